Context: an optimization exercise on an open-source flow, tuned for a short achievable clock period and few clock cycles per item. The choices shown serve that exercise and are no tape-out recipe.
At most, simulation tests tie the RTL to the original design; equivalence was not proved.
The runs stand in the order in which they began. Some may have run side by side, so a run need not build on the results above it, and the first need not be the original design.
The series may have gaps, and a smaller design here may also do less where the tests do not look.
No functional check of the RTL was part of runs 2 and 3.
Power and IR drop assume default switching activity.

==> run.sh <==
#!/bin/bash
# synth_recipe.tcl (not shown) runs the flow's synth.tcl, then flattens the netlist and writes it again
# the make line also repeats each setting of config.mk as NAME=value (left out here)
make -C /OpenROAD-flow-scripts/flow DESIGN_CONFIG=/design/flow/config.mk WORK_HOME=/design/flow/orfs CLKGATE_MAP_FILE= SYNTH_SCRIPT=/design/flow/synth_recipe.tcl finish
==> config.mk <==
export PLATFORM = sky130hd
export DESIGN_NAME = filt_chain
export DESIGN_NICKNAME = filt_chain
export VERILOG_FILES = /design/flow/design.v
export SDC_FILE = /design/flow/constraint.sdc
export NUM_CORES = 4
export LEC_CHECK = 0
export CAP_MARGIN = 20
export CORE_MARGIN = 2
export CORE_UTILIZATION = 40
export PLACE_DENSITY = 0.6
export SLEW_MARGIN = 20
==> constraint.sdc <==
create_clock -name core_clock -period 13.0 [get_ports {clk}]
set_input_delay 2.6000 -clock core_clock [delete_from_list [all_inputs] [get_ports {clk}]]
set_output_delay 2.6000 -clock core_clock [all_outputs]
set_load 0.01 [all_outputs]
==> design.v <==
module filt_chain (
    input  wire        clk,
    input  wire        rst,
    input  wire        restart,
    input  wire [1:0]  cfg_nstage,    
    input  wire [43:0] cfg_len,       
    input  wire [43:0] cfg_dec,       
    input  wire [19:0] cfg_shift,     
    input  wire        cfg_trunc,     
    input  wire        in_valid,
    output wire        in_ready,
    input  wire [31:0] in_data,
    input  wire        in_missing,
    input  wire        in_invalid,
    input  wire        in_simulated,
    output reg         out_valid,
    output reg  [31:0] out_data,
    output reg         out_sat,
    output reg         out_missing,
    output reg         out_invalid,
    output reg         out_simulated,
    output wire        mem_rd_en,
    output wire [11:0] mem_rd_addr,
    input  wire [35:0] mem_rd_data,
    output wire        mem_wr_en,
    output wire [11:0] mem_wr_addr,
    output wire [35:0] mem_wr_data
);
    localparam [1:0] S_IDLE = 2'd0, S_ACCESS = 2'd1, S_UPDATE = 2'd2;
    reg [1:0]  state;
    reg [1:0]  stg;           
    reg [31:0] x;             
    reg [3:0]  xf;            
    reg signed [47:0] acc   [0:3];
    reg [10:0] cnt_sat [0:3];
    reg [10:0] cnt_mis [0:3];
    reg [10:0] cnt_inv [0:3];
    reg [10:0] cnt_sim [0:3];
    reg [10:0] fill    [0:3];    
    reg [9:0]  ptr     [0:3];    
    reg [10:0] dcnt    [0:3];    
    wire [10:0] len   = cfg_len[stg*11 +: 11];
    wire [10:0] dec   = cfg_dec[stg*11 +: 11];
    wire [4:0]  shift = cfg_shift[stg*5 +: 5];
    assign in_ready = (state == S_IDLE) && !rst && !restart;
    assign mem_rd_en   = (state == S_ACCESS);
    assign mem_rd_addr = {stg, ptr[stg]};
    assign mem_wr_en   = (state == S_ACCESS);
    assign mem_wr_addr = {stg, ptr[stg]};
    assign mem_wr_data = {xf, x};
    wire        old_init = (fill[stg] < len);
    wire [31:0] old_val  = old_init ? 32'd0 : mem_rd_data[31:0];
    wire [3:0]  old_f    = old_init ? 4'b0100 : mem_rd_data[35:32];
    wire signed [47:0] acc_new = acc[stg] + {{16{x[31]}}, x}
                                          - {{16{old_val[31]}}, old_val};
    wire [10:0] cs_new = cnt_sat[stg] + {10'd0, xf[0]} - {10'd0, old_f[0]};
    wire [10:0] cm_new = cnt_mis[stg] + {10'd0, xf[1]} - {10'd0, old_f[1]};
    wire [10:0] ci_new = cnt_inv[stg] + {10'd0, xf[2]} - {10'd0, old_f[2]};
    wire [10:0] cv_new = cnt_sim[stg] + {10'd0, xf[3]} - {10'd0, old_f[3]};
    wire signed [47:0] rnd     = (shift == 5'd0 || cfg_trunc) ? 48'sd0
                                 : (48'sd1 <<< (shift - 5'd1));
    wire signed [47:0] shifted = (acc_new + rnd) >>> shift;
    wire sat_hi = (shifted > 48'sh0000_7FFF_FFFF);
    wire sat_lo = (shifted < -48'sh0000_8000_0000);
    wire [31:0] y  = sat_hi ? 32'h7FFF_FFFF
                   : sat_lo ? 32'h8000_0000 : shifted[31:0];
    wire [3:0]  yf = {cv_new != 11'd0, ci_new != 11'd0, cm_new != 11'd0,
                      (cs_new != 11'd0) | sat_hi | sat_lo};
    wire out_now = (dcnt[stg] == dec - 11'd1);
    wire last    = (stg == cfg_nstage);
    integer i;
    always @(posedge clk) begin
        out_valid <= 1'b0;
        if (rst || restart) begin
            state <= S_IDLE;
            stg   <= 2'd0;
            for (i = 0; i < 4; i = i + 1) begin
                acc[i]     <= 48'sd0;
                cnt_sat[i] <= 11'd0;
                cnt_mis[i] <= 11'd0;
                cnt_inv[i] <= cfg_len[i*11 +: 11];
                cnt_sim[i] <= 11'd0;
                fill[i]    <= 11'd0;
                ptr[i]     <= 10'd0;
                dcnt[i]    <= 11'd0;
            end
        end else begin
            case (state)
                S_IDLE: begin
                    if (in_valid) begin
                        x     <= in_data;
                        xf    <= {in_simulated, in_invalid, in_missing, 1'b0};
                        stg   <= 2'd0;
                        state <= S_ACCESS;
                    end
                end
                S_ACCESS: begin
                    state <= S_UPDATE;
                end
                S_UPDATE: begin
                    acc[stg]     <= acc_new;
                    cnt_sat[stg] <= cs_new;
                    cnt_mis[stg] <= cm_new;
                    cnt_inv[stg] <= ci_new;
                    cnt_sim[stg] <= cv_new;
                    if (old_init)
                        fill[stg] <= fill[stg] + 11'd1;
                    ptr[stg] <= ({1'b0, ptr[stg]} == len - 11'd1) ? 10'd0
                                                                    : ptr[stg] + 10'd1;
                    if (out_now) begin
                        dcnt[stg] <= 11'd0;
                        if (last) begin
                            out_valid     <= 1'b1;
                            out_data      <= y;
                            out_sat       <= yf[0];
                            out_missing   <= yf[1];
                            out_invalid   <= yf[2];
                            out_simulated <= yf[3];
                            state         <= S_IDLE;
                        end else begin
                            x     <= y;
                            xf    <= yf;
                            stg   <= stg + 2'd1;
                            state <= S_ACCESS;
                        end
                    end else begin
                        dcnt[stg] <= dcnt[stg] + 11'd1;
                        state     <= S_IDLE;
                    end
                end
                default: state <= S_IDLE;
            endcase
        end
    end
endmodule
==> impl_metrics.prom, run 1 <==
# TYPE chip_impl_metric gauge
chip_impl_metric{name="synthesis.instances",unit=""} 3590
chip_impl_metric{name="vdd_drop_max",unit="mV"} 0.08015
chip_impl_metric{name="grt_antenna_before_repair",unit=""} 0
chip_impl_metric{name="drt-wirelength-per-cell",unit="um"} 24.46
chip_impl_metric{name="crit_path_max_fanout",unit=""} 31
chip_impl_metric{name="post-route-drc-count",unit=""} 0
chip_impl_metric{name="ios",unit=""} 286
chip_impl_metric{name="grt_pass1_vias",unit=""} 29830
chip_impl_metric{name="clkTransAtPathRegs",unit="ps"} 60
chip_impl_metric{name="largest_net_degree_at_the_start_of_global_routing",unit=""} 67
chip_impl_metric{name="synth_warnings",unit=""} 1
chip_impl_metric{name="tns",unit="ps"} 0
chip_impl_info{name="synth_ff_type",value="sky130_fd_sc_hd__edfxtp_1"} 1
chip_impl_metric{name="summed_instance_area_of_the_synthesized_netlist",unit="um2"} 37650
chip_impl_metric{name="yosysTopAreaCellShare",unit=""} 0.4530
chip_impl_metric{name="design.die.area",unit="um2"} 96600
chip_impl_info{name="ctsRootBufferMaster",value="sky130_fd_sc_hd__clkbuf_16"} 1
chip_impl_metric{name="die_span_in_y",unit="um"} 310.8
chip_impl_metric{name="count_of_cell_types_in_the_netlist",unit=""} 95
chip_impl_metric{name="port_buffers",unit=""} 285
chip_impl_metric{name="dp.cells",unit=""} 5092
chip_impl_metric{name="antenna_diode_instance_count",unit=""} 0
chip_impl_metric{name="fmax",unit="MHz"} 80.40
chip_impl_metric{name="post-dp-hpwl",unit="um"} 90520
chip_impl_info{name="crit_path_end_kind",value="flop"} 1
chip_impl_metric{name="first_iter_violations",unit=""} 2947
chip_impl_info{name="worst_setup_sp_type",value="primary input"} 1
chip_impl_metric{name="clock_latency",unit="ps"} 620
chip_impl_info{name="status",value="complete, no violations"} 1
chip_impl_metric{name="critPathArrivalTime",unit="ps"} 12850
chip_impl_metric{name="route.vias.total",unit=""} 30330
chip_impl_metric{name="finalWirelength",unit="um"} 127300
chip_impl_metric{name="postSynthAreaPerCell",unit="um2"} 10.49
chip_impl_metric{name="synthToLayoutAreaGrowth",unit="%"} 19.27
chip_impl_metric{name="firstDrtPassIters",unit=""} 5
chip_impl_metric{name="cts-root-to-sink-buffers",unit=""} 3
chip_impl_metric{name="global_route_wire_length_before_repair",unit="um"} 187600
chip_impl_metric{name="power_leakage",unit="nW"} 17.74
chip_impl_metric{name="slew_headroom",unit=""} 0.2491
chip_impl_metric{name="slowest_cell_delay_on_critical_path",unit="ps"} 500
chip_impl_metric{name="reported_max_cap_violation_count",unit=""} 0
chip_impl_metric{name="cts_made_buffers",unit=""} 66
chip_impl_metric{name="ys_async_sr_fraction",unit=""} 0
chip_impl_metric{name="floorplan.initialDensity",unit=""} 0.4034
chip_impl_metric{name="power.density",unit="nW/um2"} 129.2
chip_impl_metric{name="cts_max_level",unit=""} 3
chip_impl_metric{name="detail_route.vias_per_cell",unit=""} 5.828
chip_impl_metric{name="std_cell_rows",unit=""} 112
chip_impl_metric{name="maxSlewViolCount",unit=""} 0
chip_impl_metric{name="finished_layout_cells",unit=""} 5204
chip_impl_metric{name="postcts_setup_bufs",unit=""} 0
chip_impl_metric{name="worst_pin_slew",unit="ps"} 1126
chip_impl_metric{name="final_layout_size_suffix_gt1_frac",unit=""} 0.1362
chip_impl_info{name="synth_largest_area_cell",value="sky130_fd_sc_hd__edfxtp_1"} 1
chip_impl_metric{name="synth_edf_count",unit=""} 568
chip_impl_metric{name="grt_overflow",unit=""} 0
chip_impl_info{name="synth_top_cells_by_area",value="sky130_fd_sc_hd__edfxtp_1, sky130_fd_sc_hd__mux4_2, sky130_fd_sc_hd__nor2_1"} 1
chip_impl_info{name="cp_slowest_cell",value="sky130_fd_sc_hd__fa_1"} 1
chip_impl_metric{name="detailedPlace.worstSlack",unit="ps"} -68.87
chip_impl_metric{name="routabilityCongestion",unit=""} 1.005
chip_impl_metric{name="die_w",unit="um"} 310.8
chip_impl_metric{name="clock_sinks",unit=""} 575
chip_impl_metric{name="globalRouteTotalUtil",unit=""} 0.2568
chip_impl_metric{name="setup-violations-final",unit=""} 0
chip_impl_info{name="cts_tree",value="built"} 1
chip_impl_metric{name="design.final.nets",unit=""} 4285
chip_impl_metric{name="synth.ff_latch_count",unit=""} 575
chip_impl_metric{name="worst_slack",unit="ps"} 561.7
chip_impl_metric{name="timing.final.hold_violations",unit=""} 0
chip_impl_metric{name="layout_worst_path_cycle_share",unit=""} 0.9568
chip_impl_metric{name="synth_seq_area_share",unit=""} 0.4567
chip_impl_info{name="crit_type",value="in2reg"} 1
chip_impl_info{name="worst_min_delay_path_class",value="reg2reg"} 1
chip_impl_metric{name="core",unit="um2"} 93330
chip_impl_metric{name="final.setup_skew",unit="ps"} 30.00
chip_impl_metric{name="timing.critical_path.required",unit="ps"} 13410
chip_impl_metric{name="drt.antenna.violating_nets",unit=""} 0
chip_impl_metric{name="period_needed",unit="ps"} 12440
==> cell type report <==
class	count	area, um2
clock buffers	77	1714
flip-flops and latches	575	17210
fillers	8671	48420
well taps	1254	1569
multi-input cells	2570	18930
inverters	227	854.6
repair buffers	467	4285
clock inverters	34	344.1
==> cell usage after synthesis (all sizes together) (5+ instances only) <==
cell type	n
and2	49
xor2	72
nor2	526
inv	227
o311ai	8
nand2	343
o22ai	11
o211ai	50
nor4	25
o31ai	9
mux4	145
nor3b	5
and3	35
or3	27
o21a	20
a221oi	6
a21boi	11
o2111ai	6
dfxtp	7
edfxtp	568
a211o	6
nor2b	17
buf	81
a22oi	6
o21ai	181
nand2b	33
nor3	62
nand4	45
ha	140
or2	23
a211oi	30
or4	9
a31o	6
and4	7
a21o	46
a21oi	176
a31oi	22
mux2i	75
o21bai	30
mux2	20
fa	52
nand3	89
clkbuf	137
xnor2	90
==> per-layer routing <==
metal  global-route usage  wire length, um
met4               0.1044             5198
met5                    0                0
met3              0.03879            10260
met1               0.3389            51640
met2               0.4242            60170
==> what timing repair did <==
action                                  CTS  global route
hold endpoints to repair                  0             0
resized for setup                         0            25
hold buffers                              0             0
endpoints found under the setup margin    0            64
==> power breakdown <==
part           internal [W]  switching [W]
combinational      0.000692        0.00113
sequential          0.00212      0.0000254
clock               0.00106       0.000776
total               0.00388        0.00193
==> stage by stage <==
stage	hold slack (ps)	utilization	power, W	area, um2
floorplan	494.8	-	0.003271	37650
global placement	557.2	0.4582	0.003951	42760
detailed placement	565.4	0.4582	0.003951	42760
CTS	574.5	0.4802	0.005783	44820
global route	601.1	0.4812	0.006030	44910
finish	576.7	0.4812	0.005803	44910
==> placed cells by master, fill, tap and decap left out, types with 52 or more instances in the layout <==
| cell type | instances |
|---|---|
| sky130_fd_sc_hd__a21oi_1 | 174 |
| sky130_fd_sc_hd__mux4_2 | 145 |
| sky130_fd_sc_hd__inv_1 | 226 |
| sky130_fd_sc_hd__nand2_1 | 337 |
| sky130_fd_sc_hd__ha_1 | 140 |
| sky130_fd_sc_hd__mux2i_1 | 75 |
| sky130_fd_sc_hd__clkbuf_16 | 67 |
| sky130_fd_sc_hd__buf_4 | 176 |
| sky130_fd_sc_hd__xnor2_1 | 90 |
| sky130_fd_sc_hd__nand3_1 | 87 |
| sky130_fd_sc_hd__edfxtp_1 | 568 |
| sky130_fd_sc_hd__xor2_1 | 69 |
| sky130_fd_sc_hd__o21ai_0 | 155 |
| sky130_fd_sc_hd__nor3_1 | 60 |
| sky130_fd_sc_hd__fa_1 | 52 |
| sky130_fd_sc_hd__nor2_1 | 520 |
| sky130_fd_sc_hd__clkdlybuf4s50_1 | 285 |
==> flip-flops by register name, summed over array words and instances (netlist names), named ones only <==
| signal | cells |
|---|---|
| ptr | 40 |
| fill | 44 |
| dcnt | 44 |
| out_sat | 1 |
| cnt_mis | 44 |
| cnt_sat | 44 |
| stg | 2 |
| acc | 192 |
| out_simulated | 1 |
| out_invalid | 1 |
| cnt_inv | 44 |
| state | 2 |
| out_valid | 1 |
| x | 32 |
| out_data | 32 |
| out_missing | 1 |
| cnt_sim | 44 |
| xf | 4 |
==> path summary, 6_finish.rpt <==
| check | from | end | slack [ps] | cells after the start |
|---|---|---|---|---|
| worst max register to register | flop | x[17] | 2210 | 46 |
| worst min register to register | state[0] | state[1] | 580 | 1 |
| worst max-delay path | cfg_len[34] | x[17] | 560 | 48 |
| worst min-delay path | state[0] | state[1] | 580 | 1 |
==> worst max-delay path, delay by kind of cell <==
family                   cells  cell delay, ps
adder cells (fa/ha/maj)      4            1500
AND/OR/NAND/NOR             16            2620
buffers and inverters        9            1760
multiplexers                 2             670
AO/OA/AOI/OAI               16            3500
XOR/XNOR                     1             190
==> kinds of logic (layout without fill, tap and decap cells) <==
kind of cell | after synthesis | count (layout) | share of synthesized area
AO/OA/AOI/OAI | 670 | 670 | 0.1134
flip-flops | 575 | 575 | 0.4567
XOR/XNOR | 162 | 162 | 0.03788
adder cells (fa/ha/maj) | 192 | 192 | 0.07417
buffers and inverters | 445 | 805 | 0.04699
other | 1 | 1 | 0.00009959
multiplexers | 240 | 240 | 0.1126
AND/OR/NAND/NOR | 1305 | 1305 | 0.1581
Testbench counts, summed over its fixed seeds: cycles 490,117, items 118,615.
==> inputs of run 2 (changes only) <==
==> design.v (replaced) <==
module fc_stage #(parameter FLOP = 1) (
    input  wire        clk,
    input  wire        kill,       
    input  wire [10:0] len,
    input  wire [10:0] lm1,
    input  wire [4:0]  sh,
    input  wire [43:0] rnd,
    input  wire        mm,         
    input  wire        last,       
    input  wire [35:0] rd_q,       
    input  wire        v0,
    input  wire [31:0] x0,
    input  wire [3:0]  f0,         
    input  wire [3:0]  tg0,        
    output wire        ov_next,    
    output wire [31:0] y_next,
    output wire [3:0]  yf_next,
    output wire        nv_next,    
    output reg         vo,
    output reg  [31:0] yo,
    output reg  [3:0]  fo,
    output reg  [3:0]  tgo
);
    reg [10:0] fill;
    wire init0 = (fill < len);
    always @(posedge clk)
        if (kill) fill <= 11'd0;
        else if (v0 && init0) fill <= fill + 11'd1;
    reg        v1, v2, v3, v4;
    reg [31:0] x1, x2;
    reg [3:0]  f1, f2;
    reg [3:0]  tg1, tg2, tg3, tg4;
    reg        init1, init2;
    reg [35:0] tap1, tap2;
    generate if (FLOP) begin : g_win
        reg [128*36-1:0] sr;
        always @(posedge clk)
            if (v0) sr <= {sr[127*36-1:0], f0, x0};
        wire [128*36-1:0] m0 = sr;
        wire [64*36-1:0]  m1;
        wire [32*36-1:0]  m2;
        wire [16*36-1:0]  m3;
        wire [8*36-1:0]   m4;
        wire [4*36-1:0]   m5;
        wire [2*36-1:0]   m6;
        wire [35:0]       m7;
        genvar i;
        for (i = 0; i < 64; i = i + 1) begin : l1
            assign m1[i*36 +: 36] = lm1[0] ? m0[(2*i+1)*36 +: 36] : m0[2*i*36 +: 36];
        end
        for (i = 0; i < 32; i = i + 1) begin : l2
            assign m2[i*36 +: 36] = lm1[1] ? m1[(2*i+1)*36 +: 36] : m1[2*i*36 +: 36];
        end
        for (i = 0; i < 16; i = i + 1) begin : l3
            assign m3[i*36 +: 36] = lm1[2] ? m2[(2*i+1)*36 +: 36] : m2[2*i*36 +: 36];
        end
        for (i = 0; i < 8; i = i + 1) begin : l4
            assign m4[i*36 +: 36] = lm1[3] ? m3[(2*i+1)*36 +: 36] : m3[2*i*36 +: 36];
        end
        for (i = 0; i < 4; i = i + 1) begin : l5
            assign m5[i*36 +: 36] = lm1[4] ? m4[(2*i+1)*36 +: 36] : m4[2*i*36 +: 36];
        end
        for (i = 0; i < 2; i = i + 1) begin : l6
            assign m6[i*36 +: 36] = lm1[5] ? m5[(2*i+1)*36 +: 36] : m5[2*i*36 +: 36];
        end
        assign m7 = lm1[6] ? m6[71:36] : m6[35:0];
        always @(posedge clk) begin
            tap1 <= m7;
            tap2 <= tap1;
        end
    end else begin : g_nowin
        always @(posedge clk) begin
            tap1 <= 36'd0;
            tap2 <= 36'd0;
        end
    end endgenerate
    always @(posedge clk) begin
        v1 <= v0 & ~kill;
        v2 <= v1 & ~kill;
        x1 <= x0;  f1 <= f0;  tg1 <= tg0;  init1 <= init0;
        x2 <= x1;  f2 <= f1;  tg2 <= tg1;  init2 <= init1;
    end
    wire [35:0] old = init2 ? {4'b0100, 32'd0} : (mm ? rd_q : tap2);
    wire [32:0] d   = {x2[31], x2} - {old[31], old[31:0]};
    wire [3:0]  inc = f2 & ~old[35:32];
    wire [3:0]  dec = ~f2 & old[35:32];
    reg [32:0] d3;
    reg [3:0]  inc3, dec3;
    always @(posedge clk) begin
        v3 <= v2 & ~kill;
        d3 <= d;  inc3 <= inc;  dec3 <= dec;  tg3 <= tg2;
    end
    reg signed [43:0] acc;        
    reg [10:0] cnt [0:3];
    integer k;
    always @(posedge clk) begin
        v4  <= v3 & ~kill;
        tg4 <= tg3;
        if (kill) begin
            acc <= rnd;
            cnt[0] <= 11'd0;
            cnt[1] <= 11'd0;
            cnt[2] <= len;
            cnt[3] <= 11'd0;
        end else if (v3) begin
            acc <= acc + {{11{d3[32]}}, d3};
            for (k = 0; k < 4; k = k + 1)
                cnt[k] <= cnt[k] + {10'd0, inc3[k]} - {10'd0, dec3[k]};
        end
    end
    wire signed [43:0] s = acc >>> sh;
    wire sat_hi = ~s[43] & (|s[42:31]);
    wire sat_lo =  s[43] & ~(&s[42:31]);
    assign y_next  = sat_hi ? 32'h7FFF_FFFF : sat_lo ? 32'h8000_0000 : s[31:0];
    assign yf_next = {cnt[3] != 11'd0, cnt[2] != 11'd0, cnt[1] != 11'd0,
                      (cnt[0] != 11'd0) | sat_hi | sat_lo};
    wire outs = v4 & tg4[0] & ~kill;
    assign ov_next = outs & last;
    assign nv_next = outs & ~last;
    always @(posedge clk) begin
        vo  <= nv_next;
        yo  <= y_next;
        fo  <= yf_next;
        tgo <= {1'b0, tg4[3:1]};
    end
endmodule
module filt_chain (
    input  wire        clk,
    input  wire        rst,
    input  wire        restart,
    input  wire [1:0]  cfg_nstage,    
    input  wire [43:0] cfg_len,       
    input  wire [43:0] cfg_dec,       
    input  wire [19:0] cfg_shift,     
    input  wire        cfg_trunc,     
    input  wire        in_valid,
    output wire        in_ready,
    input  wire [31:0] in_data,
    input  wire        in_missing,
    input  wire        in_invalid,
    input  wire        in_simulated,
    output reg         out_valid,
    output reg  [31:0] out_data,
    output reg         out_sat,
    output reg         out_missing,
    output reg         out_invalid,
    output reg         out_simulated,
    output wire        mem_rd_en,
    output wire [11:0] mem_rd_addr,
    input  wire [35:0] mem_rd_data,
    output wire        mem_wr_en,
    output wire [11:0] mem_wr_addr,
    output wire [35:0] mem_wr_data
);
    wire rs_in = rst | restart;
    reg  rs_q;
    always @(posedge clk) rs_q <= rs_in;
    reg [1:0]  nst_q;
    reg [10:0] len_q [0:3];
    reg [10:0] lm1_q [0:3];
    reg [10:0] rm1_q [0:3];
    reg [4:0]  sh_q  [0:3];
    reg [43:0] rnd_q [0:3];
    reg [3:0]  mm_q;              
    reg [3:0]  last_q;
    integer i;
    always @(posedge clk) begin
        nst_q <= cfg_nstage;
        for (i = 0; i < 4; i = i + 1) begin
            len_q[i] <= cfg_len[i*11 +: 11];
            lm1_q[i] <= cfg_len[i*11 +: 11] - 11'd1;
            rm1_q[i] <= cfg_dec[i*11 +: 11] - 11'd1;
            sh_q[i]  <= cfg_shift[i*5 +: 5];
            rnd_q[i] <= (cfg_shift[i*5 +: 5] == 5'd0 || cfg_trunc) ? 44'd0
                        : (44'd1 << (cfg_shift[i*5 +: 5] - 5'd1));
            last_q[i] <= (cfg_nstage == i);
            mm_q[i]  <= (i == 0) || ((cfg_len[i*11 +: 11] > 11'd128) && (cfg_nstage >= i));
        end
    end
    reg         in_ready_q;
    assign in_ready = in_ready_q;
    wire accept = in_valid & in_ready_q & ~rs_in;
    reg  [10:0] pc [0:3];
    wire [10:0] pce0 = rs_q ? 11'd0 : pc[0];
    wire [10:0] pce1 = rs_q ? 11'd0 : pc[1];
    wire [10:0] pce2 = rs_q ? 11'd0 : pc[2];
    wire [10:0] pce3 = rs_q ? 11'd0 : pc[3];
    wire [3:0]  o;
    assign o[0] = (pce0 == rm1_q[0]);
    assign o[1] = o[0] & (pce1 == rm1_q[1]);
    assign o[2] = o[1] & (pce2 == rm1_q[2]);
    assign o[3] = o[2] & (pce3 == rm1_q[3]);
    always @(posedge clk) begin
        if (accept) begin
            pc[0] <= o[0] ? 11'd0 : pce0 + 11'd1;
            pc[1] <= o[0] ? (o[1] ? 11'd0 : pce1 + 11'd1) : pce1;
            pc[2] <= o[1] ? (o[2] ? 11'd0 : pce2 + 11'd1) : pce2;
            pc[3] <= o[2] ? (o[3] ? 11'd0 : pce3 + 11'd1) : pce3;
        end else if (rs_q) begin
            pc[0] <= 11'd0; pc[1] <= 11'd0; pc[2] <= 11'd0; pc[3] <= 11'd0;
        end
    end
    reg [15:0] rsv1, rsv2, rsv3;
    wire [15:0] busy = rsv1 | rsv2 | rsv3;
    always @(posedge clk) begin
        if (rs_in) begin
            rsv1 <= 16'd0; rsv2 <= 16'd0; rsv3 <= 16'd0;
            in_ready_q <= 1'b1;
        end else begin
            rsv1 <= {1'b0, rsv1[15:1]} | {10'd0, accept & o[0] & mm_q[1], 5'd0};
            rsv2 <= {1'b0, rsv2[15:1]} | {5'd0, accept & o[1] & mm_q[2], 10'd0};
            rsv3 <= {1'b0, rsv3[15:1]} | {accept & o[2] & mm_q[3], 15'd0};
            in_ready_q <= ~(busy[2] | (mm_q[1] & busy[7]) | (mm_q[2] & busy[12]));
        end
    end
    reg        v0_1;
    reg [31:0] x0_1;
    reg [3:0]  f0_1, tg0_1;
    always @(posedge clk) begin
        v0_1  <= accept;
        x0_1  <= in_data;
        f0_1  <= {in_simulated, in_invalid, in_missing, 1'b0};
        tg0_1 <= o;
    end
    reg [35:0] rd_q;
    always @(posedge clk) rd_q <= mem_rd_data;
    wire        ov   [0:3];
    wire [31:0] yn   [0:3];
    wire [3:0]  yfn  [0:3];
    wire        nvn  [0:3];
    wire        vo   [0:3];
    wire [31:0] yo   [0:3];
    wire [3:0]  fo   [0:3];
    wire [3:0]  tgo  [0:3];
    fc_stage #(.FLOP(0)) st0 (
        .clk(clk), .kill(rs_q), .len(len_q[0]), .lm1(lm1_q[0]), .sh(sh_q[0]),
        .rnd(rnd_q[0]), .mm(1'b1), .last(last_q[0]), .rd_q(rd_q),
        .v0(v0_1), .x0(x0_1), .f0(f0_1), .tg0(tg0_1),
        .ov_next(ov[0]), .y_next(yn[0]), .yf_next(yfn[0]), .nv_next(nvn[0]),
        .vo(vo[0]), .yo(yo[0]), .fo(fo[0]), .tgo(tgo[0]));
    genvar g;
    generate for (g = 1; g < 4; g = g + 1) begin : g_st
        fc_stage #(.FLOP(1)) st (
            .clk(clk), .kill(rs_q), .len(len_q[g]), .lm1(lm1_q[g]), .sh(sh_q[g]),
            .rnd(rnd_q[g]), .mm(mm_q[g]), .last(last_q[g]), .rd_q(rd_q),
            .v0(vo[g-1]), .x0(yo[g-1]), .f0(fo[g-1]), .tg0(tgo[g-1]),
            .ov_next(ov[g]), .y_next(yn[g]), .yf_next(yfn[g]), .nv_next(nvn[g]),
            .vo(vo[g]), .yo(yo[g]), .fo(fo[g]), .tgo(tgo[g]));
    end endgenerate
    reg  [9:0]  ptr [0:3];
    wire [9:0]  ptr0e = rs_q ? 10'd0 : ptr[0];
    wire req1 = nvn[0] & mm_q[1];
    wire req2 = nvn[1] & mm_q[2];
    wire req3 = nvn[2] & mm_q[3];
    reg        men_q;
    reg [11:0] maddr_q;
    reg [35:0] mdata_q;
    always @(posedge clk) begin
        men_q <= accept | req1 | req2 | req3;
        if (req1) begin
            maddr_q <= {2'd1, ptr[1]};
            mdata_q <= {yfn[0], yn[0]};
        end else if (req2) begin
            maddr_q <= {2'd2, ptr[2]};
            mdata_q <= {yfn[1], yn[1]};
        end else if (req3) begin
            maddr_q <= {2'd3, ptr[3]};
            mdata_q <= {yfn[2], yn[2]};
        end else begin
            maddr_q <= {2'd0, ptr0e};
            mdata_q <= {in_simulated, in_invalid, in_missing, 1'b0, in_data};
        end
        if (accept)
            ptr[0] <= ({1'b0, ptr0e} == lm1_q[0]) ? 10'd0 : ptr0e + 10'd1;
        else if (rs_q)
            ptr[0] <= 10'd0;
        if (rs_q) ptr[1] <= 10'd0;
        else if (req1) ptr[1] <= ({1'b0, ptr[1]} == lm1_q[1]) ? 10'd0 : ptr[1] + 10'd1;
        if (rs_q) ptr[2] <= 10'd0;
        else if (req2) ptr[2] <= ({1'b0, ptr[2]} == lm1_q[2]) ? 10'd0 : ptr[2] + 10'd1;
        if (rs_q) ptr[3] <= 10'd0;
        else if (req3) ptr[3] <= ({1'b0, ptr[3]} == lm1_q[3]) ? 10'd0 : ptr[3] + 10'd1;
    end
    assign mem_rd_en   = men_q;
    assign mem_wr_en   = men_q;
    assign mem_rd_addr = maddr_q;
    assign mem_wr_addr = maddr_q;
    assign mem_wr_data = mdata_q;
    always @(posedge clk) begin
        out_valid <= ~rs_in & (ov[0] | ov[1] | ov[2] | ov[3]);
        case (nst_q)
            2'd0: {out_simulated, out_invalid, out_missing, out_sat, out_data} <= {yfn[0], yn[0]};
            2'd1: {out_simulated, out_invalid, out_missing, out_sat, out_data} <= {yfn[1], yn[1]};
            2'd2: {out_simulated, out_invalid, out_missing, out_sat, out_data} <= {yfn[2], yn[2]};
            default: {out_simulated, out_invalid, out_missing, out_sat, out_data} <= {yfn[3], yn[3]};
        endcase
    end
endmodule
==> run 2 against run 1 <==
Compared with the run above: register-to-register slack better by 5500 ps; still clean; non-clock buffer count is 250 higher; critical path depth is 47 lower; power grew to 19 times the previous value; first-iteration DRC count grew to 11 times the previous value; via count grew to 9.3 times the previous value; die area grew to 16 times the previous value; clock power grew to 25 times the previous value.
==> impl_metrics.prom, run 2 <==
# TYPE chip_impl_metric gauge
chip_impl_metric{name="critPathArrivalTime",unit="ps"} 3080
chip_impl_info{name="largest_register",value="g_st.st.g_win.sr"} 1
chip_impl_info{name="status",value="complete, no violations"} 1
chip_impl_metric{name="std_cell_rows",unit=""} 453
chip_impl_metric{name="crit_path_max_fanout",unit=""} 8
chip_impl_metric{name="grt_overflow",unit=""} 0
chip_impl_info{name="worst_min_delay_path_class",value="reg2reg"} 1
chip_impl_metric{name="hold_buffers",unit=""} 0
chip_impl_info{name="cts_tree",value="built"} 1
chip_impl_metric{name="final_layout_size_suffix_gt1_frac",unit=""} 0.2539
chip_impl_metric{name="setup-violations-final",unit=""} 0
chip_impl_info{name="synth_ff_type",value="sky130_fd_sc_hd__edfxtp_1"} 1
chip_impl_metric{name="final.setup_skew",unit="ps"} 150.6
chip_impl_metric{name="slowest_cell_delay_on_critical_path",unit="ps"} 890
chip_impl_metric{name="cts_made_buffers",unit=""} 1658
chip_impl_metric{name="reported_max_cap_violation_count",unit=""} 0
chip_impl_metric{name="firstDrtPassIters",unit=""} 6
chip_impl_info{name="cp_slowest_cell",value="sky130_fd_sc_hd__dfxtp_1"} 1
chip_impl_info{name="ctsRootBufferMaster",value="sky130_fd_sc_hd__clkbuf_16"} 1
chip_impl_metric{name="clock_latency",unit="ps"} 1430
chip_impl_info{name="final_common_cell",value="sky130_fd_sc_hd__edfxtp_1"} 1
chip_impl_metric{name="postPlaceCellArea",unit="um2"} 636400
chip_impl_metric{name="fmax",unit="MHz"} 176.0
chip_impl_metric{name="ys_async_sr_fraction",unit=""} 0
chip_impl_metric{name="detail_route.vias_per_cell",unit=""} 5.520
chip_impl_metric{name="vdd_drop_max",unit="mV"} 0.1332
chip_impl_info{name="timing.rr.start",value="lm1_q[2][0]"} 1
chip_impl_metric{name="design.final.nets",unit=""} 30320
chip_impl_info{name="worst_path_dominant_cell_family",value="flip-flops"} 1
chip_impl_info{name="worstSetupStartpoint",value="out_data[5]"} 1
chip_impl_metric{name="slew_headroom",unit=""} 0.1415
chip_impl_metric{name="maxSlewViolCount",unit=""} 0
chip_impl_info{name="worst_setup_sp_type",value="flop"} 1
chip_impl_metric{name="synthesis.instances",unit=""} 28540
chip_impl_info{name="synth_largest_area_cell",value="sky130_fd_sc_hd__edfxtp_1"} 1
chip_impl_metric{name="post-dp-hpwl",unit="um"} 766500
chip_impl_metric{name="grt_antenna_before_repair",unit=""} 152
chip_impl_metric{name="layout.core_utilization",unit=""} 0.4534
chip_impl_metric{name="postCtsResizedCells",unit=""} 0
chip_impl_metric{name="postcts_setup_bufs",unit=""} 0
chip_impl_metric{name="timing.critical_path.required",unit="ps"} 10400
chip_impl_metric{name="layout_worst_path_cycle_share",unit=""} 0.4370
chip_impl_metric{name="drt-wirelength-per-cell",unit="um"} 24.93
chip_impl_metric{name="count_of_cell_types_in_the_netlist",unit=""} 104
chip_impl_metric{name="power.density",unit="nW/um2"} 161.4
chip_impl_metric{name="final.fill_count",unit=""} 126100
chip_impl_metric{name="period_needed",unit="ps"} 5681
chip_impl_metric{name="die_w",unit="um"} 1238
chip_impl_metric{name="cts-root-to-sink-buffers",unit=""} 6
chip_impl_metric{name="timing.final.hold_violations",unit=""} 0
chip_impl_metric{name="synth_warnings",unit=""} 19
chip_impl_metric{name="synth_seq_area_share",unit=""} 0.7444
chip_impl_metric{name="summed_instance_area_of_the_synthesized_netlist",unit="um2"} 609200
chip_impl_info{name="largest_registers",value="g_st.st.g_win.sr: 13824 flops, g_st.st.acc: 132 flops, g_st.st.cnt: 132 flops"} 1
chip_impl_metric{name="cts_max_level",unit=""} 7
chip_impl_metric{name="route.vias.total",unit=""} 282800
chip_impl_metric{name="finalWirelength",unit="um"} 1277000
chip_impl_metric{name="stdcell_area",unit="um2"} 689300
chip_impl_metric{name="clkTransAtPathRegs",unit="ps"} 60
chip_impl_metric{name="post-route-drc-count",unit=""} 0
chip_impl_metric{name="global_route_wire_length_before_repair",unit="um"} 1924000
chip_impl_metric{name="first_iter_violations",unit=""} 31970
chip_impl_metric{name="largest_net_degree_at_the_start_of_global_routing",unit=""} 234
chip_impl_metric{name="ios",unit=""} 286
chip_impl_info{name="synth_top_cells_by_area",value="sky130_fd_sc_hd__edfxtp_1, sky130_fd_sc_hd__mux4_2, sky130_fd_sc_hd__dfxtp_1"} 1
chip_impl_info{name="top_cells_by_count_synth",value="sky130_fd_sc_hd__edfxtp_1, sky130_fd_sc_hd__mux4_2, sky130_fd_sc_hd__dfxtp_1, sky130_fd_sc_hd__clkbuf_1, sky130_fd_sc_hd__nor2_1"} 1
chip_impl_info{name="yosysMostFrequentCell",value="sky130_fd_sc_hd__edfxtp_1"} 1
chip_impl_info{name="crit_path_end_kind",value="output port"} 1
chip_impl_info{name="rsz0062_at_grt",value="no"} 1
chip_impl_metric{name="routabilityCongestion",unit=""} 0.8684
chip_impl_metric{name="globalRouteTotalUtil",unit=""} 0.1621
chip_impl_metric{name="design.die.area",unit="um2"} 1533000
chip_impl_metric{name="fin_hold_ws",unit="ps"} 300.0
chip_impl_metric{name="core",unit="um2"} 1520000
chip_impl_metric{name="die_span_in_y",unit="um"} 1238
chip_impl_metric{name="synthToLayoutAreaGrowth",unit="%"} 13.15
chip_impl_metric{name="largest_reg_flops",unit=""} 13820
chip_impl_metric{name="grt_pass1_vias",unit=""} 292300
chip_impl_metric{name="synth_edf_count",unit=""} 14040
chip_impl_metric{name="port_buffers",unit=""} 285
chip_impl_info{name="crit_type",value="reg2out"} 1
chip_impl_metric{name="tns",unit="ps"} 0
chip_impl_metric{name="cp_num_buf_inv",unit=""} 1
chip_impl_metric{name="power_leakage",unit="nW"} 217.8
chip_impl_metric{name="floorplan.initialDensity",unit=""} 0.4007
chip_impl_info{name="hold_path_startpoint",value="g_st[2].st.x1[31]"} 1
chip_impl_metric{name="postSynthAreaPerCell",unit="um2"} 21.34
chip_impl_info{name="mostFrequentLayoutCells",value="sky130_fd_sc_hd__edfxtp_1, sky130_fd_sc_hd__mux4_2, sky130_fd_sc_hd__clkbuf_16"} 1
chip_impl_metric{name="worst_pin_slew",unit="ps"} 1288
chip_impl_metric{name="drt.antenna.violating_nets",unit=""} 0
chip_impl_metric{name="clock_sinks",unit=""} 15630
chip_impl_info{name="critical_path.cell_chain",value="clkdlybuf4s50_1"} 1
chip_impl_metric{name="yosysTopAreaCellShare",unit=""} 0.6923
chip_impl_metric{name="synth.ff_latch_count",unit=""} 15630
-- run 2: changes by cell type in the layout (fill, tap and decap cells not counted), moves of 264 or more --
cell,previous run,this run
sky130_fd_sc_hd__edfxtp_1,568,14044
sky130_fd_sc_hd__mux4_2,145,4627
sky130_fd_sc_hd__clkbuf_16,67,1691
sky130_fd_sc_hd__dfxtp_1,3,1541
sky130_fd_sc_hd__ha_1,140,590
sky130_fd_sc_hd__a21oi_1,174,564
sky130_fd_sc_hd__clkbuf_1,10,390
sky130_fd_sc_hd__nand2_1,337,717
sky130_fd_sc_hd__nor2_1,520,852
sky130_fd_sc_hd__clkinv_2,13,302
sky130_fd_sc_hd__mux2i_1,75,357
sky130_fd_sc_hd__o21ai_0,155,419
-- run 2: path summary, 6_finish.rpt --
check                             to  slack [ps]  cells past startpoint
setup reg to reg  g_st[2].st.tap1[1]        7700                      7
hold reg to reg    g_st[2].st.x2[31]         300                      0
setup / recovery         out_data[5]        7320                      1
hold / removal     g_st[2].st.x2[31]         300                      0
-- run 2: where the power goes --
group / internal (W) / switching [W] / leakage, nW
clock network: 0.0267 / 0.0191 / 25.7
logic: 0.00439 / 0.00487 / 52.4
registers: 0.0549 / 0.00131 / 140
-- run 2: worst reg2reg max path: cells and delay by family (launching register included) --
family / cells / cell delay [ps]
muxes: 4 / 2170
buffers and inverters: 3 / 2010
DFF: 1 / 890
-- run 2: metal layers --
layer | global-route usage | up-vias | routed length, um
met3 | 0.03148 | 1886 | 88160
met4 | 0.04312 | 22 | 32290
li1 | - | 120700 | -
met1 | 0.2411 | 151200 | 570900
met5 | 0 | - | 135
met2 | 0.2463 | 8983 | 585500
-- run 2: cell families (layout without fill, tap and decap cells) --
| kind of cell | Yosys count | after routing | synth area share |
|---|---|---|---|
| AOI/OAI and AO/OA | 1973 | 1973 | 0.02057 |
| xor gates and xnor gates | 575 | 575 | 0.008267 |
| adders and majority gates | 613 | 613 | 0.01287 |
| buffers and inverters | 1867 | 4174 | 0.01203 |
| DFF | 15630 | 15630 | 0.7444 |
| muxes | 5196 | 5196 | 0.1809 |
| other | 1 | 136 | 0.000006156 |
| and+or+nand+nor | 2687 | 2687 | 0.02102 |
-- run 2: layout make-up --
cell class | count | area (um2) | area share
clock inverter | 795 | 6979 | 0.01012
inverter | 464 | 1742 | 0.002527
sequential | 15630 | 453600 | 0.6581
antenna | 132 | 330.3 | 0.0004792
clock buffer | 2198 | 45370 | 0.06582
timing repair buffer | 717 | 7405 | 0.01074
tap | 20250 | 25330 | 0.03675
multi-input combinational | 11050 | 148500 | 0.2155
-- run 2: metrics by stage --
| step | setup slack [ps] | total power (W) | cells |
|---|---|---|---|
| after floorplan | -22140 | 0.06310 | 28550 |
| after global placement | 6154 | 0.06647 | 48100 |
| after detailed placement | 6218 | 0.06654 | 48100 |
| after CTS | 7248 | 0.1127 | 51090 |
| after global routing | 7282 | 0.1152 | 51190 |
| final | 7319 | 0.1112 | 51230 |
==> inputs of run 3 (changes only) <==
--- a/config.mk
+++ b/config.mk
@@ -7,2 +7,3 @@
 export LEC_CHECK = 0
+export ABC_CLOCK_PERIOD_IN_PS = 4000
 export CAP_MARGIN = 20
@@ -11,2 +12,3 @@
 export PLACE_DENSITY = 0.6
+export SETUP_SLACK_MARGIN = 5
 export SLEW_MARGIN = 20
==> run 3 against run 2 <==
Compared with the run above: fmax stayed put; power is the same; synthesized cell count unchanged; design area unchanged; critical endpoint unchanged; largest power group unchanged.
==> impl_metrics.prom, run 3 <==
# TYPE chip_impl_metric gauge
chip_impl_info{name="status",value="complete, no violations"} 1
chip_impl_metric{name="postPlaceCellArea",unit="um2"} 636400
chip_impl_metric{name="floorplan.initialDensity",unit=""} 0.4007
chip_impl_metric{name="postCtsResizedCells",unit=""} 0
chip_impl_metric{name="critPathArrivalTime",unit="ps"} 3080
chip_impl_metric{name="clock_sinks",unit=""} 15630
chip_impl_metric{name="cts_made_buffers",unit=""} 1658
chip_impl_metric{name="detail_route.vias_per_cell",unit=""} 5.520
chip_impl_info{name="synth_top_cells_by_area",value="sky130_fd_sc_hd__edfxtp_1, sky130_fd_sc_hd__mux4_2, sky130_fd_sc_hd__dfxtp_1"} 1
chip_impl_metric{name="synth_seq_area_share",unit=""} 0.7444
chip_impl_metric{name="summed_instance_area_of_the_synthesized_netlist",unit="um2"} 609200
chip_impl_metric{name="cts-root-to-sink-buffers",unit=""} 6
chip_impl_info{name="synth_ff_type",value="sky130_fd_sc_hd__edfxtp_1"} 1
chip_impl_metric{name="stdcell_area",unit="um2"} 689300
chip_impl_metric{name="synth_warnings",unit=""} 19
chip_impl_info{name="worst_path_dominant_cell_family",value="flip-flops"} 1
chip_impl_metric{name="synthToLayoutAreaGrowth",unit="%"} 13.15
chip_impl_metric{name="drt-wirelength-per-cell",unit="um"} 24.93
chip_impl_metric{name="die_span_in_y",unit="um"} 1238
chip_impl_info{name="mostFrequentLayoutCells",value="sky130_fd_sc_hd__edfxtp_1, sky130_fd_sc_hd__mux4_2, sky130_fd_sc_hd__clkbuf_16"} 1
chip_impl_info{name="synth_largest_area_cell",value="sky130_fd_sc_hd__edfxtp_1"} 1
chip_impl_metric{name="firstDrtPassIters",unit=""} 6
chip_impl_metric{name="largest_net_degree_at_the_start_of_global_routing",unit=""} 234
chip_impl_info{name="crit_type",value="reg2out"} 1
chip_impl_metric{name="timing.critical_path.required",unit="ps"} 10400
chip_impl_metric{name="final_layout_size_suffix_gt1_frac",unit=""} 0.2539
chip_impl_info{name="cp_slowest_cell",value="sky130_fd_sc_hd__dfxtp_1"} 1
chip_impl_metric{name="grt_overflow",unit=""} 0
chip_impl_metric{name="synthesis.instances",unit=""} 28540
chip_impl_metric{name="slowest_cell_delay_on_critical_path",unit="ps"} 890
chip_impl_metric{name="routabilityCongestion",unit=""} 0.8684
chip_impl_metric{name="synth.ff_latch_count",unit=""} 15630
chip_impl_metric{name="worst-r2r-setup-slack",unit="ps"} 7700
chip_impl_info{name="worst_min_delay_path_class",value="reg2reg"} 1
chip_impl_metric{name="first_iter_violations",unit=""} 31970
chip_impl_metric{name="clkTransAtPathRegs",unit="ps"} 60
chip_impl_metric{name="ios",unit=""} 286
chip_impl_info{name="cts_tree",value="built"} 1
chip_impl_metric{name="period_needed",unit="ps"} 5681
chip_impl_metric{name="design.final.nets",unit=""} 30320
chip_impl_metric{name="post-route-drc-count",unit=""} 0
chip_impl_metric{name="hold_path_cells",unit=""} 0
chip_impl_metric{name="count_of_cell_types_in_the_netlist",unit=""} 104
chip_impl_info{name="worst_setup_sp_type",value="flop"} 1
chip_impl_metric{name="yosysTopAreaCellShare",unit=""} 0.6923
chip_impl_metric{name="largest_reg_flops",unit=""} 13820
chip_impl_metric{name="std_cell_rows",unit=""} 453
chip_impl_metric{name="reported_max_cap_violation_count",unit=""} 0
chip_impl_info{name="top_cells_by_count_synth",value="sky130_fd_sc_hd__edfxtp_1, sky130_fd_sc_hd__mux4_2, sky130_fd_sc_hd__dfxtp_1, sky130_fd_sc_hd__clkbuf_1, sky130_fd_sc_hd__nor2_1"} 1
chip_impl_metric{name="design.die.area",unit="um2"} 1533000
chip_impl_metric{name="hold_buffers",unit=""} 0
chip_impl_metric{name="layout_worst_path_cycle_share",unit=""} 0.4370
chip_impl_metric{name="cell_depth_of_the_worst_setup_path",unit=""} 1
chip_impl_metric{name="grt_pass1_vias",unit=""} 292300
chip_impl_info{name="largest_register",value="g_st.st.g_win.sr"} 1
chip_impl_info{name="rsz0062_at_grt",value="no"} 1
chip_impl_info{name="ctsRootBufferMaster",value="sky130_fd_sc_hd__clkbuf_16"} 1
chip_impl_metric{name="globalRouteTotalUtil",unit=""} 0.1621
chip_impl_metric{name="final.setup_skew",unit="ps"} 150.6
chip_impl_info{name="worstReg2RegEnd",value="g_st[2].st.tap1[1]"} 1
chip_impl_info{name="crit_path_end_kind",value="output port"} 1
chip_impl_metric{name="postSynthAreaPerCell",unit="um2"} 21.34
chip_impl_metric{name="slew_headroom",unit=""} 0.1415
chip_impl_metric{name="timing.reg2reg.worst_path_depth",unit=""} 7
chip_impl_info{name="holdPathEnd",value="g_st[2].st.x2[31]"} 1
chip_impl_metric{name="cp_num_buf_inv",unit=""} 1
chip_impl_metric{name="setup-violations-final",unit=""} 0
chip_impl_metric{name="route.vias.total",unit=""} 282800
chip_impl_metric{name="timing.final.hold_violations",unit=""} 0
chip_impl_metric{name="drt.antenna.violating_nets",unit=""} 0
chip_impl_info{name="final_common_cell",value="sky130_fd_sc_hd__edfxtp_1"} 1
chip_impl_metric{name="finalWirelength",unit="um"} 1277000
chip_impl_metric{name="core",unit="um2"} 1520000
chip_impl_metric{name="ys_async_sr_fraction",unit=""} 0
chip_impl_info{name="timing.rr.start",value="lm1_q[2][0]"} 1
chip_impl_metric{name="port_buffers",unit=""} 285
chip_impl_metric{name="global_route_wire_length_before_repair",unit="um"} 1924000
chip_impl_metric{name="crit_path_max_fanout",unit=""} 8
chip_impl_metric{name="worst_pin_slew",unit="ps"} 1288
chip_impl_metric{name="vdd_drop_max",unit="mV"} 0.1332
chip_impl_metric{name="maxSlewViolCount",unit=""} 0
chip_impl_metric{name="clock_latency",unit="ps"} 1430
chip_impl_info{name="yosysMostFrequentCell",value="sky130_fd_sc_hd__edfxtp_1"} 1
chip_impl_metric{name="postcts_setup_bufs",unit=""} 0
chip_impl_metric{name="post-dp-hpwl",unit="um"} 766500
chip_impl_metric{name="tns",unit="ps"} 0
chip_impl_metric{name="cts_max_level",unit=""} 7
chip_impl_metric{name="fmax",unit="MHz"} 176.0
chip_impl_info{name="critical_path.cell_chain",value="clkdlybuf4s50_1"} 1
chip_impl_metric{name="die_w",unit="um"} 1238
chip_impl_info{name="largest_registers",value="g_st.st.g_win.sr: 13824 flops, g_st.st.acc: 132 flops, g_st.st.cnt: 132 flops"} 1
chip_impl_metric{name="synth_edf_count",unit=""} 14040
chip_impl_metric{name="power.density",unit="nW/um2"} 161.4
chip_impl_metric{name="power_leakage",unit="nW"} 217.8
chip_impl_info{name="hold_path_startpoint",value="g_st[2].st.x1[31]"} 1
chip_impl_metric{name="grt_antenna_before_repair",unit=""} 152
run 3: through the flow:
stage          hold slack [ps]  setup WS (ps)    util  instances  power, W
3_5_place_dp             312.1           6218  0.4186      48100   0.06654
4_1_cts                  309.6           7248  0.4531      51090    0.1127
6_report                 300.0           7319  0.4534      51230    0.1112
3_3_place_gp             309.6           6154  0.4186      48100   0.06647
2_1_floorplan            309.6         -22140       -      28550   0.06310
5_1_grt                  310.6           7282  0.4534      51190    0.1152
run 3: final cells by class:
cell class,count,area (um2)
repair buffers,717,7405
inverters,464,1742
fillers,126100,830800
well taps,20250,25330
diodes,132,330.3
flip-flops and latches,15630,453600
clock buffers,2198,45370
multi-input cells,11050,148500
clock inverters,795,6979
run 3: how the worst max path moves through the flow:
| stage | start | slack (ps) | end |
|---|---|---|---|
| detailed placement | restart | 6220 | pc[3][8] |
| global route | out_data[5] | 7280 | out_data[5] |
| finish | out_data[5] | 7320 | out_data[5] |
| floorplan | st0.vo | -22140 | g_st[1].st.fill[7] |
| global placement | restart | 6150 | pc[3][10] |
| CTS | out_data[3] | 7250 | out_data[3] |
run 3: metal layers:
| metal | routed length, um | part of all wire | global-route usage |
|---|---|---|---|
| met1 | 570900 | 0.45 | 0.2411 |
| met2 | 585500 | 0.46 | 0.2463 |
| met3 | 88160 | 0.069 | 0.03148 |
| met4 | 32290 | 0.025 | 0.04312 |
| met5 | 135 | 0.00011 | 0 |
run 3: cell families after synthesis:
kind of cell / after synthesis / share of synthesized area
flip-flops: 15630 / 0.7444
XOR/XNOR: 575 / 0.008267
AO/OA/AOI/OAI: 1973 / 0.02057
other: 1 / 0.000006156
multiplexers: 5196 / 0.1809
adder cells (fa/ha/maj): 613 / 0.01287
AND/OR/NAND/NOR: 2687 / 0.02102
buffers and inverters: 1867 / 0.01203
run 3: power by group:
part / internal [W] / switching (W) / total, W
combinational: 0.00439 / 0.00487 / 0.00927
sequential: 0.0549 / 0.00131 / 0.0562
clock: 0.0267 / 0.0191 / 0.0458
total: 0.0860 / 0.0253 / 0.111
==> inputs of run 4 (changes only) <==
--- a/design.v
+++ b/design.v
@@ -23,4 +23,14 @@
 );
-    reg [10:0] fill;
+    reg [10:0] fill;                  
+    reg [10:0] age [0:3];             
     wire init0 = (fill < len);
+    wire [3:0] fw;                    
+    genvar q;
+    generate for (q = 0; q < 4; q = q + 1) begin : g_age
+        wire [10:0] an = f0[q] ? 11'd0 : (age[q][10] ? age[q] : age[q] + 11'd1);
+        assign fw[q] = (an < len) | ((q == 2) && (fill + 11'd1 < len));
+        always @(posedge clk)
+            if (kill) age[q] <= 11'h400;
+            else if (v0) age[q] <= an;
+    end endgenerate
     always @(posedge clk)
@@ -30,40 +40,19 @@
     reg [31:0] x1, x2;
-    reg [3:0]  f1, f2;
+    reg [3:0]  fw1, fw2, fw3, fw4;
     reg [3:0]  tg1, tg2, tg3, tg4;
     reg        init1, init2;
-    reg [35:0] tap1, tap2;
+    reg [31:0] tap1, tap2;
     generate if (FLOP) begin : g_win
-        reg [128*36-1:0] sr;
-        always @(posedge clk)
-            if (v0) sr <= {sr[127*36-1:0], f0, x0};
-        wire [128*36-1:0] m0 = sr;
-        wire [64*36-1:0]  m1;
-        wire [32*36-1:0]  m2;
-        wire [16*36-1:0]  m3;
-        wire [8*36-1:0]   m4;
-        wire [4*36-1:0]   m5;
-        wire [2*36-1:0]   m6;
-        wire [35:0]       m7;
-        genvar i;
-        for (i = 0; i < 64; i = i + 1) begin : l1
-            assign m1[i*36 +: 36] = lm1[0] ? m0[(2*i+1)*36 +: 36] : m0[2*i*36 +: 36];
-        end
-        for (i = 0; i < 32; i = i + 1) begin : l2
-            assign m2[i*36 +: 36] = lm1[1] ? m1[(2*i+1)*36 +: 36] : m1[2*i*36 +: 36];
-        end
-        for (i = 0; i < 16; i = i + 1) begin : l3
-            assign m3[i*36 +: 36] = lm1[2] ? m2[(2*i+1)*36 +: 36] : m2[2*i*36 +: 36];
-        end
-        for (i = 0; i < 8; i = i + 1) begin : l4
-            assign m4[i*36 +: 36] = lm1[3] ? m3[(2*i+1)*36 +: 36] : m3[2*i*36 +: 36];
-        end
-        for (i = 0; i < 4; i = i + 1) begin : l5
-            assign m5[i*36 +: 36] = lm1[4] ? m4[(2*i+1)*36 +: 36] : m4[2*i*36 +: 36];
-        end
-        for (i = 0; i < 2; i = i + 1) begin : l6
-            assign m6[i*36 +: 36] = lm1[5] ? m5[(2*i+1)*36 +: 36] : m5[2*i*36 +: 36];
-        end
-        assign m7 = lm1[6] ? m6[71:36] : m6[35:0];
+        reg [127:0]       sel;       
+        reg [128*32-1:0]  sr;
+        integer j;
         always @(posedge clk) begin
-            tap1 <= m7;
+            for (j = 0; j < 128; j = j + 1)
+                sel[j] <= (lm1[6:0] == j);
+            if (v0) begin
+                for (j = 0; j < 127; j = j + 1)
+                    sr[j*32 +: 32] <= sel[j] ? x0 : sr[(j+1)*32 +: 32];
+                sr[127*32 +: 32] <= x0;
+            end
+            tap1 <= sr[31:0];
             tap2 <= tap1;
@@ -72,4 +61,4 @@
         always @(posedge clk) begin
-            tap1 <= 36'd0;
-            tap2 <= 36'd0;
+            tap1 <= 32'd0;
+            tap2 <= 32'd0;
         end
@@ -79,32 +68,20 @@
         v2 <= v1 & ~kill;
-        x1 <= x0;  f1 <= f0;  tg1 <= tg0;  init1 <= init0;
-        x2 <= x1;  f2 <= f1;  tg2 <= tg1;  init2 <= init1;
-    end
-    wire [35:0] old = init2 ? {4'b0100, 32'd0} : (mm ? rd_q : tap2);
-    wire [32:0] d   = {x2[31], x2} - {old[31], old[31:0]};
-    wire [3:0]  inc = f2 & ~old[35:32];
-    wire [3:0]  dec = ~f2 & old[35:32];
+        x1 <= x0;  fw1 <= fw;  tg1 <= tg0;  init1 <= init0;
+        x2 <= x1;  fw2 <= fw1; tg2 <= tg1;  init2 <= init1;
+    end
+    wire [31:0] old = init2 ? 32'd0 : (mm ? rd_q[31:0] : tap2);
+    wire [32:0] d   = {x2[31], x2} - {old[31], old};
     reg [32:0] d3;
-    reg [3:0]  inc3, dec3;
-    always @(posedge clk) begin
-        v3 <= v2 & ~kill;
-        d3 <= d;  inc3 <= inc;  dec3 <= dec;  tg3 <= tg2;
+    always @(posedge clk) begin
+        v3  <= v2 & ~kill;
+        d3  <= d;  fw3 <= fw2;  tg3 <= tg2;
     end
     reg signed [43:0] acc;        
-    reg [10:0] cnt [0:3];
-    integer k;
     always @(posedge clk) begin
         v4  <= v3 & ~kill;
-        tg4 <= tg3;
-        if (kill) begin
+        tg4 <= tg3;  fw4 <= fw3;
+        if (kill)
             acc <= rnd;
-            cnt[0] <= 11'd0;
-            cnt[1] <= 11'd0;
-            cnt[2] <= len;
-            cnt[3] <= 11'd0;
-        end else if (v3) begin
+        else if (v3)
             acc <= acc + {{11{d3[32]}}, d3};
-            for (k = 0; k < 4; k = k + 1)
-                cnt[k] <= cnt[k] + {10'd0, inc3[k]} - {10'd0, dec3[k]};
-        end
     end
@@ -114,4 +91,3 @@
     assign y_next  = sat_hi ? 32'h7FFF_FFFF : sat_lo ? 32'h8000_0000 : s[31:0];
-    assign yf_next = {cnt[3] != 11'd0, cnt[2] != 11'd0, cnt[1] != 11'd0,
-                      (cnt[0] != 11'd0) | sat_hi | sat_lo};
+    assign yf_next = {fw4[3:1], fw4[0] | sat_hi | sat_lo};
     wire outs = v4 & tg4[0] & ~kill;
==> flow/run.sh (new file) <==
#!/bin/bash
set -euo pipefail
bash standard.sh SETUP_SLACK_MARGIN=8.5 TNS_END_PERCENT=10 finish > standard_flow.log 2>&1
==> standard.sh (new file) <==
#!/bin/bash
# synth_recipe.tcl (not shown) runs the flow's synth.tcl, then flattens the netlist and writes it again
# the make line also repeats each setting of config.mk as NAME=value (left out here)
make -C /OpenROAD-flow-scripts/flow DESIGN_CONFIG=/design/flow/config.mk WORK_HOME=/design/flow/orfs CLKGATE_MAP_FILE= SYNTH_SCRIPT=/design/flow/synth_recipe.tcl "${@:-finish}"
--- a/config.mk
+++ b/config.mk
@@ -7,3 +7,2 @@
 export LEC_CHECK = 0
-export ABC_CLOCK_PERIOD_IN_PS = 4000
 export CAP_MARGIN = 20
@@ -12,3 +11,2 @@
 export PLACE_DENSITY = 0.6
-export SETUP_SLACK_MARGIN = 5
 export SLEW_MARGIN = 20
removed: run.sh
==> run 4 against run 3 <==
Compared with the run above: now fails the layout checks on antenna violations; non-clock buffer count grew 357; via count grew 9.6%; combinational power shrank 2%; utilization shrank 0.50 points; worst hold slack lost 44 ps; fmax grew 21%; power shrank 5.7%; die area grew 0.77%; first-iteration DRC count shrank 18%; flip-flop and latch count shrank 1180; highest routed layer unchanged.
==> impl_metrics.prom, run 4 <==
# TYPE chip_impl_metric gauge
chip_impl_info{name="status",value="complete, but fails checks"} 1
chip_impl_info{name="failed_layout_checks",value="antenna violations"} 1
chip_impl_metric{name="synthMuxAreaShare",unit=""} 0.2375
chip_impl_metric{name="die_w",unit="um"} 1243
chip_impl_metric{name="cts_max_level",unit=""} 7
chip_impl_metric{name="netSwitchingFraction",unit=""} 0.2502
chip_impl_metric{name="grt_overflow",unit=""} 0
chip_impl_metric{name="slew_headroom",unit=""} 0.1553
chip_impl_info{name="rsz0062_at_grt",value="yes"} 1
chip_impl_info{name="worst_min_delay_path_class",value="reg2reg"} 1
chip_impl_metric{name="power.internal",unit="W"} 0.07865
chip_impl_info{name="synth_largest_area_cell",value="sky130_fd_sc_hd__edfxtp_1"} 1
chip_impl_metric{name="seqPwrFrac",unit=""} 0.497
chip_impl_metric{name="drt-wirelength-per-cell",unit="um"} 23.52
chip_impl_metric{name="reported_max_cap_violation_count",unit=""} 0
chip_impl_metric{name="final_layout_size_suffix_gt1_frac",unit=""} 0.4185
chip_impl_metric{name="layout.core_utilization",unit=""} 0.4485
chip_impl_metric{name="timing.reg2reg.worst_path_depth",unit=""} 10
chip_impl_metric{name="share_clk_of_total_power",unit=""} 0.416
chip_impl_metric{name="critPathArrivalTime",unit="ps"} 2080
chip_impl_metric{name="design.final.nets",unit=""} 37470
chip_impl_metric{name="area_fraction_in_and_or_nand_and_nor_cells_after_synthesis",unit=""} 0.02498
chip_impl_metric{name="crit_path_max_fanout",unit=""} 1
chip_impl_metric{name="synthesis.instances",unit=""} 37320
chip_impl_metric{name="yosysTopAreaCellShare",unit=""} 0.6096
chip_impl_metric{name="synth.ff_latch_count",unit=""} 14450
chip_impl_metric{name="post-route-drc-count",unit=""} 0
chip_impl_metric{name="synth_edf_count",unit=""} 12460
chip_impl_metric{name="global_route_wire_length_before_repair",unit="um"} 2074000
chip_impl_metric{name="fmax",unit="MHz"} 213.5
chip_impl_info{name="ctsRootBufferMaster",value="sky130_fd_sc_hd__clkbuf_16"} 1
chip_impl_metric{name="synth_xor_xnor_area_share",unit=""} 0.008874
chip_impl_metric{name="finalWirelength",unit="um"} 1372000
chip_impl_metric{name="final.setup_skew",unit="ps"} 145.9
chip_impl_info{name="yosysMostFrequentCell",value="sky130_fd_sc_hd__edfxtp_1"} 1
chip_impl_metric{name="slowest_cell_delay_on_critical_path",unit="ps"} 520
chip_impl_metric{name="grt_pass1_vias",unit=""} 320600
chip_impl_metric{name="synth_compound_gate_area_share",unit=""} 0.02030
chip_impl_metric{name="route.vias.total",unit=""} 310000
chip_impl_info{name="largest_registers",value="g_st.st.g_win.sr: 12288 flops, g_st.st.g_win.sel: 381 flops"} 1
chip_impl_info{name="critical_path.cell_chain",value="dlygate4sd2_1"} 1
chip_impl_metric{name="ios",unit=""} 286
chip_impl_metric{name="cp_num_buf_inv",unit=""} 1
chip_impl_info{name="cp_slowest_cell",value="sky130_fd_sc_hd__dlygate4sd2_1"} 1
chip_impl_metric{name="timing.critical_path.required",unit="ps"} 10400
chip_impl_metric{name="clkTransAtPathRegs",unit="ps"} 70
chip_impl_metric{name="drt.antenna.violating_nets",unit=""} 2
chip_impl_info{name="main_combinational_cell_family_by_area_after_synthesis",value="multiplexers"} 1
chip_impl_metric{name="std_cell_rows",unit=""} 455
chip_impl_metric{name="timing.final.hold_violations",unit=""} 0
chip_impl_metric{name="detail_route.vias_per_cell",unit=""} 5.315
chip_impl_metric{name="worst_slack",unit="ps"} 8316
chip_impl_info{name="largest_register",value="g_st.st.g_win.sr"} 1
chip_impl_info{name="final_common_cell",value="sky130_fd_sc_hd__edfxtp_1"} 1
chip_impl_metric{name="power_leakage",unit="nW"} 222.9
chip_impl_info{name="worst_setup_sp_type",value="flop"} 1
chip_impl_metric{name="power_frac_comb",unit=""} 0.087
chip_impl_metric{name="detailedPlace.worstSlack",unit="ps"} 7247
chip_impl_metric{name="post-dp-hpwl",unit="um"} 818300
chip_impl_info{name="crit_path_end_kind",value="output port"} 1
chip_impl_info{name="synth_top_cells_by_area",value="sky130_fd_sc_hd__edfxtp_1, sky130_fd_sc_hd__mux2_2, sky130_fd_sc_hd__dfxtp_1"} 1
chip_impl_metric{name="period_needed",unit="ps"} 4684
chip_impl_metric{name="die_span_in_y",unit="um"} 1243
chip_impl_metric{name="tns",unit="ps"} 0
chip_impl_info{name="synth_ff_type",value="sky130_fd_sc_hd__edfxtp_1"} 1
chip_impl_metric{name="postPlaceCellArea",unit="um2"} 636400
chip_impl_info{name="worstReg2RegEnd",value="mdata_q[12]"} 1
chip_impl_metric{name="layout_worst_path_cycle_share",unit=""} 0.3603
chip_impl_info{name="worst_path_dominant_cell_family",value="buffers and inverters"} 1
chip_impl_metric{name="cts_made_buffers",unit=""} 1606
chip_impl_metric{name="synth_seq_area_share",unit=""} 0.6744
chip_impl_metric{name="ys_async_sr_fraction",unit=""} 0
chip_impl_metric{name="power.net_switching",unit="W"} 0.02625
chip_impl_metric{name="cts-root-to-sink-buffers",unit=""} 6
chip_impl_metric{name="design.die.area",unit="um2"} 1545000
chip_impl_metric{name="clock_latency",unit="ps"} 1380
chip_impl_metric{name="largest_reg_flops",unit=""} 12290
chip_impl_metric{name="grt_antenna_before_repair",unit=""} 155
chip_impl_info{name="cts_tree",value="built"} 1
chip_impl_metric{name="synth_warnings",unit=""} 19
chip_impl_metric{name="stdcell_area",unit="um2"} 687300
chip_impl_metric{name="worst_pin_slew",unit="ps"} 1256
chip_impl_metric{name="synth_fa_ha_area_frac",unit=""} 0.01206
chip_impl_metric{name="finalPower",unit="W"} 0.1049
chip_impl_metric{name="port_buffers",unit=""} 281
chip_impl_info{name="holdPathEnd",value="g_st[3].st.fw2[1]"} 1
chip_impl_info{name="timing.rr.start",value="sh_q[2][1]"} 1
chip_impl_info{name="mostFrequentLayoutCells",value="sky130_fd_sc_hd__edfxtp_1, sky130_fd_sc_hd__mux2_2, sky130_fd_sc_hd__dfxtp_1"} 1
chip_impl_info{name="hold_path_startpoint",value="g_st[3].st.fw1[1]"} 1
chip_impl_metric{name="routabilityCongestion",unit=""} 0.8745
chip_impl_metric{name="floorplan.initialDensity",unit=""} 0.4006
chip_impl_metric{name="firstDrtPassIters",unit=""} 7
chip_impl_metric{name="vdd_drop_max",unit="mV"} 0.1346
chip_impl_metric{name="synthToLayoutAreaGrowth",unit="%"} 11.95
chip_impl_metric{name="summed_instance_area_of_the_synthesized_netlist",unit="um2"} 613900
chip_impl_metric{name="count_of_cell_types_in_the_netlist",unit=""} 107
chip_impl_info{name="crit_type",value="reg2out"} 1
chip_impl_metric{name="setup-violations-final",unit=""} 0
chip_impl_metric{name="globalRouteTotalUtil",unit=""} 0.1715
chip_impl_info{name="top_cells_by_count_synth",value="sky130_fd_sc_hd__edfxtp_1, sky130_fd_sc_hd__mux2_2, sky130_fd_sc_hd__clkbuf_1, sky130_fd_sc_hd__dfxtp_1, sky130_fd_sc_hd__nor2_1"} 1
chip_impl_metric{name="hold_path_cells",unit=""} 0
chip_impl_metric{name="first_iter_violations",unit=""} 26350
chip_impl_metric{name="largest_net_degree_at_the_start_of_global_routing",unit=""} 197
chip_impl_metric{name="clock_sinks",unit=""} 14450
chip_impl_metric{name="worst-r2r-setup-slack",unit="ps"} 8580
chip_impl_metric{name="power.density",unit="nW/um2"} 152.6
chip_impl_metric{name="postSynthAreaPerCell",unit="um2"} 16.45
chip_impl_metric{name="core",unit="um2"} 1533000
chip_impl_metric{name="maxSlewViolCount",unit=""} 0
## run 4: power groups by stage
| stage | clock network [W] | registers (W) | logic, W |
|---|---|---|---|
| 2_1_floorplan | 0 | 0.0517 | 0.00617 |
| 3_3_place_gp | 0 | 0.0532 | 0.00890 |
| 3_5_place_dp | 0 | 0.0532 | 0.00894 |
| 4_1_cts | 0.0448 | 0.0522 | 0.00899 |
| 5_1_grt | 0.0464 | 0.0522 | 0.00986 |
| 6_report | 0.0436 | 0.0521 | 0.00910 |
## run 4: final cells by class
type | instances | area [um2]
fill | 132100 | 845300
sequential | 14450 | 414600
multi-input combinational | 19340 | 186600
clock buffer | 2114 | 43930
tap | 20340 | 25440
timing repair buffer | 1074 | 9759
clock inverter | 742 | 6021
inverter | 223 | 842.1
antenna | 53 | 132.6
## run 4: worst max path at each step
stage | from | slack, ps | cells past startpoint | end
6_report | mdata_q[27] | 8320 | 1 | mem_wr_data[27]
5_1_grt | mdata_q[34] | 8270 | 1 | mem_wr_data[34]
4_1_cts | out_data[6] | 8220 | 1 | out_data[6]
3_5_place_dp | restart | 7250 | 12 | pc[2][9]
3_3_place_gp | restart | 7140 | 12 | pc[2][9]
2_1_floorplan | g_st[2].st.vo | -18960 | 3 | g_st[3].st.fill[6]
## run 4: repair_timing
item | CTS | global route
hold buffers | 0 | 0
setup buffers | 0 | 6
gates resized for setup | 327 | 31
gates cloned | 0 | 0
endpoints found under the setup margin | 175 | 315
## run 4: metrics by stage
stage | cells | hold WS [ps]
floorplan | 37320 | 309.6
global placement | 55400 | 310.2
detailed placement | 55400 | 312.1
CTS | 58250 | 240.2
global route | 58280 | 241.9
finish | 58330 | 255.6
## run 4: routing by layer
| metal | vias up | track usage | part of all wire |
|---|---|---|---|
| li1 | 139700 | - | - |
| met1 | 162000 | 0.2411 | 0.46 |
| met2 | 6201 | 0.2785 | 0.47 |
| met3 | 2118 | 0.02201 | 0.044 |
| met4 | 18 | 0.05245 | 0.032 |
| met5 | - | 0 | 0.000085 |
## run 4: cell families (layout without fill, tap and decap cells)
kind of cell / Yosys count / count (layout)
adders and majority gates: 587 / 587
other: 1 / 57
xor gates and xnor gates: 622 / 622
AOI/OAI and AO/OA: 1956 / 1956
buffers and inverters: 3533 / 4153
muxes: 12840 / 12840
DFF: 14450 / 14450
and+or+nand+nor: 3326 / 3326
Testbench counts for the RTL of run 4, summed over its fixed seeds: cycles 119,992, items 118,615.
==> inputs of run 5 (changes only) <==
==> run.sh (new file) <==
#!/bin/bash
# synth_recipe.tcl (not shown) runs the flow's synth.tcl, then flattens the netlist and writes it again
# the make line also repeats each setting of config.mk as NAME=value (left out here)
make -C /OpenROAD-flow-scripts/flow DESIGN_CONFIG=/design/flow/config.mk WORK_HOME=/design/flow/orfs CLKGATE_MAP_FILE= SYNTH_SCRIPT=/design/flow/synth_recipe.tcl finish
removed: flow/run.sh
removed: standard.sh
==> run 5 against run 4 <==
Compared with the run above: now clean on timing, DRC and antenna; clock power about the same; die area unchanged; flip-flop and latch count unchanged; critical path type unchanged; design area about the same; combinational power about the same.
==> impl_metrics.prom, run 5 <==
# TYPE chip_impl_metric gauge
chip_impl_info{name="status",value="complete, no violations"} 1
chip_impl_info{name="worstReg2RegEnd",value="out_data[10]"} 1
chip_impl_metric{name="slowest_cell_delay_on_critical_path",unit="ps"} 1000
chip_impl_metric{name="netSwitchingFraction",unit=""} 0.2502
chip_impl_metric{name="cts_made_buffers",unit=""} 1606
chip_impl_metric{name="reported_max_cap_violation_count",unit=""} 0
chip_impl_info{name="rsz0062_at_grt",value="no"} 1
chip_impl_info{name="worst_min_delay_path_class",value="reg2reg"} 1
chip_impl_info{name="mostFrequentLayoutCells",value="sky130_fd_sc_hd__edfxtp_1, sky130_fd_sc_hd__mux2_2, sky130_fd_sc_hd__dfxtp_1"} 1
chip_impl_info{name="ctsRootBufferMaster",value="sky130_fd_sc_hd__clkbuf_16"} 1
chip_impl_metric{name="synthesis.instances",unit=""} 37320
chip_impl_metric{name="share_clk_of_total_power",unit=""} 0.416
chip_impl_metric{name="timing.final.hold_violations",unit=""} 0
chip_impl_metric{name="synth_warnings",unit=""} 19
chip_impl_metric{name="tns",unit="ps"} 0
chip_impl_info{name="crit_type",value="reg2out"} 1
chip_impl_metric{name="cts-root-to-sink-buffers",unit=""} 6
chip_impl_metric{name="final.setup_skew",unit="ps"} 147.1
chip_impl_metric{name="cp_num_buf_inv",unit=""} 1
chip_impl_metric{name="layout_worst_path_cycle_share",unit=""} 0.4357
chip_impl_metric{name="largest_net_degree_at_the_start_of_global_routing",unit=""} 197
chip_impl_metric{name="crit_path_max_fanout",unit=""} 1
chip_impl_metric{name="summed_instance_area_of_the_synthesized_netlist",unit="um2"} 613900
chip_impl_metric{name="fmax",unit="MHz"} 176.6
chip_impl_info{name="holdPathEnd",value="g_st[3].st.fw2[1]"} 1
chip_impl_metric{name="clock_latency",unit="ps"} 1380
chip_impl_info{name="hold_path_startpoint",value="g_st[3].st.fw1[1]"} 1
chip_impl_metric{name="std_cell_rows",unit=""} 455
chip_impl_metric{name="clock_sinks",unit=""} 14450
chip_impl_info{name="final_common_cell",value="sky130_fd_sc_hd__edfxtp_1"} 1
chip_impl_metric{name="cts_max_level",unit=""} 7
chip_impl_metric{name="power.density",unit="nW/um2"} 152.7
chip_impl_metric{name="die_span_in_y",unit="um"} 1243
chip_impl_metric{name="largest_reg_flops",unit=""} 12290
chip_impl_metric{name="postcts_setup_bufs",unit=""} 0
chip_impl_metric{name="power_leakage",unit="nW"} 222.6
chip_impl_metric{name="ios",unit=""} 286
chip_impl_info{name="yosysMostFrequentCell",value="sky130_fd_sc_hd__edfxtp_1"} 1
chip_impl_metric{name="grt_overflow",unit=""} 0
chip_impl_metric{name="slew_headroom",unit=""} 0.1607
chip_impl_metric{name="port_buffers",unit=""} 281
chip_impl_metric{name="postSynthAreaPerCell",unit="um2"} 16.45
chip_impl_metric{name="detail_route.vias_per_cell",unit=""} 5.313
chip_impl_metric{name="clkTransAtPathRegs",unit="ps"} 70
chip_impl_metric{name="worst-r2r-setup-slack",unit="ps"} 7600
chip_impl_metric{name="drt-wirelength-per-cell",unit="um"} 23.53
chip_impl_metric{name="die_w",unit="um"} 1243
chip_impl_metric{name="first_iter_violations",unit=""} 26430
chip_impl_metric{name="power.internal",unit="W"} 0.07865
chip_impl_metric{name="design.final.nets",unit=""} 37460
chip_impl_info{name="critical_path.cell_chain",value="clkdlybuf4s50_1"} 1
chip_impl_metric{name="period_needed",unit="ps"} 5664
chip_impl_info{name="top_cells_by_count_synth",value="sky130_fd_sc_hd__edfxtp_1, sky130_fd_sc_hd__mux2_2, sky130_fd_sc_hd__clkbuf_1, sky130_fd_sc_hd__dfxtp_1, sky130_fd_sc_hd__nor2_1"} 1
chip_impl_info{name="cts_tree",value="built"} 1
chip_impl_metric{name="timing.critical_path.required",unit="ps"} 10400
chip_impl_metric{name="synth_seq_area_share",unit=""} 0.6744
chip_impl_metric{name="routabilityCongestion",unit=""} 0.8745
chip_impl_metric{name="grt_pass1_vias",unit=""} 320500
chip_impl_metric{name="globalRouteTotalUtil",unit=""} 0.1715
chip_impl_metric{name="floorplan.initialDensity",unit=""} 0.4006
chip_impl_info{name="cp_slowest_cell",value="sky130_fd_sc_hd__dfxtp_1"} 1
chip_impl_metric{name="hold_path_cells",unit=""} 0
chip_impl_info{name="synth_largest_area_cell",value="sky130_fd_sc_hd__edfxtp_1"} 1
chip_impl_metric{name="synth_edf_count",unit=""} 12460
chip_impl_metric{name="ys_async_sr_fraction",unit=""} 0
chip_impl_metric{name="setup-violations-final",unit=""} 0
chip_impl_metric{name="route.vias.total",unit=""} 309800
chip_impl_metric{name="timing.reg2reg.worst_path_depth",unit=""} 8
chip_impl_metric{name="power.net_switching",unit="W"} 0.02625
chip_impl_metric{name="seqPwrFrac",unit=""} 0.497
chip_impl_metric{name="post-route-drc-count",unit=""} 0
chip_impl_metric{name="global_route_wire_length_before_repair",unit="um"} 2074000
chip_impl_info{name="synth_ff_type",value="sky130_fd_sc_hd__edfxtp_1"} 1
chip_impl_metric{name="firstDrtPassIters",unit=""} 8
chip_impl_metric{name="hold_buffers",unit=""} 0
chip_impl_metric{name="synthToLayoutAreaGrowth",unit="%"} 11.90
chip_impl_metric{name="synth.ff_latch_count",unit=""} 14450
chip_impl_info{name="crit_path_end_kind",value="output port"} 1
chip_impl_metric{name="finalWirelength",unit="um"} 1372000
chip_impl_metric{name="drt.antenna.violating_nets",unit=""} 0
chip_impl_metric{name="vdd_drop_max",unit="mV"} 0.1353
chip_impl_info{name="synth_top_cells_by_area",value="sky130_fd_sc_hd__edfxtp_1, sky130_fd_sc_hd__mux2_2, sky130_fd_sc_hd__dfxtp_1"} 1
chip_impl_metric{name="final_layout_size_suffix_gt1_frac",unit=""} 0.4159
chip_impl_info{name="worst_path_dominant_cell_family",value="flip-flops"} 1
chip_impl_metric{name="grt_antenna_before_repair",unit=""} 159
chip_impl_metric{name="layout.core_utilization",unit=""} 0.4483
chip_impl_metric{name="count_of_cell_types_in_the_netlist",unit=""} 107
chip_impl_info{name="largest_register",value="g_st.st.g_win.sr"} 1
chip_impl_metric{name="critPathArrivalTime",unit="ps"} 3060
chip_impl_metric{name="post-dp-hpwl",unit="um"} 818300
chip_impl_metric{name="worst_pin_slew",unit="ps"} 1239
chip_impl_info{name="largest_registers",value="g_st.st.g_win.sr: 12288 flops, g_st.st.g_win.sel: 381 flops"} 1
chip_impl_metric{name="yosysTopAreaCellShare",unit=""} 0.6096
chip_impl_metric{name="power_frac_comb",unit=""} 0.087
chip_impl_info{name="timing.rr.start",value="sh_q[0][3]"} 1
chip_impl_metric{name="design.die.area",unit="um2"} 1545000
chip_impl_metric{name="core",unit="um2"} 1533000
chip_impl_metric{name="postCtsResizedCells",unit=""} 0
chip_impl_metric{name="maxSlewViolCount",unit=""} 0
chip_impl_info{name="worst_setup_sp_type",value="flop"} 1
[run 5: cell counts after synthesis]
Identical to the previous run, type by type.
[run 5: final cells by class]
type                       instances  area [um2]
fill                          132100      845600
sequential                     14450      414500
timing repair buffer            1068        9615
tap                            20340       25440
antenna                           40       100.1
multi-input combinational      19340      186500
inverter                         223       839.6
clock buffer                    2114       43930
clock inverter                   742        6021
[run 5: per-stage QoR]
stage                     hold WS (ps)  std cells  total power [W]  setup slack [ps]  cell area (um2)
after floorplan                  309.6      37320          0.05788            -18960           614000
after global placement           310.2      55400          0.06209              7141           636400
after detailed placement         312.1      55400          0.06213              7247           636400
after CTS                        240.2      58250           0.1060              7173           686400
after global routing             241.9      58280           0.1085              7293           686900
final                            255.2      58310           0.1049              7336           687000
[run 5: worst max path at each step]
stage	slack (ps)	depth (start not counted)	from	endpoint
after floorplan	-18960	3	g_st[2].st.vo	g_st[3].st.fill[6]
after global placement	7140	12	restart	pc[2][9]
after detailed placement	7250	12	restart	pc[2][9]
after CTS	7170	1	out_data[6]	out_data[6]
after global routing	7290	1	mdata_q[25]	mem_wr_data[25]
final	7340	1	out_data[6]	out_data[6]
[run 5: kinds of logic (layout without fill, tap and decap cells)]
| group | count (synthesis) | count (layout) | share of synthesized area |
|---|---|---|---|
| XOR/XNOR | 622 | 622 | 0.008874 |
| adder cells (fa/ha/maj) | 587 | 587 | 0.01206 |
| multiplexers | 12840 | 12840 | 0.2375 |
| other | 1 | 44 | 0.000006108 |
| buffers and inverters | 3533 | 4147 | 0.02191 |
| AND/OR/NAND/NOR | 3326 | 3326 | 0.02498 |
| flip-flops | 14450 | 14450 | 0.6744 |
| AO/OA/AOI/OAI | 1956 | 1956 | 0.02030 |
[run 5: layer usage]
layer,GRT usage,up-vias,part of all wire
met3,0.02203,2080,0.042
met4,0.05250,18,0.032
li1,-,139700,-
met1,0.2412,161900,0.46
met2,0.2784,6214,0.47
met5,0,-,0.000080
[run 5: power by group through the flow]
stage / clock, W / sequential [W] / combinational (W)
final: 0.0436 / 0.0521 / 0.00910
after global routing: 0.0464 / 0.0522 / 0.00985
after floorplan: 0 / 0.0517 / 0.00617
after global placement: 0 / 0.0532 / 0.00890
after CTS: 0.0448 / 0.0522 / 0.00900
after detailed placement: 0 / 0.0532 / 0.00894
==> inputs of run 6 (changes only) <==
--- a/design.v
+++ b/design.v
@@ -9,3 +9,3 @@
     input  wire        last,       
-    input  wire [35:0] rd_q,       
+    input  wire [35:0] rd_data,    
     input  wire        v0,
@@ -38,8 +38,8 @@
         else if (v0 && init0) fill <= fill + 11'd1;
-    reg        v1, v2, v3, v4;
-    reg [31:0] x1, x2;
-    reg [3:0]  fw1, fw2, fw3, fw4;
-    reg [3:0]  tg1, tg2, tg3, tg4;
-    reg        init1, init2;
-    reg [31:0] tap1, tap2;
+    reg        v1, v2;
+    reg [31:0] x1;
+    reg [3:0]  fw1, fw2;
+    reg [3:0]  tg1, tg2;
+    reg        init1;
+    reg [31:0] tap1;
     generate if (FLOP) begin : g_win
@@ -57,9 +57,5 @@
             tap1 <= sr[31:0];
-            tap2 <= tap1;
         end
     end else begin : g_nowin
-        always @(posedge clk) begin
-            tap1 <= 32'd0;
-            tap2 <= 32'd0;
-        end
+        always @(posedge clk) tap1 <= 32'd0;
     end endgenerate
@@ -67,21 +63,13 @@
         v1 <= v0 & ~kill;
-        v2 <= v1 & ~kill;
         x1 <= x0;  fw1 <= fw;  tg1 <= tg0;  init1 <= init0;
-        x2 <= x1;  fw2 <= fw1; tg2 <= tg1;  init2 <= init1;
-    end
-    wire [31:0] old = init2 ? 32'd0 : (mm ? rd_q[31:0] : tap2);
-    wire [32:0] d   = {x2[31], x2} - {old[31], old};
-    reg [32:0] d3;
-    always @(posedge clk) begin
-        v3  <= v2 & ~kill;
-        d3  <= d;  fw3 <= fw2;  tg3 <= tg2;
-    end
+    end
+    wire [31:0] old = init1 ? 32'd0 : (mm ? rd_data[31:0] : tap1);
     reg signed [43:0] acc;        
     always @(posedge clk) begin
-        v4  <= v3 & ~kill;
-        tg4 <= tg3;  fw4 <= fw3;
+        v2  <= v1 & ~kill;
+        tg2 <= tg1;  fw2 <= fw1;
         if (kill)
             acc <= rnd;
-        else if (v3)
-            acc <= acc + {{11{d3[32]}}, d3};
+        else if (v1)
+            acc <= acc + {{12{x1[31]}}, x1} - {{12{old[31]}}, old};
     end
@@ -91,4 +79,4 @@
     assign y_next  = sat_hi ? 32'h7FFF_FFFF : sat_lo ? 32'h8000_0000 : s[31:0];
-    assign yf_next = {fw4[3:1], fw4[0] | sat_hi | sat_lo};
-    wire outs = v4 & tg4[0] & ~kill;
+    assign yf_next = {fw2[3:1], fw2[0] | sat_hi | sat_lo};
+    wire outs = v2 & tg2[0] & ~kill;
     assign ov_next = outs & last;
@@ -99,3 +87,3 @@
         fo  <= yf_next;
-        tgo <= {1'b0, tg4[3:1]};
+        tgo <= {1'b0, tg2[3:1]};
     end
@@ -178,13 +166,13 @@
     end
-    reg [15:0] rsv1, rsv2, rsv3;
-    wire [15:0] busy = rsv1 | rsv2 | rsv3;
+    reg [9:0] rsv1, rsv2, rsv3;
+    wire [9:0] busy = rsv1 | rsv2 | rsv3;
     always @(posedge clk) begin
         if (rs_in) begin
-            rsv1 <= 16'd0; rsv2 <= 16'd0; rsv3 <= 16'd0;
+            rsv1 <= 10'd0; rsv2 <= 10'd0; rsv3 <= 10'd0;
             in_ready_q <= 1'b1;
         end else begin
-            rsv1 <= {1'b0, rsv1[15:1]} | {10'd0, accept & o[0] & mm_q[1], 5'd0};
-            rsv2 <= {1'b0, rsv2[15:1]} | {5'd0, accept & o[1] & mm_q[2], 10'd0};
-            rsv3 <= {1'b0, rsv3[15:1]} | {accept & o[2] & mm_q[3], 15'd0};
-            in_ready_q <= ~(busy[2] | (mm_q[1] & busy[7]) | (mm_q[2] & busy[12]));
+            rsv1 <= {1'b0, rsv1[9:1]} | {6'd0, accept & o[0] & mm_q[1], 3'd0};
+            rsv2 <= {1'b0, rsv2[9:1]} | {3'd0, accept & o[1] & mm_q[2], 6'd0};
+            rsv3 <= {1'b0, rsv3[9:1]} | {accept & o[2] & mm_q[3], 9'd0};
+            in_ready_q <= ~(busy[2] | (mm_q[1] & busy[5]) | (mm_q[2] & busy[8]));
         end
@@ -200,4 +188,2 @@
     end
-    reg [35:0] rd_q;
-    always @(posedge clk) rd_q <= mem_rd_data;
     wire        ov   [0:3];
@@ -212,3 +198,3 @@
         .clk(clk), .kill(rs_q), .len(len_q[0]), .lm1(lm1_q[0]), .sh(sh_q[0]),
-        .rnd(rnd_q[0]), .mm(1'b1), .last(last_q[0]), .rd_q(rd_q),
+        .rnd(rnd_q[0]), .mm(1'b1), .last(last_q[0]), .rd_data(mem_rd_data),
         .v0(v0_1), .x0(x0_1), .f0(f0_1), .tg0(tg0_1),
@@ -220,3 +206,3 @@
             .clk(clk), .kill(rs_q), .len(len_q[g]), .lm1(lm1_q[g]), .sh(sh_q[g]),
-            .rnd(rnd_q[g]), .mm(mm_q[g]), .last(last_q[g]), .rd_q(rd_q),
+            .rnd(rnd_q[g]), .mm(mm_q[g]), .last(last_q[g]), .rd_data(mem_rd_data),
             .v0(vo[g-1]), .x0(yo[g-1]), .f0(fo[g-1]), .tg0(tgo[g-1]),
==> flow/run.sh (new file) <==
#!/bin/bash
set -uo pipefail
RES=orfs/results/${FLOW_PLATFORM}/filt_chain/base
KNOBS="SETUP_SLACK_MARGIN=8.5 TNS_END_PERCENT=10"

antennas() {
    printf 'read_db %s\nputs "ANTENNAS [check_antennas]"\n' "$RES/6_final.odb" > check_antennas.tcl
    openroad -no_init -exit check_antennas.tcl > "check_antennas_$1.log" 2>&1
    sed -n 's/^ANTENNAS \([0-9]*\)$/\1/p' "check_antennas_$1.log" | tail -1
}

bash standard.sh $KNOBS finish > standard_flow_1.log 2>&1
n=$(antennas 1)
if [[ "$n" != "0" ]]; then
    mv orfs orfs_try1
    rm -f out/final.def
    bash standard.sh $KNOBS PLACE_DENSITY=0.63 finish > standard_flow_2.log 2>&1
fi
test -f out/final.def
==> standard.sh (new file) <==
#!/bin/bash
# synth_recipe.tcl (not shown) runs the flow's synth.tcl, then flattens the netlist and writes it again
# the make line also repeats each setting of config.mk as NAME=value (left out here)
make -C /OpenROAD-flow-scripts/flow DESIGN_CONFIG=/design/flow/config.mk WORK_HOME=/design/flow/orfs CLKGATE_MAP_FILE= SYNTH_SCRIPT=/design/flow/synth_recipe.tcl "${@:-finish}"
removed: run.sh
==> run 6 against run 5 <==
Compared with the run above: worst hold slack lost 2.7 ps; still clean on timing, DRC and antenna; critical path type is now in2reg; highest routed layer unchanged; die area shrank 1.6%; cell count fell by 1.0%.
==> impl_metrics.prom, run 6 <==
# TYPE chip_impl_metric gauge
chip_impl_metric{name="drt-wirelength-per-cell",unit="um"} 24.91
chip_impl_metric{name="synth_seq_area_share",unit=""} 0.6704
chip_impl_info{name="worstReg2RegEnd",value="g_st[3].st.acc[39]"} 1
chip_impl_metric{name="synthToLayoutAreaGrowth",unit="%"} 12.77
chip_impl_metric{name="firstDrtPassIters",unit=""} 6
chip_impl_metric{name="dp.cells",unit=""} 54600
chip_impl_info{name="crit_type",value="in2reg"} 1
chip_impl_metric{name="detail_route.vias_per_cell",unit=""} 5.349
chip_impl_metric{name="timing.final.hold_violations",unit=""} 0
chip_impl_metric{name="worst_slack",unit="ps"} 7725
chip_impl_metric{name="grt_overflow",unit=""} 0
chip_impl_metric{name="yosysTopAreaCellShare",unit=""} 0.6199
chip_impl_metric{name="layout_worst_path_cycle_share",unit=""} 0.4058
chip_impl_metric{name="design.final.nets",unit=""} 37280
chip_impl_metric{name="ys_async_sr_fraction",unit=""} 0
chip_impl_metric{name="clkTransAtPathRegs",unit="ps"} 60
chip_impl_metric{name="synth_edf_count",unit=""} 12460
chip_impl_metric{name="design.die.area",unit="um2"} 1519000
chip_impl_metric{name="finalWirelength",unit="um"} 1438000
chip_impl_metric{name="first_iter_violations",unit=""} 27910
chip_impl_metric{name="cts_max_level",unit=""} 7
chip_impl_info{name="synth_largest_area_cell",value="sky130_fd_sc_hd__edfxtp_1"} 1
chip_impl_metric{name="layout.core_utilization",unit=""} 0.4519
chip_impl_metric{name="synthesis.instances",unit=""} 36880
chip_impl_metric{name="final.setup_skew",unit="ps"} 159.3
chip_impl_metric{name="clock_latency",unit="ps"} 1340
chip_impl_metric{name="postSynthAreaPerCell",unit="um2"} 16.37
chip_impl_info{name="crit_path_end_kind",value="flop"} 1
chip_impl_info{name="critical_path.cell_chain",value="buf_16 -> buf_4 -> buf_12 -> mux2i_1 -> nor2_1 -> fa_1 -> inv_1 -> ha_4 -> a211oi_4 -> nor4_4 -> o21ai_4 -> nand3_4 -> o2111ai_4 -> a211oi_4 -> or3_4 -> a41oi_2 -> xor2_1 -> nor2_1"} 1
chip_impl_metric{name="slew_headroom",unit=""} 0.1552
chip_impl_info{name="rsz0062_at_grt",value="yes"} 1
chip_impl_metric{name="timing.reg2reg.worst_path_depth",unit=""} 19
chip_impl_metric{name="core",unit="um2"} 1507000
chip_impl_metric{name="route.met3.wl",unit="um"} 61930
chip_impl_metric{name="maxSlewViolCount",unit=""} 0
chip_impl_info{name="mostFrequentLayoutCells",value="sky130_fd_sc_hd__edfxtp_1, sky130_fd_sc_hd__mux2_2, sky130_fd_sc_hd__clkbuf_16"} 1
chip_impl_info{name="timing.rr.start",value="mm_q[3]"} 1
chip_impl_metric{name="timing.critical_path.required",unit="ps"} 13950
chip_impl_metric{name="fmax",unit="MHz"} 189.6
chip_impl_metric{name="postPlaceCellArea",unit="um2"} 626400
chip_impl_metric{name="global_route_wire_length_before_repair",unit="um"} 2149000
chip_impl_metric{name="port_buffers",unit=""} 281
chip_impl_info{name="top_cells_by_count_synth",value="sky130_fd_sc_hd__edfxtp_1, sky130_fd_sc_hd__mux2_2, sky130_fd_sc_hd__clkbuf_1, sky130_fd_sc_hd__dfxtp_1, sky130_fd_sc_hd__nor2_1"} 1
chip_impl_metric{name="ios",unit=""} 286
chip_impl_metric{name="worst-r2r-setup-slack",unit="ps"} 7980
chip_impl_metric{name="largest_reg_flops",unit=""} 12290
chip_impl_metric{name="drt.antenna.violating_nets",unit=""} 0
chip_impl_metric{name="grt_antenna_before_repair",unit=""} 181
chip_impl_info{name="synth_top_cells_by_area",value="sky130_fd_sc_hd__edfxtp_1, sky130_fd_sc_hd__mux2_2, sky130_fd_sc_hd__dfxtp_1"} 1
chip_impl_info{name="status",value="complete, no violations"} 1
chip_impl_metric{name="vdd_drop_max",unit="mV"} 0.1467
chip_impl_metric{name="cts_made_buffers",unit=""} 1575
chip_impl_metric{name="tns",unit="ps"} 0
chip_impl_info{name="largest_registers",value="g_st.st.g_win.sr: 12288 flops, g_st.st.g_win.sel: 381 flops"} 1
chip_impl_metric{name="post-dp-hpwl",unit="um"} 861300
chip_impl_metric{name="routabilityCongestion",unit=""} 0.8570
chip_impl_info{name="synth_ff_type",value="sky130_fd_sc_hd__edfxtp_1"} 1
chip_impl_metric{name="synth_warnings",unit=""} 19
chip_impl_metric{name="cts-root-to-sink-buffers",unit=""} 6
chip_impl_metric{name="summed_instance_area_of_the_synthesized_netlist",unit="um2"} 603800
chip_impl_metric{name="slowest_cell_delay_on_critical_path",unit="ps"} 580
chip_impl_metric{name="power_leakage",unit="nW"} 220.7
chip_impl_metric{name="finished_layout_cells",unit=""} 57730
chip_impl_info{name="yosysMostFrequentCell",value="sky130_fd_sc_hd__edfxtp_1"} 1
chip_impl_metric{name="globalRouteTotalUtil",unit=""} 0.1837
chip_impl_metric{name="worst_pin_slew",unit="ps"} 1267
chip_impl_info{name="worst_min_delay_path_class",value="reg2reg"} 1
chip_impl_metric{name="detailedPlace.worstSlack",unit="ps"} 3828
chip_impl_metric{name="die_w",unit="um"} 1233
chip_impl_metric{name="hold_path_cells",unit=""} 0
chip_impl_metric{name="crit_path_max_fanout",unit=""} 3
chip_impl_info{name="final_common_cell",value="sky130_fd_sc_hd__edfxtp_1"} 1
chip_impl_metric{name="route.met2.wl",unit="um"} 680800
chip_impl_info{name="top_layer",value="met5"} 1
chip_impl_metric{name="count_of_cell_types_in_the_netlist",unit=""} 92
chip_impl_metric{name="stdcell_area",unit="um2"} 680900
chip_impl_metric{name="clock_sinks",unit=""} 13990
chip_impl_metric{name="power.density",unit="nW/um2"} 162.5
chip_impl_metric{name="setup-violations-final",unit=""} 0
chip_impl_info{name="largest_register",value="g_st.st.g_win.sr"} 1
chip_impl_metric{name="std_cell_rows",unit=""} 451
chip_impl_metric{name="die_span_in_y",unit="um"} 1233
chip_impl_info{name="worst_setup_sp_type",value="primary input"} 1
chip_impl_metric{name="synth.ff_latch_count",unit=""} 13990
chip_impl_info{name="cts_tree",value="built"} 1
chip_impl_metric{name="floorplan.initialDensity",unit=""} 0.4007
chip_impl_metric{name="critPathArrivalTime",unit="ps"} 6230
chip_impl_info{name="holdPathEnd",value="g_st[2].st.tap1[5]"} 1
chip_impl_info{name="cp_slowest_cell",value="sky130_fd_sc_hd__fa_1"} 1
chip_impl_metric{name="final_layout_size_suffix_gt1_frac",unit=""} 0.4309
chip_impl_info{name="ctsRootBufferMaster",value="sky130_fd_sc_hd__clkbuf_16"} 1
chip_impl_metric{name="met1_length",unit="um"} 647600
chip_impl_metric{name="route.vias.total",unit=""} 308800
chip_impl_metric{name="period_needed",unit="ps"} 5275
chip_impl_metric{name="reported_max_cap_violation_count",unit=""} 0
chip_impl_info{name="hold_path_startpoint",value="g_st[2].st.g_win.sr[5]"} 1
chip_impl_metric{name="grt_pass1_vias",unit=""} 322800
chip_impl_metric{name="post-route-drc-count",unit=""} 0
chip_impl_metric{name="largest_net_degree_at_the_start_of_global_routing",unit=""} 200
chip_impl_metric{name="hold_buffers",unit=""} 0
[run 6: changes by cell type after synthesis, sizes merged, moves of 33 or more]
| cell | change |
|---|---|
| inv | +561 |
| dfxtp | -464 |
| fa | +164 |
| ha | -124 |
| xnor2 | -93 |
| or2 | -87 |
| a21o | -81 |
| nand3 | -63 |
| a21oi | -57 |
| o211ai | -47 |
| o21a | -38 |
| a211oi | -33 |
| o21ai | +33 |
[run 6: cell type report]
type | instances | area [um2]
Antenna cell | 88 | 220.2
Clock buffer | 2107 | 43220
Clock inverter | 711 | 5889
Fill cell | 129600 | 825800
Inverter | 784 | 2948
Multi-Input combinational cell | 18800 | 186200
Sequential cell | 13990 | 405200
Tap cell | 19930 | 24940
Timing Repair Buffer | 1324 | 12270
[run 6: metrics by stage]
stage / hold WS (ps) / total power, W
after CTS: 252.7 / 0.1110
after floorplan: 309.6 / 0.05947
after global placement: 310.5 / 0.06666
after detailed placement: 312.1 / 0.06647
final: 252.5 / 0.1107
after global routing: 253.3 / 0.1148
[run 6: worst max path at each step]
stage	from	cells after the start	end	slack, ps
2_1_floorplan	st0.vo	5	g_st[1].st.fill[9]	-15980
3_3_place_gp	mem_rd_data[0]	16	st0.acc[42]	3870
3_5_place_dp	mem_rd_data[0]	16	st0.acc[42]	3830
4_1_cts	mdata_q[29]	1	mem_wr_data[29]	7820
5_1_grt	mem_rd_data[1]	19	g_st[3].st.acc[40]	7690
6_report	mem_rd_data[1]	18	g_st[1].st.acc[37]	7720
[run 6: repair_timing]
item | in CTS | in global routing
resized for setup | 641 | 218
setup buffers | 142 | 72
setup endpoints to repair | 342 | 431
pin swaps | 199 | 140
[run 6: power by group]
group          switching [W]  internal, W  total (W)
clock network         0.0178       0.0250     0.0428
registers            0.00189       0.0491     0.0510
logic                 0.0114      0.00555     0.0169
[run 6: cell families after synthesis]
family,share of synthesized area
AOI/OAI and AO/OA,0.01753
other,0.000006211
xor gates and xnor gates,0.007267
buffers and inverters,0.02570
and+or+nand+nor,0.02387
muxes,0.2401
DFF,0.6704
adders and majority gates,0.01513
[run 6: routing by layer]
metal	vias to the layer above	GRT usage
met3	2162	0.02063
li1	137600	-
met1	162300	0.2575
met2	6733	0.3013
met5	-	0
met4	4	0.05643
[run 6: critical path: cells and delay by family]
| family | cells | cell delay, ps |
|---|---|---|
| compound gates | 5 | 1180 |
| mux | 1 | 160 |
| xor+xnor | 1 | 180 |
| buf+inv | 4 | 520 |
| simple gates | 5 | 760 |
| fa+ha+maj | 2 | 810 |
Testbench counts for the RTL of run 6, summed over its fixed seeds: cycles 119,518, items 118,615.
==> inputs of run 7 (changes only) <==
--- a/design.v
+++ b/design.v
@@ -66,3 +66,3 @@
     wire [31:0] old = init1 ? 32'd0 : (mm ? rd_data[31:0] : tap1);
-    reg signed [43:0] acc;        
+    reg  [32:0] d2;
     always @(posedge clk) begin
@@ -70,6 +70,14 @@
         tg2 <= tg1;  fw2 <= fw1;
+        d2  <= {x1[31], x1} - {old[31], old};
+    end
+    reg signed [43:0] acc;        
+    reg        v3;
+    reg [3:0]  fw3, tg3;
+    always @(posedge clk) begin
+        v3  <= v2 & ~kill;
+        tg3 <= tg2;  fw3 <= fw2;
         if (kill)
             acc <= rnd;
-        else if (v1)
-            acc <= acc + {{12{x1[31]}}, x1} - {{12{old[31]}}, old};
+        else if (v2)
+            acc <= acc + {{11{d2[32]}}, d2};
     end
@@ -79,4 +87,4 @@
     assign y_next  = sat_hi ? 32'h7FFF_FFFF : sat_lo ? 32'h8000_0000 : s[31:0];
-    assign yf_next = {fw2[3:1], fw2[0] | sat_hi | sat_lo};
-    wire outs = v2 & tg2[0] & ~kill;
+    assign yf_next = {fw3[3:1], fw3[0] | sat_hi | sat_lo};
+    wire outs = v3 & tg3[0] & ~kill;
     assign ov_next = outs & last;
@@ -87,3 +95,3 @@
         fo  <= yf_next;
-        tgo <= {1'b0, tg2[3:1]};
+        tgo <= {1'b0, tg3[3:1]};
     end
@@ -166,13 +174,13 @@
     end
-    reg [9:0] rsv1, rsv2, rsv3;
-    wire [9:0] busy = rsv1 | rsv2 | rsv3;
+    reg [12:0] rsv1, rsv2, rsv3;
+    wire [12:0] busy = rsv1 | rsv2 | rsv3;
     always @(posedge clk) begin
         if (rs_in) begin
-            rsv1 <= 10'd0; rsv2 <= 10'd0; rsv3 <= 10'd0;
+            rsv1 <= 13'd0; rsv2 <= 13'd0; rsv3 <= 13'd0;
             in_ready_q <= 1'b1;
         end else begin
-            rsv1 <= {1'b0, rsv1[9:1]} | {6'd0, accept & o[0] & mm_q[1], 3'd0};
-            rsv2 <= {1'b0, rsv2[9:1]} | {3'd0, accept & o[1] & mm_q[2], 6'd0};
-            rsv3 <= {1'b0, rsv3[9:1]} | {accept & o[2] & mm_q[3], 9'd0};
-            in_ready_q <= ~(busy[2] | (mm_q[1] & busy[5]) | (mm_q[2] & busy[8]));
+            rsv1 <= {1'b0, rsv1[12:1]} | {8'd0, accept & o[0] & mm_q[1], 4'd0};
+            rsv2 <= {1'b0, rsv2[12:1]} | {4'd0, accept & o[1] & mm_q[2], 8'd0};
+            rsv3 <= {1'b0, rsv3[12:1]} | {accept & o[2] & mm_q[3], 12'd0};
+            in_ready_q <= ~(busy[2] | (mm_q[1] & busy[6]) | (mm_q[2] & busy[10]));
         end
--- a/flow/run.sh
+++ b/flow/run.sh
@@ -3,3 +3,3 @@
 RES=orfs/results/${FLOW_PLATFORM}/filt_chain/base
-KNOBS="SETUP_SLACK_MARGIN=8.5 TNS_END_PERCENT=10"
+KNOBS="SETUP_SLACK_MARGIN=8.8 TNS_END_PERCENT=10"
 
@@ -16,3 +16,3 @@
     rm -f out/final.def
-    bash standard.sh $KNOBS PLACE_DENSITY=0.63 finish > standard_flow_2.log 2>&1
+    bash standard.sh $KNOBS PLACE_DENSITY=0.72 finish > standard_flow_2.log 2>&1
 fi
--- a/config.mk
+++ b/config.mk
@@ -9,4 +9,4 @@
 export CORE_MARGIN = 2
-export CORE_UTILIZATION = 40
-export PLACE_DENSITY = 0.6
+export CORE_UTILIZATION = 60
+export PLACE_DENSITY = 0.7
 export SLEW_MARGIN = 20
==> run 7 against run 6 <==
Compared with the run above: non-clock buffer count shrank 197; utilization grew 21 points; worst hold slack gained 16 ps; via count grew 1.3%; critical path type unchanged; largest power group unchanged.
==> impl_metrics.prom, run 7 <==
# TYPE chip_impl_metric gauge
chip_impl_info{name="status",value="complete, no violations"} 1
chip_impl_metric{name="grt_antenna_before_repair",unit=""} 148
chip_impl_info{name="largest_registers",value="g_st.st.g_win.sr: 12288 flops, g_st.st.g_win.sel: 381 flops"} 1
chip_impl_metric{name="synth_fa_ha_area_frac",unit=""} 0.01218
chip_impl_metric{name="post-dp-hpwl",unit="um"} 818500
chip_impl_metric{name="drt-wirelength-per-cell",unit="um"} 27.11
chip_impl_metric{name="synth_xor_xnor_area_share",unit=""} 0.008705
chip_impl_metric{name="cts-root-to-sink-buffers",unit=""} 6
chip_impl_metric{name="clock_sinks",unit=""} 14150
chip_impl_metric{name="synth_compound_gate_area_share",unit=""} 0.02095
chip_impl_metric{name="worst_pin_slew",unit="ps"} 1217
chip_impl_metric{name="final.setup_skew",unit="ps"} 126.5
chip_impl_metric{name="synthToLayoutAreaGrowth",unit="%"} 10.48
chip_impl_info{name="mostFrequentLayoutCells",value="sky130_fd_sc_hd__edfxtp_1, sky130_fd_sc_hd__mux2_2, sky130_fd_sc_hd__clkbuf_16"} 1
chip_impl_info{name="crit_type",value="in2reg"} 1
chip_impl_metric{name="maxSlewViolCount",unit=""} 0
chip_impl_metric{name="crit_path_max_fanout",unit=""} 4
chip_impl_metric{name="global_route.usage.met1",unit=""} 0.3968
chip_impl_metric{name="yosysTopAreaCellShare",unit=""} 0.6159
chip_impl_info{name="worst_min_delay_path_class",value="reg2reg"} 1
chip_impl_metric{name="cts_max_level",unit=""} 7
chip_impl_metric{name="count_of_cell_types_in_the_netlist",unit=""} 97
chip_impl_metric{name="core",unit="um2"} 1010000
chip_impl_metric{name="design.die.area",unit="um2"} 1021000
chip_impl_metric{name="clkTransAtPathRegs",unit="ps"} 60
chip_impl_metric{name="critPathArrivalTime",unit="ps"} 5580
chip_impl_metric{name="clock_latency",unit="ps"} 1290
chip_impl_metric{name="grt_util_met3",unit=""} 0.04174
chip_impl_info{name="cp_slowest_cell",value="sky130_fd_sc_hd__o41a_1"} 1
chip_impl_info{name="synth_ff_type",value="sky130_fd_sc_hd__edfxtp_1"} 1
chip_impl_metric{name="timing.critical_path.required",unit="ps"} 14060
chip_impl_metric{name="final.fill_count",unit=""} 67530
chip_impl_metric{name="largest_net_degree_at_the_start_of_global_routing",unit=""} 210
chip_impl_metric{name="area_used_by_multi_input_combinational_logic",unit="um2"} 187600
chip_impl_metric{name="layout.area.seq",unit="um2"} 408800
chip_impl_metric{name="design.final.nets",unit=""} 37210
chip_impl_info{name="final_common_cell",value="sky130_fd_sc_hd__edfxtp_1"} 1
chip_impl_metric{name="die_w",unit="um"} 1010
chip_impl_metric{name="groute.layer.met2.usage",unit=""} 0.4107
chip_impl_info{name="globalRoute.busiestLayer",value="met2"} 1
chip_impl_metric{name="ys_async_sr_fraction",unit=""} 0
chip_impl_info{name="cts_tree",value="built"} 1
chip_impl_info{name="rsz0062_at_grt",value="yes"} 1
chip_impl_metric{name="cts_made_buffers",unit=""} 1503
chip_impl_metric{name="first_iter_violations",unit=""} 33410
chip_impl_metric{name="fmax",unit="MHz"} 221.3
chip_impl_metric{name="port_buffers",unit=""} 281
chip_impl_metric{name="postSynthAreaPerCell",unit="um2"} 16.37
chip_impl_metric{name="area_fraction_in_and_or_nand_and_nor_cells_after_synthesis",unit=""} 0.02564
chip_impl_info{name="synth_largest_area_cell",value="sky130_fd_sc_hd__edfxtp_1"} 1
chip_impl_metric{name="cp_num_buf_inv",unit=""} 2
chip_impl_metric{name="final_layout_size_suffix_gt1_frac",unit=""} 0.4273
chip_impl_metric{name="globalRouteTotalUtil",unit=""} 0.2653
chip_impl_info{name="crit_path_end_kind",value="flop"} 1
chip_impl_metric{name="global_route_wire_length_before_repair",unit="um"} 2073000
chip_impl_info{name="worst_setup_sp_type",value="primary input"} 1
chip_impl_metric{name="tns",unit="ps"} 0
chip_impl_info{name="largest_register",value="g_st.st.g_win.sr"} 1
chip_impl_metric{name="layout_worst_path_cycle_share",unit=""} 0.3476
chip_impl_metric{name="vdd_drop_max",unit="mV"} 0.1256
chip_impl_info{name="ctsRootBufferMaster",value="sky130_fd_sc_hd__clkbuf_16"} 1
chip_impl_metric{name="summed_instance_area_of_the_synthesized_netlist",unit="um2"} 607700
chip_impl_info{name="top_cells_by_count_synth",value="sky130_fd_sc_hd__edfxtp_1, sky130_fd_sc_hd__mux2_2, sky130_fd_sc_hd__clkbuf_1, sky130_fd_sc_hd__dfxtp_1, sky130_fd_sc_hd__nor2_1"} 1
chip_impl_metric{name="fin_hold_ws",unit="ps"} 268.4
chip_impl_metric{name="synth.ff_latch_count",unit=""} 14150
chip_impl_metric{name="synth_edf_count",unit=""} 12460
chip_impl_metric{name="route.vias.total",unit=""} 312700
chip_impl_info{name="main_combinational_cell_family_by_area_after_synthesis",value="multiplexers"} 1
chip_impl_metric{name="grt_pass1_vias",unit=""} 318000
chip_impl_metric{name="synth_warnings",unit=""} 19
chip_impl_info{name="worst_path_dominant_cell_family",value="compound AO/OA/AOI/OAI gates"} 1
chip_impl_metric{name="floorplan.initialDensity",unit=""} 0.6018
chip_impl_metric{name="period_needed",unit="ps"} 4519
chip_impl_metric{name="grt_overflow",unit=""} 0
chip_impl_metric{name="slew_headroom",unit=""} 0.1889
chip_impl_metric{name="post-route-drc-count",unit=""} 0
chip_impl_metric{name="drt.antenna.violating_nets",unit=""} 0
chip_impl_metric{name="finalWirelength",unit="um"} 1383000
chip_impl_metric{name="synthMuxAreaShare",unit=""} 0.2387
chip_impl_info{name="synth_top_cells_by_area",value="sky130_fd_sc_hd__edfxtp_1, sky130_fd_sc_hd__mux2_2, sky130_fd_sc_hd__dfxtp_1"} 1
chip_impl_metric{name="die_span_in_y",unit="um"} 1010
chip_impl_info{name="yosysMostFrequentCell",value="sky130_fd_sc_hd__edfxtp_1"} 1
chip_impl_metric{name="largest_reg_flops",unit=""} 12290
chip_impl_metric{name="routabilityCongestion",unit=""} 0.9201
chip_impl_metric{name="timing.final.hold_violations",unit=""} 0
chip_impl_metric{name="synthesis.instances",unit=""} 37110
chip_impl_metric{name="reported_max_cap_violation_count",unit=""} 0
chip_impl_metric{name="power_leakage",unit="nW"} 219.0
chip_impl_metric{name="firstDrtPassIters",unit=""} 8
chip_impl_metric{name="ios",unit=""} 286
chip_impl_metric{name="std_cell_rows",unit=""} 369
chip_impl_metric{name="setup-violations-final",unit=""} 0
chip_impl_info{name="critical_path.cell_chain",value="buf_8 -> buf_12 -> mux2i_1 -> or2_4 -> ha_4 -> nor2b_4 -> o31a_1 -> o21ai_2 -> o2bb2ai_4 -> nor4_4 -> o31ai_4 -> a41o_1 -> o41a_1 -> a211oi_2 -> xnor2_1"} 1
chip_impl_metric{name="power.density",unit="nW/um2"} 152.7
chip_impl_metric{name="slowest_cell_delay_on_critical_path",unit="ps"} 460
chip_impl_metric{name="detail_route.vias_per_cell",unit=""} 6.132
chip_impl_metric{name="synth_seq_area_share",unit=""} 0.6716
-- run 7: changes by cell type in the layout (fill, tap and decap cells not counted), moves of 96 or more --
cell | previous run | this run
sky130_fd_sc_hd__inv_1 | 743 | 224
sky130_fd_sc_hd__a21oi_1 | 367 | 535
sky130_fd_sc_hd__buf_4 | 890 | 728
sky130_fd_sc_hd__fa_1 | 165 | 4
sky130_fd_sc_hd__ha_1 | 384 | 537
sky130_fd_sc_hd__a21o_1 | 122 | 218
-- run 7: stage by stage --
step	utilization	setup slack (ps)	power, W	cell area, um2	instances
5_1_grt	0.6648	8396	0.1057	671300	50960
3_3_place_gp	0.6153	5678	0.06153	621300	48170
2_1_floorplan	-	-15950	0.05689	607700	37120
6_report	0.6650	8481	0.1025	671400	51010
4_1_cts	0.6637	8504	0.1030	670200	50910
3_5_place_dp	0.6154	5763	0.06160	621300	48180
-- run 7: kinds of logic after synthesis --
family / Yosys count
adders and majority gates: 587
other: 1
muxes: 12790
DFF: 14150
buffers and inverters: 3550
xor gates and xnor gates: 604
AOI/OAI and AO/OA: 2025
and+or+nand+nor: 3402
-- run 7: layout make-up --
cell class	instances	area share
Multi-Input combinational cell	19410	0.2794
Timing Repair inverter	2	0.00001491
Timing Repair Buffer	1127	0.01540
Tap cell	13360	0.02489
Inverter	235	0.001331
Antenna cell	56	0.0002087
Sequential cell	14150	0.6089
Clock buffer	1979	0.06056
Clock inverter	684	0.009321
-- run 7: final timing paths --
path	start	endpoint	slack (ps)	depth (start not counted)
setup / recovery	mem_rd_data[1]	g_st[2].st.d2[31]	8480	15
hold / removal	g_st[2].st.fw1[1]	g_st[2].st.fw2[1]	270	0
setup reg to reg	sh_q[0][1]	out_data[8]	8660	11
hold reg to reg	g_st[2].st.fw1[1]	g_st[2].st.fw2[1]	270	0
-- run 7: per-layer routing --
metal,vias to the layer above,part of all wire
li1,138700,-
met1,162500,0.45
met2,9535,0.46
met3,1912,0.067
met4,16,0.027
met5,-,0.000067
-- run 7: where the power goes --
group          leakage, nW  internal [W]  switching [W]  total [W]
Clock                 23.0        0.0240         0.0173     0.0413
Sequential             126        0.0495        0.00177     0.0513
Combinational         69.8       0.00290        0.00700    0.00990
Total                  219        0.0764         0.0261      0.103
-- run 7: timing repair --
| action | CTS | global route |
|---|---|---|
| setup buffers | 73 | 23 |
| gates resized for setup | 861 | 171 |
| hold buffers | 0 | 0 |
| pin swaps | 90 | 49 |
| cloned | 1 | 1 |
| setup endpoints to repair | 512 | 1146 |
Testbench counts for the RTL of run 7, summed over its fixed seeds: cycles 119,755, items 118,615.
==> inputs of run 8 (changes only) <==
--- a/design.v
+++ b/design.v
@@ -38,8 +38,8 @@
         else if (v0 && init0) fill <= fill + 11'd1;
-    reg        v1, v2;
-    reg [31:0] x1;
-    reg [3:0]  fw1, fw2;
-    reg [3:0]  tg1, tg2;
-    reg        init1;
-    reg [31:0] tap1;
+    reg        v1, v2, v3, v4;
+    reg [31:0] x1, x2;
+    reg [3:0]  fw1, fw2, fw3, fw4;
+    reg [3:0]  tg1, tg2, tg3, tg4;
+    reg        init1, init2;
+    reg [31:0] tap1, tap2;
     generate if (FLOP) begin : g_win
@@ -57,5 +57,9 @@
             tap1 <= sr[31:0];
+            tap2 <= tap1;
         end
     end else begin : g_nowin
-        always @(posedge clk) tap1 <= 32'd0;
+        always @(posedge clk) begin
+            tap1 <= 32'd0;
+            tap2 <= 32'd0;
+        end
     end endgenerate
@@ -63,21 +67,21 @@
         v1 <= v0 & ~kill;
+        v2 <= v1 & ~kill;
         x1 <= x0;  fw1 <= fw;  tg1 <= tg0;  init1 <= init0;
-    end
-    wire [31:0] old = init1 ? 32'd0 : (mm ? rd_data[31:0] : tap1);
-    reg  [32:0] d2;
-    always @(posedge clk) begin
-        v2  <= v1 & ~kill;
-        tg2 <= tg1;  fw2 <= fw1;
-        d2  <= {x1[31], x1} - {old[31], old};
+        x2 <= x1;  fw2 <= fw1; tg2 <= tg1;  init2 <= init1;
+    end
+    wire [31:0] old = init2 ? 32'd0 : (mm ? rd_data[31:0] : tap2);
+    wire [32:0] d   = {x2[31], x2} - {old[31], old};
+    reg [32:0] d3;
+    always @(posedge clk) begin
+        v3  <= v2 & ~kill;
+        d3  <= d;  fw3 <= fw2;  tg3 <= tg2;
     end
     reg signed [43:0] acc;        
-    reg        v3;
-    reg [3:0]  fw3, tg3;
-    always @(posedge clk) begin
-        v3  <= v2 & ~kill;
-        tg3 <= tg2;  fw3 <= fw2;
+    always @(posedge clk) begin
+        v4  <= v3 & ~kill;
+        tg4 <= tg3;  fw4 <= fw3;
         if (kill)
             acc <= rnd;
-        else if (v2)
-            acc <= acc + {{11{d2[32]}}, d2};
+        else if (v3)
+            acc <= acc + {{11{d3[32]}}, d3};
     end
@@ -87,4 +91,4 @@
     assign y_next  = sat_hi ? 32'h7FFF_FFFF : sat_lo ? 32'h8000_0000 : s[31:0];
-    assign yf_next = {fw3[3:1], fw3[0] | sat_hi | sat_lo};
-    wire outs = v3 & tg3[0] & ~kill;
+    assign yf_next = {fw4[3:1], fw4[0] | sat_hi | sat_lo};
+    wire outs = v4 & tg4[0] & ~kill;
     assign ov_next = outs & last;
@@ -95,3 +99,3 @@
         fo  <= yf_next;
-        tgo <= {1'b0, tg3[3:1]};
+        tgo <= {1'b0, tg4[3:1]};
     end
@@ -151,3 +155,3 @@
     end
-    reg         in_ready_q;
+    reg         in_ready_q, in_ready_q2;
     assign in_ready = in_ready_q;
@@ -174,13 +178,14 @@
     end
-    reg [12:0] rsv1, rsv2, rsv3;
-    wire [12:0] busy = rsv1 | rsv2 | rsv3;
+    always @(posedge clk) in_ready_q <= in_ready_q2 | rs_in;
+    reg [15:0] rsv1, rsv2, rsv3;
+    wire [15:0] busy = rsv1 | rsv2 | rsv3;
     always @(posedge clk) begin
         if (rs_in) begin
-            rsv1 <= 13'd0; rsv2 <= 13'd0; rsv3 <= 13'd0;
-            in_ready_q <= 1'b1;
+            rsv1 <= 16'd0; rsv2 <= 16'd0; rsv3 <= 16'd0;
+            in_ready_q2 <= 1'b1;
         end else begin
-            rsv1 <= {1'b0, rsv1[12:1]} | {8'd0, accept & o[0] & mm_q[1], 4'd0};
-            rsv2 <= {1'b0, rsv2[12:1]} | {4'd0, accept & o[1] & mm_q[2], 8'd0};
-            rsv3 <= {1'b0, rsv3[12:1]} | {accept & o[2] & mm_q[3], 12'd0};
-            in_ready_q <= ~(busy[2] | (mm_q[1] & busy[6]) | (mm_q[2] & busy[10]));
+            rsv1 <= {1'b0, rsv1[15:1]} | {10'd0, accept & o[0] & mm_q[1], 5'd0};
+            rsv2 <= {1'b0, rsv2[15:1]} | {5'd0, accept & o[1] & mm_q[2], 10'd0};
+            rsv3 <= {1'b0, rsv3[15:1]} | {accept & o[2] & mm_q[3], 15'd0};
+            in_ready_q2 <= ~(busy[3] | (mm_q[1] & busy[8]) | (mm_q[2] & busy[13]));
         end
@@ -253,15 +258,27 @@
     end
-    assign mem_rd_en   = men_q;
-    assign mem_wr_en   = men_q;
-    assign mem_rd_addr = maddr_q;
-    assign mem_wr_addr = maddr_q;
-    assign mem_wr_data = mdata_q;
-    always @(posedge clk) begin
-        out_valid <= ~rs_in & (ov[0] | ov[1] | ov[2] | ov[3]);
+    reg        men_q2;
+    reg [11:0] maddr_q2;
+    reg [35:0] mdata_q2;
+    always @(posedge clk) begin
+        men_q2   <= men_q;
+        maddr_q2 <= maddr_q;
+        mdata_q2 <= mdata_q;
+    end
+    assign mem_rd_en   = men_q2;
+    assign mem_wr_en   = men_q2;
+    assign mem_rd_addr = maddr_q2;
+    assign mem_wr_addr = maddr_q2;
+    assign mem_wr_data = mdata_q2;
+    reg        ov1;
+    reg [35:0] oy1;
+    always @(posedge clk) begin
+        ov1 <= ~rs_in & (ov[0] | ov[1] | ov[2] | ov[3]);
         case (nst_q)
-            2'd0: {out_simulated, out_invalid, out_missing, out_sat, out_data} <= {yfn[0], yn[0]};
-            2'd1: {out_simulated, out_invalid, out_missing, out_sat, out_data} <= {yfn[1], yn[1]};
-            2'd2: {out_simulated, out_invalid, out_missing, out_sat, out_data} <= {yfn[2], yn[2]};
-            default: {out_simulated, out_invalid, out_missing, out_sat, out_data} <= {yfn[3], yn[3]};
+            2'd0: oy1 <= {yfn[0], yn[0]};
+            2'd1: oy1 <= {yfn[1], yn[1]};
+            2'd2: oy1 <= {yfn[2], yn[2]};
+            default: oy1 <= {yfn[3], yn[3]};
         endcase
+        out_valid <= ov1 & ~rs_in;
+        {out_simulated, out_invalid, out_missing, out_sat, out_data} <= oy1;
     end
==> run 8 against run 7 <==
Compared with the run above: die area grew 1.2%; synthesized area up 1.2%; critical path type is now reg2out; cell count is 1.8% higher; non-clock buffer count grew 42; first-iteration DRC count fell by 2.0%; fmax rose by 1.3%; flip-flop and latch count increased by 348; global-route usage is 0.61 points higher; sequential share of layout area up 0.17 points; wire length grew 3.7%; design area rose by 1.4%.
==> impl_metrics.prom, run 8 <==
# TYPE chip_impl_metric gauge
chip_impl_metric{name="synth_fa_ha_area_frac",unit=""} 0.01205
chip_impl_metric{name="timing.reg2reg.worst_path_depth",unit=""} 11
chip_impl_metric{name="cts_max_level",unit=""} 7
chip_impl_metric{name="period_needed",unit="ps"} 4463
chip_impl_metric{name="final.setup_skew",unit="ps"} 117.0
chip_impl_metric{name="crit_path_max_fanout",unit=""} 1
chip_impl_metric{name="synth_seq_area_share",unit=""} 0.6752
chip_impl_info{name="synth_ff_type",value="sky130_fd_sc_hd__edfxtp_1"} 1
chip_impl_metric{name="synthMuxAreaShare",unit=""} 0.2366
chip_impl_metric{name="final.fill_count",unit=""} 67760
chip_impl_metric{name="design.final.nets",unit=""} 37580
chip_impl_metric{name="slew_headroom",unit=""} 0.1465
chip_impl_info{name="mostFrequentLayoutCells",value="sky130_fd_sc_hd__edfxtp_1, sky130_fd_sc_hd__mux2_2, sky130_fd_sc_hd__dfxtp_1"} 1
chip_impl_metric{name="tns",unit="ps"} 0
chip_impl_metric{name="synth_compound_gate_area_share",unit=""} 0.02028
chip_impl_metric{name="clock_latency",unit="ps"} 1300
chip_impl_info{name="worst_path_dominant_cell_family",value="flip-flops"} 1
chip_impl_metric{name="grt_antenna_before_repair",unit=""} 167
chip_impl_metric{name="yosysTopAreaCellShare",unit=""} 0.6089
chip_impl_info{name="worst_min_delay_path_class",value="reg2reg"} 1
chip_impl_metric{name="finalPower",unit="W"} 0.1028
chip_impl_metric{name="core",unit="um2"} 1021000
chip_impl_info{name="yosysMostFrequentCell",value="sky130_fd_sc_hd__edfxtp_1"} 1
chip_impl_metric{name="vdd_drop_max",unit="mV"} 0.1267
chip_impl_metric{name="timing.critical_path.required",unit="ps"} 10400
chip_impl_metric{name="synth_edf_count",unit=""} 12460
chip_impl_metric{name="synthesis.instances",unit=""} 37420
chip_impl_metric{name="postSynthAreaPerCell",unit="um2"} 16.43
chip_impl_metric{name="largest_net_degree_at_the_start_of_global_routing",unit=""} 199
chip_impl_metric{name="drt-wirelength-per-cell",unit="um"} 27.62
chip_impl_metric{name="synth.ff_latch_count",unit=""} 14500
chip_impl_metric{name="area_fraction_in_and_or_nand_and_nor_cells_after_synthesis",unit=""} 0.02498
chip_impl_metric{name="synthToLayoutAreaGrowth",unit="%"} 10.73
chip_impl_metric{name="routabilityCongestion",unit=""} 0.8953
chip_impl_metric{name="floorplan.initialDensity",unit=""} 0.6022
chip_impl_info{name="status",value="complete, no violations"} 1
chip_impl_metric{name="largest_reg_flops",unit=""} 12290
chip_impl_metric{name="global_route_wire_length_before_repair",unit="um"} 2127000
chip_impl_info{name="crit_type",value="reg2out"} 1
chip_impl_metric{name="power_leakage",unit="nW"} 223.0
chip_impl_metric{name="finalWirelength",unit="um"} 1434000
chip_impl_metric{name="synth_warnings",unit=""} 19
chip_impl_metric{name="design.die.area",unit="um2"} 1033000
chip_impl_metric{name="power.density",unit="nW/um2"} 151.1
chip_impl_metric{name="slowest_cell_delay_on_critical_path",unit="ps"} 350
chip_impl_info{name="ctsRootBufferMaster",value="sky130_fd_sc_hd__clkbuf_16"} 1
chip_impl_metric{name="globalRouteTotalUtil",unit=""} 0.2715
chip_impl_metric{name="port_buffers",unit=""} 281
chip_impl_info{name="main_combinational_cell_family_by_area_after_synthesis",value="multiplexers"} 1
chip_impl_metric{name="std_cell_rows",unit=""} 371
chip_impl_metric{name="summed_instance_area_of_the_synthesized_netlist",unit="um2"} 614700
chip_impl_metric{name="grt_pass1_vias",unit=""} 319600
chip_impl_metric{name="layout.core_utilization",unit=""} 0.6668
chip_impl_metric{name="cts_made_buffers",unit=""} 1532
chip_impl_metric{name="reported_max_cap_violation_count",unit=""} 0
chip_impl_metric{name="maxSlewViolCount",unit=""} 0
chip_impl_info{name="synth_largest_area_cell",value="sky130_fd_sc_hd__edfxtp_1"} 1
chip_impl_info{name="top_cells_by_count_synth",value="sky130_fd_sc_hd__edfxtp_1, sky130_fd_sc_hd__mux2_2, sky130_fd_sc_hd__clkbuf_1, sky130_fd_sc_hd__dfxtp_1, sky130_fd_sc_hd__nor2_1"} 1
chip_impl_metric{name="ys_async_sr_fraction",unit=""} 0
chip_impl_metric{name="post-dp-hpwl",unit="um"} 857100
chip_impl_metric{name="die_span_in_y",unit="um"} 1016
chip_impl_metric{name="route.vias.total",unit=""} 316000
chip_impl_metric{name="critPathArrivalTime",unit="ps"} 1860
chip_impl_info{name="critical_path.cell_chain",value="dlygate4sd2_1"} 1
chip_impl_metric{name="cts-root-to-sink-buffers",unit=""} 6
chip_impl_metric{name="fmax",unit="MHz"} 224.1
chip_impl_metric{name="synth_xor_xnor_area_share",unit=""} 0.009104
chip_impl_info{name="cts_tree",value="built"} 1
chip_impl_metric{name="timing.final.hold_violations",unit=""} 0
chip_impl_info{name="largest_registers",value="g_st.st.g_win.sr: 12288 flops, g_st.st.g_win.sel: 381 flops"} 1
chip_impl_metric{name="firstDrtPassIters",unit=""} 8
chip_impl_info{name="worst_setup_sp_type",value="flop"} 1
chip_impl_metric{name="setup-violations-final",unit=""} 0
chip_impl_metric{name="first_iter_violations",unit=""} 32730
chip_impl_metric{name="post-route-drc-count",unit=""} 0
chip_impl_metric{name="die_w",unit="um"} 1016
chip_impl_metric{name="count_of_cell_types_in_the_netlist",unit=""} 92
chip_impl_metric{name="grt_overflow",unit=""} 0
chip_impl_metric{name="worst_pin_slew",unit="ps"} 1280
chip_impl_info{name="rsz0062_at_grt",value="yes"} 1
chip_impl_info{name="largest_register",value="g_st.st.g_win.sr"} 1
chip_impl_info{name="final_common_cell",value="sky130_fd_sc_hd__edfxtp_1"} 1
chip_impl_metric{name="cp_num_buf_inv",unit=""} 1
chip_impl_metric{name="cell_depth_of_the_worst_setup_path",unit=""} 1
chip_impl_metric{name="final_layout_size_suffix_gt1_frac",unit=""} 0.4217
chip_impl_info{name="crit_path_end_kind",value="output port"} 1
chip_impl_metric{name="ios",unit=""} 286
chip_impl_metric{name="hold_buffers",unit=""} 0
chip_impl_info{name="synth_top_cells_by_area",value="sky130_fd_sc_hd__edfxtp_1, sky130_fd_sc_hd__mux2_2, sky130_fd_sc_hd__dfxtp_1"} 1
chip_impl_metric{name="layout_worst_path_cycle_share",unit=""} 0.3433
chip_impl_metric{name="drt.antenna.violating_nets",unit=""} 0
chip_impl_metric{name="hold_path_cells",unit=""} 0
chip_impl_metric{name="clock_sinks",unit=""} 14500
chip_impl_metric{name="clkTransAtPathRegs",unit="ps"} 70
chip_impl_info{name="cp_slowest_cell",value="sky130_fd_sc_hd__dfxtp_1"} 1
chip_impl_metric{name="detail_route.vias_per_cell",unit=""} 6.088
run 8: layer usage:
layer,global-route usage,vias to the layer above,wire (um)
li1,-,140100,-
met1,0.3905,164300,623200
met2,0.4327,9378,677700
met3,0.03669,2238,83020
met4,0.09021,18,49690
met5,0,-,110
run 8: kinds of logic after synthesis:
| group | count (synthesis) |
|---|---|
| buffers and inverters | 3543 |
| AOI/OAI and AO/OA | 1987 |
| DFF | 14500 |
| adders and majority gates | 587 |
| and+or+nand+nor | 3339 |
| xor gates and xnor gates | 639 |
| muxes | 12820 |
| other | 1 |
run 8: report_power, final:
part           internal [W]  switching, W  total [W]
Clock                0.0246        0.0178     0.0424
Sequential           0.0506       0.00178     0.0524
Combinational       0.00249       0.00562    0.00811
run 8: final timing paths:
check | start | end | slack [ps]
max | out_data[10] | out_data[10] | 8540
min | x0_1[21] | st0.x1[21] | 290
max reg2reg | sh_q[2][2] | mdata_q[5] | 8580
min reg2reg | x0_1[21] | st0.x1[21] | 290
run 8: repair_timing:
action / 4_1_cts / 5_1_grt
resized for setup: 653 / 39
gates cloned: 2 / 1
pin swaps: 84 / 3
setup buffers: 71 / 3
endpoints found under the setup margin: 1297 / 1530
run 8: layout make-up:
type	count	area (um2)	area share
diodes	300	750.7	0.001103
clock buffers	2007	41650	0.06119
clock inverters	724	6504	0.009555
inverters	221	840.8	0.001235
multi-input cells	19370	187500	0.2755
flip-flops and latches	14500	415600	0.6106
well taps	13610	17030	0.02502
repair buffers	1169	10780	0.01584
repair inverters	2	10.01	0.00001471
run 8: per-stage QoR:
stage                     instance area [um2]  setup WS (ps)  hold slack [ps]  std cells
after floorplan                        614800         -18960            309.6      37420
after global placement                 629000           5298            309.8      48780
after detailed placement               629100           5360            312.1      48790
after CTS                              679400           8467            286.1      51600
after global routing                   680600           8471            274.6      51880
final                                  680700           8537            291.8      51910
Testbench counts for the RTL of run 8, summed over its fixed seeds: cycles 120,088, items 118,615.
==> inputs of run 9 (changes only) <==
--- a/flow/run.sh
+++ b/flow/run.sh
@@ -3,3 +3,3 @@
 RES=orfs/results/${FLOW_PLATFORM}/filt_chain/base
-KNOBS="SETUP_SLACK_MARGIN=8.8 TNS_END_PERCENT=10"
+KNOBS="SETUP_SLACK_MARGIN=9.0 TNS_END_PERCENT=20 MATCH_CELL_FOOTPRINT=0"
 
==> run 9 against run 8 <==
Compared with the run above: still clean; clock skew down 19 ps; sequential share of layout area about the same; worst setup slack better by 110 ps; largest power group unchanged.
==> impl_metrics.prom, run 9 <==
# TYPE chip_impl_metric gauge
chip_impl_metric{name="slew_headroom",unit=""} 0.1477
chip_impl_metric{name="first_iter_violations",unit=""} 33070
chip_impl_metric{name="netSwitchingFraction",unit=""} 0.2441
chip_impl_metric{name="routabilityCongestion",unit=""} 0.8953
chip_impl_metric{name="synth_seq_area_share",unit=""} 0.6752
chip_impl_metric{name="power.internal",unit="W"} 0.07797
chip_impl_info{name="worst_setup_sp_type",value="flop"} 1
chip_impl_metric{name="ios",unit=""} 286
chip_impl_metric{name="grt_util_met3",unit=""} 0.04027
chip_impl_metric{name="globalRouteTotalUtil",unit=""} 0.2717
chip_impl_metric{name="synth_edf_count",unit=""} 12460
chip_impl_metric{name="vdd_drop_max",unit="mV"} 0.1366
chip_impl_metric{name="timing.critical_path.required",unit="ps"} 10400
chip_impl_metric{name="crit_path_max_fanout",unit=""} 2
chip_impl_metric{name="layout_worst_path_cycle_share",unit=""} 0.3349
chip_impl_metric{name="tns",unit="ps"} 0
chip_impl_metric{name="power_frac_comb",unit=""} 0.079
chip_impl_metric{name="synth.ff_latch_count",unit=""} 14500
chip_impl_metric{name="critPathArrivalTime",unit="ps"} 1750
chip_impl_metric{name="clock_sinks",unit=""} 14500
chip_impl_metric{name="maxSlewViolCount",unit=""} 0
chip_impl_info{name="cp_slowest_cell",value="sky130_fd_sc_hd__dfxtp_4"} 1
chip_impl_metric{name="std_cell_rows",unit=""} 371
chip_impl_metric{name="reported_max_cap_violation_count",unit=""} 0
chip_impl_metric{name="global_route_wire_length_before_repair",unit="um"} 2130000
chip_impl_metric{name="post-dp-hpwl",unit="um"} 857100
chip_impl_info{name="ctsRootBufferMaster",value="sky130_fd_sc_hd__clkbuf_16"} 1
chip_impl_metric{name="fmax",unit="MHz"} 229.7
chip_impl_metric{name="route.vias.total",unit=""} 315900
chip_impl_metric{name="detailedPlace.worstSlack",unit="ps"} 5355
chip_impl_metric{name="clock_latency",unit="ps"} 1270
chip_impl_info{name="final_common_cell",value="sky130_fd_sc_hd__edfxtp_1"} 1
chip_impl_metric{name="die_span_in_y",unit="um"} 1016
chip_impl_metric{name="grt_pass1_vias",unit=""} 319200
chip_impl_info{name="rsz0062_at_grt",value="yes"} 1
chip_impl_metric{name="grt_overflow",unit=""} 0
chip_impl_metric{name="port_buffers",unit=""} 281
chip_impl_metric{name="die_w",unit="um"} 1016
chip_impl_metric{name="timing.final.hold_violations",unit=""} 0
chip_impl_metric{name="power.density",unit="nW/um2"} 151.4
chip_impl_metric{name="worst_pin_slew",unit="ps"} 1265
chip_impl_info{name="largest_register",value="g_st.st.g_win.sr"} 1
chip_impl_metric{name="firstDrtPassIters",unit=""} 6
chip_impl_info{name="cts_tree",value="built"} 1
chip_impl_metric{name="design.final.nets",unit=""} 37600
chip_impl_info{name="largest_registers",value="g_st.st.g_win.sr: 12288 flops, g_st.st.g_win.sel: 381 flops"} 1
chip_impl_info{name="end_point_of_the_critical_path",value="mem_rd_en"} 1
chip_impl_metric{name="period_needed",unit="ps"} 4353
chip_impl_metric{name="ys_async_sr_fraction",unit=""} 0
chip_impl_metric{name="final_layout_size_suffix_gt1_frac",unit=""} 0.4242
chip_impl_info{name="top_cells_by_count_synth",value="sky130_fd_sc_hd__edfxtp_1, sky130_fd_sc_hd__mux2_2, sky130_fd_sc_hd__clkbuf_1, sky130_fd_sc_hd__dfxtp_1, sky130_fd_sc_hd__nor2_1"} 1
chip_impl_info{name="synth_largest_area_cell",value="sky130_fd_sc_hd__edfxtp_1"} 1
chip_impl_info{name="worst_path_dominant_cell_family",value="flip-flops"} 1
chip_impl_metric{name="yosysTopAreaCellShare",unit=""} 0.6089
chip_impl_info{name="worstReg2RegEnd",value="g_st[3].st.acc[42]"} 1
chip_impl_info{name="synth_ff_type",value="sky130_fd_sc_hd__edfxtp_1"} 1
chip_impl_metric{name="setup-violations-final",unit=""} 0
chip_impl_info{name="timing.rr.start",value="g_st[3].st.acc[0]"} 1
chip_impl_info{name="crit_type",value="reg2out"} 1
chip_impl_info{name="worstSetupStartpoint",value="men_q2"} 1
chip_impl_metric{name="clkTransAtPathRegs",unit="ps"} 60
chip_impl_metric{name="postSynthAreaPerCell",unit="um2"} 16.43
chip_impl_metric{name="synth_warnings",unit=""} 19
chip_impl_metric{name="worst_slack",unit="ps"} 8647
chip_impl_metric{name="power.net_switching",unit="W"} 0.02517
chip_impl_metric{name="detail_route.vias_per_cell",unit=""} 6.085
chip_impl_info{name="globalRoute.busiestLayer",value="met2"} 1
chip_impl_metric{name="synthToLayoutAreaGrowth",unit="%"} 10.79
chip_impl_metric{name="core",unit="um2"} 1021000
chip_impl_metric{name="power_leakage",unit="nW"} 223.1
chip_impl_info{name="mostFrequentLayoutCells",value="sky130_fd_sc_hd__edfxtp_1, sky130_fd_sc_hd__mux2_2, sky130_fd_sc_hd__dfxtp_1"} 1
chip_impl_metric{name="largest_reg_flops",unit=""} 12290
chip_impl_metric{name="timing.reg2reg.worst_path_depth",unit=""} 12
chip_impl_metric{name="seqPwrFrac",unit=""} 0.508
chip_impl_info{name="synth_top_cells_by_area",value="sky130_fd_sc_hd__edfxtp_1, sky130_fd_sc_hd__mux2_2, sky130_fd_sc_hd__dfxtp_1"} 1
chip_impl_metric{name="cts_max_level",unit=""} 7
chip_impl_metric{name="largest_net_degree_at_the_start_of_global_routing",unit=""} 199
chip_impl_metric{name="final.setup_skew",unit="ps"} 98.30
chip_impl_metric{name="grt_antenna_before_repair",unit=""} 169
chip_impl_metric{name="share_clk_of_total_power",unit=""} 0.413
chip_impl_metric{name="summed_instance_area_of_the_synthesized_netlist",unit="um2"} 614700
chip_impl_metric{name="synthesis.instances",unit=""} 37420
chip_impl_info{name="crit_path_end_kind",value="output port"} 1
chip_impl_metric{name="count_of_cell_types_in_the_netlist",unit=""} 92
chip_impl_info{name="critical_path.cell_chain",value="buf_6"} 1
chip_impl_metric{name="design.die.area",unit="um2"} 1033000
chip_impl_metric{name="floorplan.initialDensity",unit=""} 0.6022
chip_impl_metric{name="cts_made_buffers",unit=""} 1534
chip_impl_metric{name="finalWirelength",unit="um"} 1435000
chip_impl_info{name="yosysMostFrequentCell",value="sky130_fd_sc_hd__edfxtp_1"} 1
chip_impl_metric{name="cp_num_buf_inv",unit=""} 1
chip_impl_metric{name="cts-root-to-sink-buffers",unit=""} 6
chip_impl_metric{name="groute.layer.met2.usage",unit=""} 0.4321
chip_impl_metric{name="drt-wirelength-per-cell",unit="um"} 27.65
chip_impl_metric{name="post-route-drc-count",unit=""} 0
chip_impl_metric{name="global_route.usage.met1",unit=""} 0.3932
chip_impl_metric{name="cell_depth_of_the_worst_setup_path",unit=""} 1
chip_impl_metric{name="drt.antenna.violating_nets",unit=""} 0
chip_impl_metric{name="hold_buffers",unit=""} 0
chip_impl_info{name="worst_min_delay_path_class",value="reg2reg"} 1
chip_impl_metric{name="worst-r2r-setup-slack",unit="ps"} 8790
chip_impl_metric{name="slowest_cell_delay_on_critical_path",unit="ps"} 400
chip_impl_info{name="status",value="complete, no violations"} 1
[run 9: stage by stage]
step,cells,hold slack (ps),total power (W),cell area (um2),util
6_report,51910,252.5,0.1031,681100,0.6672
3_3_place_gp,48780,309.8,0.06108,629000,0.6162
3_5_place_dp,48790,312.1,0.06112,629100,0.6163
4_1_cts,51600,229.3,0.1038,679900,0.6661
2_1_floorplan,37420,309.6,0.05703,614800,-
5_1_grt,51870,248.1,0.1062,681000,0.6672
[run 9: final cells by class]
| cell class | instances | area (um2) |
|---|---|---|
| Antenna cell | 287 | 718.2 |
| Inverter | 221 | 843.3 |
| Clock buffer | 1964 | 41400 |
| Clock inverter | 754 | 7007 |
| Tap cell | 13610 | 17030 |
| Multi-Input combinational cell | 19370 | 187600 |
| Timing Repair inverter | 2 | 10.01 |
| Timing Repair Buffer | 1189 | 10920 |
| Sequential cell | 14500 | 415600 |
| Fill cell | 67710 | 339700 |
[run 9: worst min-delay path by stage]
stage	cells after the start	startpoint	to	slack, ps
floorplan	0	g_st[1].st.fw1[0]	g_st[1].st.fw2[0]	310
CTS	0	st0.x1[21]	st0.x2[21]	230
global route	0	st0.x1[6]	st0.x2[6]	250
detailed placement	0	g_st[1].st.fw3[0]	g_st[1].st.fw4[0]	310
global placement	0	g_st[1].st.tg4[1]	g_st[1].st.tgo[0]	310
finish	0	st0.x1[6]	st0.x2[6]	250
[run 9: what timing repair did]
item                                    4_1_cts  5_1_grt
setup buffers                                92        2
gates cloned                                  2        4
endpoints found under the hold margin         0        0
endpoints found under the setup margin     1930     2261
gates resized for setup                     819       23
pin swaps                                   106        3
[run 9: cells by family after synthesis]
group	synth area share
simple gates	0.02498
xor+xnor	0.009104
compound gates	0.02028
fa+ha+maj	0.01205
buf+inv	0.02182
flops	0.6752
other cells	0.000006100
mux	0.2366
[run 9: power by group through the flow]
stage	Sequential, W	Combinational, W	Clock (W)
after floorplan	0.0518	0.00528	0
after global placement	0.0533	0.00774	0
after detailed placement	0.0533	0.00777	0
after CTS	0.0524	0.00803	0.0433
after global routing	0.0524	0.00874	0.0451
final	0.0524	0.00815	0.0426
[run 9: routing by layer]
layer	vias up	wire length (um)
li1	140100	-
met1	164300	625800
met2	9507	676200
met3	1930	88210
met4	18	44960
met5	-	116
==> inputs of run 10 (changes only) <==
--- a/flow/run.sh
+++ b/flow/run.sh
@@ -16,3 +16,3 @@
     rm -f out/final.def
-    bash standard.sh $KNOBS PLACE_DENSITY=0.72 finish > standard_flow_2.log 2>&1
+    bash standard.sh $KNOBS PLACE_DENSITY=0.77 finish > standard_flow_2.log 2>&1
 fi
--- a/config.mk
+++ b/config.mk
@@ -9,4 +9,4 @@
 export CORE_MARGIN = 2
-export CORE_UTILIZATION = 60
-export PLACE_DENSITY = 0.7
+export CORE_UTILIZATION = 65
+export PLACE_DENSITY = 0.75
 export SLEW_MARGIN = 20
==> run 10 against run 9 <==
Compared with the run above: still clean on timing, DRC and antenna; critical path depth increased by 14; clock-buffer cell count fell by 61; cell count decreased by 2.6%; clock skew grew 45 ps; synthesized cell count is the same; worst setup slack worse by 160 ps; non-clock buffer count increased by 8; combinational power is 5.0% higher; utilization grew 5.2 points; flip-flop and latch count stayed put; power shrank 0.43%.
==> impl_metrics.prom, run 10 <==
# TYPE chip_impl_metric gauge
chip_impl_info{name="status",value="complete, no violations"} 1
chip_impl_metric{name="final.setup_skew",unit="ps"} 143.6
chip_impl_info{name="synth_top_cells_by_area",value="sky130_fd_sc_hd__edfxtp_1, sky130_fd_sc_hd__mux2_2, sky130_fd_sc_hd__dfxtp_1"} 1
chip_impl_metric{name="die_w",unit="um"} 976.5
chip_impl_metric{name="power_frac_comb",unit=""} 0.083
chip_impl_info{name="yosysMostFrequentCell",value="sky130_fd_sc_hd__edfxtp_1"} 1
chip_impl_metric{name="hold_buffers",unit=""} 0
chip_impl_metric{name="design.die.area",unit="um2"} 953500
chip_impl_info{name="crit_path_end_kind",value="flop"} 1
chip_impl_metric{name="port_buffers",unit=""} 281
chip_impl_metric{name="clkTransAtPathRegs",unit="ps"} 60
chip_impl_metric{name="hold_path_cells",unit=""} 0
chip_impl_info{name="hold_path_startpoint",value="g_st[2].st.x1[31]"} 1
chip_impl_info{name="synth_largest_area_cell",value="sky130_fd_sc_hd__edfxtp_1"} 1
chip_impl_metric{name="floorplan.initialDensity",unit=""} 0.6513
chip_impl_info{name="worstSetupStartpoint",value="mem_rd_data[0]"} 1
chip_impl_metric{name="grt_pass1_vias",unit=""} 331900
chip_impl_metric{name="postPlaceCellArea",unit="um2"} 627500
chip_impl_metric{name="summed_instance_area_of_the_synthesized_netlist",unit="um2"} 614700
chip_impl_info{name="final_common_cell",value="sky130_fd_sc_hd__edfxtp_1"} 1
chip_impl_metric{name="reported_max_cap_violation_count",unit=""} 0
chip_impl_metric{name="worst-r2r-setup-slack",unit="ps"} 8720
chip_impl_info{name="largest_register",value="g_st.st.g_win.sr"} 1
chip_impl_metric{name="std_cell_rows",unit=""} 357
chip_impl_info{name="worst_setup_sp_type",value="primary input"} 1
chip_impl_metric{name="grt_overflow",unit=""} 0
chip_impl_info{name="timing.rr.start",value="g_st[1].st.vo"} 1
chip_impl_metric{name="crit_path_max_fanout",unit=""} 5
chip_impl_metric{name="fmax",unit="MHz"} 221.4
chip_impl_metric{name="synthToLayoutAreaGrowth",unit="%"} 10.39
chip_impl_metric{name="routabilityCongestion",unit=""} 0.8833
chip_impl_metric{name="timing.reg2reg.worst_path_depth",unit=""} 3
chip_impl_metric{name="netSwitchingFraction",unit=""} 0.2519
chip_impl_metric{name="power.density",unit="nW/um2"} 151.3
chip_impl_metric{name="share_clk_of_total_power",unit=""} 0.408
chip_impl_metric{name="global_route_wire_length_before_repair",unit="um"} 2248000
chip_impl_info{name="ctsRootBufferMaster",value="sky130_fd_sc_hd__clkbuf_16"} 1
chip_impl_metric{name="ios",unit=""} 286
chip_impl_info{name="worst_min_delay_path_class",value="reg2reg"} 1
chip_impl_metric{name="drt.antenna.violating_nets",unit=""} 0
chip_impl_metric{name="vdd_drop_max",unit="mV"} 0.1749
chip_impl_metric{name="maxSlewViolCount",unit=""} 0
chip_impl_metric{name="cts_max_level",unit=""} 7
chip_impl_metric{name="ys_async_sr_fraction",unit=""} 0
chip_impl_metric{name="count_of_cell_types_in_the_netlist",unit=""} 92
chip_impl_info{name="cts_tree",value="built"} 1
chip_impl_metric{name="largest_reg_flops",unit=""} 12290
chip_impl_metric{name="worst_pin_slew",unit="ps"} 1388
chip_impl_metric{name="synth_edf_count",unit=""} 12460
chip_impl_metric{name="synth.ff_latch_count",unit=""} 14500
chip_impl_metric{name="clock_sinks",unit=""} 14500
chip_impl_metric{name="postSynthAreaPerCell",unit="um2"} 16.43
chip_impl_metric{name="stdcell_area",unit="um2"} 678600
chip_impl_metric{name="post-dp-hpwl",unit="um"} 879600
chip_impl_metric{name="clock_latency",unit="ps"} 1180
chip_impl_metric{name="core",unit="um2"} 943800
chip_impl_metric{name="die_span_in_y",unit="um"} 976.5
chip_impl_info{name="worstReg2RegEnd",value="g_st[2].st.g_win.sr[712]"} 1
chip_impl_metric{name="synth_seq_area_share",unit=""} 0.6752
chip_impl_metric{name="first_iter_violations",unit=""} 40670
chip_impl_metric{name="design.final.nets",unit=""} 37510
chip_impl_metric{name="firstDrtPassIters",unit=""} 6
chip_impl_metric{name="setup-violations-final",unit=""} 0
chip_impl_info{name="mostFrequentLayoutCells",value="sky130_fd_sc_hd__edfxtp_1, sky130_fd_sc_hd__mux2_2, sky130_fd_sc_hd__dfxtp_1"} 1
chip_impl_metric{name="finalWirelength",unit="um"} 1537000
chip_impl_info{name="crit_type",value="in2reg"} 1
chip_impl_metric{name="critPathArrivalTime",unit="ps"} 5490
chip_impl_info{name="top_cells_by_count_synth",value="sky130_fd_sc_hd__edfxtp_1, sky130_fd_sc_hd__mux2_2, sky130_fd_sc_hd__clkbuf_1, sky130_fd_sc_hd__dfxtp_1, sky130_fd_sc_hd__nor2_1"} 1
chip_impl_metric{name="cts_made_buffers",unit=""} 1441
chip_impl_metric{name="power.internal",unit="W"} 0.07682
chip_impl_metric{name="synthesis.instances",unit=""} 37420
chip_impl_metric{name="worst_slack",unit="ps"} 8484
chip_impl_metric{name="fin_hold_ws",unit="ps"} 262.9
chip_impl_metric{name="post-route-drc-count",unit=""} 0
chip_impl_metric{name="timing.final.hold_violations",unit=""} 0
chip_impl_metric{name="layout_worst_path_cycle_share",unit=""} 0.3474
chip_impl_metric{name="largest_net_degree_at_the_start_of_global_routing",unit=""} 206
chip_impl_metric{name="cts-root-to-sink-buffers",unit=""} 5
chip_impl_metric{name="detailedPlace.worstSlack",unit="ps"} 5905
chip_impl_metric{name="route.vias.total",unit=""} 326400
chip_impl_info{name="synth_ff_type",value="sky130_fd_sc_hd__edfxtp_1"} 1
chip_impl_metric{name="tns",unit="ps"} 0
chip_impl_info{name="rsz0062_at_grt",value="yes"} 1
chip_impl_metric{name="layout.core_utilization",unit=""} 0.7190
chip_impl_metric{name="seqPwrFrac",unit=""} 0.509
chip_impl_metric{name="yosysTopAreaCellShare",unit=""} 0.6089
chip_impl_metric{name="detail_route.vias_per_cell",unit=""} 6.454
chip_impl_metric{name="timing.critical_path.required",unit="ps"} 13970
chip_impl_metric{name="globalRouteTotalUtil",unit=""} 0.3147
chip_impl_metric{name="power_leakage",unit="nW"} 222.6
chip_impl_metric{name="slew_headroom",unit=""} 0.07478
chip_impl_metric{name="final.fill_count",unit=""} 52620
chip_impl_metric{name="grt_antenna_before_repair",unit=""} 184
chip_impl_metric{name="power.net_switching",unit="W"} 0.02587
chip_impl_metric{name="synth_warnings",unit=""} 19
chip_impl_metric{name="final_layout_size_suffix_gt1_frac",unit=""} 0.4256
chip_impl_info{name="largest_registers",value="g_st.st.g_win.sr: 12288 flops, g_st.st.g_win.sel: 381 flops"} 1
chip_impl_info{name="holdPathEnd",value="g_st[2].st.x2[31]"} 1
chip_impl_metric{name="period_needed",unit="ps"} 4516
chip_impl_metric{name="drt-wirelength-per-cell",unit="um"} 30.39
run 10: cell count changes in the layout (fill, tap and decap cells not counted), sizes merged:
cell / before / now
buf: 1020 / 1040
bufinv: 124 / 106
clkbuf: 1979 / 1912
clkdlybuf4s50: 149 / 148
clkinv: 550 / 544
clkinvlp: 56 / 49
diode: 287 / 69
dlymetal6s2s: 5 / 0
inv: 247 / 266
or2: 119 / 120
run 10: final cells by class:
cell class / count / area [um2] / area share
Multi-Input combinational cell: 19380 / 187600 / 0.2764
Tap cell: 12570 / 15720 / 0.02317
Timing Repair inverter: 2 / 10.01 / 0.00001475
Antenna cell: 69 / 172.7 / 0.0002544
Timing Repair Buffer: 1197 / 11360 / 0.01674
Clock inverter: 742 / 7752 / 0.01142
Inverter: 221 / 843.3 / 0.001243
Sequential cell: 14500 / 415700 / 0.6125
Clock buffer: 1903 / 39520 / 0.05823
run 10: how the worst max path moves through the flow:
| stage | endpoint | slack [ps] | cells after the start |
|---|---|---|---|
| finish | st0.d3[30] | 8480 | 15 |
| global route | st0.d3[30] | 8470 | 15 |
| CTS | st0.d3[30] | 8510 | 15 |
| detailed placement | g_st[1].st.d3[32] | 5910 | 16 |
| global placement | g_st[1].st.d3[32] | 5780 | 16 |
| floorplan | g_st[1].st.fill[10] | -18960 | 3 |
run 10: cells by family after synthesis:
logic type      Yosys count  share of synthesized area
buf+inv                3543                    0.02182
other cells               1                0.000006100
fa+ha+maj               587                    0.01205
flops                 14500                     0.6752
mux                   12820                     0.2366
compound gates         1987                    0.02028
simple gates           3339                    0.02498
xor+xnor                639                   0.009104
run 10: metrics by stage:
| stage | total power (W) | instances |
|---|---|---|
| floorplan | 0.05703 | 37420 |
| global placement | 0.06113 | 47720 |
| detailed placement | 0.06119 | 47720 |
| CTS | 0.1028 | 50470 |
| global route | 0.1054 | 50540 |
| finish | 0.1027 | 50580 |
run 10: critical path, cell delays in order:
cell and delay, ps:
sky130_fd_sc_hd__buf_8 80, sky130_fd_sc_hd__buf_16 170, sky130_fd_sc_hd__nor2b_4 200, sky130_fd_sc_hd__ha_4 150, sky130_fd_sc_hd__fa_2 200, sky130_fd_sc_hd__nor2b_2 50
sky130_fd_sc_hd__o21ai_2 150, sky130_fd_sc_hd__a21boi_2 80, sky130_fd_sc_hd__o32a_1 330, sky130_fd_sc_hd__a211o_1 320, sky130_fd_sc_hd__o31a_1 320, sky130_fd_sc_hd__a32oi_4 360
sky130_fd_sc_hd__o311ai_4 160, sky130_fd_sc_hd__o211ai_1 170, sky130_fd_sc_hd__xnor2_1 110
run 10: per-layer routing:
metal / GRT usage / vias to the layer above / wire [um]
li1: - / 139600 / -
met1: 0.4533 / 168700 / 635900
met2: 0.4946 / 15440 / 723300
met3: 0.05327 / 2572 / 125000
met4: 0.1060 / 38 / 52530
met5: 0 / - / 234
run 10: power groups by stage:
stage | sequential [W] | combinational (W) | clock [W]
2_1_floorplan | 0.0518 | 0.00528 | 0
3_3_place_gp | 0.0532 | 0.00788 | 0
3_5_place_dp | 0.0533 | 0.00793 | 0
4_1_cts | 0.0523 | 0.00830 | 0.0422
5_1_grt | 0.0523 | 0.00906 | 0.0440
6_report | 0.0522 | 0.00856 | 0.0419
run 10: repair_timing:
action | CTS | global route
gates cloned | 3 | 5
setup buffers | 98 | 16
resized for setup | 902 | 52
pin swaps | 117 | 32
endpoints found under the setup margin | 2539 | 3740
hold endpoints to repair | 0 | 0
==> inputs of run 11 (changes only) <==
--- a/design.v
+++ b/design.v
@@ -43,3 +43,3 @@
     reg        init1, init2;
-    reg [31:0] tap1, tap2;
+    reg [31:0] tap, tap1;
     generate if (FLOP) begin : g_win
@@ -56,10 +56,8 @@
             end
-            tap1 <= sr[31:0];
-            tap2 <= tap1;
-        end
+        end
+        always @(*) tap = sr[31:0];
+        always @(posedge clk) tap1 <= tap;
     end else begin : g_nowin
-        always @(posedge clk) begin
-            tap1 <= 32'd0;
-            tap2 <= 32'd0;
-        end
+        always @(*) tap = 32'd0;
+        always @(posedge clk) tap1 <= 32'd0;
     end endgenerate
@@ -67,3 +65,3 @@
         v1 <= v0 & ~kill;
-        v2 <= v1 & ~kill;
+        v2 <= v1 & ~kill & mm;
         x1 <= x0;  fw1 <= fw;  tg1 <= tg0;  init1 <= init0;
@@ -71,8 +69,15 @@
     end
-    wire [31:0] old = init2 ? 32'd0 : (mm ? rd_data[31:0] : tap2);
-    wire [32:0] d   = {x2[31], x2} - {old[31], old};
+    wire [31:0] old_m = init2 ? 32'd0 : rd_data[31:0];     
+    wire [32:0] d_m   = {x2[31], x2} - {old_m[31], old_m};
+    wire [31:0] old_f = init1 ? 32'd0 : tap1;              
+    wire [32:0] d_f   = {x1[31], x1} - {old_f[31], old_f};
     reg [32:0] d3;
     always @(posedge clk) begin
-        v3  <= v2 & ~kill;
-        d3  <= d;  fw3 <= fw2;  tg3 <= tg2;
+        if (mm) begin
+            v3 <= v2 & ~kill;
+            d3 <= d_m;  fw3 <= fw2;  tg3 <= tg2;
+        end else begin
+            v3 <= v1 & ~kill;
+            d3 <= d_f;  fw3 <= fw1;  tg3 <= tg1;
+        end
     end
@@ -179,2 +184,5 @@
     always @(posedge clk) in_ready_q <= in_ready_q2 | rs_in;
+    wire [15:0] pos3 = mm_q[1] ? 16'h0400 : 16'h0200;
+    wire [15:0] pos4 = (mm_q[1] & mm_q[2]) ? 16'h8000
+                     : (mm_q[1] | mm_q[2]) ? 16'h4000 : 16'h2000;
     reg [15:0] rsv1, rsv2, rsv3;
@@ -187,5 +195,6 @@
             rsv1 <= {1'b0, rsv1[15:1]} | {10'd0, accept & o[0] & mm_q[1], 5'd0};
-            rsv2 <= {1'b0, rsv2[15:1]} | {5'd0, accept & o[1] & mm_q[2], 10'd0};
-            rsv3 <= {1'b0, rsv3[15:1]} | {accept & o[2] & mm_q[3], 15'd0};
-            in_ready_q2 <= ~(busy[3] | (mm_q[1] & busy[8]) | (mm_q[2] & busy[13]));
+            rsv2 <= {1'b0, rsv2[15:1]} | ({16{accept & o[1] & mm_q[2]}} & pos3);
+            rsv3 <= {1'b0, rsv3[15:1]} | ({16{accept & o[2] & mm_q[3]}} & pos4);
+            in_ready_q2 <= ~(busy[3] | (mm_q[1] & busy[8])
+                             | (mm_q[2] & (mm_q[1] ? busy[13] : busy[12])));
         end
--- a/flow/run.sh
+++ b/flow/run.sh
@@ -16,3 +16,3 @@
     rm -f out/final.def
-    bash standard.sh $KNOBS PLACE_DENSITY=0.77 finish > standard_flow_2.log 2>&1
+    bash standard.sh $KNOBS PLACE_DENSITY=0.72 finish > standard_flow_2.log 2>&1
 fi
--- a/config.mk
+++ b/config.mk
@@ -9,4 +9,4 @@
 export CORE_MARGIN = 2
-export CORE_UTILIZATION = 65
-export PLACE_DENSITY = 0.75
+export CORE_UTILIZATION = 60
+export PLACE_DENSITY = 0.7
 export SLEW_MARGIN = 20
==> run 11 against run 10 <==
Compared with the run above: still clean; design area grew 0.95%; first-iteration DRC count shrank 13%; critical path depth grew 2; sequential share of layout area shrank 0.85 points; worst hold slack gained 12 ps; die area grew 9.0%; clock power is essentially flat; critical path type unchanged; highest routed layer unchanged.
==> impl_metrics.prom, run 11 <==
# TYPE chip_impl_metric gauge
chip_impl_info{name="status",value="complete, no violations"} 1
chip_impl_metric{name="maxSlewViolCount",unit=""} 0
chip_impl_metric{name="ys_async_sr_fraction",unit=""} 0
chip_impl_metric{name="cts-root-to-sink-buffers",unit=""} 6
chip_impl_metric{name="vdd_drop_max",unit="mV"} 0.1287
chip_impl_metric{name="final.fill_count",unit=""} 69400
chip_impl_metric{name="timing.reg2reg.worst_path_depth",unit=""} 13
chip_impl_info{name="worst_setup_sp_type",value="primary input"} 1
chip_impl_info{name="crit_path_end_kind",value="flop"} 1
chip_impl_metric{name="port_buffers",unit=""} 281
chip_impl_metric{name="grt_overflow",unit=""} 0
chip_impl_metric{name="floorplan.initialDensity",unit=""} 0.6009
chip_impl_info{name="worstSetupStartpoint",value="mem_rd_data[0]"} 1
chip_impl_metric{name="layout.area.seq",unit="um2"} 413800
chip_impl_metric{name="ios",unit=""} 286
chip_impl_metric{name="tns",unit="ps"} 0
chip_impl_metric{name="detail_route.vias_per_cell",unit=""} 6.150
chip_impl_metric{name="core",unit="um2"} 1030000
chip_impl_info{name="ctsRootBufferMaster",value="sky130_fd_sc_hd__clkbuf_16"} 1
chip_impl_metric{name="global_route_wire_length_before_repair",unit="um"} 2211000
chip_impl_metric{name="worst-r2r-setup-slack",unit="ps"} 8760
chip_impl_metric{name="clock_latency",unit="ps"} 1320
chip_impl_metric{name="power_leakage",unit="nW"} 224.8
chip_impl_metric{name="power.density",unit="nW/um2"} 154.0
chip_impl_info{name="timing.rr.start",value="g_st[1].st.init1"} 1
chip_impl_metric{name="synth_warnings",unit=""} 19
chip_impl_info{name="cp_slowest_cell",value="sky130_fd_sc_hd__or4_1"} 1
chip_impl_info{name="cts_tree",value="built"} 1
chip_impl_metric{name="final_layout_size_suffix_gt1_frac",unit=""} 0.4175
chip_impl_metric{name="largest_reg_flops",unit=""} 12290
chip_impl_info{name="top_cells_by_count_synth",value="sky130_fd_sc_hd__edfxtp_1, sky130_fd_sc_hd__mux2_2, sky130_fd_sc_hd__clkbuf_1, sky130_fd_sc_hd__dfxtp_1, sky130_fd_sc_hd__nor2_1"} 1
chip_impl_info{name="worst_min_delay_path_class",value="reg2reg"} 1
chip_impl_metric{name="finished_layout_cells",unit=""} 52590
chip_impl_info{name="synth_top_cells_by_area",value="sky130_fd_sc_hd__edfxtp_1, sky130_fd_sc_hd__mux2_2, sky130_fd_sc_hd__dfxtp_1"} 1
chip_impl_metric{name="period_needed",unit="ps"} 4518
chip_impl_metric{name="largest_net_degree_at_the_start_of_global_routing",unit=""} 201
chip_impl_info{name="synth_ff_type",value="sky130_fd_sc_hd__edfxtp_1"} 1
chip_impl_metric{name="dp.cells",unit=""} 49670
chip_impl_metric{name="postSynthAreaPerCell",unit="um2"} 16.17
chip_impl_info{name="end_point_of_the_critical_path",value="g_st[1].st.d3[30]"} 1
chip_impl_info{name="critical_path.cell_chain",value="buf_6 -> buf_12 -> buf_6 -> nor2b_4 -> ha_4 -> fa_2 -> nor2b_2 -> o21ai_2 -> a21boi_2 -> o211ai_1 -> buf_4 -> a21oi_2 -> and3b_2 -> o21ai_4 -> a221oi_4 -> or4_1 -> o2111a_1"} 1
chip_impl_metric{name="die_span_in_y",unit="um"} 1019
chip_impl_metric{name="finalWirelength",unit="um"} 1502000
chip_impl_info{name="yosysMostFrequentCell",value="sky130_fd_sc_hd__edfxtp_1"} 1
chip_impl_metric{name="firstDrtPassIters",unit=""} 8
chip_impl_metric{name="synthToLayoutAreaGrowth",unit="%"} 10.73
chip_impl_metric{name="globalRouteTotalUtil",unit=""} 0.2832
chip_impl_metric{name="die_w",unit="um"} 1019
chip_impl_metric{name="synth_edf_count",unit=""} 12460
chip_impl_info{name="worstReg2RegEnd",value="g_st[1].st.d3[30]"} 1
chip_impl_metric{name="route.vias.total",unit=""} 323500
chip_impl_metric{name="fmax",unit="MHz"} 221.3
chip_impl_info{name="largest_register",value="g_st.st.g_win.sr"} 1
chip_impl_metric{name="timing.critical_path.required",unit="ps"} 14120
chip_impl_info{name="mostFrequentLayoutCells",value="sky130_fd_sc_hd__edfxtp_1, sky130_fd_sc_hd__mux2_2, sky130_fd_sc_hd__dfxtp_1"} 1
chip_impl_metric{name="slew_headroom",unit=""} 0.1452
chip_impl_metric{name="synthesis.instances",unit=""} 38250
chip_impl_info{name="rsz0062_at_grt",value="yes"} 1
chip_impl_metric{name="summed_instance_area_of_the_synthesized_netlist",unit="um2"} 618700
chip_impl_metric{name="worst_pin_slew",unit="ps"} 1282
chip_impl_metric{name="synth_seq_area_share",unit=""} 0.6678
chip_impl_metric{name="timing.final.hold_violations",unit=""} 0
chip_impl_metric{name="crit_path_max_fanout",unit=""} 4
chip_impl_metric{name="routabilityCongestion",unit=""} 0.9141
chip_impl_info{name="crit_type",value="in2reg"} 1
chip_impl_info{name="worst_path_most_repeated_cell",value="sky130_fd_sc_hd__buf_6"} 1
chip_impl_metric{name="clkTransAtPathRegs",unit="ps"} 60
chip_impl_metric{name="drt-wirelength-per-cell",unit="um"} 28.56
chip_impl_metric{name="reported_max_cap_violation_count",unit=""} 0
chip_impl_metric{name="critPathArrivalTime",unit="ps"} 5630
chip_impl_metric{name="cts_made_buffers",unit=""} 1528
chip_impl_metric{name="count_of_cell_types_in_the_netlist",unit=""} 97
chip_impl_metric{name="first_iter_violations",unit=""} 35430
chip_impl_metric{name="yosysTopAreaCellShare",unit=""} 0.6050
chip_impl_info{name="final_common_cell",value="sky130_fd_sc_hd__edfxtp_1"} 1
chip_impl_metric{name="drt.antenna.violating_nets",unit=""} 0
chip_impl_metric{name="post-route-drc-count",unit=""} 0
chip_impl_info{name="synth_largest_area_cell",value="sky130_fd_sc_hd__edfxtp_1"} 1
chip_impl_metric{name="area_used_by_multi_input_combinational_logic",unit="um2"} 194000
chip_impl_info{name="largest_registers",value="g_st.st.g_win.sr: 12288 flops, g_st.st.g_win.sel: 381 flops"} 1
chip_impl_metric{name="std_cell_rows",unit=""} 373
chip_impl_metric{name="layout_worst_path_cycle_share",unit=""} 0.3475
chip_impl_metric{name="slowest_cell_delay_on_critical_path",unit="ps"} 420
chip_impl_metric{name="design.final.nets",unit=""} 38530
chip_impl_metric{name="post-dp-hpwl",unit="um"} 916800
chip_impl_metric{name="design.die.area",unit="um2"} 1039000
chip_impl_metric{name="cts_max_level",unit=""} 7
chip_impl_metric{name="final.setup_skew",unit="ps"} 146.8
chip_impl_metric{name="grt_antenna_before_repair",unit=""} 174
chip_impl_metric{name="synth.ff_latch_count",unit=""} 14410
chip_impl_metric{name="grt_pass1_vias",unit=""} 325900
chip_impl_metric{name="setup-violations-final",unit=""} 0
chip_impl_metric{name="clock_sinks",unit=""} 14410
run 11: cell types whose count changed after synthesis, sizes merged, moves of 55 or more:
cell    before   now
a21o       220   289
or2        119    41
inv        216   271
ha         579   677
nand2b     108   294
dfxtp     2038  1942
a21oi      535   613
nand2      793   975
mux2i      410   312
run 11: kinds of logic after synthesis:
logic type      Yosys count  share of synthesized area
other cells               1                0.000006061
fa+ha+maj               688                    0.01405
xor+xnor                656                   0.009287
compound gates         2329                    0.02398
simple gates           3811                    0.02871
flops                 14410                     0.6678
mux                   12740                     0.2340
buf+inv                3620                    0.02215
run 11: worst min-delay path by stage:
stage,from,end,slack (ps),cells after the start
6_report,st0.tg2[1],st0.tg3[1],270,0
2_1_floorplan,g_st[1].st.fw3[0],g_st[1].st.fw4[0],310,0
3_5_place_dp,st0.tg2[1],st0.tg3[1],310,0
5_1_grt,g_st[1].st.tg3[2],g_st[1].st.tg4[2],290,0
4_1_cts,st0.tg2[1],st0.tg3[1],260,0
3_3_place_gp,g_st[2].st.fw3[2],g_st[2].st.fw4[2],310,0
run 11: area by class of cell:
class	count	share of cell area
sequential	14410	0.6040
multi-input combinational	20230	0.2831
clock buffer	2063	0.06151
tap	13690	0.02500
timing repair buffer	1213	0.01657
clock inverter	649	0.007979
inverter	278	0.001545
antenna	67	0.0002447
run 11: metrics by stage:
stage          setup slack (ps)    util  hold WS (ps)  total power [W]  instance area (um2)
2_1_floorplan            -15950       -         309.6          0.05853               618700
3_3_place_gp               4776  0.6149         310.1          0.06372               633000
3_5_place_dp               5327  0.6150         312.1          0.06382               633100
4_1_cts                    8436  0.6644         256.7           0.1059               684000
5_1_grt                    8443  0.6653         291.2           0.1087               685000
6_report                   8482  0.6654         274.9           0.1055               685100
run 11: routing by layer:
layer	GRT usage	vias to the layer above	share of wire
li1	-	143000	-
met1	0.4063	168000	0.43
met2	0.4501	10120	0.47
met3	0.04772	2209	0.066
met4	0.08394	58	0.031
met5	0	-	0.00031
run 11: critical path: cells and delay by family:
kind / cells / cell delay (ps)
adder cells (fa/ha/maj): 2 / 540
AO/OA/AOI/OAI: 7 / 1000
AND/OR/NAND/NOR: 4 / 960
buffers and inverters: 4 / 510
run 11: report_power, final:
group / internal [W] / switching (W)
Clock: 0.0242 / 0.0177
Combinational: 0.00337 / 0.00787
Sequential: 0.0504 / 0.00188
run 11: repair_timing:
action / CTS / global route
pin swaps: 119 / 53
endpoints found under the setup margin: 2759 / 4141
resized for setup: 1048 / 94
setup buffers: 100 / 27
cloned: 4 / 1
hold buffers: 0 / 0
Testbench counts for the RTL of run 11, summed over its fixed seeds: cycles 119,947, items 118,615.

## afterwards: timing with drivers on the ports
Ports are ideal in the flow. The routed layouts listed here were re-timed in OpenROAD. Step 1, drivers: a clkbuf_16 drives clk and a buf_2 each remaining input, both assumed. Step 2 moves the port delays by t, midway between the first and last clock arrival at a register: inputs arrive t later, outputs are due t later. That takes back most of the time a late clock gives input paths. Slacks: ideal / step 1 / step 2; pairs: ideal / step 1.
run | t, ns | setup slack, ns | pins driven straight from the clock port
run 1 | 0.673 | 0.562 / 0.603 / -0.070 | 1
run 2 | 1.487 | 7.319 / 7.198 / 6.204 | 1
run 3 | 1.487 | 7.319 / 7.198 / 6.204 | 1
run 4 | 1.465 | 8.316 / 8.150 / 7.254 | 1
run 5 | 1.464 | 7.336 / 7.170 / 7.252 | 1
run 6 | 1.452 | 7.725 / 7.745 / 6.395 | 1
run 7 | 1.389 | 8.481 / 8.411 / 7.192 | 1
run 8 | 1.409 | 8.537 / 8.363 / 7.336 | 1
run 9 | 1.387 | 8.647 / 8.487 / 7.378 | 1
run 10 | 1.264 | 8.484 / 8.552 / 7.318 | 1
run 11 | 1.401 | 8.482 / 8.390 / 7.203 | 1
Met with ideal ports but missed after step 2: setup timing in run 1. For run 6, which loses most, drivers alone change the setup slack by +0.020 ns; drivers and shift together by -1.330 ns.
